What follows belongs to an exercise in optimizing a design on an open flow for small area, a short achievable clock period and few clock cycles per item; a production flow would make more cautious choices.
Where RTL was checked, it was by simulation tests only, not by an equivalence proof against the original.
The runs stand in the order in which they began. Some may have run side by side, so a run need not build on the results above it, and the first need not be the original design.
The series may have gaps, and a smaller design here may also do less where the tests do not look.
No functional check of the RTL was part of runs 1, 4 and 5.
Power and IR drop assume default switching activity.

--- flow/run.sh ---
#!/bin/bash
# synth_recipe.tcl (not shown) runs the flow's synth.tcl, then flattens the netlist and writes it again
# the make line also repeats each setting of config.mk as NAME=value (left out here)
make -C /OpenROAD-flow-scripts/flow DESIGN_CONFIG=/design/flow/config.mk WORK_HOME=/design/flow/orfs CLKGATE_MAP_FILE= SYNTH_SCRIPT=/design/flow/synth_recipe.tcl finish
--- flow/config.mk ---
export PLATFORM = sky130hd
export DESIGN_NAME = tangram_fma
export DESIGN_NICKNAME = tangram_fma
export VERILOG_FILES = /design/flow/design.v
export SDC_FILE = /design/flow/constraint.sdc
export NUM_CORES = 4
export LEC_CHECK = 0
export CAP_MARGIN = 20
export CORE_MARGIN = 2
export CORE_UTILIZATION = 40
export SLEW_MARGIN = 20
--- flow/constraint.sdc ---
create_clock -name core_clock -period 33.0 [get_ports {clk}]
set_input_delay 6.6000 -clock core_clock [delete_from_list [all_inputs] [get_ports {clk}]]
set_output_delay 6.6000 -clock core_clock [all_outputs]
set_load 0.01 [all_outputs]
--- flow/design.v ---
module fpu_round (
    input  wire               sign,
    input  wire signed [11:0] exp,      
    input  wire        [47:0] m,        
    input  wire               sticky,
    input  wire        [1:0]  rm,       
    input  wire               ftz,
    output reg         [31:0] result,
    output reg         [3:0]  flags     
);
    localparam NX = 4'b0001, UF = 4'b0010, OF = 4'b0100;
    function round_up;
        input       s;
        input [1:0] mode;
        input       lsb, guard, st;
        begin
            case (mode)
                2'd0:    round_up = guard & (st | lsb);
                2'd1:    round_up = 1'b0;
                2'd2:    round_up = s & (guard | st);
                default: round_up = ~s & (guard | st);
            endcase
        end
    endfunction
    wire [23:0] n_keep  = m[47:24];
    wire        n_guard = m[23];
    wire        n_st    = (|m[22:0]) | sticky;
    wire        n_inx   = n_guard | n_st;
    wire [24:0] n_rnd   = {1'b0, n_keep} + round_up(sign, rm, n_keep[0], n_guard, n_st);
    wire        n_carry = n_rnd[24];
    wire signed [11:0] e_rnd = exp + {11'd0, n_carry};
    wire [22:0] n_frac  = n_carry ? n_rnd[23:1] : n_rnd[22:0];
    wire overflow = e_rnd > 12'sd127;
    wire tiny     = e_rnd < -12'sd126;
    wire signed [12:0] sh_full = -13'sd102 - {exp[11], exp};
    wire        [5:0]  sh      = (sh_full > 13'sd63) ? 6'd63 : sh_full[5:0];
    wire       [111:0] wide    = {m, 64'd0} >> sh;
    wire        [23:0] s_keep  = wide[87:64];
    wire               s_guard = wide[63];
    wire               s_st    = (|wide[62:0]) | sticky;
    wire               s_inx   = s_guard | s_st;
    wire        [23:0] s_rnd   = s_keep + {23'd0, round_up(sign, rm, s_keep[0], s_guard, s_st)};
    always @* begin
        if (overflow) begin
            if (rm == 2'd1 || (rm == 2'd2 && !sign) || (rm == 2'd3 && sign))
                result = {sign, 31'h7F7F_FFFF};
            else
                result = {sign, 31'h7F80_0000};
            flags = OF | NX;
        end else if (tiny) begin
            if (ftz) begin
                result = {sign, 31'd0};
                flags  = UF | NX;
            end else begin
                result = {sign, 7'd0, s_rnd};
                flags  = s_inx ? (UF | NX) : 4'd0;
            end
        end else begin
            result = {sign, e_rnd[7:0] + 8'd127, n_frac};
            flags  = n_inx ? NX : 4'd0;
        end
    end
endmodule
module fpu_unpack (
    input  wire        [31:0] x,
    input  wire               ftz,
    output wire               sign,
    output wire signed [11:0] exp,     
    output wire        [23:0] sig,     
    output wire               is_zero,
    output wire               is_inf,
    output wire               is_nan,
    output wire               is_snan
);
    wire [7:0]  e = x[30:23];
    wire [22:0] f = x[22:0];
    wire        sub = (e == 8'd0) && (f != 23'd0);
    assign sign    = x[31];
    assign is_nan  = (e == 8'hFF) && (f != 23'd0);
    assign is_snan = is_nan && !f[22];
    assign is_inf  = (e == 8'hFF) && (f == 23'd0);
    assign is_zero = (e == 8'd0) && ((f == 23'd0) || ftz);
    assign exp     = (e == 8'd0) ? -12'sd126 : ($signed({4'd0, e}) - 12'sd127);
    assign sig     = is_zero ? 24'd0 : {!sub, f};
endmodule
module fma_core (
    input  wire [31:0] a,
    input  wire [31:0] b,
    input  wire [31:0] c,
    input  wire [1:0]  rm,
    input  wire        ftz,
    output reg  [31:0] result,
    output reg  [3:0]  flags        
);
    localparam [3:0]  NV   = 4'b1000;
    localparam [31:0] QNAN = 32'h7FC0_0000;
    wire               sa, sb, sc, za, zb, zc, ia, ib, ic, na, nb, nc, sna, snb, snc;
    wire signed [11:0] ea, eb, ec;
    wire        [23:0] ma, mb, mc;
    fpu_unpack ua (.x(a), .ftz(ftz), .sign(sa), .exp(ea), .sig(ma), .is_zero(za),
                   .is_inf(ia), .is_nan(na), .is_snan(sna));
    fpu_unpack ub (.x(b), .ftz(ftz), .sign(sb), .exp(eb), .sig(mb), .is_zero(zb),
                   .is_inf(ib), .is_nan(nb), .is_snan(snb));
    fpu_unpack uc (.x(c), .ftz(ftz), .sign(sc), .exp(ec), .sig(mc), .is_zero(zc),
                   .is_inf(ic), .is_nan(nc), .is_snan(snc));
    wire sp = sa ^ sb;                  
    wire zp = za || zb;                 
    wire pinf = ia || ib;               
    wire [47:0] p = ma * mb;
    wire signed [12:0] j = {ec[11], ec} - {ea[11], ea} - {eb[11], eb} + 13'sd26;
    wire               c_high = j > 13'sd53;
    wire signed [12:0] sh_p_full = j - 13'sd53;             
    wire signed [12:0] sh_c_full = 13'sd53 - j;             
    wire        [6:0]  sh_p = !c_high ? 7'd0 : (sh_p_full > 13'sd80 ? 7'd80 : sh_p_full[6:0]);
    wire        [6:0]  sh_c =  c_high ? 7'd0 : (sh_c_full > 13'sd80 ? 7'd80 : sh_c_full[6:0]);
    wire signed [12:0] base = c_high ? sh_p_full : 13'sd0;
    wire [156:0] p_wide = {26'd0, p, 3'd0, 80'd0} >> sh_p;
    wire [156:0] c_wide = {mc, 53'd0, 80'd0} >> sh_c;
    wire [76:0]  p_w = {p_wide[156:81], p_wide[80] | (|p_wide[79:0])};
    wire [76:0]  c_w = {c_wide[156:81], c_wide[80] | (|c_wide[79:0])};
    wire        eff_sub = sp ^ sc;
    wire        c_big   = c_w > p_w;
    wire [77:0] w = !eff_sub ? ({1'b0, p_w} + {1'b0, c_w}) :
                    c_big    ? ({1'b0, c_w} - {1'b0, p_w}) : ({1'b0, p_w} - {1'b0, c_w});
    wire        s_sum = !eff_sub ? sp : (c_big ? sc : sp);
    reg [6:0] msb;
    integer i;
    always @* begin
        msb = 7'd0;
        for (i = 0; i < 78; i = i + 1)
            if (w[i]) msb = i[6:0];
    end
    wire [77:0] w_norm = w << (7'd77 - msb);
    wire [47:0] m_norm = w_norm[77:30];
    wire        st     = |w_norm[29:0];
    wire signed [11:0] e_norm = ea + eb - 12'sd49 + base[11:0] + $signed({5'd0, msb});
    wire [31:0] r_round;
    wire [3:0]  f_round;
    fpu_round u_round (.sign(s_sum), .exp(e_norm), .m(m_norm), .sticky(st),
                       .rm(rm), .ftz(ftz), .result(r_round), .flags(f_round));
    wire any_snan = sna || snb || snc;
    always @* begin
        result = r_round;
        flags  = f_round;
        if (pinf && zp) begin
            result = QNAN;
            flags  = NV;
        end else if (na || nb || nc) begin
            result = QNAN;
            flags  = any_snan ? NV : 4'd0;
        end else if (pinf) begin
            result = (ic && sc != sp) ? QNAN : {sp, 31'h7F80_0000};
            flags  = (ic && sc != sp) ? NV : 4'd0;
        end else if (ic) begin
            result = {sc, 31'h7F80_0000};
            flags  = 4'd0;
        end else if (zp) begin
            if (!zc)
                result = c;
            else if (sp == sc)
                result = {sp, 31'd0};
            else
                result = {rm == 2'd2, 31'd0};
            flags = 4'd0;
        end else if (w == 78'd0) begin
            result = {rm == 2'd2, 31'd0};
            flags  = 4'd0;
        end
    end
endmodule
module tangram_fma (
    input  wire        clk,
    input  wire        rst,         
    input  wire        in_valid,
    output wire        in_ready,
    input  wire [31:0] in_a,
    input  wire [31:0] in_b,
    input  wire [31:0] in_c,
    input  wire [1:0]  in_frm,      
    input  wire        in_ftz,
    output reg         out_valid,
    input  wire        out_ready,
    output reg  [31:0] out_result,
    output reg  [3:0]  out_flags    
);
    wire [31:0] res;
    wire [3:0]  flg;
    fma_core u_fma (.a(in_a), .b(in_b), .c(in_c), .rm(in_frm), .ftz(in_ftz),
                    .result(res), .flags(flg));
    assign in_ready = !out_valid || out_ready;
    always @(posedge clk) begin
        if (rst) begin
            out_valid  <= 1'b0;
            out_result <= 32'd0;
            out_flags  <= 4'd0;
        end else begin
            if (in_valid && in_ready) begin
                out_valid  <= 1'b1;
                out_result <= res;
                out_flags  <= flg;
            end else if (out_ready) begin
                out_valid <= 1'b0;
            end
        end
    end
endmodule
==> run summary, run 1 <==
Yosys
The synthesized netlist devotes 27.2% of its cell area to compound gates. The synthesized design spends more area on one cell type than any other, namely sky130_fd_sc_hd__fa_1. The Yosys step of the flow raised 3 warnings.

After synthesis the netlist holds a flip-flop and latch count of 37. The mux contribution to synthesized area is 6.93%. The average instance in the mapped netlist occupies 6.96 um^2.

After technology mapping, the gate count stands at 8360. When the netlist entered floorplanning its net count stood at 9371. Of all flip-flops after synthesis, the portion carrying an async set or reset was 0%. In the synthesized netlist the dominant register cell turns out to be sky130_fd_sc_hd__dfxtp_1.

The synthesized netlist devotes 26.1% of its cell area to adder and majority cells. The most frequent cell after synthesis is sky130_fd_sc_hd__nor2_1. The commonest cells after synthesis are sky130_fd_sc_hd__nor2_1, sky130_fd_sc_hd__nand2_1, sky130_fd_sc_hd__inv_1. Summing the areas of all and, or, nand and nor instances in the mapped netlist gives 26.2% of the synthesized area. After synthesis, the largest family of logic cells by area is compound AO/OA/AOI/OAI gates. The number of enable-type register cells in the synthesized netlist is 0.

After synthesis the cells add up to 58200 um^2. The number of different library cells in the post-synthesis netlist is 144. The area share of xor/xnor cells in the synthesized design is 2.93%. The proportion of netlist area held by the largest area contributor is 17.6%. The portion of the post-synthesis area used by sequential elements is 1.27%.

Yosys attributes the largest share of cell area to sky130_fd_sc_hd__fa_1, sky130_fd_sc_hd__ha_1, sky130_fd_sc_hd__nor2_1, sky130_fd_sc_hd__nand2_1, sky130_fd_sc_hd__inv_1.

Placed design
After detailed placement, the design holds a cell count of 12178. The HPWL reported at the end of detailed placement is 289000 um. OpenSTA, run right after detailed placement, puts the worst setup slack at -1.29 ns. The congestion estimate from routability-driven global placement came to 1.13. During placement, the flow inserted port buffers numbering 140.

Clock network
The H-tree depth reported by CTS is 2. At the later pin of the worst-skew pair, clock insertion delay measures 0.29 ns. No sink is reached through more buffers than the 2 on the longest clock path.

Counting every sink on the clock net gives 37. After clock tree synthesis, the clock-pin slew on the worst setup and hold paths is 0.06 ns. TritonCTS built the clock tree. Buffers inserted during clock tree synthesis total 5. The clock root buffer is sky130_fd_sc_hd__clkbuf_16. The number of hold buffers added after CTS is 0.

Setup path
The cell class contributing the biggest share of worst-path delay is compound AO/OA/AOI/OAI gates. Together, buffers and inverters on the worst path number 23. The worst register-to-register path begins at out_valid. The worst setup path is launched from an input port. On the critical path, the stage with the largest delay is an instance of sky130_fd_sc_hd__clkdlybuf4s50_1. STA puts the critical path data required time at 33.17 ns. The largest single stage delay on the critical path is 0.81 ns. STA classifies the critical path endpoint as a flip-flop. The arrival time of data at the critical path endpoint is 32.26 ns. The largest fanout on the critical path is 17.

The launching instance or port of the critical path is in_ftz. The kind of critical path is input port to flip-flop. The most repeated library cell on the critical path is sky130_fd_sc_hd__buf_4.

Timing
The remaining max-slew budget at the tightest pin is 26.8%. Setup violations remaining at the end of the flow were counted as 0. The fmax is 31.2 MHz. After layout, the worst path uses 97.2% of the clock period. Summed over all failing endpoints, the final setup total negative slack is 0 ns. The number of hold violations in the final report was 0.

The transition time at the pin with the least slew margin is 1.10 ns. The post-route minimum period is 32.09 ns. The final clock skew is 0.00192 ns.

The worst path setup slack after routing is 0.912 ns. The max-slew violation count is 0.

Hold path
The worst hold path begins at out_result[6]. The class of the most critical hold timing path is flip-flop to flip-flop.

Route
In the routed layout, each cell is associated on average with a via count of 6.33. The routed layout has 77301 vias. After detailed routing, the number of remaining DRC violations is 0. The first-iteration detailed-routing DRC count is 10700.

The mean routed wirelength per cell is 28.0 um. The final layout contains routed wiring with a total length of 343000 um. The pre-antenna-repair detailed-routing pass consisted of 9 iterations. The detail route stage leaves a number of antenna-violating nets equal to 0.

Layout
The filler cells instantiated in the layout total 14226. Cells fill 55.0% of the core in the end. The fraction of final layout cells with drive strength greater than 1 is 27.4%. The final layout net count is 11316. The filler-free cell count of the finished design is 12216. Relative to the synthesized area, the layout overhead comes to 36.1%.

Job
Max-cap violations in this run came to 0.

Floorplanning
The number of top-level pins is 141. The starting density of the core is 40.4%. The area of the core is 144000 um^2. The area of the die is 149000 um^2. The initialized floorplan defines 139 standard-cell rows. Measured along the x axis, the die boundary spans 385 um.

The die is 385 um tall.

Global routing
Global routing consumed, over all layers together, 44.5% of the routing resources. The total grt overflow is 0. The via count of the first global-routing pass is 74768. The number of antenna violations at the first check in global routing is 12.

The first global-routing pass estimated 496000 um of wire. Entering global routing, the biggest net connects 148 pins.

Status
The run finished with no timing, DRC or antenna violations.
## flip-flops by register name, summed over array words and instances, names as in the netlist
signal / count
out_result: 32
out_flags: 4
out_valid: 1
## layout make-up
| class | count | area (um^2) | area share [%] |
|---|---|---|---|
| diodes | 7 | 17.5 | 0.0221 |
| clock buffers | 6 | 129 | 0.163 |
| clock inverters | 2 | 10.0 | 0.0126 |
| inverters | 848 | 3180 | 4.02 |
| multi-input cells | 6949 | 53200 | 67.2 |
| flip-flops and latches | 37 | 741 | 0.935 |
| well taps | 1903 | 2380 | 3.01 |
| repair buffers | 2464 | 19500 | 24.6 |
## layout by cell type, fill, tap and decap left out, types with 88 or more instances in the layout
cell                              instances
sky130_fd_sc_hd__o21ai_0                323
sky130_fd_sc_hd__nor2_1                 968
sky130_fd_sc_hd__nand3_1                247
sky130_fd_sc_hd__a211oi_1               173
sky130_fd_sc_hd__clkdlybuf4s50_1        140
sky130_fd_sc_hd__inv_1                  838
sky130_fd_sc_hd__buf_4                 2260
sky130_fd_sc_hd__a21o_1                  96
sky130_fd_sc_hd__o211ai_1               126
sky130_fd_sc_hd__xnor2_1                124
sky130_fd_sc_hd__a31oi_1                 88
sky130_fd_sc_hd__fa_1                   511
sky130_fd_sc_hd__ha_1                   392
sky130_fd_sc_hd__and2_1                 101
sky130_fd_sc_hd__nand4_1                 89
sky130_fd_sc_hd__nor3_1                 279
sky130_fd_sc_hd__mux2i_1                202
sky130_fd_sc_hd__a21oi_1                461
sky130_fd_sc_hd__nand2_1                974
## per-layer routing
metal  share of wire [%]  global-route usage (%)  vias to the layer above
li1                    -                       -                    33706
met1                  39                    57.1                    37177
met2                  42                    67.5                     5238
met3                  12                    10.9                     1170
met4                 7.5                    26.2                       10
met5               0.045                       0                        -
## worst min-delay path: cells and delay by family, from the launching register on
family | cells | cell delay (ns)
AOI/OAI and AO/OA | 2 | 0.13
DFF | 1 | 0.33
## kinds of logic after synthesis
logic type | after synthesis
xor+xnor | 191
flops | 37
mux | 316
compound gates | 2273
fa+ha+maj | 909
buf+inv | 1376
simple gates | 3258
## stage by stage
step	area (um^2)	hold WS (ns)
final	79200	0.486
after global routing	79200	0.512
after CTS	78100	0.485
after detailed placement	77900	0.470
after global placement	77900	0.463
after floorplan	58200	0.474
## worst paths after layout
check                           slack (ns)             end  cells past startpoint
worst max-delay path                  0.91  out_result[18]                    109
worst min-delay path                  0.49   out_result[6]                      2
worst max register to register       30.67   out_result[9]                     10
worst min register to register        0.49   out_result[6]                      2
## what timing repair did
item / CTS / global route
pin swaps: 3 / 54
endpoints found under the setup margin: 33 / 34
cloned: 0 / 2
gates resized for setup: 27 / 211
setup buffers: 2 / 19
endpoints found under the hold margin: 0 / 0
Power of run 1 is not shown: default switching activity piles up to over one toggle a cycle in this logic, so the estimate is an artifact.
==> inputs of run 2 (changes only) <==
--- a/flow/design.v
+++ b/flow/design.v
@@ -85,4 +85,5 @@
 endmodule
 module fma_core (
+    input  wire        clk,
     input  wire [31:0] a,
     input  wire [31:0] b,
@@ -104,12 +105,12 @@
     fpu_unpack uc (.x(c), .ftz(ftz), .sign(sc), .exp(ec), .sig(mc), .is_zero(zc),
                    .is_inf(ic), .is_nan(nc), .is_snan(snc));
-    wire sp = sa ^ sb;                  
-    wire zp = za || zb;                 
-    wire pinf = ia || ib;               
+    wire sp = sa ^ sb;
+    wire zp = za || zb;
+    wire pinf = ia || ib;
     wire [47:0] p = ma * mb;
     wire signed [12:0] j = {ec[11], ec} - {ea[11], ea} - {eb[11], eb} + 13'sd26;
     wire               c_high = j > 13'sd53;
-    wire signed [12:0] sh_p_full = j - 13'sd53;             
-    wire signed [12:0] sh_c_full = 13'sd53 - j;             
+    wire signed [12:0] sh_p_full = j - 13'sd53;
+    wire signed [12:0] sh_c_full = 13'sd53 - j;
     wire        [6:0]  sh_p = !c_high ? 7'd0 : (sh_p_full > 13'sd80 ? 7'd80 : sh_p_full[6:0]);
     wire        [6:0]  sh_c =  c_high ? 7'd0 : (sh_c_full > 13'sd80 ? 7'd80 : sh_c_full[6:0]);
@@ -119,9 +120,44 @@
     wire [76:0]  p_w = {p_wide[156:81], p_wide[80] | (|p_wide[79:0])};
     wire [76:0]  c_w = {c_wide[156:81], c_wide[80] | (|c_wide[79:0])};
-    wire        eff_sub = sp ^ sc;
-    wire        c_big   = c_w > p_w;
-    wire [77:0] w = !eff_sub ? ({1'b0, p_w} + {1'b0, c_w}) :
-                    c_big    ? ({1'b0, c_w} - {1'b0, p_w}) : ({1'b0, p_w} - {1'b0, c_w});
-    wire        s_sum = !eff_sub ? sp : (c_big ? sc : sp);
+    wire signed [11:0] e_base = ea + eb - 12'sd49 + base[11:0];
+    wire any_snan = sna || snb || snc;
+    reg        spec;
+    reg [31:0] spec_res;
+    reg [3:0]  spec_flg;
+    always @* begin
+        spec = 1'b1;
+        spec_res = 32'd0;
+        spec_flg = 4'd0;
+        if (pinf && zp) begin
+            spec_res = QNAN; spec_flg = NV;
+        end else if (na || nb || nc) begin
+            spec_res = QNAN; spec_flg = any_snan ? NV : 4'd0;
+        end else if (pinf) begin
+            spec_res = (ic && sc != sp) ? QNAN : {sp, 31'h7F80_0000};
+            spec_flg = (ic && sc != sp) ? NV : 4'd0;
+        end else if (ic) begin
+            spec_res = {sc, 31'h7F80_0000};
+        end else if (zp) begin
+            if (!zc)           spec_res = c;
+            else if (sp == sc) spec_res = {sp, 31'd0};
+            else               spec_res = {rm == 2'd2, 31'd0};
+        end else
+            spec = 1'b0;
+    end
+    reg [76:0]  p1, c1;
+    reg         sp1, sc1, spec1, ftz1;
+    reg [1:0]   rm1;
+    reg [31:0]  sres1;
+    reg [3:0]   sflg1;
+    reg signed [11:0] eb1;
+    always @(posedge clk) begin
+        p1 <= p_w; c1 <= c_w; sp1 <= sp; sc1 <= sc; spec1 <= spec; ftz1 <= ftz;
+        rm1 <= rm; sres1 <= spec_res; sflg1 <= spec_flg; eb1 <= e_base;
+    end
+    wire        eff_sub = sp1 ^ sc1;
+    wire        c_big   = c1 > p1;
+    wire [77:0] w = !eff_sub ? ({1'b0, p1} + {1'b0, c1}) :
+                    c_big    ? ({1'b0, c1} - {1'b0, p1}) : ({1'b0, p1} - {1'b0, c1});
+    wire        s_sum = !eff_sub ? sp1 : (c_big ? sc1 : sp1);
     reg [6:0] msb;
     integer i;
@@ -131,38 +167,40 @@
             if (w[i]) msb = i[6:0];
     end
-    wire [77:0] w_norm = w << (7'd77 - msb);
-    wire [47:0] m_norm = w_norm[77:30];
-    wire        st     = |w_norm[29:0];
-    wire signed [11:0] e_norm = ea + eb - 12'sd49 + base[11:0] + $signed({5'd0, msb});
+    reg [77:0]  w2;
+    reg [6:0]   msb2;
+    reg         s2, spec2, ftz2;
+    reg [1:0]   rm2;
+    reg [31:0]  sres2;
+    reg [3:0]   sflg2;
+    reg signed [11:0] eb2;
+    always @(posedge clk) begin
+        w2 <= w; msb2 <= msb; s2 <= s_sum; spec2 <= spec1; ftz2 <= ftz1;
+        rm2 <= rm1; sres2 <= sres1; sflg2 <= sflg1; eb2 <= eb1;
+    end
+    wire [77:0] w_norm = w2 << (7'd77 - msb2);
+    wire signed [11:0] e_norm = eb2 + $signed({5'd0, msb2});
+    wire        wz = (w2 == 78'd0);
+    reg [47:0]  m3;
+    reg         st3, s3, spec3, ftz3, wz3;
+    reg [1:0]   rm3;
+    reg [31:0]  sres3;
+    reg [3:0]   sflg3;
+    reg signed [11:0] e3;
+    always @(posedge clk) begin
+        m3 <= w_norm[77:30]; st3 <= |w_norm[29:0]; s3 <= s2; spec3 <= spec2;
+        ftz3 <= ftz2; wz3 <= wz; rm3 <= rm2; sres3 <= sres2; sflg3 <= sflg2; e3 <= e_norm;
+    end
     wire [31:0] r_round;
     wire [3:0]  f_round;
-    fpu_round u_round (.sign(s_sum), .exp(e_norm), .m(m_norm), .sticky(st),
-                       .rm(rm), .ftz(ftz), .result(r_round), .flags(f_round));
-    wire any_snan = sna || snb || snc;
+    fpu_round u_round (.sign(s3), .exp(e3), .m(m3), .sticky(st3),
+                       .rm(rm3), .ftz(ftz3), .result(r_round), .flags(f_round));
     always @* begin
         result = r_round;
         flags  = f_round;
-        if (pinf && zp) begin
-            result = QNAN;
-            flags  = NV;
-        end else if (na || nb || nc) begin
-            result = QNAN;
-            flags  = any_snan ? NV : 4'd0;
-        end else if (pinf) begin
-            result = (ic && sc != sp) ? QNAN : {sp, 31'h7F80_0000};
-            flags  = (ic && sc != sp) ? NV : 4'd0;
-        end else if (ic) begin
-            result = {sc, 31'h7F80_0000};
-            flags  = 4'd0;
-        end else if (zp) begin
-            if (!zc)
-                result = c;
-            else if (sp == sc)
-                result = {sp, 31'd0};
-            else
-                result = {rm == 2'd2, 31'd0};
-            flags = 4'd0;
-        end else if (w == 78'd0) begin
-            result = {rm == 2'd2, 31'd0};
+        if (spec3) begin
+            result = sres3;
+            flags  = sflg3;
+        end else if (wz3) begin
+            result = {rm3 == 2'd2, 31'd0};
             flags  = 4'd0;
         end
@@ -173,5 +211,5 @@
     input  wire        rst,         
     input  wire        in_valid,
-    output wire        in_ready,
+    output reg         in_ready,
     input  wire [31:0] in_a,
     input  wire [31:0] in_b,
@@ -184,23 +222,63 @@
     output reg  [3:0]  out_flags    
 );
+    localparam integer LAT = 3;             
+    localparam integer QN  = LAT + 2;       
+    localparam integer NW  = 4;             
+    reg        v_in;
+    reg [31:0] a_r, b_r, c_r;
+    reg [1:0]  rm_r;
+    reg        ftz_r;
+    wire       acc = in_valid && in_ready;
+    always @(posedge clk) begin
+        v_in  <= !rst && acc;
+        a_r   <= in_a;
+        b_r   <= in_b;
+        c_r   <= in_c;
+        rm_r  <= in_frm;
+        ftz_r <= in_ftz;
+    end
     wire [31:0] res;
     wire [3:0]  flg;
-    fma_core u_fma (.a(in_a), .b(in_b), .c(in_c), .rm(in_frm), .ftz(in_ftz),
+    fma_core u_fma (.clk(clk), .a(a_r), .b(b_r), .c(c_r), .rm(rm_r), .ftz(ftz_r),
                     .result(res), .flags(flg));
-    assign in_ready = !out_valid || out_ready;
-    always @(posedge clk) begin
+    reg [LAT-1:0] v_pipe;
+    always @(posedge clk)
+        if (rst) v_pipe <= {LAT{1'b0}};
+        else     v_pipe <= {v_pipe[LAT-2:0], v_in};
+    wire pv = v_pipe[LAT-1];
+    reg [35:0] q [0:QN-1];
+    reg [2:0]  rp, wp;
+    reg [2:0]  qcnt;
+    wire q_empty = (qcnt == 3'd0);
+    wire o_free  = !out_valid || out_ready;
+    wire take    = out_valid && out_ready;
+    wire pop     = o_free && !q_empty;
+    wire push    = pv && !(o_free && q_empty);
+    wire [2:0] rp_n = (rp == QN-1) ? 3'd0 : rp + 3'd1;
+    wire [2:0] wp_n = (wp == QN-1) ? 3'd0 : wp + 3'd1;
+    always @(posedge clk) begin
+        if (pv) q[wp] <= {res, flg};
         if (rst) begin
-            out_valid  <= 1'b0;
-            out_result <= 32'd0;
-            out_flags  <= 4'd0;
+            out_valid <= 1'b0;
+            rp <= 3'd0; wp <= 3'd0; qcnt <= 3'd0;
         end else begin
-            if (in_valid && in_ready) begin
-                out_valid  <= 1'b1;
-                out_result <= res;
-                out_flags  <= flg;
-            end else if (out_ready) begin
-                out_valid <= 1'b0;
+            if (o_free) begin
+                out_valid <= !q_empty || pv;
+                {out_result, out_flags} <= !q_empty ? q[rp] : {res, flg};
             end
-        end
-    end
-endmodule
+            if (pop)  rp <= rp_n;
+            if (push) wp <= wp_n;
+            qcnt <= qcnt + {2'd0, push} - {2'd0, pop};
+        end
+    end
+    reg [NW-1:0] nout;
+    wire [NW-1:0] nout_n = nout + {{(NW-1){1'b0}}, acc} - {{(NW-1){1'b0}}, take};
+    always @(posedge clk)
+        if (rst) begin
+            nout     <= {NW{1'b0}};
+            in_ready <= 1'b1;
+        end else begin
+            nout     <= nout_n;
+            in_ready <= (nout_n <= QN);
+        end
+endmodule
==> run 2 against run 1 <==
Against the previous run: still clean; first-iteration DRC count fell by 30%; sequential share of layout area rose by 21 points; count of clock-buffer cells in the layout rose by 105; cell count fell by 10%; fmax rose to 2.5 times the previous value; worst setup slack improved by 19 ns; utilization fell by 11 points; highest routed layer is now met4.
==> run summary, run 2 <==
Status
The run finished with no timing, DRC or antenna violations.

Setup path
The number of cells on the worst reg-to-reg path is 37 (+27). The data required time of the critical path is 33.56 ns (+0.39 ns). The most repeated library cell on the critical path is sky130_fd_sc_hd__fa_1. The reg-to-reg setup timing slack is 20.33 ns (-10.34 ns). In this run the critical register-to-register path is captured at u_fma.p1[0]. STA classifies the critical path startpoint as a flip-flop. The destination of the critical timing path is u_fma.p1[0].

The largest fanout on the critical path is 29 (+12). The launching instance or port of the critical path is a_r[23]. The kind of critical path is flip-flop to flip-flop.

The reg-to-reg critical path startpoint is a_r[23]. The worst stage delay on the critical path is 0.94 ns (+0.13 ns). The arrival time of data at the critical path endpoint came to 13.24 ns (-19.02 ns). The worst setup path is captured at a flip-flop.

The cell with the largest stage delay on the worst path is sky130_fd_sc_hd__nand2_1.

Route
The remaining design rule violation count is 0 (unchanged). The remaining antenna violation count came to 0 (unchanged). The first-iteration detailed-routing DRC count is 7525 (-30%). The average vias per placed instance is 6.03 (-4.8%). The total via count in the routed design is 65898 (-15%). The number of detailed-route iterations in the first pass is 8 (-1).

The mean routed wirelength per cell is 24.3 um (-13%). The total detailed-routing wirelength is 266000 um (-22%).

Global routing
The global-route usage over all layers came to 28.2% (-16 points). The number of antenna violations at the first check in global routing is 6 (-6). The via count of the first global-routing pass is 64051 (-14%). The maximum number of pins on one net before global-route repair is 78 (-47%). The wire length of the first global-routing pass was 401000 um (-19%). The total grt overflow is 0 (unchanged).

Placed design
The cell area reported after detailed placement was 75700 um^2 (-2.8%). The count of buffers from port buffering is 140 (unchanged). The HPWL reported at the end of detailed placement was 209000 um (-28%). The placer's final routability congestion estimate was 1.00 (-11%).

Timing
The share of the clock period used by the worst path after layout came to 38.4% (-59 points). The number of hold violations in the final report was 0 (unchanged). The sum of negative setup slack is 0 ns (unchanged). The fmax is 78.9 MHz (+150%).

The post-route minimum period is 12.67 ns (-19.41 ns). The number of failing setup endpoints in the final timing report is 0 (unchanged). The transition time at the pin with the least slew margin was 1.23 ns (+0.136 ns). The max-slew violation count came to 0 (unchanged). The remaining max-slew budget at the tightest pin is 15.6% (-11 points). The final clock skew is 0.0672 ns (+0.0653 ns). Setup repair after global routing left no endpoint under its margin.

The worst slack on hold paths is 0.313 ns (-0.173 ns).

Floorplanning
The area of the die is 184000 um^2 (+24%). The number of top-level pins is 141 (unchanged). The starting density of the core is 40.3% (-0.095 points). The number of rows in the core area came to 155 (+12%).

The floorplan die height is 429 um (+11%). The die width is 429 um (+11%). The area of the core is 179000 um^2 (+24%).

Yosys
The number of different library cells in the post-synthesis netlist came to 110 (-24%). The simple logic cell fraction of the synthesized area was 18.5% (-7.7 points). The mux contribution to synthesized area is 7.98% (+1.1 points). After synthesis, the largest family of logic cells by area is adder cells. The post-synthesis instance area came to 72100 um^2 (+24%). Yosys instantiated no cell more often than sky130_fd_sc_hd__nor2_1. The count of yosys warnings during synthesis was 3 (unchanged).

The average footprint of a synthesized cell is 8.33 um^2 (+20%). The largest total area in the synthesized netlist belongs to sky130_fd_sc_hd__dfxtp_1. The area fraction in compound gates after synthesis came to 18.3% (-8.9 points).

The area share of xor/xnor cells in the synthesized design is 2.80% (-0.12 points). The number of synthesized register bits is 751 (+1900%). The fraction of synthesis flops using an asynchronous set or reset pin is 0% (unchanged). The cell count after synthesis was 8653 (+3.5%). The commonest cells after synthesis are sky130_fd_sc_hd__nor2_1, sky130_fd_sc_hd__inv_1, sky130_fd_sc_hd__nand2_1. The share of synthesized cell area in full adder, half adder and majority cells is 21.2% (-4.9 points). The total nets after synthesis is 9672 (+3.2%).

The number of enable-type register cells in the synthesized netlist is 216 (+216). By area the synthesized netlist is led by sky130_fd_sc_hd__dfxtp_1, sky130_fd_sc_hd__fa_1, sky130_fd_sc_hd__edfxtp_1, sky130_fd_sc_hd__ha_1, sky130_fd_sc_hd__nor2_1. The portion of the post-synthesis area used by sequential elements is 23.8% (+23 points). The proportion of netlist area held by the largest area contributor is 14.9% (-2.8 points). For this run, the leading register cell type out of synthesis is sky130_fd_sc_hd__dfxtp_1.

Layout
The final layout net count came to 9526 (-16%). The final standard cell utilization of the core was 44.0% (-11 points). The number of flip-flops in the largest register came to 180 (+460%).

The most flop-heavy register is q. The final standard cell area without fillers is 78700 um^2 (-0.60%). In the layout the commonest cells are sky130_fd_sc_hd__nor2_1, sky130_fd_sc_hd__inv_1, sky130_fd_sc_hd__nand2_1.

The fraction of final layout cells with drive strength greater than 1 was 6.48% (-21 points). Leaving out fill and tap cells, the most frequent cell in the layout is sky130_fd_sc_hd__nor2_1. The signed area change from the synthesized netlist to the final layout is 9.16%.

The filler cell count in the final layout is 17793 (+25%). The largest registers in the layout are q: 180 flops, u_fma.w2: 78 flops, u_fma.c1: 77 flops.

Hold path
The number of stages on the worst hold path is 0 (-2). The min-delay analysis places its worst path in the category flip-flop to flip-flop.

Clock network
The post-cts gate resize count is 0 (-100%). The number of setup buffers added after CTS is 0 (-2). The maximum buffer depth of the clock tree is 3 (+1). The CTS buffer count is 84 (+79). Clock tree synthesis selected as its root buffer the cell sky130_fd_sc_hd__clkbuf_16. The clock transition at the registers of the reported paths is 0.06 ns (about the same). The number of hold buffers added after CTS is 0 (unchanged). The H-tree depth reported by CTS was 3 (+1). The worst-skew pair later-pin latency is 0.71 ns (+0.42 ns).

The total clock sinks was 751 (+1900%). TritonCTS built the clock tree.

Job
The max-capacitance violation count was 0 (unchanged).
-- run 2: cell count changes in the layout (fill, tap and decap cells not counted), moves of 86 or more --
| cell | delta |
|---|---|
| sky130_fd_sc_hd__mux2i_1 | +113 |
| sky130_fd_sc_hd__a211oi_1 | -86 |
| sky130_fd_sc_hd__nor2_1 | +227 |
| sky130_fd_sc_hd__nor3_1 | -99 |
| sky130_fd_sc_hd__o21ai_0 | +128 |
| sky130_fd_sc_hd__edfxtp_1 | +216 |
| sky130_fd_sc_hd__buf_4 | -2145 |
| sky130_fd_sc_hd__dfxtp_1 | +493 |
| sky130_fd_sc_hd__nand2_1 | -324 |
-- run 2: cell type report --
type | count | area (um^2) | area share (%)
Clock buffer | 111 | 2300 | 2.93
Inverter | 875 | 3280 | 4.17
Multi-Input combinational cell | 6539 | 50000 | 63.5
Sequential cell | 751 | 17200 | 21.9
Antenna cell | 3 | 7.51 | 0.00954
Clock inverter | 44 | 684 | 0.869
Tap cell | 2355 | 2950 | 3.74
Timing Repair Buffer | 256 | 2280 | 2.90
-- run 2: cell families (layout without fill, tap and decap cells) --
logic type | after synthesis | after routing
and+or+nand+nor | 2919 | 2919
AOI/OAI and AO/OA | 2018 | 2018
buffers and inverters | 1363 | 1286
adders and majority gates | 917 | 917
DFF | 751 | 751
muxes | 455 | 455
xor gates and xnor gates | 230 | 230
other | 0 | 3
-- run 2: worst min-delay path by stage --
stage / from / to / slack [ns]
3_5_place_dp: u_fma.eb1[7] / u_fma.eb2[7] / 0.31
6_report: u_fma.sres1[9] / u_fma.sres2[9] / 0.31
4_1_cts: u_fma.sres1[9] / u_fma.sres2[9] / 0.31
5_1_grt: u_fma.sres2[2] / u_fma.sres3[2] / 0.32
2_1_floorplan: u_fma.eb1[0] / u_fma.eb2[0] / 0.31
3_3_place_gp: u_fma.eb1[9] / u_fma.eb2[9] / 0.31
-- run 2: per-layer routing --
| layer | global-route usage (%) | vias to the layer above | part of all wire [%] |
|---|---|---|---|
| met4 | 11.7 | 0 | 4.4 |
| li1 | - | 29940 | - |
| met3 | 4.23 | 442 | 8.0 |
| met5 | 0 | - | 0 |
| met2 | 45.7 | 3007 | 46 |
| met1 | 37.5 | 32509 | 41 |
-- run 2: critical path, delay by kind of cell (launching register included) --
family	cells	cell delay [ns]
compound gates	12	4.06
xor+xnor	1	0.23
fa+ha+maj	9	4.18
buf+inv	6	0.73
flops	1	0.34
simple gates	9	2.92
-- run 2: metrics by stage --
| stage | std cells | setup slack (ns) |
|---|---|---|
| after floorplan | 8653 | 22.26 |
| after global placement | 10775 | 20.63 |
| after detailed placement | 10775 | 20.36 |
| after CTS | 10930 | 20.33 |
| after global routing | 10932 | 19.73 |
| final | 10934 | 20.33 |
Testbench counts for the RTL of run 2, summed over its fixed seeds: cycles 16,040, items 16,000.
Power of run 2 is left out for the same reason.
==> inputs of run 3 (changes only) <==
==> flow/design.v (replaced) <==
module fpu_round (
    input  wire        sign,
    input  wire [8:0]  ebm1,
    input  wire [25:0] n,
    input  wire        st1,      
    input  wire        st0,      
    input  wire [1:0]  rm,       
    input  wire        ftz,
    output reg  [31:0] result,
    output reg  [3:0]  flags     
);
    localparam NX = 4'b0001, UF = 4'b0010, OF = 4'b0100;
    function round_up;
        input       s;
        input [1:0] mode;
        input       lsb, guard, st;
        begin
            case (mode)
                2'd0:    round_up = guard & (st | lsb);
                2'd1:    round_up = 1'b0;
                2'd2:    round_up = s & (guard | st);
                default: round_up = ~s & (guard | st);
            endcase
        end
    endfunction
    wire [23:0] keep  = n[25:2];
    wire        guard = n[1];
    wire        inx   = n[1] | st1;
    wire        inc   = round_up(sign, rm, n[2], n[1], st1);
    wire [32:0] word  = {1'b0, ebm1, 23'd0} + {9'd0, keep} + {32'd0, inc};
    wire        overflow = (word[32:23] >= 10'd255);
    wire        c24  = (&n[24:1]) & round_up(sign, rm, n[1], n[0], st0);
    wire        tiny = !n[25] && !(n[24] && c24);
    always @* begin
        if (overflow) begin
            if (rm == 2'd1 || (rm == 2'd2 && !sign) || (rm == 2'd3 && sign))
                result = {sign, 31'h7F7F_FFFF};
            else
                result = {sign, 31'h7F80_0000};
            flags = OF | NX;
        end else if (tiny && ftz) begin
            result = {sign, 31'd0};
            flags  = UF | NX;
        end else begin
            result = {sign, word[30:0]};
            flags  = inx ? (tiny ? (UF | NX) : NX) : 4'd0;
        end
    end
endmodule
module fpu_unpack (
    input  wire [31:0] x,
    input  wire        ftz,
    output wire        sign,
    output wire [7:0]  exp,      
    output wire [23:0] sig,      
    output wire        is_zero,
    output wire        is_inf,
    output wire        is_nan,
    output wire        is_snan
);
    wire [7:0]  e = x[30:23];
    wire [22:0] f = x[22:0];
    wire        e0 = (e == 8'd0);
    wire        f0 = (f == 23'd0);
    assign sign    = x[31];
    assign is_nan  = (e == 8'hFF) && !f0;
    assign is_snan = is_nan && !f[22];
    assign is_inf  = (e == 8'hFF) && f0;
    assign is_zero = e0 && (f0 || ftz);
    assign exp     = {e[7:1], e[0] | e0};
    assign sig     = {!e0, f};
endmodule
module fma_core (
    input  wire        clk,
    input  wire [31:0] a,
    input  wire [31:0] b,
    input  wire [31:0] c,
    input  wire [1:0]  rm,
    input  wire        ftz,
    output reg  [31:0] result,
    output reg  [3:0]  flags        
);
    wire       sa, sb, sc, za, zb, zc, ia, ib, ic, na, nb, nc, sna, snb, snc;
    wire [7:0] ea, eb, ec;
    wire [23:0] ma, mb, mc0;
    fpu_unpack ua (.x(a), .ftz(ftz), .sign(sa), .exp(ea), .sig(ma), .is_zero(za),
                   .is_inf(ia), .is_nan(na), .is_snan(sna));
    fpu_unpack ub (.x(b), .ftz(ftz), .sign(sb), .exp(eb), .sig(mb), .is_zero(zb),
                   .is_inf(ib), .is_nan(nb), .is_snan(snb));
    fpu_unpack uc (.x(c), .ftz(ftz), .sign(sc), .exp(ec), .sig(mc0), .is_zero(zc),
                   .is_inf(ic), .is_nan(nc), .is_snan(snc));
    wire sp   = sa ^ sb;
    wire zp   = za || zb;
    wire pinf = ia || ib;
    wire        fl = ftz && (a[30:23] == 8'd0 || b[30:23] == 8'd0);
    wire [47:0] ps, pc;
    mul24_cs u_mul (.a(ma), .b(mb & {24{!fl}}), .s(ps), .c(pc));
    wire [23:0] mc = zc ? 24'd0 : mc0;
    wire signed [10:0] shf = $signed({3'd0, ea}) + $signed({3'd0, eb}) - $signed({3'd0, ec})
                           - 11'sd100;
    wire        c_high = zp || shf[10];
    wire [6:0]  sh = c_high ? 7'd0 : ((shf > 11'sd127) ? 7'd127 : shf[6:0]);
    wire [76:0] c_al = {mc, 53'd0} >> sh;
    reg         c_st;
    integer     t;
    always @* begin
        c_st = 1'b0;
        for (t = 0; t < 24; t = t + 1)
            if (sh > 7'd53 + t) c_st = c_st | mc[t];
    end
    wire [8:0]  lexp = c_high ? {1'b0, ec} : ({1'b0, ea} + {1'b0, eb} - 9'd100);
    wire any_nan = na || nb || nc;
    wire inv     = (pinf && zp) || sna || snb || snc || (pinf && ic && (sc != sp));
    wire s_nan   = (pinf && zp) || any_nan || (pinf && ic && (sc != sp));
    wire s_inf   = pinf || ic;
    wire s_zero  = zp && zc;
    wire s_sgn   = pinf ? sp : ic ? sc : (sp == sc) ? sp : (rm == 2'd2);
    reg [47:0] ps1, pc1;
    reg [76:0] c1;
    reg [8:0]  l1;
    reg        sp1, sc1, ftz1, spec1, snan1, sinf1, nv1, ssg1;
    reg [1:0]  rm1;
    always @(posedge clk) begin
        ps1 <= ps; pc1 <= pc;
        c1 <= {c_al[76:1], c_al[0] | c_st};
        l1 <= lexp;
        sp1 <= sp; sc1 <= sc; ftz1 <= ftz; rm1 <= rm;
        spec1 <= s_nan || s_inf || s_zero;
        snan1 <= s_nan; sinf1 <= s_inf; nv1 <= inv; ssg1 <= s_sgn;
    end
    wire        eff_sub = sp1 ^ sc1;
    wire [77:0] cop = {1'b0, c1} ^ {78{eff_sub}};
    wire [77:0] pw0 = {27'd0, ps1, 3'd0};
    wire [77:0] pw1 = {27'd0, pc1, 3'd0};
    wire [77:0] xs  = pw0 ^ pw1 ^ cop;
    wire [77:0] xc  = {((pw0 & pw1) | (pw0 & cop) | (pw1 & cop)), 1'b0};
    wire [77:0] s0, s1;
    add_cmp #(.W(78)) u_add (.x(xs), .y(xc), .s0(s0), .s1(s1));
    wire        neg = eff_sub && s1[77];
    wire [77:0] mag = !eff_sub ? s0 : neg ? ~s0 : s1;
    wire        sgn = neg ? sc1 : sp1;
    reg [77:0] m2;
    reg [8:0]  l2;
    reg        s2, ftz2, spec2, snan2, sinf2, nv2, ssg2;
    reg [1:0]  rm2;
    always @(posedge clk) begin
        m2 <= mag; l2 <= l1; s2 <= sgn; ftz2 <= ftz1; rm2 <= rm1;
        spec2 <= spec1; snan2 <= snan1; sinf2 <= sinf1; nv2 <= nv1; ssg2 <= ssg1;
    end
    wire [6:0]  lz, tz;
    lzc78 u_lzc (.x(m2), .n(lz));
    tzc78 u_tzc (.x(m2), .n(tz));
    wire        mz  = (lz == 7'd78);
    wire        clampd = ({2'd0, lz} > l2);
    wire [6:0]  s   = clampd ? l2[6:0] : lz;
    wire [77:0] h6 = s[6] ? {m2[13:0], 64'd0} : m2;
    wire [77:0] h5 = s[5] ? {h6[45:0], 32'd0} : h6;
    wire [77:0] h4 = s[4] ? {h5[61:0], 16'd0} : h5;
    wire [77:0] h3 = s[3] ? {h4[69:0], 8'd0}  : h4;
    wire [77:0] h2 = s[2] ? {h3[73:0], 4'd0}  : h3;
    wire [77:0] h1 = s[1] ? {h2[75:0], 2'd0}  : h2;
    wire [77:0] h0 = s[0] ? {h1[76:0], 1'd0}  : h1;
    wire [7:0]  lo  = {1'b0, tz} + {1'b0, s};
    wire        st1 = (lo <= 8'd52);
    wire        st0 = (lo <= 8'd51);
    wire [8:0]  ebm1 = l2 - {2'd0, s};
    reg [25:0] n3;
    reg        st0_3, st1_3, s3, ftz3, spec3, snan3, sinf3, nv3, ssg3, mz3;
    reg [8:0]  e3;
    reg [1:0]  rm3;
    always @(posedge clk) begin
        n3 <= h0[77:52]; st0_3 <= st0; st1_3 <= st1;
        e3 <= ebm1; s3 <= s2; ftz3 <= ftz2; rm3 <= rm2; mz3 <= mz;
        spec3 <= spec2; snan3 <= snan2; sinf3 <= sinf2; nv3 <= nv2; ssg3 <= ssg2;
    end
    wire [31:0] r_round;
    wire [3:0]  f_round;
    fpu_round u_round (.sign(s3), .ebm1(e3), .n(n3), .st1(st1_3), .st0(st0_3),
                       .rm(rm3), .ftz(ftz3), .result(r_round), .flags(f_round));
    always @* begin
        result = r_round;
        flags  = f_round;
        if (spec3) begin
            result = snan3 ? 32'h7FC0_0000 : sinf3 ? {ssg3, 31'h7F80_0000} : {ssg3, 31'd0};
            flags  = {nv3, 3'd0};
        end else if (mz3) begin
            result = {rm3 == 2'd2, 31'd0};
            flags  = 4'd0;
        end
    end
endmodule
module mul24_cs (
    input  wire [23:0] a,
    input  wire [23:0] b,
    output wire [47:0] s,
    output wire [47:0] c
);
    function [95:0] csa;
        input [47:0] x, y, z;
        csa = {((x & y) | (x & z) | (y & z)) << 1, x ^ y ^ z};
    endfunction
    reg [47:0] r [0:23];
    integer i;
    always @* for (i = 0; i < 24; i = i + 1)
        r[i] = {24'd0, a & {24{b[i]}}} << i;
    wire [47:0] l1 [0:15];
    genvar g;
    generate for (g = 0; g < 8; g = g + 1) begin : lv1
        assign {l1[2*g+1], l1[2*g]} = csa(r[3*g], r[3*g+1], r[3*g+2]);
    end endgenerate
    wire [47:0] l2 [0:10];
    generate for (g = 0; g < 5; g = g + 1) begin : lv2
        assign {l2[2*g+1], l2[2*g]} = csa(l1[3*g], l1[3*g+1], l1[3*g+2]);
    end endgenerate
    assign l2[10] = l1[15];
    wire [47:0] l3 [0:7];
    generate for (g = 0; g < 3; g = g + 1) begin : lv3
        assign {l3[2*g+1], l3[2*g]} = csa(l2[3*g], l2[3*g+1], l2[3*g+2]);
    end endgenerate
    assign l3[6] = l2[9];
    assign l3[7] = l2[10];
    wire [47:0] l4 [0:5];
    generate for (g = 0; g < 2; g = g + 1) begin : lv4
        assign {l4[2*g+1], l4[2*g]} = csa(l3[3*g], l3[3*g+1], l3[3*g+2]);
    end endgenerate
    assign l4[4] = l3[6];
    assign l4[5] = l3[7];
    wire [47:0] l5 [0:3];
    generate for (g = 0; g < 2; g = g + 1) begin : lv5
        assign {l5[2*g+1], l5[2*g]} = csa(l4[3*g], l4[3*g+1], l4[3*g+2]);
    end endgenerate
    wire [47:0] l6 [0:2];
    assign {l6[1], l6[0]} = csa(l5[0], l5[1], l5[2]);
    assign l6[2] = l5[3];
    assign {c, s} = csa(l6[0], l6[1], l6[2]);
endmodule
module add_cmp #(parameter integer W = 78, parameter integer LV = 7) (
    input  wire [W-1:0] x,
    input  wire [W-1:0] y,
    output wire [W-1:0] s0,
    output wire [W-1:0] s1
);
    wire [W-1:0] g0 = x & y;
    wire [W-1:0] p0 = x ^ y;
    reg  [W-1:0] G [0:LV];
    reg  [W-1:0] P [0:LV];
    integer l, i, j;
    always @* begin
        G[0] = g0;
        P[0] = p0;
        for (l = 0; l < LV; l = l + 1) begin
            for (i = 0; i < W; i = i + 1) begin
                if ((i >> l) & 1) begin
                    j = ((i >> l) << l) - 1;
                    G[l+1][i] = G[l][i] | (P[l][i] & G[l][j]);
                    P[l+1][i] = P[l][i] & P[l][j];
                end else begin
                    G[l+1][i] = G[l][i];
                    P[l+1][i] = P[l][i];
                end
            end
        end
    end
    wire [W-1:0] c0 = {G[LV][W-2:0], 1'b0};
    wire [W-1:0] c1 = {G[LV][W-2:0] | P[LV][W-2:0], 1'b1};
    assign s0 = p0 ^ c0;
    assign s1 = p0 ^ c1;
endmodule
module lzc78 (
    input  wire [77:0] x,
    output wire [6:0]  n
);
    wire [79:0] y = {x, 2'b00};
    reg  [2:0]  gl [0:9];
    reg  [9:0]  gz;
    integer i, k;
    always @* begin
        for (i = 0; i < 10; i = i + 1) begin
            gz[i] = (y[8*i +: 8] == 8'd0);
            gl[i] = 3'd7;
            for (k = 0; k < 8; k = k + 1)
                if (y[8*i + k]) gl[i] = 3'd7 - k[2:0];
        end
    end
    reg [3:0] gi;
    reg [6:0] r;
    always @* begin
        gi = 4'd10;
        for (i = 0; i < 10; i = i + 1)
            if (!gz[i]) gi = 4'd9 - i[3:0];
        case (gi)
            4'd0: r = {4'd0, gl[9]};
            4'd1: r = 7'd8  + {4'd0, gl[8]};
            4'd2: r = 7'd16 + {4'd0, gl[7]};
            4'd3: r = 7'd24 + {4'd0, gl[6]};
            4'd4: r = 7'd32 + {4'd0, gl[5]};
            4'd5: r = 7'd40 + {4'd0, gl[4]};
            4'd6: r = 7'd48 + {4'd0, gl[3]};
            4'd7: r = 7'd56 + {4'd0, gl[2]};
            4'd8: r = 7'd64 + {4'd0, gl[1]};
            4'd9: r = 7'd72 + {4'd0, gl[0]};
            default: r = 7'd78;
        endcase
    end
    assign n = r;
endmodule
module tzc78 (
    input  wire [77:0] x,
    output wire [6:0]  n
);
    wire [79:0] y = {2'b11, x};
    reg  [2:0]  gt [0:9];
    reg  [9:0]  gz;
    integer i, k;
    always @* begin
        for (i = 0; i < 10; i = i + 1) begin
            gz[i] = (y[8*i +: 8] == 8'd0);
            gt[i] = 3'd7;
            for (k = 7; k >= 0; k = k - 1)
                if (y[8*i + k]) gt[i] = k[2:0];
        end
    end
    reg [3:0] gi;
    reg [6:0] r;
    always @* begin
        gi = 4'd9;
        for (i = 9; i >= 0; i = i - 1)
            if (!gz[i]) gi = i[3:0];
        case (gi)
            4'd0: r = {4'd0, gt[0]};
            4'd1: r = 7'd8  + {4'd0, gt[1]};
            4'd2: r = 7'd16 + {4'd0, gt[2]};
            4'd3: r = 7'd24 + {4'd0, gt[3]};
            4'd4: r = 7'd32 + {4'd0, gt[4]};
            4'd5: r = 7'd40 + {4'd0, gt[5]};
            4'd6: r = 7'd48 + {4'd0, gt[6]};
            4'd7: r = 7'd56 + {4'd0, gt[7]};
            4'd8: r = 7'd64 + {4'd0, gt[8]};
            default: r = 7'd72 + {4'd0, gt[9]};
        endcase
    end
    assign n = r;
endmodule
module tangram_fma (
    input  wire        clk,
    input  wire        rst,         
    input  wire        in_valid,
    output reg         in_ready,
    input  wire [31:0] in_a,
    input  wire [31:0] in_b,
    input  wire [31:0] in_c,
    input  wire [1:0]  in_frm,      
    input  wire        in_ftz,
    output reg         out_valid,
    input  wire        out_ready,
    output reg  [31:0] out_result,
    output reg  [3:0]  out_flags    
);
    localparam integer LAT = 4;             
    localparam integer QN  = LAT + 1;       
    reg        v_in;
    reg [31:0] a_r, b_r, c_r;
    reg [1:0]  rm_r;
    reg        ftz_r;
    wire       acc = in_valid && in_ready;
    always @(posedge clk) begin
        v_in  <= !rst && acc;
        a_r   <= in_a;
        b_r   <= in_b;
        c_r   <= in_c;
        rm_r  <= in_frm;
        ftz_r <= in_ftz;
    end
    wire [31:0] res;
    wire [3:0]  flg;
    fma_core u_fma (.clk(clk), .a(a_r), .b(b_r), .c(c_r), .rm(rm_r), .ftz(ftz_r),
                    .result(res), .flags(flg));
    reg [LAT-2:0] v_pipe;
    always @(posedge clk)
        if (rst) v_pipe <= {(LAT-1){1'b0}};
        else     v_pipe <= {v_pipe[LAT-3:0], v_in};
    wire pv = v_pipe[LAT-2];      
    reg [35:0] q [0:QN-1];
    reg [2:0]  rp, wp;
    reg        q_empty;
    wire [2:0] rp_n = (rp == QN-1) ? 3'd0 : rp + 3'd1;
    wire [2:0] wp_n = (wp == QN-1) ? 3'd0 : wp + 3'd1;
    wire       push_f = pv && !q_empty;
    wire       push_h = pv;
    wire       pop_f  = !q_empty;
    always @(posedge clk) begin
        if (pv) q[wp] <= {res, flg};
        if (!out_valid || out_ready)
            {out_result, out_flags} <= !q_empty ? q[rp] : {res, flg};
    end
    always @(posedge clk) begin
        if (rst) begin
            out_valid <= 1'b0;
            rp <= 3'd0; wp <= 3'd0; q_empty <= 1'b1;
        end else if (!out_valid || out_ready) begin
            out_valid <= !q_empty || pv;
            if (pop_f)  rp <= rp_n;
            if (push_f) wp <= wp_n;
            q_empty <= push_f ? 1'b0 : pop_f ? (rp_n == wp) : q_empty;
        end else begin
            if (push_h) wp <= wp_n;
            q_empty <= q_empty && !push_h;
        end
    end
    reg  [3:0] nout;
    wire       take = out_valid && out_ready;
    wire [3:0] n_up = nout + 4'd1;
    wire [3:0] n_dn = nout - 4'd1;
    wire       r_up = (nout <= QN - 1);
    wire       r_eq = (nout <= QN);
    wire       r_dn = (nout <= QN + 1);
    always @(posedge clk)
        if (rst) begin
            nout     <= 4'd0;
            in_ready <= 1'b1;
        end else begin
            case ({acc, take})
                2'b10:   begin nout <= n_up; in_ready <= r_up; end
                2'b01:   begin nout <= n_dn; in_ready <= r_dn; end
                default: begin nout <= nout; in_ready <= r_eq; end
            endcase
        end
endmodule
==> run 3 against run 2 <==
Against the previous run: sequential share of layout area is 5.0 points higher; register-to-register slack better by 4.8 ns; non-clock buffer count decreased by 37; area after synthesis decreased by 28%; via count is 39% lower; first-iteration DRC count is 50% lower; fmax up 55%.
==> run summary, run 3 <==
Timing
The fmax came to 122 MHz (+55%). The number of failing setup endpoints in the final timing report is 0 (unchanged). The remaining max-slew budget at the tightest pin was 20.0% (+4.4 points). The transition time at the pin with the least slew margin is 1.20 ns (-0.0373 ns).

The max-slew violation count is 0 (unchanged). The sum of negative setup slack was 0 ns (unchanged). The share of the clock period used by the worst path after layout was 24.8% (-14 points). The post-route minimum period is 8.17 ns (-4.51 ns). The number of hold violations in the final report was 0 (unchanged).

Setup repair after global routing left no endpoint under its margin. The final clock skew is 0.0335 ns (-0.0337 ns).

Route
The total via count in the routed design is 40062 (-39%). The wire length on met1 is 66500 um (-40%). The met3 layer wire length in the routed design is 9100 um (-57%).

In this run the top signal layer used is met5. The total met2 wirelength after detailed routing is 72900 um (-40%). The first-iteration detailed-routing DRC count is 3731 (-50%). The remaining antenna violation count came to 0 (unchanged). The remaining design rule violation count is 0 (unchanged).

The mean routed wirelength per cell is 21.8 um (-10%). The average vias per placed instance is 5.66 (-6.2%). The total detailed-routing wirelength came to 155000 um (-42%). The number of detailed-route iterations in the first pass came to 6 (-2).

Floorplanning
The area of the core is 128000 um^2 (-29%). The floorplan die height is 363 um (-15%). The starting density of the core came to 40.4% (+0.099 points). The number of rows in the core area is 131 (-15%). The number of top-level pins is 141 (unchanged). The area of the die is 132000 um^2 (-28%).

The die width is 363 um (-15%).

Layout
The number of flip-flops in the largest register is 180 (unchanged). From synthesis to final layout, the design area changed by 11.0%. In the layout the commonest cells are sky130_fd_sc_hd__inv_1, sky130_fd_sc_hd__fa_1, sky130_fd_sc_hd__and3_1. The fraction of final layout cells with drive strength greater than 1 is 7.20% (+0.71 points).

The final layout net count was 6232 (-35%). The library cell used most frequently in the layout, excluding fill and tap cells, is sky130_fd_sc_hd__inv_1. The final standard cell area without fillers came to 57400 um^2 (-27%). The largest registers in the layout are q: 180 flops, u_fma.m2: 78 flops, u_fma.c1: 77 flops. Counting flops per register, the top entry is q.

Clock network
The CTS tree is done. The CTS buffer count is 79 (-6.0%). The post-cts gate resize count is 0 (unchanged). The cell sitting at the root of the clock tree is a sky130_fd_sc_hd__clkbuf_16.

The maximum buffer depth of the clock tree is 3 (unchanged). The clock transition at the registers of the reported paths is 0.06 ns (about the same). The total clock sinks is 662 (-12%). The number of setup buffers added after CTS is 0 (unchanged). The number of hold buffers added after CTS is 0 (unchanged). The H-tree depth reported by CTS came to 3 (unchanged). The worst-skew pair later-pin latency came to 0.69 ns (-0.02 ns).

Setup path
The cell with the largest stage delay on the worst path is sky130_fd_sc_hd__clkdlybuf4s50_1. The buffer and inverter count on the worst path is 1 (-5). The largest fanout on the critical path is 1 (-97%). The cell class contributing the biggest share of worst-path delay is buffers and inverters.

The reg-to-reg setup timing slack is 25.12 ns (+4.79 ns). The worst stage delay on the critical path is 0.54 ns (-0.40 ns). The number of cells on the worst reg-to-reg path is 16 (-57%). The data required time of the critical path is 26.40 ns (-7.16 ns).

Walking the worst path, the cells encountered are clkdlybuf4s50_1. The sort of element at the end of the critical path is an output pin. The most critical setup path has its startpoint at out_result[27].

The worst setup path is launched from a flip-flop. The destination of the critical timing path is out_result[27]. The worst register-to-register path ends at u_fma.ps1[28]. In this run the critical register-to-register path is launched from a_r[25]. The kind of critical path is flip-flop to output pin. The arrival time of data at the critical path endpoint is 1.57 ns (-11.67 ns). The count of cell instances traversed by the critical path is 1 (-97%).

Global routing
The number of antenna violations at the first check in global routing was 3 (-3). The global-route usage over all layers is 23.4% (-4.8 points). The maximum number of pins on one net before global-route repair was 223 (+190%). The total grt overflow is 0 (unchanged). The wire length of the first global-routing pass is 240000 um (-40%).

The via count of the first global-routing pass is 40174 (-37%).

Yosys
The average footprint of a synthesized cell was 9.64 um^2 (+16%). The post-synthesis instance area came to 51700 um^2 (-28%). The total nets after synthesis is 6237 (-36%). The prevailing post-synth register cell is sky130_fd_sc_hd__dfxtp_1. The number of synthesized register bits is 662 (-12%). The fraction of synthesis flops using an asynchronous set or reset pin was 0% (unchanged).

The biggest area consumer among synthesized cells is sky130_fd_sc_hd__fa_1. The number of enable-type register cells in the synthesized netlist is 216 (unchanged). The number of different library cells in the post-synthesis netlist is 112 (+1.8%).

The count of yosys warnings during synthesis came to 12 (+9). The cell count after synthesis is 5364 (-38%). Sorting the synthesized cells by how often they occur yields sky130_fd_sc_hd__inv_1, sky130_fd_sc_hd__fa_1, sky130_fd_sc_hd__and3_1. The proportion of netlist area held by the largest area contributor is 21.0% (+6.2 points). Ranked by total cell area, the synthesized netlist is headed by sky130_fd_sc_hd__fa_1, sky130_fd_sc_hd__dfxtp_1, sky130_fd_sc_hd__edfxtp_1, sky130_fd_sc_hd__ha_1, sky130_fd_sc_hd__and3_1. Yosys instantiated no cell more often than sky130_fd_sc_hd__inv_1.

The portion of the post-synthesis area used by sequential elements is 29.8% (+6.0 points).

Placed design
The cell area reported after detailed placement is 54700 um^2 (-28%). The HPWL reported at the end of detailed placement is 114000 um (-45%). The placer's final routability congestion estimate was 0.975 (-2.8%). The count of buffers from port buffering is 140 (unchanged).

Job
The max-capacitance violation count came to 0 (unchanged).

Status
The flow ran to the end and the layout has no timing, DRC or antenna violations.

Hold path
The class of the most critical hold timing path is flip-flop to flip-flop.
-- run 3: how the worst min path moves through the flow --
| stage | startpoint | endpoint | slack (ns) | cells after the start |
|---|---|---|---|---|
| detailed placement | u_fma.rm1[1] | u_fma.rm2[1] | 0.31 | 0 |
| global route | u_fma.ftz1 | u_fma.ftz2 | 0.33 | 0 |
| floorplan | u_fma.ftz1 | u_fma.ftz2 | 0.31 | 0 |
| finish | u_fma.rm2[0] | u_fma.rm3[0] | 0.32 | 0 |
| CTS | u_fma.rm2[0] | u_fma.rm3[0] | 0.32 | 0 |
| global placement | u_fma.l1[0] | u_fma.l2[0] | 0.31 | 0 |
-- run 3: stage by stage --
| stage | worst slack (ns) | util, % | instances | hold slack (ns) |
|---|---|---|---|---|
| floorplan | 24.57 | - | 5364 | 0.310 |
| global route | 24.73 | 44.9 | 7082 | 0.332 |
| global placement | 24.27 | 42.7 | 6939 | 0.314 |
| detailed placement | 24.33 | 42.7 | 6939 | 0.313 |
| CTS | 24.78 | 44.9 | 7081 | 0.322 |
| finish | 24.83 | 44.9 | 7083 | 0.322 |
-- run 3: cell type report --
type	count	area, um^2
fill	12189	70500
multi-input combinational	3655	32400
sequential	662	15400
inverter	742	2790
clock buffer	97	2170
tap	1662	2080
timing repair buffer	219	2030
clock inverter	45	532
antenna	1	2.50
-- run 3: routing by layer --
| metal | vias to the layer above | track usage, % |
|---|---|---|
| li1 | 18317 | - |
| met1 | 20037 | 31.4 |
| met2 | 1416 | 38.6 |
| met3 | 290 | 3.29 |
| met4 | 2 | 8.64 |
| met5 | - | 0 |
-- run 3: kinds of logic (layout without fill, tap and decap cells) --
family	Yosys count	count (layout)	share of synthesized area [%]
other	0	1	0
flip-flops	662	662	29.8
multiplexers	207	207	4.99
buffers and inverters	1047	1103	7.77
adder cells (fa/ha/maj)	770	770	26.5
AO/OA/AOI/OAI	930	930	12.0
XOR/XNOR	176	176	2.98
AND/OR/NAND/NOR	1572	1572	15.9
Testbench counts for the RTL of run 3, summed over its fixed seeds: cycles 16,040, items 16,000.
Power of run 3 is not shown: the default activity estimate is doubtful for this run.
--- run 4: outline of the changes from run 3 ---
flow/design.v: 428 -> 2073 lines; modules unchanged: 6
  fma_core: edited, 119 -> 118 lines
  mul24_cs: edited, 45 -> 1691 lines, shown in part
==> module fma_core, changes in run 4 <==
@@ -44,27 +44,26 @@
     wire s_zero  = zp && zc;
     wire s_sgn   = pinf ? sp : ic ? sc : (sp == sc) ? sp : (rm == 2'd2);
-    reg [47:0] ps1, pc1;
-    reg [76:0] c1;
+    wire        eff_sub = sp ^ sc;
+    wire [77:0] cop = {1'b0, c_al[76:1], c_al[0] | c_st} ^ {78{eff_sub}};
+    wire [77:0] pw0 = {27'd0, ps, 3'd0};
+    wire [77:0] pw1 = {27'd0, pc, 3'd0};
+    wire [77:0] xs  = pw0 ^ pw1 ^ cop;
+    wire [51:0] xc  = {((pw0[50:0] & pw1[50:0]) | (pw0[50:0] & cop[50:0]) | (pw1[50:0] & cop[50:0])), 1'b0};
+    reg [77:0] xs1;
+    reg [51:0] xc1;
     reg [8:0]  l1;
-    reg        sp1, sc1, ftz1, spec1, snan1, sinf1, nv1, ssg1;
+    reg        sub1, sp1, sc1, ftz1, spec1, snan1, sinf1, nv1, ssg1;
     reg [1:0]  rm1;
     always @(posedge clk) begin
-        ps1 <= ps; pc1 <= pc;
-        c1 <= {c_al[76:1], c_al[0] | c_st};
+        xs1 <= xs; xc1 <= xc;
         l1 <= lexp;
-        sp1 <= sp; sc1 <= sc; ftz1 <= ftz; rm1 <= rm;
+        sub1 <= eff_sub; sp1 <= sp; sc1 <= sc; ftz1 <= ftz; rm1 <= rm;
         spec1 <= s_nan || s_inf || s_zero;
         snan1 <= s_nan; sinf1 <= s_inf; nv1 <= inv; ssg1 <= s_sgn;
     end
-    wire        eff_sub = sp1 ^ sc1;
-    wire [77:0] cop = {1'b0, c1} ^ {78{eff_sub}};
-    wire [77:0] pw0 = {27'd0, ps1, 3'd0};
-    wire [77:0] pw1 = {27'd0, pc1, 3'd0};
-    wire [77:0] xs  = pw0 ^ pw1 ^ cop;
-    wire [77:0] xc  = {((pw0 & pw1) | (pw0 & cop) | (pw1 & cop)), 1'b0};
     wire [77:0] s0, s1;
-    add_cmp #(.W(78)) u_add (.x(xs), .y(xc), .s0(s0), .s1(s1));
-    wire        neg = eff_sub && s1[77];
-    wire [77:0] mag = !eff_sub ? s0 : neg ? ~s0 : s1;
+    add_cmp #(.W(78)) u_add (.x(xs1), .y({26'd0, xc1}), .s0(s0), .s1(s1));
+    wire        neg = sub1 && s1[77];
+    wire [77:0] mag = !sub1 ? s0 : neg ? ~s0 : s1;
     wire        sgn = neg ? sc1 : sp1;
     reg [77:0] m2;
==> module mul24_cs, changes in run 4, first 49 of 1726 lines <==
@@ -5,41 +5,1687 @@
     output wire [47:0] c
 );
-    function [95:0] csa;
-        input [47:0] x, y, z;
-        csa = {((x & y) | (x & z) | (y & z)) << 1, x ^ y ^ z};
-    endfunction
-    reg [47:0] r [0:23];
-    integer i;
-    always @* for (i = 0; i < 24; i = i + 1)
-        r[i] = {24'd0, a & {24{b[i]}}} << i;
-    wire [47:0] l1 [0:15];
-    genvar g;
-    generate for (g = 0; g < 8; g = g + 1) begin : lv1
-        assign {l1[2*g+1], l1[2*g]} = csa(r[3*g], r[3*g+1], r[3*g+2]);
-    end endgenerate
-    wire [47:0] l2 [0:10];
-    generate for (g = 0; g < 5; g = g + 1) begin : lv2
-        assign {l2[2*g+1], l2[2*g]} = csa(l1[3*g], l1[3*g+1], l1[3*g+2]);
-    end endgenerate
-    assign l2[10] = l1[15];
-    wire [47:0] l3 [0:7];
-    generate for (g = 0; g < 3; g = g + 1) begin : lv3
-        assign {l3[2*g+1], l3[2*g]} = csa(l2[3*g], l2[3*g+1], l2[3*g+2]);
-    end endgenerate
-    assign l3[6] = l2[9];
-    assign l3[7] = l2[10];
-    wire [47:0] l4 [0:5];
-    generate for (g = 0; g < 2; g = g + 1) begin : lv4
-        assign {l4[2*g+1], l4[2*g]} = csa(l3[3*g], l3[3*g+1], l3[3*g+2]);
-    end endgenerate
-    assign l4[4] = l3[6];
-    assign l4[5] = l3[7];
-    wire [47:0] l5 [0:3];
-    generate for (g = 0; g < 2; g = g + 1) begin : lv5
-        assign {l5[2*g+1], l5[2*g]} = csa(l4[3*g], l4[3*g+1], l4[3*g+2]);
-    end endgenerate
-    wire [47:0] l6 [0:2];
-    assign {l6[1], l6[0]} = csa(l5[0], l5[1], l5[2]);
-    assign l6[2] = l5[3];
-    assign {c, s} = csa(l6[0], l6[1], l6[2]);
+    wire pp0_0 = a[0] & b[0];
+    wire pp0_1 = a[1] & b[0];
+    wire pp0_2 = a[2] & b[0];
+    wire pp0_3 = a[3] & b[0];
+    wire pp0_4 = a[4] & b[0];
+    wire pp0_5 = a[5] & b[0];
+    wire pp0_6 = a[6] & b[0];
+    wire pp0_7 = a[7] & b[0];
removed: flow/run.sh
==> flow/flow/run.sh (new file) <==
#!/bin/bash
# The standard layout, with plain buffers (not delay cells) on the ports.
bash standard.sh "BUFFER_PORTS_ARGS=-buffer_cell sky130_fd_sc_hd__buf_2" finish > standard_flow.log 2>&1
==> flow/standard.sh (new file) <==
#!/bin/bash
# synth_recipe.tcl (not shown) runs the flow's synth.tcl, then flattens the netlist and writes it again
# the make line also repeats each setting of config.mk as NAME=value (left out here)
make -C /OpenROAD-flow-scripts/flow DESIGN_CONFIG=/design/flow/config.mk WORK_HOME=/design/flow/orfs CLKGATE_MAP_FILE= SYNTH_SCRIPT=/design/flow/synth_recipe.tcl "${@:-finish}"
==> run 4 against run 3 <==
Against the previous run: still clean on timing, DRC and antenna; area after synthesis fell by 3.4%; utilization fell by 0.57 points; sequential cell count fell by 40; worst setup slack got worse by 0.47 ns; sequential share of layout area fell by 0.22 points; hold slack got worse by 0.0029 ns; critical path depth rose by 22; routed wire length rose by 8.7%; via count fell by 0.11%; fmax fell by 5.4%; first-iteration DRC count rose by 7.0%; global-route usage rose by 2.8 points; largest cell class unchanged.
==> run summary, run 4 <==
Status
The flow ran to the end and the layout has no timing, DRC or antenna violations.

Floorplanning
The area of the core is 124000 um^2 (-3.2%). The number of rows in the core area is 129 (-1.5%). The number of top-level pins is 141 (unchanged). The floorplan die height came to 357 um (-1.7%).

The die width is 357 um (-1.7%). The starting density of the core came to 40.3% (-0.11 points). The area of the die is 128000 um^2 (-3.4%).

Global routing
The via count of the first global-routing pass is 40631 (+1.1%). The total grt overflow came to 0 (unchanged). The wire length of the first global-routing pass is 255000 um (+6.1%). The number of antenna violations at the first check in global routing is 1 (-2).

The maximum number of pins on one net before global-route repair came to 121 (-46%). The global-route usage over all layers is 26.2% (+2.8 points).

Timing
The remaining max-slew budget at the tightest pin is 25.3% (+5.3 points). The share of the clock period used by the worst path after layout is 26.2% (+1.4 points). The post-route minimum period is 8.63 ns (+0.465 ns). The number of failing setup endpoints in the final timing report is 0 (unchanged). The max-slew violation count is 0 (unchanged). The final clock skew is 0.0433 ns (+0.00980 ns). The transition time at the pin with the least slew margin was 1.12 ns (-0.0776 ns). The fmax is 116 MHz (-5.4%). The number of hold violations in the final report is 0 (unchanged). Setup repair after global routing left no endpoint under its margin. The sum of negative setup slack is 0 ns (unchanged).

Setup path
The worst setup path is captured at a flip-flop. The number of cells on the worst reg-to-reg path is 23 (+7). The arrival time of data at the critical path endpoint is 9.26 ns (+7.69 ns). The data required time of the critical path is 33.62 ns (+7.22 ns).

The kind of critical path is flip-flop to flip-flop. The largest fanout on the critical path is 28 (+27). The reg-to-reg critical path startpoint is a_r[25]. The capture instance of the worst register-to-register path is u_fma.xs1[13]. The reg-to-reg setup timing slack is 24.37 ns (-0.75 ns). The type of origin of the critical path is a flip-flop.

Placed design
The placer's final routability congestion estimate is 0.995 (+2.1%). The cell area reported after detailed placement is 52200 um^2 (-4.5%). The count of buffers from port buffering came to 140 (unchanged). The HPWL reported at the end of detailed placement is 122000 um (+6.7%).

Power and ir drop
For this design the ratio of total power to cell area is 96.3 nW/um^2. The worst-case IR drop observed on VDD is 62.6 uV. Summed over all cells, the static leakage comes to 23.9 nW.

Route
The number of detailed-route iterations in the first pass is 23 (+17). The total detailed-routing wirelength is 168000 um (+8.7%). The remaining antenna violation count came to 0 (unchanged).

The average vias per placed instance is 5.75 (+1.7%). The first-iteration detailed-routing DRC count is 3994 (+7.0%). The mean routed wirelength per cell was 24.1 um (+11%).

The remaining design rule violation count was 0 (unchanged). The total via count in the routed design was 40017 (-0.11%).

Yosys
The count of yosys warnings during synthesis was 10 (-2). The post-synthesis instance area is 49900 um^2 (-3.4%). The fraction of synthesis flops using an asynchronous set or reset pin is 0% (unchanged).

The average footprint of a synthesized cell is 9.50 um^2 (-1.4%). The proportion of netlist area held by the largest area contributor is 21.8% (+0.79 points). The portion of the post-synthesis area used by sequential elements is 29.3% (-0.55 points). The number of different library cells in the post-synthesis netlist is 107 (-4.5%). The commonest cells after synthesis are sky130_fd_sc_hd__inv_1, sky130_fd_sc_hd__fa_1, sky130_fd_sc_hd__and3_1.

Yosys instantiated no cell more often than sky130_fd_sc_hd__inv_1. Among all flip-flop cells after synthesis, the most frequent one is sky130_fd_sc_hd__dfxtp_1. The cell count after synthesis is 5254 (-2.1%).

The number of enable-type register cells in the synthesized netlist is 216 (unchanged). The number of synthesized register bits is 622 (-6.0%). Of all cell types, the one taking the most synthesized area is sky130_fd_sc_hd__fa_1. The total nets after synthesis was 6042 (-3.1%). Ranked by total cell area, the synthesized netlist is headed by sky130_fd_sc_hd__fa_1, sky130_fd_sc_hd__dfxtp_1, sky130_fd_sc_hd__edfxtp_1, sky130_fd_sc_hd__and3_1, sky130_fd_sc_hd__inv_1.

Layout
In the layout the commonest cells are sky130_fd_sc_hd__inv_1, sky130_fd_sc_hd__fa_1, sky130_fd_sc_hd__and3_1. The final standard cell area without fillers came to 54900 um^2 (-4.4%). The fraction of final layout cells with drive strength greater than 1 is 9.56% (+2.4 points). The largest registers in the layout are q: 180 flops, u_fma.m2: 78 flops, u_fma.xs1: 78 flops. The filler cell count in the final layout is 11885 (-2.5%). Ranked by flip-flop count, first place goes to q. The number of flip-flops in the largest register is 180 (unchanged). The final layout net count was 6045 (-3.0%).

The library cell used most frequently in the layout, excluding fill and tap cells, is sky130_fd_sc_hd__inv_1. The signed area change from the synthesized netlist to the final layout is 9.93%.

Clock network
CTS placed an instance of sky130_fd_sc_hd__clkbuf_16 at the clock tree root. The number of hold buffers added after CTS is 0 (unchanged). The post-cts gate resize count was 0 (unchanged). TritonCTS built the clock tree. The clock transition at the registers of the reported paths came to 0.06 ns (about the same). The total clock sinks is 622 (-6.0%). The H-tree depth reported by CTS is 3 (unchanged). The maximum buffer depth of the clock tree came to 3 (unchanged). The worst-skew pair later-pin latency is 0.69 ns (about the same).

The number of setup buffers added after CTS is 0 (unchanged). The CTS buffer count came to 73 (-7.6%).

Job
The max-capacitance violation count is 0 (unchanged).

Hold path
The hold path startpoint is u_fma.ssg2. The sink of the worst hold path is u_fma.ssg3. The number of stages on the worst hold path came to 0 (unchanged). The path class of the tightest hold or removal check is flip-flop to flip-flop.
run 4: worst max-delay path by stage:
stage,startpoint,end,slack [ns],cells past startpoint
2_1_floorplan,out_ready,flip-flop,24.62,4
3_3_place_gp,out_ready,wp[0],24.63,7
3_5_place_dp,out_ready,flip-flop,24.55,5
4_1_cts,a_r[25],u_fma.xs1[13],24.49,23
5_1_grt,a_r[25],u_fma.xs1[26],24.00,25
6_report,a_r[25],u_fma.xs1[13],24.37,23
run 4: per-stage QoR:
step | cells | hold WS, ns | util, % | worst slack, ns | power [mW]
after global placement | 6817 | 0.312 | 42.2 | 24.63 | 4.32
after floorplan | 5254 | 0.310 | - | 24.62 | 3.36
after global routing | 6954 | 0.329 | 44.3 | 24.00 | 5.73
final | 6955 | 0.319 | 44.3 | 24.37 | 5.29
after CTS | 6951 | 0.326 | 44.3 | 24.49 | 5.27
after detailed placement | 6817 | 0.312 | 42.2 | 24.55 | 4.38
run 4: final cells by class:
type                    instances  area, um^2  share of cell area [%]
diodes                          2        5.00                 0.00912
flip-flops and latches        622       14600                    26.7
clock inverters                48         667                    1.22
clock buffers                  86        1950                    3.55
repair buffers                236        1450                    2.65
well taps                    1637        2050                    3.73
multi-input cells            3653       31600                    57.6
inverters                     671        2520                    4.59
run 4: where the power goes:
group          leakage, nW  switching [mW]  internal (mW)
clock                 1.27           0.357          0.511
combinational         17.2            1.93           1.17
sequential            5.41           0.231           1.09
total                 23.9            2.52           2.77
run 4: per-layer routing:
layer  global-route usage (%)  vias to the layer above  routed length [um]
li1                         -                    17943                   -
met1                     34.3                    19834               69100
met2                     43.0                     1822               78900
met3                     4.10                      418               12100
met4                     11.6                        0                7890
met5                        0                        -                   0
run 4: worst max-delay path, cell delays in order, from the launching register on:
cell and delay [ns]:
sky130_fd_sc_hd__dfxtp_1 0.36, sky130_fd_sc_hd__or4_1 0.63, sky130_fd_sc_hd__o41ai_1 0.40, sky130_fd_sc_hd__ha_1 0.28
sky130_fd_sc_hd__inv_1 0.08, sky130_fd_sc_hd__fa_1 0.40, sky130_fd_sc_hd__nor2_1 0.12, sky130_fd_sc_hd__o21ai_0 0.11
sky130_fd_sc_hd__a21oi_1 0.21, sky130_fd_sc_hd__o21a_1 0.14, sky130_fd_sc_hd__nor2_1 0.06, sky130_fd_sc_hd__xnor2_1 0.17
sky130_fd_sc_hd__ha_1 0.25, sky130_fd_sc_hd__ha_1 0.41, sky130_fd_sc_hd__a21oi_1 0.16, sky130_fd_sc_hd__nor2_1 0.07
sky130_fd_sc_hd__or3_1 0.55, sky130_fd_sc_hd__o21ai_2 0.53, sky130_fd_sc_hd__nand2_1 0.76, sky130_fd_sc_hd__a21oi_1 0.58
sky130_fd_sc_hd__o22ai_1 0.12, sky130_fd_sc_hd__a211oi_1 0.92, sky130_fd_sc_hd__o2111ai_1 0.60, sky130_fd_sc_hd__fa_1 0.66
run 4: cell families (layout without fill, tap and decap cells):
logic type      count (synthesis)  after routing  share of synthesized area [%]
buf+inv                       979           1041                           7.57
flops                         622            622                           29.3
xor+xnor                      204            204                           3.59
mux                           249            249                           6.06
compound gates                884            884                           11.4
fa+ha+maj                     685            685                           25.4
other cells                     0              2                              0
simple gates                 1631           1631                           16.8
==> inputs of run 5 (changes only) <==
==> flow/flow/run.sh (replaced) <==
#!/bin/bash
# The standard layout, with plain buffers (not delay cells) on the ports and
# timing repair aiming 25.5 ns above the clock's slack.
bash standard.sh "BUFFER_PORTS_ARGS=-buffer_cell sky130_fd_sc_hd__buf_2" SETUP_SLACK_MARGIN=25.5 finish > standard_flow.log 2>&1
==> run 5 against run 4 <==
Against the previous run: cell count up 0.39%; worst setup slack better by 0.82 ns; non-clock buffer count up 27; clock power down 6.6%; via count up 0.36%; utilization up 0.72 points; register-to-register slack better by 1.3 ns; combinational power up 6%; die area unchanged; critical path type is now flip-flop to output pin; largest power group unchanged.
==> run summary, run 5 <==
Floorplanning
The area of the core is 124000 um^2 (unchanged). The number of rows in the core area is 129 (unchanged). The number of top-level pins was 141 (unchanged).

The floorplan die height is 357 um (unchanged). The die width is 357 um (unchanged). The starting density of the core is 40.3% (unchanged). The area of the die is 128000 um^2 (unchanged).

Clock network
CTS placed an instance of sky130_fd_sc_hd__clkbuf_16 at the clock tree root. The CTS buffer count is 72 (-1.4%). The number of hold buffers added after CTS is 0 (unchanged). The clock transition at the registers of the reported paths is 0.06 ns (about the same). The H-tree depth reported by CTS is 3 (unchanged). The total clock sinks was 622 (unchanged). The worst-skew pair later-pin latency is 0.70 ns (about the same). The maximum buffer depth of the clock tree is 3 (unchanged). TritonCTS built the clock tree.

Yosys
The portion of the post-synthesis area used by sequential elements was 29.3% (unchanged). The prevailing post-synth register cell is sky130_fd_sc_hd__dfxtp_1. The total nets after synthesis is 6042 (unchanged).

The cell count after synthesis is 5254 (unchanged). The average footprint of a synthesized cell was 9.50 um^2 (unchanged). The number of synthesized register bits is 622 (unchanged).

The post-synthesis instance area is 49900 um^2 (unchanged). The number of enable-type register cells in the synthesized netlist is 216 (unchanged). The number of different library cells in the post-synthesis netlist is 107 (unchanged).

The commonest cells after synthesis are sky130_fd_sc_hd__inv_1, sky130_fd_sc_hd__fa_1, sky130_fd_sc_hd__and3_1. The proportion of netlist area held by the largest area contributor is 21.8% (unchanged). The biggest area consumer among synthesized cells is sky130_fd_sc_hd__fa_1. The count of yosys warnings during synthesis is 10 (unchanged).

Yosys attributes the largest share of cell area to sky130_fd_sc_hd__fa_1, sky130_fd_sc_hd__dfxtp_1, sky130_fd_sc_hd__edfxtp_1, sky130_fd_sc_hd__and3_1, sky130_fd_sc_hd__inv_1. The most frequent cell after synthesis is sky130_fd_sc_hd__inv_1. The fraction of synthesis flops using an asynchronous set or reset pin was 0% (unchanged).

Timing
The transition time at the pin with the least slew margin came to 1.11 ns (-0.0102 ns). The remaining max-slew budget at the tightest pin is 26.0% (+0.78 points). The max-slew violation count is 0 (unchanged). The final clock skew was 0.0442 ns (+0.000991 ns). Setup repair after global routing could not meet its margin everywhere. The number of hold violations in the final report is 0 (unchanged). The number of failing setup endpoints in the final timing report is 0 (unchanged).

The sum of negative setup slack came to 0 ns (unchanged). The share of the clock period used by the worst path after layout is 23.7% (-2.5 points). The fmax came to 128 MHz (+10%).

The post-route minimum period is 7.82 ns (-0.816 ns).

Power and ir drop
The highest ir drop seen on vdd came to 60.8 uV (-2.8%). The post-route total power came to 5.41 mW (+2.3%). The power per standard cell area is 96.9 nW/um^2 (+0.61%). The leakage power summed over all cells is 24.2 nW (+1.3%).

Setup path
STA classifies the critical path startpoint as a flip-flop. The largest fanout on the critical path is 1 (-96%). The arrival time of data at the critical path endpoint was 1.22 ns (-8.04 ns). The buffer and inverter count on the worst path is 1 (unchanged).

The signal on the critical path passes through buf_6. The setup path with the least slack is of type flip-flop to output pin. The data required time of the critical path is 26.40 ns (-7.22 ns). The worst stage delay on the critical path came to 0.40 ns (-0.52 ns). The slowest stage of the critical path belongs to the cell sky130_fd_sc_hd__edfxtp_1. The cell class contributing the biggest share of worst-path delay is flip-flops. STA classifies the critical path endpoint as an output pin.

Layout
The signed area change from the synthesized netlist to the final layout is 11.7%. The most frequent standard cell in the layout excluding fill and tap cells is sky130_fd_sc_hd__inv_1. The combined area of the multi-input logic cells is 32300 um^2 (+2.0%). The final standard cell utilization of the core was 45.1% (+0.72 points). The final layout net count is 6071 (+0.43%). The filler cell count in the final layout was 11871 (-0.12%). The number of flip-flops in the largest register is 180 (unchanged). The largest registers in the layout are q: 180 flops, u_fma.m2: 78 flops, u_fma.xs1: 78 flops. The filler-free cell count of the finished design is 6982 (+0.39%). The fraction of final layout cells with drive strength greater than 1 is 11.5% (+1.9 points). The area used by sequential logic in the layout came to 14600 um^2 (about the same). In the layout the commonest cells are sky130_fd_sc_hd__inv_1, sky130_fd_sc_hd__fa_1, sky130_fd_sc_hd__and3_1. The register with the most flip-flops in the final layout is q.

Route
The number of detailed-route iterations in the first pass came to 28 (+22%). The total detailed-routing wirelength is 167000 um (-0.30%). The average vias per placed instance came to 5.75 (about the same). The remaining antenna violation count is 0 (unchanged).

The first-iteration detailed-routing DRC count is 3522 (-12%). The mean routed wirelength per cell is 24.0 um (-0.69%). The total via count in the routed design is 40163 (+0.36%). The remaining design rule violation count is 0 (unchanged).

Global routing
The global-route usage over all layers is 26.0% (-0.28 points). The number of antenna violations at the first check in global routing is 3 (+2). The total grt overflow is 0 (unchanged).

The maximum number of pins on one net before global-route repair is 204 (+69%). The wire length of the first global-routing pass was 253000 um (-0.92%). The via count of the first global-routing pass is 40504 (-0.31%).

Hold path
The tightest min-delay check is of the flip-flop to flip-flop type.

Placed design
The HPWL reported at the end of detailed placement came to 120000 um (-1.3%). The placer's final routability congestion estimate was 0.987 (-0.85%). The count of buffers from port buffering is 140 (unchanged). The number of cells in the design after placement is 6819 (+0.029%).

Status
The run finished with no timing, DRC or antenna violations.

Job
The max-capacitance violation count is 0 (unchanged).
[run 5: cell counts after synthesis]
No cell type changed its count.
[run 5: area by class of cell]
type | instances | area share (%)
Clock buffer | 92 | 3.49
Sequential cell | 622 | 26.2
Inverter | 671 | 4.52
Antenna cell | 2 | 0.00897
Timing Repair Buffer | 263 | 3.35
Tap cell | 1637 | 3.67
Clock inverter | 42 | 0.893
Multi-Input combinational cell | 3653 | 57.8
[run 5: where the power goes]
group          switching, mW  leakage (nW)  internal, mW  total, mW
sequential             0.224          5.41          1.09       1.32
combinational           2.05          17.6          1.23       3.28
clock                  0.361          1.18         0.450      0.811
[run 5: stage by stage]
stage	setup slack (ns)	cell area, um^2	hold slack [ns]
2_1_floorplan	25.01	50000	0.310
3_3_place_gp	24.74	52300	0.313
3_5_place_dp	24.66	52300	0.312
4_1_cts	25.13	55000	0.316
5_1_grt	25.13	55800	0.324
6_report	25.18	55800	0.319
[run 5: logic make-up after synthesis]
| kind of cell | count (synthesis) | share of synthesized area (%) |
|---|---|---|
| AO/OA/AOI/OAI | 884 | 11.4 |
| buffers and inverters | 979 | 7.57 |
| multiplexers | 249 | 6.06 |
| flip-flops | 622 | 29.3 |
| adder cells (fa/ha/maj) | 685 | 25.4 |
| AND/OR/NAND/NOR | 1631 | 16.8 |
| XOR/XNOR | 204 | 3.59 |
[run 5: worst paths after layout]
path	depth (start not counted)	slack, ns	start	endpoint
max reg2reg	19	25.65	a_r[25]	u_fma.xs1[30]
min reg2reg	0	0.32	u_fma.l1[0]	u_fma.l2[0]
max	1	25.18	out_result[10]	out_result[10]
min	0	0.32	u_fma.l1[0]	u_fma.l2[0]
[run 5: repair_timing]
item / in CTS / in global routing
pin swaps: 3 / 10
setup endpoints to repair: 139 / 147
resized for setup: 48 / 91
setup buffers: 6 / 14
cloned: 0 / 3
[run 5: routing by layer]
metal  global-route usage [%]  vias to the layer above  part of all wire [%]
met4                     12.2                        0                   4.9
li1                         -                    18036                     -
met3                     4.19                      442                   7.0
met1                     33.3                    19919                    41
met2                     42.9                     1766                    47
met5                        0                        -                     0
==> inputs of run 6 (changes only) <==
==> flow/design.v (replaced) <==
module fpu_round (
    input  wire        sign,
    input  wire [8:0]  ebm1,
    input  wire [25:0] n,
    input  wire        st1,      
    input  wire        st0,      
    input  wire [1:0]  rm,       
    input  wire        ftz,
    output reg  [31:0] result,
    output reg  [3:0]  flags     
);
    localparam NX = 4'b0001, UF = 4'b0010, OF = 4'b0100;
    function round_up;
        input       s;
        input [1:0] mode;
        input       lsb, guard, st;
        begin
            case (mode)
                2'd0:    round_up = guard & (st | lsb);
                2'd1:    round_up = 1'b0;
                2'd2:    round_up = s & (guard | st);
                default: round_up = ~s & (guard | st);
            endcase
        end
    endfunction
    wire [23:0] keep  = n[25:2];
    wire        guard = n[1];
    wire        inx   = n[1] | st1;
    wire        inc   = round_up(sign, rm, n[2], n[1], st1);
    wire [32:0] word  = {1'b0, ebm1, 23'd0} + {9'd0, keep} + {32'd0, inc};
    wire        overflow = (word[32:23] >= 10'd255);
    wire        c24  = (&n[24:1]) & round_up(sign, rm, n[1], n[0], st0);
    wire        tiny = !n[25] && !(n[24] && c24);
    always @* begin
        if (overflow) begin
            if (rm == 2'd1 || (rm == 2'd2 && !sign) || (rm == 2'd3 && sign))
                result = {sign, 31'h7F7F_FFFF};
            else
                result = {sign, 31'h7F80_0000};
            flags = OF | NX;
        end else if (tiny && ftz) begin
            result = {sign, 31'd0};
            flags  = UF | NX;
        end else begin
            result = {sign, word[30:0]};
            flags  = inx ? (tiny ? (UF | NX) : NX) : 4'd0;
        end
    end
endmodule
module fpu_unpack (
    input  wire [31:0] x,
    input  wire        ftz,
    output wire        sign,
    output wire [7:0]  exp,      
    output wire [23:0] sig,      
    output wire        is_zero,
    output wire        is_inf,
    output wire        is_nan,
    output wire        is_snan
);
    wire [7:0]  e = x[30:23];
    wire [22:0] f = x[22:0];
    wire        e0 = (e == 8'd0);
    wire        f0 = (f == 23'd0);
    assign sign    = x[31];
    assign is_nan  = (e == 8'hFF) && !f0;
    assign is_snan = is_nan && !f[22];
    assign is_inf  = (e == 8'hFF) && f0;
    assign is_zero = e0 && (f0 || ftz);
    assign exp     = {e[7:1], e[0] | e0};
    assign sig     = {!e0, f};
endmodule
module fma_core (
    input  wire        clk,
    input  wire [31:0] a,
    input  wire [31:0] b,
    input  wire [31:0] c,
    input  wire [1:0]  rm,
    input  wire        ftz,
    output reg  [31:0] result,
    output reg  [3:0]  flags        
);
    wire       sa, sb, sc, za, zb, zc, ia, ib, ic, na, nb, nc, sna, snb, snc;
    wire [7:0] ea, eb, ec;
    wire [23:0] ma, mb, mc0;
    fpu_unpack ua (.x(a), .ftz(ftz), .sign(sa), .exp(ea), .sig(ma), .is_zero(za),
                   .is_inf(ia), .is_nan(na), .is_snan(sna));
    fpu_unpack ub (.x(b), .ftz(ftz), .sign(sb), .exp(eb), .sig(mb), .is_zero(zb),
                   .is_inf(ib), .is_nan(nb), .is_snan(snb));
    fpu_unpack uc (.x(c), .ftz(ftz), .sign(sc), .exp(ec), .sig(mc0), .is_zero(zc),
                   .is_inf(ic), .is_nan(nc), .is_snan(snc));
    wire sp   = sa ^ sb;
    wire zp   = za || zb;
    wire pinf = ia || ib;
    wire        fl = ftz && (a[30:23] == 8'd0 || b[30:23] == 8'd0);
    wire [48:0] ps, pc;      
    mul24_cs u_mul (.a(ma), .b(mb & {24{!fl}}), .s(ps), .c(pc));
    wire [23:0] mc = zc ? 24'd0 : mc0;
    wire        e0a = (a[30:23] == 8'd0), e0b = (b[30:23] == 8'd0), e0c = (c[30:23] == 8'd0);
    wire signed [10:0] shf = $signed({3'd0, a[30:23]}) + $signed({3'd0, b[30:23]})
                           - $signed({3'd0, c[30:23]}) - 11'sd100
                           + $signed({10'd0, e0a}) + $signed({10'd0, e0b}) - $signed({10'd0, e0c});
    wire        c_high = zp || shf[10];
    wire [6:0]  sh = c_high ? 7'd0 : ((shf > 11'sd127) ? 7'd127 : shf[6:0]);
    wire        eff_sub = sp ^ sc;
    wire [38:0] c_lo = {mc ^ {24{eff_sub}}, {15{eff_sub}}};
    wire [38:0] c_l0 = sh[0] ? {eff_sub, c_lo[38:1]}      : c_lo;
    wire [38:0] c_l1 = sh[1] ? {{2{eff_sub}}, c_l0[38:2]} : c_l0;
    wire [38:0] c_l2 = sh[2] ? {{4{eff_sub}}, c_l1[38:4]} : c_l1;
    wire [38:0] c_l3 = sh[3] ? {{8{eff_sub}}, c_l2[38:8]} : c_l2;
    reg         c_st;
    integer     t;
    always @* begin
        c_st = 1'b0;
        for (t = 0; t < 24; t = t + 1)
            if (sh > 7'd53 + t) c_st = c_st | mc[t];
    end
    wire [8:0]  lexp = c_high ? {1'b0, ec} : ({1'b0, ea} + {1'b0, eb} - 9'd100);
    wire any_nan = na || nb || nc;
    wire inv     = (pinf && zp) || sna || snb || snc || (!any_nan && pinf && ic && (sc != sp));
    wire s_nan   = (pinf && zp) || any_nan || (pinf && ic && (sc != sp));
    wire s_inf   = pinf || ic;
    wire s_zero  = zp && zc;
    wire s_sgn   = pinf ? sp : ic ? sc : (sp == sc) ? sp : (rm == 2'd2);
    reg [48:0] ps1, pc1;
    reg [38:0] cl1;
    reg [2:0]  sh1;
    reg [8:0]  l1;
    reg        cst1, sub1, sp1, sc1, ftz1, spec1, snan1, sinf1, nv1, ssg1;
    reg [1:0]  rm1;
    always @(posedge clk) begin
        ps1 <= ps; pc1 <= pc; cl1 <= c_l3; sh1 <= sh[6:4]; cst1 <= c_st;
        l1 <= lexp;
        sub1 <= eff_sub; sp1 <= sp; sc1 <= sc; ftz1 <= ftz; rm1 <= rm;
        spec1 <= s_nan || s_inf || s_zero;
        snan1 <= s_nan; sinf1 <= s_inf; nv1 <= inv; ssg1 <= s_sgn;
    end
    wire [76:0] c_m0 = {cl1, {38{sub1}}};
    wire [76:0] c_m1 = sh1[0] ? {{16{sub1}}, c_m0[76:16]} : c_m0;
    wire [76:0] c_m2 = sh1[1] ? {{32{sub1}}, c_m1[76:32]} : c_m1;
    wire [76:0] c_m3 = sh1[2] ? {{64{sub1}}, c_m2[76:64]} : c_m2;
    wire [77:0] cop  = {sub1, c_m3[76:1], sub1 ? (c_m3[0] & !cst1) : (c_m3[0] | cst1)};
    wire [26:0] cop_hi = cop[77:51] - 27'd1;
    wire [51:0] pw0 = {ps1, 3'd0};
    wire [51:0] pw1 = {pc1, 3'd0};
    wire [51:0] cq  = {cop_hi[0], cop[50:0]};
    wire [77:0] xs  = {cop_hi[26:1], pw0 ^ pw1 ^ cq};
    wire [52:0] xc  = {((pw0 & pw1) | (pw0 & cq) | (pw1 & cq)), 1'b0};
    wire [77:0] s0, s1;
    add_cmp78 u_add (.x(xs), .y(xc), .s0(s0), .s1(s1));
    wire        neg = sub1 && s1[77];
    wire [77:0] mag = !sub1 ? s0 : neg ? ~s0 : s1;
    wire        sgn = neg ? sc1 : sp1;
    reg [77:0] m2;
    reg [8:0]  l2;
    reg        s2, ftz2, spec2, snan2, sinf2, nv2, ssg2;
    reg [1:0]  rm2;
    always @(posedge clk) begin
        m2 <= mag; l2 <= l1; s2 <= sgn; ftz2 <= ftz1; rm2 <= rm1;
        spec2 <= spec1; snan2 <= snan1; sinf2 <= sinf1; nv2 <= nv1; ssg2 <= ssg1;
    end
    wire [6:0]  lz, tz;
    lzc78 u_lzc (.x(m2), .n(lz));
    tzc78 u_tzc (.x(m2), .n(tz));
    wire        mz  = (lz == 7'd78);
    wire        clampd = ({2'd0, lz} > l2);
    wire [6:0]  s   = clampd ? l2[6:0] : lz;
    wire [77:0] h6 = s[6] ? {m2[13:0], 64'd0} : m2;
    wire [77:0] h5 = s[5] ? {h6[45:0], 32'd0} : h6;
    wire [77:0] h4 = s[4] ? {h5[61:0], 16'd0} : h5;
    wire [77:0] h3 = s[3] ? {h4[69:0], 8'd0}  : h4;
    wire [77:0] h2 = s[2] ? {h3[73:0], 4'd0}  : h3;
    wire [77:0] h1 = s[1] ? {h2[75:0], 2'd0}  : h2;
    wire [77:0] h0 = s[0] ? {h1[76:0], 1'd0}  : h1;
    wire [7:0]  lo  = {1'b0, tz} + {1'b0, s};
    wire        st1 = (lo <= 8'd52);
    wire        st0 = (lo <= 8'd51);
    wire [8:0]  lmz  = l2 - {2'd0, lz};
    wire [8:0]  ebm1 = clampd ? 9'd0 : lmz;
    reg [25:0] n3;
    reg        st0_3, st1_3, s3, ftz3, spec3, snan3, sinf3, nv3, ssg3, mz3;
    reg [8:0]  e3;
    reg [1:0]  rm3;
    always @(posedge clk) begin
        n3 <= h0[77:52]; st0_3 <= st0; st1_3 <= st1;
        e3 <= ebm1; s3 <= s2; ftz3 <= ftz2; rm3 <= rm2; mz3 <= mz;
        spec3 <= spec2; snan3 <= snan2; sinf3 <= sinf2; nv3 <= nv2; ssg3 <= ssg2;
    end
    wire [31:0] r_round;
    wire [3:0]  f_round;
    fpu_round u_round (.sign(s3), .ebm1(e3), .n(n3), .st1(st1_3), .st0(st0_3),
                       .rm(rm3), .ftz(ftz3), .result(r_round), .flags(f_round));
    always @* begin
        result = r_round;
        flags  = f_round;
        if (spec3) begin
            result = snan3 ? 32'h7FC0_0000 : sinf3 ? {ssg3, 31'h7F80_0000} : {ssg3, 31'd0};
            flags  = {nv3, 3'd0};
        end else if (mz3) begin
            result = {rm3 == 2'd2, 31'd0};
            flags  = 4'd0;
        end
    end
endmodule
module mul24_cs (
    input  wire [23:0] a,
    input  wire [23:0] b,
    output wire [48:0] s,
    output wire [48:0] c
);
    wire one0 = b[0] ^ 1'b0;
    wire two0 = (b[1] & ~b[0] & ~1'b0) | (~b[1] & b[0] & 1'b0);
    wire neg0 = b[1] & ~(b[0] & 1'b0);
    wire pp0_0 = ((one0 & a[0]) | (two0 & 1'b0)) ^ neg0;
    wire pp0_1 = ((one0 & a[1]) | (two0 & a[0])) ^ neg0;
    wire pp0_2 = ((one0 & a[2]) | (two0 & a[1])) ^ neg0;
    wire pp0_3 = ((one0 & a[3]) | (two0 & a[2])) ^ neg0;
    wire pp0_4 = ((one0 & a[4]) | (two0 & a[3])) ^ neg0;
    wire pp0_5 = ((one0 & a[5]) | (two0 & a[4])) ^ neg0;
    wire pp0_6 = ((one0 & a[6]) | (two0 & a[5])) ^ neg0;
    wire pp0_7 = ((one0 & a[7]) | (two0 & a[6])) ^ neg0;
    wire pp0_8 = ((one0 & a[8]) | (two0 & a[7])) ^ neg0;
    wire pp0_9 = ((one0 & a[9]) | (two0 & a[8])) ^ neg0;
    wire pp0_10 = ((one0 & a[10]) | (two0 & a[9])) ^ neg0;
    wire pp0_11 = ((one0 & a[11]) | (two0 & a[10])) ^ neg0;
    wire pp0_12 = ((one0 & a[12]) | (two0 & a[11])) ^ neg0;
    wire pp0_13 = ((one0 & a[13]) | (two0 & a[12])) ^ neg0;
    wire pp0_14 = ((one0 & a[14]) | (two0 & a[13])) ^ neg0;
    wire pp0_15 = ((one0 & a[15]) | (two0 & a[14])) ^ neg0;
    wire pp0_16 = ((one0 & a[16]) | (two0 & a[15])) ^ neg0;
    wire pp0_17 = ((one0 & a[17]) | (two0 & a[16])) ^ neg0;
    wire pp0_18 = ((one0 & a[18]) | (two0 & a[17])) ^ neg0;
    wire pp0_19 = ((one0 & a[19]) | (two0 & a[18])) ^ neg0;
    wire pp0_20 = ((one0 & a[20]) | (two0 & a[19])) ^ neg0;
    wire pp0_21 = ((one0 & a[21]) | (two0 & a[20])) ^ neg0;
    wire pp0_22 = ((one0 & a[22]) | (two0 & a[21])) ^ neg0;
    wire pp0_23 = ((one0 & a[23]) | (two0 & a[22])) ^ neg0;
    wire pp0_24 = ((one0 & 1'b0) | (two0 & a[23])) ^ neg0;
    wire nn0 = ~neg0;
    wire one1 = b[2] ^ b[1];
    wire two1 = (b[3] & ~b[2] & ~b[1]) | (~b[3] & b[2] & b[1]);
    wire neg1 = b[3] & ~(b[2] & b[1]);
    wire pp1_0 = ((one1 & a[0]) | (two1 & 1'b0)) ^ neg1;
    wire pp1_1 = ((one1 & a[1]) | (two1 & a[0])) ^ neg1;
    wire pp1_2 = ((one1 & a[2]) | (two1 & a[1])) ^ neg1;
    wire pp1_3 = ((one1 & a[3]) | (two1 & a[2])) ^ neg1;
    wire pp1_4 = ((one1 & a[4]) | (two1 & a[3])) ^ neg1;
    wire pp1_5 = ((one1 & a[5]) | (two1 & a[4])) ^ neg1;
    wire pp1_6 = ((one1 & a[6]) | (two1 & a[5])) ^ neg1;
    wire pp1_7 = ((one1 & a[7]) | (two1 & a[6])) ^ neg1;
    wire pp1_8 = ((one1 & a[8]) | (two1 & a[7])) ^ neg1;
    wire pp1_9 = ((one1 & a[9]) | (two1 & a[8])) ^ neg1;
    wire pp1_10 = ((one1 & a[10]) | (two1 & a[9])) ^ neg1;
    wire pp1_11 = ((one1 & a[11]) | (two1 & a[10])) ^ neg1;
    wire pp1_12 = ((one1 & a[12]) | (two1 & a[11])) ^ neg1;
    wire pp1_13 = ((one1 & a[13]) | (two1 & a[12])) ^ neg1;
    wire pp1_14 = ((one1 & a[14]) | (two1 & a[13])) ^ neg1;
    wire pp1_15 = ((one1 & a[15]) | (two1 & a[14])) ^ neg1;
    wire pp1_16 = ((one1 & a[16]) | (two1 & a[15])) ^ neg1;
    wire pp1_17 = ((one1 & a[17]) | (two1 & a[16])) ^ neg1;
    wire pp1_18 = ((one1 & a[18]) | (two1 & a[17])) ^ neg1;
    wire pp1_19 = ((one1 & a[19]) | (two1 & a[18])) ^ neg1;
    wire pp1_20 = ((one1 & a[20]) | (two1 & a[19])) ^ neg1;
    wire pp1_21 = ((one1 & a[21]) | (two1 & a[20])) ^ neg1;
    wire pp1_22 = ((one1 & a[22]) | (two1 & a[21])) ^ neg1;
    wire pp1_23 = ((one1 & a[23]) | (two1 & a[22])) ^ neg1;
    wire pp1_24 = ((one1 & 1'b0) | (two1 & a[23])) ^ neg1;
    wire nn1 = ~neg1;
    wire one2 = b[4] ^ b[3];
    wire two2 = (b[5] & ~b[4] & ~b[3]) | (~b[5] & b[4] & b[3]);
    wire neg2 = b[5] & ~(b[4] & b[3]);
    wire pp2_0 = ((one2 & a[0]) | (two2 & 1'b0)) ^ neg2;
    wire pp2_1 = ((one2 & a[1]) | (two2 & a[0])) ^ neg2;
    wire pp2_2 = ((one2 & a[2]) | (two2 & a[1])) ^ neg2;
    wire pp2_3 = ((one2 & a[3]) | (two2 & a[2])) ^ neg2;
    wire pp2_4 = ((one2 & a[4]) | (two2 & a[3])) ^ neg2;
    wire pp2_5 = ((one2 & a[5]) | (two2 & a[4])) ^ neg2;
    wire pp2_6 = ((one2 & a[6]) | (two2 & a[5])) ^ neg2;
    wire pp2_7 = ((one2 & a[7]) | (two2 & a[6])) ^ neg2;
    wire pp2_8 = ((one2 & a[8]) | (two2 & a[7])) ^ neg2;
    wire pp2_9 = ((one2 & a[9]) | (two2 & a[8])) ^ neg2;
    wire pp2_10 = ((one2 & a[10]) | (two2 & a[9])) ^ neg2;
    wire pp2_11 = ((one2 & a[11]) | (two2 & a[10])) ^ neg2;
    wire pp2_12 = ((one2 & a[12]) | (two2 & a[11])) ^ neg2;
    wire pp2_13 = ((one2 & a[13]) | (two2 & a[12])) ^ neg2;
    wire pp2_14 = ((one2 & a[14]) | (two2 & a[13])) ^ neg2;
    wire pp2_15 = ((one2 & a[15]) | (two2 & a[14])) ^ neg2;
    wire pp2_16 = ((one2 & a[16]) | (two2 & a[15])) ^ neg2;
    wire pp2_17 = ((one2 & a[17]) | (two2 & a[16])) ^ neg2;
    wire pp2_18 = ((one2 & a[18]) | (two2 & a[17])) ^ neg2;
    wire pp2_19 = ((one2 & a[19]) | (two2 & a[18])) ^ neg2;
    wire pp2_20 = ((one2 & a[20]) | (two2 & a[19])) ^ neg2;
    wire pp2_21 = ((one2 & a[21]) | (two2 & a[20])) ^ neg2;
    wire pp2_22 = ((one2 & a[22]) | (two2 & a[21])) ^ neg2;
    wire pp2_23 = ((one2 & a[23]) | (two2 & a[22])) ^ neg2;
    wire pp2_24 = ((one2 & 1'b0) | (two2 & a[23])) ^ neg2;
    wire nn2 = ~neg2;
    wire one3 = b[6] ^ b[5];
    wire two3 = (b[7] & ~b[6] & ~b[5]) | (~b[7] & b[6] & b[5]);
    wire neg3 = b[7] & ~(b[6] & b[5]);
    wire pp3_0 = ((one3 & a[0]) | (two3 & 1'b0)) ^ neg3;
    wire pp3_1 = ((one3 & a[1]) | (two3 & a[0])) ^ neg3;
    wire pp3_2 = ((one3 & a[2]) | (two3 & a[1])) ^ neg3;
    wire pp3_3 = ((one3 & a[3]) | (two3 & a[2])) ^ neg3;
    wire pp3_4 = ((one3 & a[4]) | (two3 & a[3])) ^ neg3;
    wire pp3_5 = ((one3 & a[5]) | (two3 & a[4])) ^ neg3;
    wire pp3_6 = ((one3 & a[6]) | (two3 & a[5])) ^ neg3;
    wire pp3_7 = ((one3 & a[7]) | (two3 & a[6])) ^ neg3;
    wire pp3_8 = ((one3 & a[8]) | (two3 & a[7])) ^ neg3;
    wire pp3_9 = ((one3 & a[9]) | (two3 & a[8])) ^ neg3;
    wire pp3_10 = ((one3 & a[10]) | (two3 & a[9])) ^ neg3;
    wire pp3_11 = ((one3 & a[11]) | (two3 & a[10])) ^ neg3;
    wire pp3_12 = ((one3 & a[12]) | (two3 & a[11])) ^ neg3;
    wire pp3_13 = ((one3 & a[13]) | (two3 & a[12])) ^ neg3;
    wire pp3_14 = ((one3 & a[14]) | (two3 & a[13])) ^ neg3;
    wire pp3_15 = ((one3 & a[15]) | (two3 & a[14])) ^ neg3;
    wire pp3_16 = ((one3 & a[16]) | (two3 & a[15])) ^ neg3;
    wire pp3_17 = ((one3 & a[17]) | (two3 & a[16])) ^ neg3;
    wire pp3_18 = ((one3 & a[18]) | (two3 & a[17])) ^ neg3;
    wire pp3_19 = ((one3 & a[19]) | (two3 & a[18])) ^ neg3;
    wire pp3_20 = ((one3 & a[20]) | (two3 & a[19])) ^ neg3;
    wire pp3_21 = ((one3 & a[21]) | (two3 & a[20])) ^ neg3;
    wire pp3_22 = ((one3 & a[22]) | (two3 & a[21])) ^ neg3;
    wire pp3_23 = ((one3 & a[23]) | (two3 & a[22])) ^ neg3;
    wire pp3_24 = ((one3 & 1'b0) | (two3 & a[23])) ^ neg3;
    wire nn3 = ~neg3;
    wire one4 = b[8] ^ b[7];
    wire two4 = (b[9] & ~b[8] & ~b[7]) | (~b[9] & b[8] & b[7]);
    wire neg4 = b[9] & ~(b[8] & b[7]);
    wire pp4_0 = ((one4 & a[0]) | (two4 & 1'b0)) ^ neg4;
    wire pp4_1 = ((one4 & a[1]) | (two4 & a[0])) ^ neg4;
    wire pp4_2 = ((one4 & a[2]) | (two4 & a[1])) ^ neg4;
    wire pp4_3 = ((one4 & a[3]) | (two4 & a[2])) ^ neg4;
    wire pp4_4 = ((one4 & a[4]) | (two4 & a[3])) ^ neg4;
    wire pp4_5 = ((one4 & a[5]) | (two4 & a[4])) ^ neg4;
    wire pp4_6 = ((one4 & a[6]) | (two4 & a[5])) ^ neg4;
    wire pp4_7 = ((one4 & a[7]) | (two4 & a[6])) ^ neg4;
    wire pp4_8 = ((one4 & a[8]) | (two4 & a[7])) ^ neg4;
    wire pp4_9 = ((one4 & a[9]) | (two4 & a[8])) ^ neg4;
    wire pp4_10 = ((one4 & a[10]) | (two4 & a[9])) ^ neg4;
    wire pp4_11 = ((one4 & a[11]) | (two4 & a[10])) ^ neg4;
    wire pp4_12 = ((one4 & a[12]) | (two4 & a[11])) ^ neg4;
    wire pp4_13 = ((one4 & a[13]) | (two4 & a[12])) ^ neg4;
    wire pp4_14 = ((one4 & a[14]) | (two4 & a[13])) ^ neg4;
    wire pp4_15 = ((one4 & a[15]) | (two4 & a[14])) ^ neg4;
    wire pp4_16 = ((one4 & a[16]) | (two4 & a[15])) ^ neg4;
    wire pp4_17 = ((one4 & a[17]) | (two4 & a[16])) ^ neg4;
    wire pp4_18 = ((one4 & a[18]) | (two4 & a[17])) ^ neg4;
    wire pp4_19 = ((one4 & a[19]) | (two4 & a[18])) ^ neg4;
    wire pp4_20 = ((one4 & a[20]) | (two4 & a[19])) ^ neg4;
    wire pp4_21 = ((one4 & a[21]) | (two4 & a[20])) ^ neg4;
    wire pp4_22 = ((one4 & a[22]) | (two4 & a[21])) ^ neg4;
    wire pp4_23 = ((one4 & a[23]) | (two4 & a[22])) ^ neg4;
    wire pp4_24 = ((one4 & 1'b0) | (two4 & a[23])) ^ neg4;
    wire nn4 = ~neg4;
    wire one5 = b[10] ^ b[9];
    wire two5 = (b[11] & ~b[10] & ~b[9]) | (~b[11] & b[10] & b[9]);
    wire neg5 = b[11] & ~(b[10] & b[9]);
    wire pp5_0 = ((one5 & a[0]) | (two5 & 1'b0)) ^ neg5;
    wire pp5_1 = ((one5 & a[1]) | (two5 & a[0])) ^ neg5;
    wire pp5_2 = ((one5 & a[2]) | (two5 & a[1])) ^ neg5;
    wire pp5_3 = ((one5 & a[3]) | (two5 & a[2])) ^ neg5;
    wire pp5_4 = ((one5 & a[4]) | (two5 & a[3])) ^ neg5;
    wire pp5_5 = ((one5 & a[5]) | (two5 & a[4])) ^ neg5;
    wire pp5_6 = ((one5 & a[6]) | (two5 & a[5])) ^ neg5;
    wire pp5_7 = ((one5 & a[7]) | (two5 & a[6])) ^ neg5;
    wire pp5_8 = ((one5 & a[8]) | (two5 & a[7])) ^ neg5;
    wire pp5_9 = ((one5 & a[9]) | (two5 & a[8])) ^ neg5;
    wire pp5_10 = ((one5 & a[10]) | (two5 & a[9])) ^ neg5;
    wire pp5_11 = ((one5 & a[11]) | (two5 & a[10])) ^ neg5;
    wire pp5_12 = ((one5 & a[12]) | (two5 & a[11])) ^ neg5;
    wire pp5_13 = ((one5 & a[13]) | (two5 & a[12])) ^ neg5;
    wire pp5_14 = ((one5 & a[14]) | (two5 & a[13])) ^ neg5;
    wire pp5_15 = ((one5 & a[15]) | (two5 & a[14])) ^ neg5;
    wire pp5_16 = ((one5 & a[16]) | (two5 & a[15])) ^ neg5;
    wire pp5_17 = ((one5 & a[17]) | (two5 & a[16])) ^ neg5;
    wire pp5_18 = ((one5 & a[18]) | (two5 & a[17])) ^ neg5;
    wire pp5_19 = ((one5 & a[19]) | (two5 & a[18])) ^ neg5;
    wire pp5_20 = ((one5 & a[20]) | (two5 & a[19])) ^ neg5;
    wire pp5_21 = ((one5 & a[21]) | (two5 & a[20])) ^ neg5;
    wire pp5_22 = ((one5 & a[22]) | (two5 & a[21])) ^ neg5;
    wire pp5_23 = ((one5 & a[23]) | (two5 & a[22])) ^ neg5;
    wire pp5_24 = ((one5 & 1'b0) | (two5 & a[23])) ^ neg5;
    wire nn5 = ~neg5;
    wire one6 = b[12] ^ b[11];
    wire two6 = (b[13] & ~b[12] & ~b[11]) | (~b[13] & b[12] & b[11]);
    wire neg6 = b[13] & ~(b[12] & b[11]);
    wire pp6_0 = ((one6 & a[0]) | (two6 & 1'b0)) ^ neg6;
    wire pp6_1 = ((one6 & a[1]) | (two6 & a[0])) ^ neg6;
    wire pp6_2 = ((one6 & a[2]) | (two6 & a[1])) ^ neg6;
    wire pp6_3 = ((one6 & a[3]) | (two6 & a[2])) ^ neg6;
    wire pp6_4 = ((one6 & a[4]) | (two6 & a[3])) ^ neg6;
    wire pp6_5 = ((one6 & a[5]) | (two6 & a[4])) ^ neg6;
    wire pp6_6 = ((one6 & a[6]) | (two6 & a[5])) ^ neg6;
    wire pp6_7 = ((one6 & a[7]) | (two6 & a[6])) ^ neg6;
    wire pp6_8 = ((one6 & a[8]) | (two6 & a[7])) ^ neg6;
    wire pp6_9 = ((one6 & a[9]) | (two6 & a[8])) ^ neg6;
    wire pp6_10 = ((one6 & a[10]) | (two6 & a[9])) ^ neg6;
    wire pp6_11 = ((one6 & a[11]) | (two6 & a[10])) ^ neg6;
    wire pp6_12 = ((one6 & a[12]) | (two6 & a[11])) ^ neg6;
    wire pp6_13 = ((one6 & a[13]) | (two6 & a[12])) ^ neg6;
    wire pp6_14 = ((one6 & a[14]) | (two6 & a[13])) ^ neg6;
    wire pp6_15 = ((one6 & a[15]) | (two6 & a[14])) ^ neg6;
    wire pp6_16 = ((one6 & a[16]) | (two6 & a[15])) ^ neg6;
    wire pp6_17 = ((one6 & a[17]) | (two6 & a[16])) ^ neg6;
    wire pp6_18 = ((one6 & a[18]) | (two6 & a[17])) ^ neg6;
    wire pp6_19 = ((one6 & a[19]) | (two6 & a[18])) ^ neg6;
    wire pp6_20 = ((one6 & a[20]) | (two6 & a[19])) ^ neg6;
    wire pp6_21 = ((one6 & a[21]) | (two6 & a[20])) ^ neg6;
    wire pp6_22 = ((one6 & a[22]) | (two6 & a[21])) ^ neg6;
    wire pp6_23 = ((one6 & a[23]) | (two6 & a[22])) ^ neg6;
    wire pp6_24 = ((one6 & 1'b0) | (two6 & a[23])) ^ neg6;
    wire nn6 = ~neg6;
    wire one7 = b[14] ^ b[13];
    wire two7 = (b[15] & ~b[14] & ~b[13]) | (~b[15] & b[14] & b[13]);
    wire neg7 = b[15] & ~(b[14] & b[13]);
    wire pp7_0 = ((one7 & a[0]) | (two7 & 1'b0)) ^ neg7;
    wire pp7_1 = ((one7 & a[1]) | (two7 & a[0])) ^ neg7;
    wire pp7_2 = ((one7 & a[2]) | (two7 & a[1])) ^ neg7;
    wire pp7_3 = ((one7 & a[3]) | (two7 & a[2])) ^ neg7;
    wire pp7_4 = ((one7 & a[4]) | (two7 & a[3])) ^ neg7;
    wire pp7_5 = ((one7 & a[5]) | (two7 & a[4])) ^ neg7;
    wire pp7_6 = ((one7 & a[6]) | (two7 & a[5])) ^ neg7;
    wire pp7_7 = ((one7 & a[7]) | (two7 & a[6])) ^ neg7;
    wire pp7_8 = ((one7 & a[8]) | (two7 & a[7])) ^ neg7;
    wire pp7_9 = ((one7 & a[9]) | (two7 & a[8])) ^ neg7;
    wire pp7_10 = ((one7 & a[10]) | (two7 & a[9])) ^ neg7;
    wire pp7_11 = ((one7 & a[11]) | (two7 & a[10])) ^ neg7;
    wire pp7_12 = ((one7 & a[12]) | (two7 & a[11])) ^ neg7;
    wire pp7_13 = ((one7 & a[13]) | (two7 & a[12])) ^ neg7;
    wire pp7_14 = ((one7 & a[14]) | (two7 & a[13])) ^ neg7;
    wire pp7_15 = ((one7 & a[15]) | (two7 & a[14])) ^ neg7;
    wire pp7_16 = ((one7 & a[16]) | (two7 & a[15])) ^ neg7;
    wire pp7_17 = ((one7 & a[17]) | (two7 & a[16])) ^ neg7;
    wire pp7_18 = ((one7 & a[18]) | (two7 & a[17])) ^ neg7;
    wire pp7_19 = ((one7 & a[19]) | (two7 & a[18])) ^ neg7;
    wire pp7_20 = ((one7 & a[20]) | (two7 & a[19])) ^ neg7;
    wire pp7_21 = ((one7 & a[21]) | (two7 & a[20])) ^ neg7;
    wire pp7_22 = ((one7 & a[22]) | (two7 & a[21])) ^ neg7;
    wire pp7_23 = ((one7 & a[23]) | (two7 & a[22])) ^ neg7;
    wire pp7_24 = ((one7 & 1'b0) | (two7 & a[23])) ^ neg7;
    wire nn7 = ~neg7;
    wire one8 = b[16] ^ b[15];
    wire two8 = (b[17] & ~b[16] & ~b[15]) | (~b[17] & b[16] & b[15]);
    wire neg8 = b[17] & ~(b[16] & b[15]);
    wire pp8_0 = ((one8 & a[0]) | (two8 & 1'b0)) ^ neg8;
    wire pp8_1 = ((one8 & a[1]) | (two8 & a[0])) ^ neg8;
    wire pp8_2 = ((one8 & a[2]) | (two8 & a[1])) ^ neg8;
    wire pp8_3 = ((one8 & a[3]) | (two8 & a[2])) ^ neg8;
    wire pp8_4 = ((one8 & a[4]) | (two8 & a[3])) ^ neg8;
    wire pp8_5 = ((one8 & a[5]) | (two8 & a[4])) ^ neg8;
    wire pp8_6 = ((one8 & a[6]) | (two8 & a[5])) ^ neg8;
    wire pp8_7 = ((one8 & a[7]) | (two8 & a[6])) ^ neg8;
    wire pp8_8 = ((one8 & a[8]) | (two8 & a[7])) ^ neg8;
    wire pp8_9 = ((one8 & a[9]) | (two8 & a[8])) ^ neg8;
    wire pp8_10 = ((one8 & a[10]) | (two8 & a[9])) ^ neg8;
    wire pp8_11 = ((one8 & a[11]) | (two8 & a[10])) ^ neg8;
    wire pp8_12 = ((one8 & a[12]) | (two8 & a[11])) ^ neg8;
    wire pp8_13 = ((one8 & a[13]) | (two8 & a[12])) ^ neg8;
    wire pp8_14 = ((one8 & a[14]) | (two8 & a[13])) ^ neg8;
    wire pp8_15 = ((one8 & a[15]) | (two8 & a[14])) ^ neg8;
    wire pp8_16 = ((one8 & a[16]) | (two8 & a[15])) ^ neg8;
    wire pp8_17 = ((one8 & a[17]) | (two8 & a[16])) ^ neg8;
    wire pp8_18 = ((one8 & a[18]) | (two8 & a[17])) ^ neg8;
    wire pp8_19 = ((one8 & a[19]) | (two8 & a[18])) ^ neg8;
    wire pp8_20 = ((one8 & a[20]) | (two8 & a[19])) ^ neg8;
    wire pp8_21 = ((one8 & a[21]) | (two8 & a[20])) ^ neg8;
    wire pp8_22 = ((one8 & a[22]) | (two8 & a[21])) ^ neg8;
    wire pp8_23 = ((one8 & a[23]) | (two8 & a[22])) ^ neg8;
    wire pp8_24 = ((one8 & 1'b0) | (two8 & a[23])) ^ neg8;
    wire nn8 = ~neg8;
    wire one9 = b[18] ^ b[17];
    wire two9 = (b[19] & ~b[18] & ~b[17]) | (~b[19] & b[18] & b[17]);
    wire neg9 = b[19] & ~(b[18] & b[17]);
    wire pp9_0 = ((one9 & a[0]) | (two9 & 1'b0)) ^ neg9;
    wire pp9_1 = ((one9 & a[1]) | (two9 & a[0])) ^ neg9;
    wire pp9_2 = ((one9 & a[2]) | (two9 & a[1])) ^ neg9;
    wire pp9_3 = ((one9 & a[3]) | (two9 & a[2])) ^ neg9;
    wire pp9_4 = ((one9 & a[4]) | (two9 & a[3])) ^ neg9;
    wire pp9_5 = ((one9 & a[5]) | (two9 & a[4])) ^ neg9;
    wire pp9_6 = ((one9 & a[6]) | (two9 & a[5])) ^ neg9;
    wire pp9_7 = ((one9 & a[7]) | (two9 & a[6])) ^ neg9;
    wire pp9_8 = ((one9 & a[8]) | (two9 & a[7])) ^ neg9;
    wire pp9_9 = ((one9 & a[9]) | (two9 & a[8])) ^ neg9;
    wire pp9_10 = ((one9 & a[10]) | (two9 & a[9])) ^ neg9;
    wire pp9_11 = ((one9 & a[11]) | (two9 & a[10])) ^ neg9;
    wire pp9_12 = ((one9 & a[12]) | (two9 & a[11])) ^ neg9;
    wire pp9_13 = ((one9 & a[13]) | (two9 & a[12])) ^ neg9;
    wire pp9_14 = ((one9 & a[14]) | (two9 & a[13])) ^ neg9;
    wire pp9_15 = ((one9 & a[15]) | (two9 & a[14])) ^ neg9;
    wire pp9_16 = ((one9 & a[16]) | (two9 & a[15])) ^ neg9;
    wire pp9_17 = ((one9 & a[17]) | (two9 & a[16])) ^ neg9;
    wire pp9_18 = ((one9 & a[18]) | (two9 & a[17])) ^ neg9;
    wire pp9_19 = ((one9 & a[19]) | (two9 & a[18])) ^ neg9;
    wire pp9_20 = ((one9 & a[20]) | (two9 & a[19])) ^ neg9;
    wire pp9_21 = ((one9 & a[21]) | (two9 & a[20])) ^ neg9;
    wire pp9_22 = ((one9 & a[22]) | (two9 & a[21])) ^ neg9;
    wire pp9_23 = ((one9 & a[23]) | (two9 & a[22])) ^ neg9;
    wire pp9_24 = ((one9 & 1'b0) | (two9 & a[23])) ^ neg9;
    wire nn9 = ~neg9;
    wire one10 = b[20] ^ b[19];
    wire two10 = (b[21] & ~b[20] & ~b[19]) | (~b[21] & b[20] & b[19]);
    wire neg10 = b[21] & ~(b[20] & b[19]);
    wire pp10_0 = ((one10 & a[0]) | (two10 & 1'b0)) ^ neg10;
    wire pp10_1 = ((one10 & a[1]) | (two10 & a[0])) ^ neg10;
    wire pp10_2 = ((one10 & a[2]) | (two10 & a[1])) ^ neg10;
    wire pp10_3 = ((one10 & a[3]) | (two10 & a[2])) ^ neg10;
    wire pp10_4 = ((one10 & a[4]) | (two10 & a[3])) ^ neg10;
    wire pp10_5 = ((one10 & a[5]) | (two10 & a[4])) ^ neg10;
    wire pp10_6 = ((one10 & a[6]) | (two10 & a[5])) ^ neg10;
    wire pp10_7 = ((one10 & a[7]) | (two10 & a[6])) ^ neg10;
    wire pp10_8 = ((one10 & a[8]) | (two10 & a[7])) ^ neg10;
    wire pp10_9 = ((one10 & a[9]) | (two10 & a[8])) ^ neg10;
    wire pp10_10 = ((one10 & a[10]) | (two10 & a[9])) ^ neg10;
    wire pp10_11 = ((one10 & a[11]) | (two10 & a[10])) ^ neg10;
    wire pp10_12 = ((one10 & a[12]) | (two10 & a[11])) ^ neg10;
    wire pp10_13 = ((one10 & a[13]) | (two10 & a[12])) ^ neg10;
    wire pp10_14 = ((one10 & a[14]) | (two10 & a[13])) ^ neg10;
    wire pp10_15 = ((one10 & a[15]) | (two10 & a[14])) ^ neg10;
    wire pp10_16 = ((one10 & a[16]) | (two10 & a[15])) ^ neg10;
    wire pp10_17 = ((one10 & a[17]) | (two10 & a[16])) ^ neg10;
    wire pp10_18 = ((one10 & a[18]) | (two10 & a[17])) ^ neg10;
    wire pp10_19 = ((one10 & a[19]) | (two10 & a[18])) ^ neg10;
    wire pp10_20 = ((one10 & a[20]) | (two10 & a[19])) ^ neg10;
    wire pp10_21 = ((one10 & a[21]) | (two10 & a[20])) ^ neg10;
    wire pp10_22 = ((one10 & a[22]) | (two10 & a[21])) ^ neg10;
    wire pp10_23 = ((one10 & a[23]) | (two10 & a[22])) ^ neg10;
    wire pp10_24 = ((one10 & 1'b0) | (two10 & a[23])) ^ neg10;
    wire nn10 = ~neg10;
    wire one11 = b[22] ^ b[21];
    wire two11 = (b[23] & ~b[22] & ~b[21]) | (~b[23] & b[22] & b[21]);
    wire neg11 = b[23] & ~(b[22] & b[21]);
    wire pp11_0 = ((one11 & a[0]) | (two11 & 1'b0)) ^ neg11;
    wire pp11_1 = ((one11 & a[1]) | (two11 & a[0])) ^ neg11;
    wire pp11_2 = ((one11 & a[2]) | (two11 & a[1])) ^ neg11;
    wire pp11_3 = ((one11 & a[3]) | (two11 & a[2])) ^ neg11;
    wire pp11_4 = ((one11 & a[4]) | (two11 & a[3])) ^ neg11;
    wire pp11_5 = ((one11 & a[5]) | (two11 & a[4])) ^ neg11;
    wire pp11_6 = ((one11 & a[6]) | (two11 & a[5])) ^ neg11;
    wire pp11_7 = ((one11 & a[7]) | (two11 & a[6])) ^ neg11;
    wire pp11_8 = ((one11 & a[8]) | (two11 & a[7])) ^ neg11;
    wire pp11_9 = ((one11 & a[9]) | (two11 & a[8])) ^ neg11;
    wire pp11_10 = ((one11 & a[10]) | (two11 & a[9])) ^ neg11;
    wire pp11_11 = ((one11 & a[11]) | (two11 & a[10])) ^ neg11;
    wire pp11_12 = ((one11 & a[12]) | (two11 & a[11])) ^ neg11;
    wire pp11_13 = ((one11 & a[13]) | (two11 & a[12])) ^ neg11;
    wire pp11_14 = ((one11 & a[14]) | (two11 & a[13])) ^ neg11;
    wire pp11_15 = ((one11 & a[15]) | (two11 & a[14])) ^ neg11;
    wire pp11_16 = ((one11 & a[16]) | (two11 & a[15])) ^ neg11;
    wire pp11_17 = ((one11 & a[17]) | (two11 & a[16])) ^ neg11;
    wire pp11_18 = ((one11 & a[18]) | (two11 & a[17])) ^ neg11;
    wire pp11_19 = ((one11 & a[19]) | (two11 & a[18])) ^ neg11;
    wire pp11_20 = ((one11 & a[20]) | (two11 & a[19])) ^ neg11;
    wire pp11_21 = ((one11 & a[21]) | (two11 & a[20])) ^ neg11;
    wire pp11_22 = ((one11 & a[22]) | (two11 & a[21])) ^ neg11;
    wire pp11_23 = ((one11 & a[23]) | (two11 & a[22])) ^ neg11;
    wire pp11_24 = ((one11 & 1'b0) | (two11 & a[23])) ^ neg11;
    wire nn11 = ~neg11;
    wire one12 = 1'b0 ^ b[23];
    wire two12 = (1'b0 & ~1'b0 & ~b[23]) | (~1'b0 & 1'b0 & b[23]);
    wire neg12 = 1'b0 & ~(1'b0 & b[23]);
    wire pp12_0 = ((one12 & a[0]) | (two12 & 1'b0)) ^ neg12;
    wire pp12_1 = ((one12 & a[1]) | (two12 & a[0])) ^ neg12;
    wire pp12_2 = ((one12 & a[2]) | (two12 & a[1])) ^ neg12;
    wire pp12_3 = ((one12 & a[3]) | (two12 & a[2])) ^ neg12;
    wire pp12_4 = ((one12 & a[4]) | (two12 & a[3])) ^ neg12;
    wire pp12_5 = ((one12 & a[5]) | (two12 & a[4])) ^ neg12;
    wire pp12_6 = ((one12 & a[6]) | (two12 & a[5])) ^ neg12;
    wire pp12_7 = ((one12 & a[7]) | (two12 & a[6])) ^ neg12;
    wire pp12_8 = ((one12 & a[8]) | (two12 & a[7])) ^ neg12;
    wire pp12_9 = ((one12 & a[9]) | (two12 & a[8])) ^ neg12;
    wire pp12_10 = ((one12 & a[10]) | (two12 & a[9])) ^ neg12;
    wire pp12_11 = ((one12 & a[11]) | (two12 & a[10])) ^ neg12;
    wire pp12_12 = ((one12 & a[12]) | (two12 & a[11])) ^ neg12;
    wire pp12_13 = ((one12 & a[13]) | (two12 & a[12])) ^ neg12;
    wire pp12_14 = ((one12 & a[14]) | (two12 & a[13])) ^ neg12;
    wire pp12_15 = ((one12 & a[15]) | (two12 & a[14])) ^ neg12;
    wire pp12_16 = ((one12 & a[16]) | (two12 & a[15])) ^ neg12;
    wire pp12_17 = ((one12 & a[17]) | (two12 & a[16])) ^ neg12;
    wire pp12_18 = ((one12 & a[18]) | (two12 & a[17])) ^ neg12;
    wire pp12_19 = ((one12 & a[19]) | (two12 & a[18])) ^ neg12;
    wire pp12_20 = ((one12 & a[20]) | (two12 & a[19])) ^ neg12;
    wire pp12_21 = ((one12 & a[21]) | (two12 & a[20])) ^ neg12;
    wire pp12_22 = ((one12 & a[22]) | (two12 & a[21])) ^ neg12;
    wire pp12_23 = ((one12 & a[23]) | (two12 & a[22])) ^ neg12;
    wire pp12_24 = ((one12 & 1'b0) | (two12 & a[23])) ^ neg12;
    wire t1 = nn0 ^ pp1_23;
    wire t2 = nn0 & pp1_23;
    wire t3 = pp1_24 ^ pp2_22;
    wire t4 = pp1_24 & pp2_22;
    wire t5 = pp0_16 ^ pp1_14;
    wire t6 = pp0_16 & pp1_14;
    wire t7 = pp0_17 ^ pp1_15;
    wire t8 = pp0_17 & pp1_15;
    wire t9 = pp0_18 ^ pp1_16 ^ pp2_14;
    wire t10 = (pp0_18 & pp1_16) | (pp2_14 & (pp0_18 ^ pp1_16));
    wire t11 = pp3_12 ^ pp4_10;
    wire t12 = pp3_12 & pp4_10;
    wire t13 = pp0_19 ^ pp1_17 ^ pp2_15;
    wire t14 = (pp0_19 & pp1_17) | (pp2_15 & (pp0_19 ^ pp1_17));
    wire t15 = pp3_13 ^ pp4_11;
    wire t16 = pp3_13 & pp4_11;
    wire t17 = pp0_20 ^ pp1_18 ^ pp2_16;
    wire t18 = (pp0_20 & pp1_18) | (pp2_16 & (pp0_20 ^ pp1_18));
    wire t19 = pp3_14 ^ pp4_12 ^ pp5_10;
    wire t20 = (pp3_14 & pp4_12) | (pp5_10 & (pp3_14 ^ pp4_12));
    wire t21 = pp6_8 ^ pp7_6;
    wire t22 = pp6_8 & pp7_6;
    wire t23 = pp0_21 ^ pp1_19 ^ pp2_17;
    wire t24 = (pp0_21 & pp1_19) | (pp2_17 & (pp0_21 ^ pp1_19));
    wire t25 = pp3_15 ^ pp4_13 ^ pp5_11;
    wire t26 = (pp3_15 & pp4_13) | (pp5_11 & (pp3_15 ^ pp4_13));
    wire t27 = pp6_9 ^ pp7_7;
    wire t28 = pp6_9 & pp7_7;
    wire t29 = pp0_22 ^ pp1_20 ^ pp2_18;
    wire t30 = (pp0_22 & pp1_20) | (pp2_18 & (pp0_22 ^ pp1_20));
    wire t31 = pp3_16 ^ pp4_14 ^ pp5_12;
    wire t32 = (pp3_16 & pp4_14) | (pp5_12 & (pp3_16 ^ pp4_14));
    wire t33 = pp6_10 ^ pp7_8 ^ pp8_6;
    wire t34 = (pp6_10 & pp7_8) | (pp8_6 & (pp6_10 ^ pp7_8));
    wire t35 = pp9_4 ^ pp10_2;
    wire t36 = pp9_4 & pp10_2;
    wire t37 = pp0_23 ^ pp1_21 ^ pp2_19;
    wire t38 = (pp0_23 & pp1_21) | (pp2_19 & (pp0_23 ^ pp1_21));
    wire t39 = pp3_17 ^ pp4_15 ^ pp5_13;
    wire t40 = (pp3_17 & pp4_15) | (pp5_13 & (pp3_17 ^ pp4_15));
    wire t41 = pp6_11 ^ pp7_9 ^ pp8_7;
    wire t42 = (pp6_11 & pp7_9) | (pp8_7 & (pp6_11 ^ pp7_9));
    wire t43 = pp9_5 ^ pp10_3;
    wire t44 = pp9_5 & pp10_3;
    wire t45 = pp0_24 ^ pp1_22 ^ pp2_20;
    wire t46 = (pp0_24 & pp1_22) | (pp2_20 & (pp0_24 ^ pp1_22));
    wire t47 = pp3_18 ^ pp4_16 ^ pp5_14;
    wire t48 = (pp3_18 & pp4_16) | (pp5_14 & (pp3_18 ^ pp4_16));
    wire t49 = pp6_12 ^ pp7_10 ^ pp8_8;
    wire t50 = (pp6_12 & pp7_10) | (pp8_8 & (pp6_12 ^ pp7_10));
    wire t51 = pp9_6 ^ pp10_4 ^ pp11_2;
    wire t52 = (pp9_6 & pp10_4) | (pp11_2 & (pp9_6 ^ pp10_4));
    wire t53 = t1 ^ pp2_21 ^ pp3_19;
    wire t54 = (t1 & pp2_21) | (pp3_19 & (t1 ^ pp2_21));
    wire t55 = pp4_17 ^ pp5_15 ^ pp6_13;
    wire t56 = (pp4_17 & pp5_15) | (pp6_13 & (pp4_17 ^ pp5_15));
    wire t57 = pp7_11 ^ pp8_9 ^ pp9_7;
    wire t58 = (pp7_11 & pp8_9) | (pp9_7 & (pp7_11 ^ pp8_9));
    wire t59 = pp10_5 ^ pp11_3 ^ pp12_1;
    wire t60 = (pp10_5 & pp11_3) | (pp12_1 & (pp10_5 ^ pp11_3));
    wire t61 = t2 ^ t3 ^ pp3_20;
    wire t62 = (t2 & t3) | (pp3_20 & (t2 ^ t3));
    wire t63 = pp4_18 ^ pp5_16 ^ pp6_14;
    wire t64 = (pp4_18 & pp5_16) | (pp6_14 & (pp4_18 ^ pp5_16));
    wire t65 = pp7_12 ^ pp8_10 ^ pp9_8;
    wire t66 = (pp7_12 & pp8_10) | (pp9_8 & (pp7_12 ^ pp8_10));
    wire t67 = pp10_6 ^ pp11_4 ^ pp12_2;
    wire t68 = (pp10_6 & pp11_4) | (pp12_2 & (pp10_6 ^ pp11_4));
    wire t69 = t4 ^ nn1 ^ pp2_23;
    wire t70 = (t4 & nn1) | (pp2_23 & (t4 ^ nn1));
    wire t71 = pp3_21 ^ pp4_19 ^ pp5_17;
    wire t72 = (pp3_21 & pp4_19) | (pp5_17 & (pp3_21 ^ pp4_19));
    wire t73 = pp6_15 ^ pp7_13 ^ pp8_11;
    wire t74 = (pp6_15 & pp7_13) | (pp8_11 & (pp6_15 ^ pp7_13));
    wire t75 = pp9_9 ^ pp10_7 ^ pp11_5;
    wire t76 = (pp9_9 & pp10_7) | (pp11_5 & (pp9_9 ^ pp10_7));
    wire t77 = pp2_24 ^ pp3_22 ^ pp4_20;
    wire t78 = (pp2_24 & pp3_22) | (pp4_20 & (pp2_24 ^ pp3_22));
    wire t79 = pp5_18 ^ pp6_16 ^ pp7_14;
    wire t80 = (pp5_18 & pp6_16) | (pp7_14 & (pp5_18 ^ pp6_16));
    wire t81 = pp8_12 ^ pp9_10 ^ pp10_8;
    wire t82 = (pp8_12 & pp9_10) | (pp10_8 & (pp8_12 ^ pp9_10));
    wire t83 = pp11_6 ^ pp12_4;
    wire t84 = pp11_6 & pp12_4;
    wire t85 = nn2 ^ pp3_23 ^ pp4_21;
    wire t86 = (nn2 & pp3_23) | (pp4_21 & (nn2 ^ pp3_23));
    wire t87 = pp5_19 ^ pp6_17 ^ pp7_15;
    wire t88 = (pp5_19 & pp6_17) | (pp7_15 & (pp5_19 ^ pp6_17));
    wire t89 = pp8_13 ^ pp9_11 ^ pp10_9;
    wire t90 = (pp8_13 & pp9_11) | (pp10_9 & (pp8_13 ^ pp9_11));
    wire t91 = pp3_24 ^ pp4_22 ^ pp5_20;
    wire t92 = (pp3_24 & pp4_22) | (pp5_20 & (pp3_24 ^ pp4_22));
    wire t93 = pp6_18 ^ pp7_16 ^ pp8_14;
    wire t94 = (pp6_18 & pp7_16) | (pp8_14 & (pp6_18 ^ pp7_16));
    wire t95 = pp9_12 ^ pp10_10;
    wire t96 = pp9_12 & pp10_10;
    wire t97 = nn3 ^ pp4_23 ^ pp5_21;
    wire t98 = (nn3 & pp4_23) | (pp5_21 & (nn3 ^ pp4_23));
    wire t99 = pp6_19 ^ pp7_17 ^ pp8_15;
    wire t100 = (pp6_19 & pp7_17) | (pp8_15 & (pp6_19 ^ pp7_17));
    wire t101 = pp4_24 ^ pp5_22 ^ pp6_20;
    wire t102 = (pp4_24 & pp5_22) | (pp6_20 & (pp4_24 ^ pp5_22));
    wire t103 = pp7_18 ^ pp8_16;
    wire t104 = pp7_18 & pp8_16;
    wire t105 = nn4 ^ pp5_23 ^ pp6_21;
    wire t106 = (nn4 & pp5_23) | (pp6_21 & (nn4 ^ pp5_23));
    wire t107 = pp5_24 ^ pp6_22;
    wire t108 = pp5_24 & pp6_22;
    wire t109 = pp0_10 ^ pp1_8;
    wire t110 = pp0_10 & pp1_8;
    wire t111 = pp0_11 ^ pp1_9;
    wire t112 = pp0_11 & pp1_9;
    wire t113 = pp0_12 ^ pp1_10 ^ pp2_8;
    wire t114 = (pp0_12 & pp1_10) | (pp2_8 & (pp0_12 ^ pp1_10));
    wire t115 = pp3_6 ^ pp4_4;
    wire t116 = pp3_6 & pp4_4;
    wire t117 = pp0_13 ^ pp1_11 ^ pp2_9;
    wire t118 = (pp0_13 & pp1_11) | (pp2_9 & (pp0_13 ^ pp1_11));
    wire t119 = pp3_7 ^ pp4_5;
    wire t120 = pp3_7 & pp4_5;
    wire t121 = pp0_14 ^ pp1_12 ^ pp2_10;
    wire t122 = (pp0_14 & pp1_12) | (pp2_10 & (pp0_14 ^ pp1_12));
    wire t123 = pp3_8 ^ pp4_6 ^ pp5_4;
    wire t124 = (pp3_8 & pp4_6) | (pp5_4 & (pp3_8 ^ pp4_6));
    wire t125 = pp6_2 ^ pp7_0;
    wire t126 = pp6_2 & pp7_0;
    wire t127 = pp0_15 ^ pp1_13 ^ pp2_11;
    wire t128 = (pp0_15 & pp1_13) | (pp2_11 & (pp0_15 ^ pp1_13));
    wire t129 = pp3_9 ^ pp4_7 ^ pp5_5;
    wire t130 = (pp3_9 & pp4_7) | (pp5_5 & (pp3_9 ^ pp4_7));
    wire t131 = pp6_3 ^ pp7_1;
    wire t132 = pp6_3 & pp7_1;
    wire t133 = t5 ^ pp2_12 ^ pp3_10;
    wire t134 = (t5 & pp2_12) | (pp3_10 & (t5 ^ pp2_12));
    wire t135 = pp4_8 ^ pp5_6 ^ pp6_4;
    wire t136 = (pp4_8 & pp5_6) | (pp6_4 & (pp4_8 ^ pp5_6));
    wire t137 = pp7_2 ^ pp8_0 ^ neg8;
    wire t138 = (pp7_2 & pp8_0) | (neg8 & (pp7_2 ^ pp8_0));
    wire t139 = t6 ^ t7 ^ pp2_13;
    wire t140 = (t6 & t7) | (pp2_13 & (t6 ^ t7));
    wire t141 = pp3_11 ^ pp4_9 ^ pp5_7;
    wire t142 = (pp3_11 & pp4_9) | (pp5_7 & (pp3_11 ^ pp4_9));
    wire t143 = pp6_5 ^ pp7_3 ^ pp8_1;
    wire t144 = (pp6_5 & pp7_3) | (pp8_1 & (pp6_5 ^ pp7_3));
    wire t145 = t8 ^ t9 ^ t11;
    wire t146 = (t8 & t9) | (t11 & (t8 ^ t9));
    wire t147 = pp5_8 ^ pp6_6 ^ pp7_4;
    wire t148 = (pp5_8 & pp6_6) | (pp7_4 & (pp5_8 ^ pp6_6));
    wire t149 = pp8_2 ^ pp9_0 ^ neg9;
    wire t150 = (pp8_2 & pp9_0) | (neg9 & (pp8_2 ^ pp9_0));
    wire t151 = t10 ^ t12 ^ t13;
    wire t152 = (t10 & t12) | (t13 & (t10 ^ t12));
    wire t153 = t15 ^ pp5_9 ^ pp6_7;
    wire t154 = (t15 & pp5_9) | (pp6_7 & (t15 ^ pp5_9));
    wire t155 = pp7_5 ^ pp8_3 ^ pp9_1;
    wire t156 = (pp7_5 & pp8_3) | (pp9_1 & (pp7_5 ^ pp8_3));
    wire t157 = t14 ^ t16 ^ t17;
    wire t158 = (t14 & t16) | (t17 & (t14 ^ t16));
    wire t159 = t19 ^ t21 ^ pp8_4;
    wire t160 = (t19 & t21) | (pp8_4 & (t19 ^ t21));
    wire t161 = pp9_2 ^ pp10_0 ^ neg10;
    wire t162 = (pp9_2 & pp10_0) | (neg10 & (pp9_2 ^ pp10_0));
    wire t163 = t18 ^ t20 ^ t22;
    wire t164 = (t18 & t20) | (t22 & (t18 ^ t20));
    wire t165 = t23 ^ t25 ^ t27;
    wire t166 = (t23 & t25) | (t27 & (t23 ^ t25));
    wire t167 = pp8_5 ^ pp9_3 ^ pp10_1;
    wire t168 = (pp8_5 & pp9_3) | (pp10_1 & (pp8_5 ^ pp9_3));
    wire t169 = t24 ^ t26 ^ t28;
    wire t170 = (t24 & t26) | (t28 & (t24 ^ t26));
    wire t171 = t29 ^ t31 ^ t33;
    wire t172 = (t29 & t31) | (t33 & (t29 ^ t31));
    wire t173 = t35 ^ pp11_0 ^ neg11;
    wire t174 = (t35 & pp11_0) | (neg11 & (t35 ^ pp11_0));
    wire t175 = t30 ^ t32 ^ t34;
    wire t176 = (t30 & t32) | (t34 & (t30 ^ t32));
    wire t177 = t36 ^ t37 ^ t39;
    wire t178 = (t36 & t37) | (t39 & (t36 ^ t37));
    wire t179 = t41 ^ t43 ^ pp11_1;
    wire t180 = (t41 & t43) | (pp11_1 & (t41 ^ t43));
    wire t181 = t38 ^ t40 ^ t42;
    wire t182 = (t38 & t40) | (t42 & (t38 ^ t40));
    wire t183 = t44 ^ t45 ^ t47;
    wire t184 = (t44 & t45) | (t47 & (t44 ^ t45));
    wire t185 = t49 ^ t51 ^ pp12_0;
    wire t186 = (t49 & t51) | (pp12_0 & (t49 ^ t51));
    wire t187 = t46 ^ t48 ^ t50;
    wire t188 = (t46 & t48) | (t50 & (t46 ^ t48));
    wire t189 = t52 ^ t53 ^ t55;
    wire t190 = (t52 & t53) | (t55 & (t52 ^ t53));
    wire t191 = t57 ^ t59 ^ 1'b1;
    wire t192 = (t57 & t59) | (1'b1 & (t57 ^ t59));
    wire t193 = t54 ^ t56 ^ t58;
    wire t194 = (t54 & t56) | (t58 & (t54 ^ t56));
    wire t195 = t60 ^ t61 ^ t63;
    wire t196 = (t60 & t61) | (t63 & (t60 ^ t61));
    wire t197 = t65 ^ t67 ^ 1'b1;
    wire t198 = (t65 & t67) | (1'b1 & (t65 ^ t67));
    wire t199 = t62 ^ t64 ^ t66;
    wire t200 = (t62 & t64) | (t66 & (t62 ^ t64));
    wire t201 = t68 ^ t69 ^ t71;
    wire t202 = (t68 & t69) | (t71 & (t68 ^ t69));
    wire t203 = t73 ^ t75 ^ pp12_3;
    wire t204 = (t73 & t75) | (pp12_3 & (t73 ^ t75));
    wire t205 = t70 ^ t72 ^ t74;
    wire t206 = (t70 & t72) | (t74 & (t70 ^ t72));
    wire t207 = t76 ^ t77 ^ t79;
    wire t208 = (t76 & t77) | (t79 & (t76 ^ t77));
    wire t209 = t81 ^ t83 ^ 1'b1;
    wire t210 = (t81 & t83) | (1'b1 & (t81 ^ t83));
    wire t211 = t78 ^ t80 ^ t82;
    wire t212 = (t78 & t80) | (t82 & (t78 ^ t80));
    wire t213 = t84 ^ t85 ^ t87;
    wire t214 = (t84 & t85) | (t87 & (t84 ^ t85));
    wire t215 = t89 ^ pp11_7 ^ pp12_5;
    wire t216 = (t89 & pp11_7) | (pp12_5 & (t89 ^ pp11_7));
    wire t217 = t86 ^ t88 ^ t90;
    wire t218 = (t86 & t88) | (t90 & (t86 ^ t88));
    wire t219 = t91 ^ t93 ^ t95;
    wire t220 = (t91 & t93) | (t95 & (t91 ^ t93));
    wire t221 = pp11_8 ^ pp12_6 ^ 1'b1;
    wire t222 = (pp11_8 & pp12_6) | (1'b1 & (pp11_8 ^ pp12_6));
    wire t223 = t92 ^ t94 ^ t96;
    wire t224 = (t92 & t94) | (t96 & (t92 ^ t94));
    wire t225 = t97 ^ t99 ^ pp9_13;
    wire t226 = (t97 & t99) | (pp9_13 & (t97 ^ t99));
    wire t227 = pp10_11 ^ pp11_9 ^ pp12_7;
    wire t228 = (pp10_11 & pp11_9) | (pp12_7 & (pp10_11 ^ pp11_9));
    wire t229 = t98 ^ t100 ^ t101;
    wire t230 = (t98 & t100) | (t101 & (t98 ^ t100));
    wire t231 = t103 ^ pp9_14 ^ pp10_12;
    wire t232 = (t103 & pp9_14) | (pp10_12 & (t103 ^ pp9_14));
    wire t233 = pp11_10 ^ pp12_8 ^ 1'b1;
    wire t234 = (pp11_10 & pp12_8) | (1'b1 & (pp11_10 ^ pp12_8));
    wire t235 = t102 ^ t104 ^ t105;
    wire t236 = (t102 & t104) | (t105 & (t102 ^ t104));
    wire t237 = pp7_19 ^ pp8_17 ^ pp9_15;
    wire t238 = (pp7_19 & pp8_17) | (pp9_15 & (pp7_19 ^ pp8_17));
    wire t239 = pp10_13 ^ pp11_11 ^ pp12_9;
    wire t240 = (pp10_13 & pp11_11) | (pp12_9 & (pp10_13 ^ pp11_11));
    wire t241 = t106 ^ t107 ^ pp7_20;
    wire t242 = (t106 & t107) | (pp7_20 & (t106 ^ t107));
    wire t243 = pp8_18 ^ pp9_16 ^ pp10_14;
    wire t244 = (pp8_18 & pp9_16) | (pp10_14 & (pp8_18 ^ pp9_16));
    wire t245 = pp11_12 ^ pp12_10 ^ 1'b1;
    wire t246 = (pp11_12 & pp12_10) | (1'b1 & (pp11_12 ^ pp12_10));
    wire t247 = t108 ^ nn5 ^ pp6_23;
    wire t248 = (t108 & nn5) | (pp6_23 & (t108 ^ nn5));
    wire t249 = pp7_21 ^ pp8_19 ^ pp9_17;
    wire t250 = (pp7_21 & pp8_19) | (pp9_17 & (pp7_21 ^ pp8_19));
    wire t251 = pp10_15 ^ pp11_13 ^ pp12_11;
    wire t252 = (pp10_15 & pp11_13) | (pp12_11 & (pp10_15 ^ pp11_13));
    wire t253 = pp6_24 ^ pp7_22 ^ pp8_20;
    wire t254 = (pp6_24 & pp7_22) | (pp8_20 & (pp6_24 ^ pp7_22));
    wire t255 = pp9_18 ^ pp10_16 ^ pp11_14;
    wire t256 = (pp9_18 & pp10_16) | (pp11_14 & (pp9_18 ^ pp10_16));
    wire t257 = pp12_12 ^ 1'b1;
    wire t258 = pp12_12 & 1'b1;
    wire t259 = nn6 ^ pp7_23 ^ pp8_21;
    wire t260 = (nn6 & pp7_23) | (pp8_21 & (nn6 ^ pp7_23));
    wire t261 = pp9_19 ^ pp10_17 ^ pp11_15;
    wire t262 = (pp9_19 & pp10_17) | (pp11_15 & (pp9_19 ^ pp10_17));
    wire t263 = pp7_24 ^ pp8_22 ^ pp9_20;
    wire t264 = (pp7_24 & pp8_22) | (pp9_20 & (pp7_24 ^ pp8_22));
    wire t265 = pp10_18 ^ pp11_16;
    wire t266 = pp10_18 & pp11_16;
    wire t267 = nn7 ^ pp8_23 ^ pp9_21;
    wire t268 = (nn7 & pp8_23) | (pp9_21 & (nn7 ^ pp8_23));
    wire t269 = pp8_24 ^ pp9_22;
    wire t270 = pp8_24 & pp9_22;
    wire t271 = pp0_6 ^ pp1_4;
    wire t272 = pp0_6 & pp1_4;
    wire t273 = pp0_7 ^ pp1_5;
    wire t274 = pp0_7 & pp1_5;
    wire t275 = pp0_8 ^ pp1_6 ^ pp2_4;
    wire t276 = (pp0_8 & pp1_6) | (pp2_4 & (pp0_8 ^ pp1_6));
    wire t277 = pp3_2 ^ pp4_0;
    wire t278 = pp3_2 & pp4_0;
    wire t279 = pp0_9 ^ pp1_7 ^ pp2_5;
    wire t280 = (pp0_9 & pp1_7) | (pp2_5 & (pp0_9 ^ pp1_7));
    wire t281 = pp3_3 ^ pp4_1;
    wire t282 = pp3_3 & pp4_1;
    wire t283 = t109 ^ pp2_6 ^ pp3_4;
    wire t284 = (t109 & pp2_6) | (pp3_4 & (t109 ^ pp2_6));
    wire t285 = pp4_2 ^ pp5_0 ^ neg5;
    wire t286 = (pp4_2 & pp5_0) | (neg5 & (pp4_2 ^ pp5_0));
    wire t287 = t110 ^ t111 ^ pp2_7;
    wire t288 = (t110 & t111) | (pp2_7 & (t110 ^ t111));
    wire t289 = pp3_5 ^ pp4_3 ^ pp5_1;
    wire t290 = (pp3_5 & pp4_3) | (pp5_1 & (pp3_5 ^ pp4_3));
    wire t291 = t112 ^ t113 ^ t115;
    wire t292 = (t112 & t113) | (t115 & (t112 ^ t113));
    wire t293 = pp5_2 ^ pp6_0 ^ neg6;
    wire t294 = (pp5_2 & pp6_0) | (neg6 & (pp5_2 ^ pp6_0));
    wire t295 = t114 ^ t116 ^ t117;
    wire t296 = (t114 & t116) | (t117 & (t114 ^ t116));
    wire t297 = t119 ^ pp5_3 ^ pp6_1;
    wire t298 = (t119 & pp5_3) | (pp6_1 & (t119 ^ pp5_3));
    wire t299 = t118 ^ t120 ^ t121;
    wire t300 = (t118 & t120) | (t121 & (t118 ^ t120));
    wire t301 = t123 ^ t125 ^ neg7;
    wire t302 = (t123 & t125) | (neg7 & (t123 ^ t125));
    wire t303 = t122 ^ t124 ^ t126;
    wire t304 = (t122 & t124) | (t126 & (t122 ^ t124));
    wire t305 = t127 ^ t129 ^ t131;
    wire t306 = (t127 & t129) | (t131 & (t127 ^ t129));
    wire t307 = t128 ^ t130 ^ t132;
    wire t308 = (t128 & t130) | (t132 & (t128 ^ t130));
    wire t309 = t133 ^ t135 ^ t137;
    wire t310 = (t133 & t135) | (t137 & (t133 ^ t135));
    wire t311 = t134 ^ t136 ^ t138;
    wire t312 = (t134 & t136) | (t138 & (t134 ^ t136));
    wire t313 = t139 ^ t141 ^ t143;
    wire t314 = (t139 & t141) | (t143 & (t139 ^ t141));
    wire t315 = t140 ^ t142 ^ t144;
    wire t316 = (t140 & t142) | (t144 & (t140 ^ t142));
    wire t317 = t145 ^ t147 ^ t149;
    wire t318 = (t145 & t147) | (t149 & (t145 ^ t147));
    wire t319 = t146 ^ t148 ^ t150;
    wire t320 = (t146 & t148) | (t150 & (t146 ^ t148));
    wire t321 = t151 ^ t153 ^ t155;
    wire t322 = (t151 & t153) | (t155 & (t151 ^ t153));
    wire t323 = t152 ^ t154 ^ t156;
    wire t324 = (t152 & t154) | (t156 & (t152 ^ t154));
    wire t325 = t157 ^ t159 ^ t161;
    wire t326 = (t157 & t159) | (t161 & (t157 ^ t159));
    wire t327 = t158 ^ t160 ^ t162;
    wire t328 = (t158 & t160) | (t162 & (t158 ^ t160));
    wire t329 = t163 ^ t165 ^ t167;
    wire t330 = (t163 & t165) | (t167 & (t163 ^ t165));
    wire t331 = t164 ^ t166 ^ t168;
    wire t332 = (t164 & t166) | (t168 & (t164 ^ t166));
    wire t333 = t169 ^ t171 ^ t173;
    wire t334 = (t169 & t171) | (t173 & (t169 ^ t171));
    wire t335 = t170 ^ t172 ^ t174;
    wire t336 = (t170 & t172) | (t174 & (t170 ^ t172));
    wire t337 = t175 ^ t177 ^ t179;
    wire t338 = (t175 & t177) | (t179 & (t175 ^ t177));
    wire t339 = t176 ^ t178 ^ t180;
    wire t340 = (t176 & t178) | (t180 & (t176 ^ t178));
    wire t341 = t181 ^ t183 ^ t185;
    wire t342 = (t181 & t183) | (t185 & (t181 ^ t183));
    wire t343 = t182 ^ t184 ^ t186;
    wire t344 = (t182 & t184) | (t186 & (t182 ^ t184));
    wire t345 = t187 ^ t189 ^ t191;
    wire t346 = (t187 & t189) | (t191 & (t187 ^ t189));
    wire t347 = t188 ^ t190 ^ t192;
    wire t348 = (t188 & t190) | (t192 & (t188 ^ t190));
    wire t349 = t193 ^ t195 ^ t197;
    wire t350 = (t193 & t195) | (t197 & (t193 ^ t195));
    wire t351 = t194 ^ t196 ^ t198;
    wire t352 = (t194 & t196) | (t198 & (t194 ^ t196));
    wire t353 = t199 ^ t201 ^ t203;
    wire t354 = (t199 & t201) | (t203 & (t199 ^ t201));
    wire t355 = t200 ^ t202 ^ t204;
    wire t356 = (t200 & t202) | (t204 & (t200 ^ t202));
    wire t357 = t205 ^ t207 ^ t209;
    wire t358 = (t205 & t207) | (t209 & (t205 ^ t207));
    wire t359 = t206 ^ t208 ^ t210;
    wire t360 = (t206 & t208) | (t210 & (t206 ^ t208));
    wire t361 = t211 ^ t213 ^ t215;
    wire t362 = (t211 & t213) | (t215 & (t211 ^ t213));
    wire t363 = t212 ^ t214 ^ t216;
    wire t364 = (t212 & t214) | (t216 & (t212 ^ t214));
    wire t365 = t217 ^ t219 ^ t221;
    wire t366 = (t217 & t219) | (t221 & (t217 ^ t219));
    wire t367 = t218 ^ t220 ^ t222;
    wire t368 = (t218 & t220) | (t222 & (t218 ^ t220));
    wire t369 = t223 ^ t225 ^ t227;
    wire t370 = (t223 & t225) | (t227 & (t223 ^ t225));
    wire t371 = t224 ^ t226 ^ t228;
    wire t372 = (t224 & t226) | (t228 & (t224 ^ t226));
    wire t373 = t229 ^ t231 ^ t233;
    wire t374 = (t229 & t231) | (t233 & (t229 ^ t231));
    wire t375 = t230 ^ t232 ^ t234;
    wire t376 = (t230 & t232) | (t234 & (t230 ^ t232));
    wire t377 = t235 ^ t237 ^ t239;
    wire t378 = (t235 & t237) | (t239 & (t235 ^ t237));
    wire t379 = t236 ^ t238 ^ t240;
    wire t380 = (t236 & t238) | (t240 & (t236 ^ t238));
    wire t381 = t241 ^ t243 ^ t245;
    wire t382 = (t241 & t243) | (t245 & (t241 ^ t243));
    wire t383 = t242 ^ t244 ^ t246;
    wire t384 = (t242 & t244) | (t246 & (t242 ^ t244));
    wire t385 = t247 ^ t249 ^ t251;
    wire t386 = (t247 & t249) | (t251 & (t247 ^ t249));
    wire t387 = t248 ^ t250 ^ t252;
    wire t388 = (t248 & t250) | (t252 & (t248 ^ t250));
    wire t389 = t253 ^ t255 ^ t257;
    wire t390 = (t253 & t255) | (t257 & (t253 ^ t255));
    wire t391 = t254 ^ t256 ^ t258;
    wire t392 = (t254 & t256) | (t258 & (t254 ^ t256));
    wire t393 = t259 ^ t261 ^ pp12_13;
    wire t394 = (t259 & t261) | (pp12_13 & (t259 ^ t261));
    wire t395 = t260 ^ t262 ^ t263;
    wire t396 = (t260 & t262) | (t263 & (t260 ^ t262));
    wire t397 = t265 ^ pp12_14 ^ 1'b1;
    wire t398 = (t265 & pp12_14) | (1'b1 & (t265 ^ pp12_14));
    wire t399 = t264 ^ t266 ^ t267;
    wire t400 = (t264 & t266) | (t267 & (t264 ^ t266));
    wire t401 = pp10_19 ^ pp11_17 ^ pp12_15;
    wire t402 = (pp10_19 & pp11_17) | (pp12_15 & (pp10_19 ^ pp11_17));
    wire t403 = t268 ^ t269 ^ pp10_20;
    wire t404 = (t268 & t269) | (pp10_20 & (t268 ^ t269));
    wire t405 = pp11_18 ^ pp12_16 ^ 1'b1;
    wire t406 = (pp11_18 & pp12_16) | (1'b1 & (pp11_18 ^ pp12_16));
    wire t407 = t270 ^ nn8 ^ pp9_23;
    wire t408 = (t270 & nn8) | (pp9_23 & (t270 ^ nn8));
    wire t409 = pp10_21 ^ pp11_19 ^ pp12_17;
    wire t410 = (pp10_21 & pp11_19) | (pp12_17 & (pp10_21 ^ pp11_19));
    wire t411 = pp9_24 ^ pp10_22 ^ pp11_20;
    wire t412 = (pp9_24 & pp10_22) | (pp11_20 & (pp9_24 ^ pp10_22));
    wire t413 = pp12_18 ^ 1'b1;
    wire t414 = pp12_18 & 1'b1;
    wire t415 = nn9 ^ pp10_23 ^ pp11_21;
    wire t416 = (nn9 & pp10_23) | (pp11_21 & (nn9 ^ pp10_23));
    wire t417 = pp10_24 ^ pp11_22;
    wire t418 = pp10_24 & pp11_22;
    wire t419 = pp0_4 ^ pp1_2;
    wire t420 = pp0_4 & pp1_2;
    wire t421 = pp0_5 ^ pp1_3;
    wire t422 = pp0_5 & pp1_3;
    wire t423 = t271 ^ pp2_2 ^ pp3_0;
    wire t424 = (t271 & pp2_2) | (pp3_0 & (t271 ^ pp2_2));
    wire t425 = t272 ^ t273 ^ pp2_3;
    wire t426 = (t272 & t273) | (pp2_3 & (t272 ^ t273));
    wire t427 = t274 ^ t275 ^ t277;
    wire t428 = (t274 & t275) | (t277 & (t274 ^ t275));
    wire t429 = t276 ^ t278 ^ t279;
    wire t430 = (t276 & t278) | (t279 & (t276 ^ t278));
    wire t431 = t280 ^ t282 ^ t283;
    wire t432 = (t280 & t282) | (t283 & (t280 ^ t282));
    wire t433 = t284 ^ t286 ^ t287;
    wire t434 = (t284 & t286) | (t287 & (t284 ^ t286));
    wire t435 = t288 ^ t290 ^ t291;
    wire t436 = (t288 & t290) | (t291 & (t288 ^ t290));
    wire t437 = t292 ^ t294 ^ t295;
    wire t438 = (t292 & t294) | (t295 & (t292 ^ t294));
    wire t439 = t296 ^ t298 ^ t299;
    wire t440 = (t296 & t298) | (t299 & (t296 ^ t298));
    wire t441 = t300 ^ t302 ^ t303;
    wire t442 = (t300 & t302) | (t303 & (t300 ^ t302));
    wire t443 = t304 ^ t306 ^ t307;
    wire t444 = (t304 & t306) | (t307 & (t304 ^ t306));
    wire t445 = t308 ^ t310 ^ t311;
    wire t446 = (t308 & t310) | (t311 & (t308 ^ t310));
    wire t447 = t312 ^ t314 ^ t315;
    wire t448 = (t312 & t314) | (t315 & (t312 ^ t314));
    wire t449 = t316 ^ t318 ^ t319;
    wire t450 = (t316 & t318) | (t319 & (t316 ^ t318));
    wire t451 = t320 ^ t322 ^ t323;
    wire t452 = (t320 & t322) | (t323 & (t320 ^ t322));
    wire t453 = t324 ^ t326 ^ t327;
    wire t454 = (t324 & t326) | (t327 & (t324 ^ t326));
    wire t455 = t328 ^ t330 ^ t331;
    wire t456 = (t328 & t330) | (t331 & (t328 ^ t330));
    wire t457 = t332 ^ t334 ^ t335;
    wire t458 = (t332 & t334) | (t335 & (t332 ^ t334));
    wire t459 = t336 ^ t338 ^ t339;
    wire t460 = (t336 & t338) | (t339 & (t336 ^ t338));
    wire t461 = t340 ^ t342 ^ t343;
    wire t462 = (t340 & t342) | (t343 & (t340 ^ t342));
    wire t463 = t344 ^ t346 ^ t347;
    wire t464 = (t344 & t346) | (t347 & (t344 ^ t346));
    wire t465 = t348 ^ t350 ^ t351;
    wire t466 = (t348 & t350) | (t351 & (t348 ^ t350));
    wire t467 = t352 ^ t354 ^ t355;
    wire t468 = (t352 & t354) | (t355 & (t352 ^ t354));
    wire t469 = t356 ^ t358 ^ t359;
    wire t470 = (t356 & t358) | (t359 & (t356 ^ t358));
    wire t471 = t360 ^ t362 ^ t363;
    wire t472 = (t360 & t362) | (t363 & (t360 ^ t362));
    wire t473 = t364 ^ t366 ^ t367;
    wire t474 = (t364 & t366) | (t367 & (t364 ^ t366));
    wire t475 = t368 ^ t370 ^ t371;
    wire t476 = (t368 & t370) | (t371 & (t368 ^ t370));
    wire t477 = t372 ^ t374 ^ t375;
    wire t478 = (t372 & t374) | (t375 & (t372 ^ t374));
    wire t479 = t376 ^ t378 ^ t379;
    wire t480 = (t376 & t378) | (t379 & (t376 ^ t378));
    wire t481 = t380 ^ t382 ^ t383;
    wire t482 = (t380 & t382) | (t383 & (t380 ^ t382));
    wire t483 = t384 ^ t386 ^ t387;
    wire t484 = (t384 & t386) | (t387 & (t384 ^ t386));
    wire t485 = t388 ^ t390 ^ t391;
    wire t486 = (t388 & t390) | (t391 & (t388 ^ t390));
    wire t487 = t392 ^ t394 ^ t395;
    wire t488 = (t392 & t394) | (t395 & (t392 ^ t394));
    wire t489 = t396 ^ t398 ^ t399;
    wire t490 = (t396 & t398) | (t399 & (t396 ^ t398));
    wire t491 = t400 ^ t402 ^ t403;
    wire t492 = (t400 & t402) | (t403 & (t400 ^ t402));
    wire t493 = t404 ^ t406 ^ t407;
    wire t494 = (t404 & t406) | (t407 & (t404 ^ t406));
    wire t495 = t408 ^ t410 ^ t411;
    wire t496 = (t408 & t410) | (t411 & (t408 ^ t410));
    wire t497 = t412 ^ t414 ^ t415;
    wire t498 = (t412 & t414) | (t415 & (t412 ^ t414));
    wire t499 = t416 ^ t417 ^ pp12_20;
    wire t500 = (t416 & t417) | (pp12_20 & (t416 ^ t417));
    wire t501 = t418 ^ nn10 ^ pp11_23;
    wire t502 = (t418 & nn10) | (pp11_23 & (t418 ^ nn10));
    wire t503 = pp11_24 ^ pp12_22;
    wire t504 = pp11_24 & pp12_22;
    wire t505 = pp0_2 ^ pp1_0;
    wire t506 = pp0_2 & pp1_0;
    wire t507 = pp0_3 ^ pp1_1;
    wire t508 = pp0_3 & pp1_1;
    wire t509 = t419 ^ pp2_0 ^ neg2;
    wire t510 = (t419 & pp2_0) | (neg2 & (t419 ^ pp2_0));
    wire t511 = t420 ^ t421 ^ pp2_1;
    wire t512 = (t420 & t421) | (pp2_1 & (t420 ^ t421));
    wire t513 = t422 ^ t423 ^ neg3;
    wire t514 = (t422 & t423) | (neg3 & (t422 ^ t423));
    wire t515 = t424 ^ t425 ^ pp3_1;
    wire t516 = (t424 & t425) | (pp3_1 & (t424 ^ t425));
    wire t517 = t426 ^ t427 ^ neg4;
    wire t518 = (t426 & t427) | (neg4 & (t426 ^ t427));
    wire t519 = t428 ^ t429 ^ t281;
    wire t520 = (t428 & t429) | (t281 & (t428 ^ t429));
    wire t521 = t430 ^ t431 ^ t285;
    wire t522 = (t430 & t431) | (t285 & (t430 ^ t431));
    wire t523 = t432 ^ t433 ^ t289;
    wire t524 = (t432 & t433) | (t289 & (t432 ^ t433));
    wire t525 = t434 ^ t435 ^ t293;
    wire t526 = (t434 & t435) | (t293 & (t434 ^ t435));
    wire t527 = t436 ^ t437 ^ t297;
    wire t528 = (t436 & t437) | (t297 & (t436 ^ t437));
    wire t529 = t438 ^ t439 ^ t301;
    wire t530 = (t438 & t439) | (t301 & (t438 ^ t439));
    wire t531 = t440 ^ t441 ^ t305;
    wire t532 = (t440 & t441) | (t305 & (t440 ^ t441));
    wire t533 = t442 ^ t443 ^ t309;
    wire t534 = (t442 & t443) | (t309 & (t442 ^ t443));
    wire t535 = t444 ^ t445 ^ t313;
    wire t536 = (t444 & t445) | (t313 & (t444 ^ t445));
    wire t537 = t446 ^ t447 ^ t317;
    wire t538 = (t446 & t447) | (t317 & (t446 ^ t447));
    wire t539 = t448 ^ t449 ^ t321;
    wire t540 = (t448 & t449) | (t321 & (t448 ^ t449));
    wire t541 = t450 ^ t451 ^ t325;
    wire t542 = (t450 & t451) | (t325 & (t450 ^ t451));
    wire t543 = t452 ^ t453 ^ t329;
    wire t544 = (t452 & t453) | (t329 & (t452 ^ t453));
    wire t545 = t454 ^ t455 ^ t333;
    wire t546 = (t454 & t455) | (t333 & (t454 ^ t455));
    wire t547 = t456 ^ t457 ^ t337;
    wire t548 = (t456 & t457) | (t337 & (t456 ^ t457));
    wire t549 = t458 ^ t459 ^ t341;
    wire t550 = (t458 & t459) | (t341 & (t458 ^ t459));
    wire t551 = t460 ^ t461 ^ t345;
    wire t552 = (t460 & t461) | (t345 & (t460 ^ t461));
    wire t553 = t462 ^ t463 ^ t349;
    wire t554 = (t462 & t463) | (t349 & (t462 ^ t463));
    wire t555 = t464 ^ t465 ^ t353;
    wire t556 = (t464 & t465) | (t353 & (t464 ^ t465));
    wire t557 = t466 ^ t467 ^ t357;
    wire t558 = (t466 & t467) | (t357 & (t466 ^ t467));
    wire t559 = t468 ^ t469 ^ t361;
    wire t560 = (t468 & t469) | (t361 & (t468 ^ t469));
    wire t561 = t470 ^ t471 ^ t365;
    wire t562 = (t470 & t471) | (t365 & (t470 ^ t471));
    wire t563 = t472 ^ t473 ^ t369;
    wire t564 = (t472 & t473) | (t369 & (t472 ^ t473));
    wire t565 = t474 ^ t475 ^ t373;
    wire t566 = (t474 & t475) | (t373 & (t474 ^ t475));
    wire t567 = t476 ^ t477 ^ t377;
    wire t568 = (t476 & t477) | (t377 & (t476 ^ t477));
    wire t569 = t478 ^ t479 ^ t381;
    wire t570 = (t478 & t479) | (t381 & (t478 ^ t479));
    wire t571 = t480 ^ t481 ^ t385;
    wire t572 = (t480 & t481) | (t385 & (t480 ^ t481));
    wire t573 = t482 ^ t483 ^ t389;
    wire t574 = (t482 & t483) | (t389 & (t482 ^ t483));
    wire t575 = t484 ^ t485 ^ t393;
    wire t576 = (t484 & t485) | (t393 & (t484 ^ t485));
    wire t577 = t486 ^ t487 ^ t397;
    wire t578 = (t486 & t487) | (t397 & (t486 ^ t487));
    wire t579 = t488 ^ t489 ^ t401;
    wire t580 = (t488 & t489) | (t401 & (t488 ^ t489));
    wire t581 = t490 ^ t491 ^ t405;
    wire t582 = (t490 & t491) | (t405 & (t490 ^ t491));
    wire t583 = t492 ^ t493 ^ t409;
    wire t584 = (t492 & t493) | (t409 & (t492 ^ t493));
    wire t585 = t494 ^ t495 ^ t413;
    wire t586 = (t494 & t495) | (t413 & (t494 ^ t495));
    wire t587 = t496 ^ t497 ^ pp12_19;
    wire t588 = (t496 & t497) | (pp12_19 & (t496 ^ t497));
    wire t589 = t498 ^ t499 ^ 1'b1;
    wire t590 = (t498 & t499) | (1'b1 & (t498 ^ t499));
    wire t591 = t500 ^ t501 ^ pp12_21;
    wire t592 = (t500 & t501) | (pp12_21 & (t500 ^ t501));
    wire t593 = t502 ^ t503 ^ 1'b1;
    wire t594 = (t502 & t503) | (1'b1 & (t502 ^ t503));
    wire t595 = t504 ^ nn11 ^ pp12_23;
    wire t596 = (t504 & nn11) | (pp12_23 & (t504 ^ nn11));
    assign s[0] = pp0_0;
    assign c[0] = neg0;
    assign s[1] = pp0_1;
    assign c[1] = 1'b0;
    assign s[2] = t505;
    assign c[2] = neg1;
    assign s[3] = t506;
    assign c[3] = t507;
    assign s[4] = t508;
    assign c[4] = t509;
    assign s[5] = t510;
    assign c[5] = t511;
    assign s[6] = t512;
    assign c[6] = t513;
    assign s[7] = t514;
    assign c[7] = t515;
    assign s[8] = t516;
    assign c[8] = t517;
    assign s[9] = t518;
    assign c[9] = t519;
    assign s[10] = t520;
    assign c[10] = t521;
    assign s[11] = t522;
    assign c[11] = t523;
    assign s[12] = t524;
    assign c[12] = t525;
    assign s[13] = t526;
    assign c[13] = t527;
    assign s[14] = t528;
    assign c[14] = t529;
    assign s[15] = t530;
    assign c[15] = t531;
    assign s[16] = t532;
    assign c[16] = t533;
    assign s[17] = t534;
    assign c[17] = t535;
    assign s[18] = t536;
    assign c[18] = t537;
    assign s[19] = t538;
    assign c[19] = t539;
    assign s[20] = t540;
    assign c[20] = t541;
    assign s[21] = t542;
    assign c[21] = t543;
    assign s[22] = t544;
    assign c[22] = t545;
    assign s[23] = t546;
    assign c[23] = t547;
    assign s[24] = t548;
    assign c[24] = t549;
    assign s[25] = t550;
    assign c[25] = t551;
    assign s[26] = t552;
    assign c[26] = t553;
    assign s[27] = t554;
    assign c[27] = t555;
    assign s[28] = t556;
    assign c[28] = t557;
    assign s[29] = t558;
    assign c[29] = t559;
    assign s[30] = t560;
    assign c[30] = t561;
    assign s[31] = t562;
    assign c[31] = t563;
    assign s[32] = t564;
    assign c[32] = t565;
    assign s[33] = t566;
    assign c[33] = t567;
    assign s[34] = t568;
    assign c[34] = t569;
    assign s[35] = t570;
    assign c[35] = t571;
    assign s[36] = t572;
    assign c[36] = t573;
    assign s[37] = t574;
    assign c[37] = t575;
    assign s[38] = t576;
    assign c[38] = t577;
    assign s[39] = t578;
    assign c[39] = t579;
    assign s[40] = t580;
    assign c[40] = t581;
    assign s[41] = t582;
    assign c[41] = t583;
    assign s[42] = t584;
    assign c[42] = t585;
    assign s[43] = t586;
    assign c[43] = t587;
    assign s[44] = t588;
    assign c[44] = t589;
    assign s[45] = t590;
    assign c[45] = t591;
    assign s[46] = t592;
    assign c[46] = t593;
    assign s[47] = t594;
    assign c[47] = t595;
    assign s[48] = t596;
    assign c[48] = pp12_24;
endmodule
module add_cmp78 (
    input  wire [77:0] x,
    input  wire [52:0] y,
    output wire [77:0] s0,
    output wire [77:0] s1
);
    localparam integer W = 53;
    wire [W-1:0] g0 = x[W-1:0] & y;
    wire [W-1:0] p0 = x[W-1:0] ^ y;
    reg  [W-1:0] G, P;
    integer l, i;
    always @* begin
        G = g0;
        P = p0;
        for (l = 0; l < 6; l = l + 1) begin
            for (i = (2 << l) - 1; i < W; i = i + (2 << l)) begin
                G[i] = G[i] | (P[i] & G[i-(1 << l)]);
                P[i] = P[i] & P[i-(1 << l)];
            end
        end
        for (l = 4; l >= 0; l = l - 1) begin
            for (i = (3 << l) - 1; i < W; i = i + (2 << l)) begin
                G[i] = G[i] | (P[i] & G[i-(1 << l)]);
                P[i] = P[i] & P[i-(1 << l)];
            end
        end
    end
    wire [W-1:0] c0 = {G[W-2:0], 1'b0};
    wire [W-1:0] c1 = {G[W-2:0] | P[W-2:0], 1'b1};
    wire         k0 = G[W-1];
    wire         k1 = G[W-1] | P[W-1];
    wire [24:0]  hi  = x[77:53];
    wire [24:0]  hi1 = hi + 25'd1;
    assign s0 = {k0 ? hi1 : hi, p0 ^ c0};
    assign s1 = {k1 ? hi1 : hi, p0 ^ c1};
endmodule
module lzc78 (
    input  wire [77:0] x,
    output wire [6:0]  n
);
    wire [79:0] y = {x, 2'b00};
    reg  [2:0]  gl [0:9];
    reg  [9:0]  gz;
    integer i, k;
    always @* begin
        for (i = 0; i < 10; i = i + 1) begin
            gz[i] = (y[8*i +: 8] == 8'd0);
            gl[i] = 3'd7;
            for (k = 0; k < 8; k = k + 1)
                if (y[8*i + k]) gl[i] = 3'd7 - k[2:0];
        end
    end
    reg [3:0] gi;
    reg [6:0] r;
    always @* begin
        gi = 4'd10;
        for (i = 0; i < 10; i = i + 1)
            if (!gz[i]) gi = 4'd9 - i[3:0];
        case (gi)
            4'd0: r = {4'd0, gl[9]};
            4'd1: r = 7'd8  + {4'd0, gl[8]};
            4'd2: r = 7'd16 + {4'd0, gl[7]};
            4'd3: r = 7'd24 + {4'd0, gl[6]};
            4'd4: r = 7'd32 + {4'd0, gl[5]};
            4'd5: r = 7'd40 + {4'd0, gl[4]};
            4'd6: r = 7'd48 + {4'd0, gl[3]};
            4'd7: r = 7'd56 + {4'd0, gl[2]};
            4'd8: r = 7'd64 + {4'd0, gl[1]};
            4'd9: r = 7'd72 + {4'd0, gl[0]};
            default: r = 7'd78;
        endcase
    end
    assign n = r;
endmodule
module tzc78 (
    input  wire [77:0] x,
    output wire [6:0]  n
);
    wire [79:0] y = {2'b11, x};
    reg  [2:0]  gt [0:9];
    reg  [9:0]  gz;
    integer i, k;
    always @* begin
        for (i = 0; i < 10; i = i + 1) begin
            gz[i] = (y[8*i +: 8] == 8'd0);
            gt[i] = 3'd7;
            for (k = 7; k >= 0; k = k - 1)
                if (y[8*i + k]) gt[i] = k[2:0];
        end
    end
    reg [3:0] gi;
    reg [6:0] r;
    always @* begin
        gi = 4'd9;
        for (i = 9; i >= 0; i = i - 1)
            if (!gz[i]) gi = i[3:0];
        case (gi)
            4'd0: r = {4'd0, gt[0]};
            4'd1: r = 7'd8  + {4'd0, gt[1]};
            4'd2: r = 7'd16 + {4'd0, gt[2]};
            4'd3: r = 7'd24 + {4'd0, gt[3]};
            4'd4: r = 7'd32 + {4'd0, gt[4]};
            4'd5: r = 7'd40 + {4'd0, gt[5]};
            4'd6: r = 7'd48 + {4'd0, gt[6]};
            4'd7: r = 7'd56 + {4'd0, gt[7]};
            4'd8: r = 7'd64 + {4'd0, gt[8]};
            default: r = 7'd72 + {4'd0, gt[9]};
        endcase
    end
    assign n = r;
endmodule
module tangram_fma (
    input  wire        clk,
    input  wire        rst,         
    input  wire        in_valid,
    output reg         in_ready,
    input  wire [31:0] in_a,
    input  wire [31:0] in_b,
    input  wire [31:0] in_c,
    input  wire [1:0]  in_frm,      
    input  wire        in_ftz,
    output reg         out_valid,
    input  wire        out_ready,
    output reg  [31:0] out_result,
    output reg  [3:0]  out_flags    
);
    localparam integer LAT = 4;             
    localparam integer QN  = LAT + 1;       
    reg        v_in;
    reg [31:0] a_r, b_r, c_r;
    reg [1:0]  rm_r;
    reg        ftz_r;
    wire       acc = in_valid && in_ready;
    always @(posedge clk) begin
        v_in  <= !rst && acc;
        a_r   <= in_a;
        b_r   <= in_b;
        c_r   <= in_c;
        rm_r  <= in_frm;
        ftz_r <= in_ftz;
    end
    wire [31:0] res;
    wire [3:0]  flg;
    fma_core u_fma (.clk(clk), .a(a_r), .b(b_r), .c(c_r), .rm(rm_r), .ftz(ftz_r),
                    .result(res), .flags(flg));
    reg [LAT-2:0] v_pipe;
    always @(posedge clk)
        if (rst) v_pipe <= {(LAT-1){1'b0}};
        else     v_pipe <= {v_pipe[LAT-3:0], v_in};
    wire pv = v_pipe[LAT-2];      
    reg [35:0] q [0:QN-1];
    reg [2:0]  rp, wp;
    reg        q_empty;
    wire [2:0] rp_n = (rp == QN-1) ? 3'd0 : rp + 3'd1;
    wire [2:0] wp_n = (wp == QN-1) ? 3'd0 : wp + 3'd1;
    wire       push_f = pv && !q_empty;
    wire       push_h = pv;
    wire       pop_f  = !q_empty;
    always @(posedge clk) begin
        if (pv) q[wp] <= {res, flg};
        if (!out_valid || out_ready)
            {out_result, out_flags} <= !q_empty ? q[rp] : {res, flg};
    end
    always @(posedge clk) begin
        if (rst) begin
            out_valid <= 1'b0;
            rp <= 3'd0; wp <= 3'd0; q_empty <= 1'b1;
        end else if (!out_valid || out_ready) begin
            out_valid <= !q_empty || pv;
            if (pop_f)  rp <= rp_n;
            if (push_f) wp <= wp_n;
            q_empty <= push_f ? 1'b0 : pop_f ? (rp_n == wp) : q_empty;
        end else begin
            if (push_h) wp <= wp_n;
            q_empty <= q_empty && !push_h;
        end
    end
    reg  [3:0] nout;
    wire       take = out_valid && out_ready;
    wire [3:0] n_up = nout + 4'd1;
    wire [3:0] n_dn = nout - 4'd1;
    wire       r_up = (nout <= QN - 1);
    wire       r_eq = (nout <= QN);
    wire       r_dn = (nout <= QN + 1);
    always @(posedge clk)
        if (rst) begin
            nout     <= 4'd0;
            in_ready <= 1'b1;
        end else begin
            case ({acc, take})
                2'b10:   begin nout <= n_up; in_ready <= r_up; end
                2'b01:   begin nout <= n_dn; in_ready <= r_dn; end
                default: begin nout <= nout; in_ready <= r_eq; end
            endcase
        end
endmodule
==> run 6 against run 5 <==
Against the previous run: count of clock-buffer cells in the layout down 2; clock skew fell by 0.0033 ns; synthesized cell count shrank 3.2%; hold slack better by 0.0020 ns; cell count decreased by 3.6%; critical path type unchanged; critical endpoint is now out_result[23].
==> run summary, run 6 <==
Clock network
The total clock sinks is 637 (+2.4%). TritonCTS built the clock tree. The clock root buffer is sky130_fd_sc_hd__clkbuf_16. The maximum buffer depth of the clock tree is 3 (unchanged). The CTS buffer count is 74 (+2.8%). The H-tree depth reported by CTS is 3 (unchanged). The worst-skew pair later-pin latency is 0.70 ns (about the same). The clock transition at the registers of the reported paths is 0.06 ns (about the same). The number of hold buffers added after CTS is 0 (unchanged).

Layout
The signed area change from the synthesized netlist to the final layout is 10.4%. The number of flip-flops in the largest register is 180 (unchanged). The area used by sequential logic in the layout is 14900 um^2 (+2.1%). The antenna diode count is 0 (-2). The final layout net count was 5664 (-6.7%). q holds more flip-flops than any other register. The combined area of the multi-input logic cells is 31100 um^2 (-3.5%). The library cells used most frequently in the layout, excluding fill and tap cells, are sky130_fd_sc_hd__inv_1, sky130_fd_sc_hd__dfxtp_1, sky130_fd_sc_hd__fa_1. Leaving out fill and tap cells, the most frequent cell in the layout is sky130_fd_sc_hd__inv_1. In the final layout, the registers with the most flip-flops are q: 180 flops, u_fma.m2: 78 flops, u_fma.ps1: 49 flops. The filler cell count in the final layout was 11614 (-2.2%). The fraction of final layout cells with drive strength greater than 1 is 12.1% (+0.69 points).

Timing
The final clock skew is 0.0410 ns (-0.00329 ns). The transition time at the pin with the least slew margin is 1.15 ns (+0.0450 ns). The number of hold violations in the final report is 0 (unchanged). The post-route minimum period is 7.87 ns (+0.0554 ns). The max-slew violation count came to 0 (unchanged). The share of the clock period used by the worst path after layout was 23.9% (+0.17 points). Setup repair after global routing could not meet its margin everywhere. The fmax came to 127 MHz (-0.70%). The number of failing setup endpoints in the final timing report is 0 (unchanged). The remaining max-slew budget at the tightest pin was 22.9% (-3.2 points).

The sum of negative setup slack was 0 ns (unchanged).

Route
The first-iteration detailed-routing DRC count came to 3983 (+13%). The mean routed wirelength per cell is 24.9 um (+3.7%). The average vias per placed instance came to 5.90 (+2.6%). The number of detailed-route iterations in the first pass is 6 (-79%). The remaining antenna violation count is 0 (unchanged). The total via count in the routed design is 39749 (-1.0%).

The remaining design rule violation count was 0 (unchanged). The total detailed-routing wirelength is 167000 um (about the same).

Job
The max-capacitance violation count is 0 (unchanged).

Yosys
The most used flip-flop cell after synthesis is sky130_fd_sc_hd__dfxtp_1. The count of yosys warnings during synthesis is 8 (-2). The number of different library cells in the post-synthesis netlist is 115 (+7.5%). The total nets after synthesis is 5688 (-5.9%).

The post-synthesis instance area is 48700 um^2 (-2.5%). sky130_fd_sc_hd__dfxtp_1 takes more of the synthesized area than any other cell. The fraction of synthesis flops using an asynchronous set or reset pin is 0% (unchanged).

Counting instances in the post-synthesis netlist gives the leading cell types as sky130_fd_sc_hd__inv_1, sky130_fd_sc_hd__dfxtp_1, sky130_fd_sc_hd__fa_1. The portion of the post-synthesis area used by sequential elements came to 30.6% (+1.4 points). The proportion of netlist area held by the largest area contributor is 17.3% (-4.5 points). The most frequent cell after synthesis is sky130_fd_sc_hd__inv_1. In the post-synthesis netlist, the biggest area contributors are sky130_fd_sc_hd__dfxtp_1, sky130_fd_sc_hd__fa_1, sky130_fd_sc_hd__edfxtp_1, sky130_fd_sc_hd__xnor2_1, sky130_fd_sc_hd__a22oi_1. The number of enable-type register cells in the synthesized netlist is 216 (unchanged). The number of synthesized register bits was 637 (+2.4%). The average footprint of a synthesized cell is 9.57 um^2 (+0.74%).

The cell count after synthesis is 5085 (-3.2%).

Floorplanning
The number of rows in the core area is 127 (-1.6%). The floorplan die height is 353 um (-1.2%). The area of the core was 120000 um^2 (-2.8%).

The starting density of the core came to 40.5% (+0.14 points). The number of top-level pins is 141 (unchanged). The area of the die is 124000 um^2 (-2.5%). The die width is 353 um (-1.2%).

Placed design
The placer's final routability congestion estimate is 0.986 (about the same). The HPWL reported at the end of detailed placement is 121000 um (+0.43%). The count of buffers from port buffering is 140 (unchanged).

Setup path
The cell with the largest stage delay on the worst path is sky130_fd_sc_hd__edfxtp_1. The buffer and inverter count on the worst path was 1 (unchanged). The cell class contributing the biggest share of worst-path delay is flip-flops. Traced cell by cell, the critical path runs through buf_2.

The kind of critical path is flip-flop to output pin. The arrival time of data at the critical path endpoint is 1.27 ns (+0.05 ns). The data required time of the critical path is 26.40 ns (about the same). The worst setup path is captured at an output pin. STA classifies the critical path startpoint as a flip-flop. The worst stage delay on the critical path came to 0.42 ns (+0.02 ns).

The largest fanout on the critical path came to 1 (unchanged).

Global routing
The maximum number of pins on one net before global-route repair is 74 (-64%). The via count of the first global-routing pass came to 39158 (-3.3%). The total grt overflow was 0 (unchanged). The wire length of the first global-routing pass is 250000 um (-1.1%).

The number of antenna violations at the first check in global routing was 5 (+2). The global-route usage over all layers is 26.1% (+0.16 points).

Status
The run finished with no timing, DRC or antenna violations.

Hold path
The class of the most critical hold timing path is flip-flop to flip-flop.
[run 6: cell families (layout without fill, tap and decap cells)]
family	after synthesis	count (layout)	synth area share, %
AO/OA/AOI/OAI	1229	1229	17.4
XOR/XNOR	484	484	8.71
adder cells (fa/ha/maj)	503	503	18.0
buffers and inverters	771	806	6.18
flip-flops	637	637	30.6
multiplexers	284	284	7.04
AND/OR/NAND/NOR	1177	1177	12.0
[run 6: through the flow]
stage / cell area (um^2) / util (%) / instances / setup WS [ns] / hold slack (ns)
after floorplan: 48700 / - / 5085 / 25.07 / 0.310
after global placement: 50900 / 42.3 / 6592 / 24.41 / 0.313
after detailed placement: 50900 / 42.3 / 6592 / 24.41 / 0.312
after CTS: 53600 / 44.6 / 6730 / 25.06 / 0.323
after global routing: 53700 / 44.7 / 6732 / 25.09 / 0.326
final: 53700 / 44.7 / 6732 / 25.13 / 0.321
[run 6: per-layer routing]
metal	vias to the layer above	wire length, um	GRT usage, %
met5	-	23	0
met1	19391	70900	35.5
met4	4	7420	10.9
li1	17916	-	-
met2	1983	75300	41.0
met3	455	13700	4.59
[run 6: final timing paths]
path	startpoint	end	slack, ns	cells past startpoint
worst min register to register	u_fma.spec2	u_fma.spec3	0.32	0
worst max register to register	u_fma.m2[18]	u_fma.n3[19]	25.86	19
worst max-delay path	out_result[23]	out_result[23]	25.13	1
worst min-delay path	u_fma.spec2	u_fma.spec3	0.32	0
[run 6: area by class of cell]
type                    count  area share, %
clock buffers              90           3.73
clock inverters            45          0.938
inverters                 432           3.04
multi-input cells        3677           57.9
flip-flops and latches    637           27.8
well taps                1612           3.75
repair buffers            239           2.81
[run 6: what timing repair did]
| item | in CTS | in global routing |
|---|---|---|
| gates resized for setup | 30 | 23 |
| pin swaps | 0 | 1 |
| setup endpoints to repair | 118 | 133 |
| setup buffers | 3 | 2 |
Testbench counts for the RTL of run 6, summed over its fixed seeds: cycles 16,040, items 16,000.
Power of run 6 is not shown: the default activity estimate is doubtful for this run.
==> inputs of run 7 (changes only) <==
--- a/flow/config.mk
+++ b/flow/config.mk
@@ -9,3 +9,5 @@
 export CORE_MARGIN = 2
 export CORE_UTILIZATION = 40
+export CTS_CLUSTER_DIAMETER = 120
+export CTS_CLUSTER_SIZE = 25
 export SLEW_MARGIN = 20
==> run 7 against run 6 <==
Against the previous run: register-to-register slack about the same; worst setup slack gained 0.014 ns; die area unchanged; via count down 0.68%; still clean.
==> run summary, run 7 <==
Setup path
The worst setup path is launched from a flip-flop. The arrival time of data at the critical path endpoint is 1.26 ns (about the same). The data required time of the critical path was 26.40 ns (about the same).

The largest fanout on the critical path is 1 (unchanged). The critical path is of the flip-flop to output pin type. The sort of element at the end of the critical path is an output pin.

Grouping stages by cell kind, the critical path spends the most delay in flip-flops. The buffer and inverter count on the worst path came to 1 (unchanged). The cell with the largest stage delay on the worst path is sky130_fd_sc_hd__edfxtp_1. Walking the worst path, the cells encountered are buf_2. The worst stage delay on the critical path came to 0.44 ns (+0.02 ns).

Global routing
The fraction of met3 tracks used by global routing is 4.47% (-0.13 points). The wire length of the first global-routing pass is 248000 um (-0.83%). The maximum number of pins on one net before global-route repair is 74 (unchanged).

The global-route usage over all layers is 25.8% (-0.31 points). The total grt overflow is 0 (unchanged). The layer carrying the most global-route usage is met2. The via count of the first global-routing pass is 38573 (-1.5%).

The met2 demand-to-capacity share in global routing is 40.8% (-0.19 points). The number of antenna violations at the first check in global routing is 6 (+1). The routing usage on met1 is 35.2% (-0.29 points).

Clock network
The maximum buffer depth of the clock tree was 3 (unchanged). The number of hold buffers added after CTS is 0 (unchanged). The worst-skew pair later-pin latency is 0.67 ns (-0.03 ns). The CTS buffer count is 37 (-50%). The clock transition at the registers of the reported paths is 0.10 ns (+0.04 ns). The CTS tree is done. The H-tree depth reported by CTS is 2 (-1). The total clock sinks is 637 (unchanged). The clock root buffer is sky130_fd_sc_hd__clkbuf_16.

Layout
The final standard cell area without fillers is 52500 um^2 (-2.3%). The final layout net count is 5626 (-0.67%). In the layout the commonest cells are sky130_fd_sc_hd__inv_1, sky130_fd_sc_hd__dfxtp_1, sky130_fd_sc_hd__fa_1. The number of flip-flops in the largest register was 180 (unchanged). The register with the most flip-flops in the final layout is q. The signed area change from the synthesized netlist to the final layout is 7.85%. The final standard cell utilization of the core is 43.6% (-1.0 points). The most frequent standard cell in the layout excluding fill and tap cells is sky130_fd_sc_hd__inv_1.

The fraction of final layout cells with drive strength greater than 1 is 11.0% (-1.2 points). The largest registers in the layout are q: 180 flops, u_fma.m2: 78 flops, u_fma.ps1: 49 flops.

Yosys
The fraction of synthesis flops using an asynchronous set or reset pin came to 0% (unchanged). The proportion of netlist area held by the largest area contributor was 17.3% (unchanged). The number of different library cells in the post-synthesis netlist is 115 (unchanged). The post-synthesis instance area is 48700 um^2 (unchanged). Of all cell types, the one taking the most synthesized area is sky130_fd_sc_hd__dfxtp_1. The average footprint of a synthesized cell was 9.57 um^2 (unchanged). The count of yosys warnings during synthesis came to 8 (unchanged). The portion of the post-synthesis area used by sequential elements is 30.6% (unchanged).

The cell count after synthesis is 5085 (unchanged). In the post-synthesis netlist, the cell with the most instances is sky130_fd_sc_hd__inv_1. After synthesis, the cell types taking the most area are sky130_fd_sc_hd__dfxtp_1, sky130_fd_sc_hd__fa_1, sky130_fd_sc_hd__edfxtp_1, sky130_fd_sc_hd__xnor2_1, sky130_fd_sc_hd__a22oi_1. The prevailing post-synth register cell is sky130_fd_sc_hd__dfxtp_1.

The number of enable-type register cells in the synthesized netlist was 216 (unchanged). The number of synthesized register bits is 637 (unchanged). Counting instances in the post-synthesis netlist gives the leading cell types as sky130_fd_sc_hd__inv_1, sky130_fd_sc_hd__dfxtp_1, sky130_fd_sc_hd__fa_1. The total nets after synthesis is 5688 (unchanged).

Placed design
The cell area reported after detailed placement is 50900 um^2 (unchanged). The placer's final routability congestion estimate is 0.986 (unchanged). The count of buffers from port buffering came to 140 (unchanged).

The HPWL reported at the end of detailed placement came to 121000 um (unchanged).

Route
The total via count in the routed design came to 39480 (-0.68%). The average vias per placed instance is 5.92 (+0.34%). The total detailed-routing wirelength is 166000 um (-0.80%). The remaining antenna violation count is 0 (unchanged). The remaining design rule violation count is 0 (unchanged). The number of detailed-route iterations in the first pass is 6 (unchanged). The mean routed wirelength per cell came to 24.9 um (+0.21%).

The first-iteration detailed-routing DRC count is 3896 (-2.2%).

Floorplanning
The number of top-level pins came to 141 (unchanged). The die width came to 353 um (unchanged). The starting density of the core is 40.5% (unchanged). The area of the die was 124000 um^2 (unchanged). The number of rows in the core area was 127 (unchanged). The floorplan die height is 353 um (unchanged). The area of the core is 120000 um^2 (unchanged).

Timing
The number of hold violations in the final report is 0 (unchanged). The share of the clock period used by the worst path after layout was 23.8% (-0.042 points). The remaining max-slew budget at the tightest pin is 22.5% (-0.33 points). The number of failing setup endpoints in the final timing report is 0 (unchanged).

The max-slew violation count came to 0 (unchanged). The sum of negative setup slack is 0 ns (unchanged). Setup repair after global routing could not meet its margin everywhere.

The transition time at the pin with the least slew margin is 1.16 ns (+0.00489 ns). The fmax is 127 MHz (+0.18%). The post-route minimum period is 7.86 ns (-0.0139 ns).

The final clock skew is 0.0422 ns (+0.00121 ns).

Job
The max-capacitance violation count is 0 (unchanged).

Hold path
The path class of the tightest hold or removal check is flip-flop to flip-flop.

Status
The flow ran to the end and the layout has no timing, DRC or antenna violations.
==> run 7: cells by family after synthesis <==
| family | after synthesis | synth area share [%] |
|---|---|---|
| compound gates | 1229 | 17.4 |
| flops | 637 | 30.6 |
| mux | 284 | 7.04 |
| buf+inv | 771 | 6.18 |
| xor+xnor | 484 | 8.71 |
| fa+ha+maj | 503 | 18.0 |
| simple gates | 1177 | 12.0 |
==> run 7: routing by layer <==
| layer | share of wire, % | up-vias |
|---|---|---|
| li1 | - | 17812 |
| met1 | 43 | 19400 |
| met2 | 45 | 1866 |
| met3 | 7.8 | 398 |
| met4 | 4.1 | 4 |
| met5 | 0.012 | - |
==> run 7: layout make-up <==
class                           count  area, um^2
Timing Repair Buffer              238        1490
Antenna cell                        3        7.51
Clock inverter                     16         294
Inverter                          432        1630
Sequential cell                   637       14900
Tap cell                         1612        2020
Multi-Input combinational cell   3677       31100
Fill cell                       11693       67800
Clock buffer                       49         981
==> run 7: final timing paths <==
path                        from  slack, ns  depth (start not counted)        endpoint
setup reg to reg    u_fma.sh1[2]      25.86                         27    u_fma.m2[45]
hold / removal       u_fma.spec2       0.32                          0     u_fma.spec3
hold reg to reg      u_fma.spec2       0.32                          0     u_fma.spec3
setup / recovery  out_result[23]      25.14                          1  out_result[23]
==> run 7: repair_timing <==
action / 4_1_cts / 5_1_grt
hold endpoints to repair: 0 / 0
setup buffers: 3 / 1
resized for setup: 28 / 24
endpoints found under the setup margin: 119 / 139
==> run 7: metrics by stage <==
step	cells	worst slack, ns	hold WS, ns
after CTS	6660	25.08	0.310
after floorplan	5085	25.07	0.310
after global routing	6661	25.11	0.324
after detailed placement	6592	24.41	0.312
final	6664	25.14	0.322
after global placement	6592	24.41	0.313
Power of run 7 is not shown: the default activity estimate is doubtful for this run.
==> inputs of run 8 (changes only) <==
--- a/flow/design.v
+++ b/flow/design.v
@@ -73,4 +73,5 @@
 module fma_core (
     input  wire        clk,
+    input  wire        en,           
     input  wire [31:0] a,
     input  wire [31:0] b,
@@ -129,5 +130,5 @@
     reg        cst1, sub1, sp1, sc1, ftz1, spec1, snan1, sinf1, nv1, ssg1;
     reg [1:0]  rm1;
-    always @(posedge clk) begin
+    always @(posedge clk) if (en) begin
         ps1 <= ps; pc1 <= pc; cl1 <= c_l3; sh1 <= sh[6:4]; cst1 <= c_st;
         l1 <= lexp;
@@ -156,5 +157,5 @@
     reg        s2, ftz2, spec2, snan2, sinf2, nv2, ssg2;
     reg [1:0]  rm2;
-    always @(posedge clk) begin
+    always @(posedge clk) if (en) begin
         m2 <= mag; l2 <= l1; s2 <= sgn; ftz2 <= ftz1; rm2 <= rm1;
         spec2 <= spec1; snan2 <= snan1; sinf2 <= sinf1; nv2 <= nv1; ssg2 <= ssg1;
@@ -182,5 +183,5 @@
     reg [8:0]  e3;
     reg [1:0]  rm3;
-    always @(posedge clk) begin
+    always @(posedge clk) if (en) begin
         n3 <= h0[77:52]; st0_3 <= st0; st1_3 <= st1;
         e3 <= ebm1; s3 <= s2; ftz3 <= ftz2; rm3 <= rm2; mz3 <= mz;
@@ -1406,72 +1407,56 @@
     output reg  [3:0]  out_flags    
 );
-    localparam integer LAT = 4;             
-    localparam integer QN  = LAT + 1;       
+    localparam integer LAT = 4;     
+    reg        k_v;                 
+    reg [35:0] k_d;
+    wire       en  = !k_v;          
+    wire       acc = in_valid && in_ready;
     reg        v_in;
     reg [31:0] a_r, b_r, c_r;
     reg [1:0]  rm_r;
     reg        ftz_r;
-    wire       acc = in_valid && in_ready;
     always @(posedge clk) begin
-        v_in  <= !rst && acc;
-        a_r   <= in_a;
-        b_r   <= in_b;
-        c_r   <= in_c;
-        rm_r  <= in_frm;
-        ftz_r <= in_ftz;
+        if (rst)     v_in <= 1'b0;
+        else if (en) v_in <= acc;
+        if (en) begin
+            a_r   <= in_a;
+            b_r   <= in_b;
+            c_r   <= in_c;
+            rm_r  <= in_frm;
+            ftz_r <= in_ftz;
+        end
     end
     wire [31:0] res;
     wire [3:0]  flg;
-    fma_core u_fma (.clk(clk), .a(a_r), .b(b_r), .c(c_r), .rm(rm_r), .ftz(ftz_r),
+    fma_core u_fma (.clk(clk), .en(en), .a(a_r), .b(b_r), .c(c_r), .rm(rm_r), .ftz(ftz_r),
                     .result(res), .flags(flg));
     reg [LAT-2:0] v_pipe;
     always @(posedge clk)
-        if (rst) v_pipe <= {(LAT-1){1'b0}};
-        else     v_pipe <= {v_pipe[LAT-3:0], v_in};
+        if (rst)     v_pipe <= {(LAT-1){1'b0}};
+        else if (en) v_pipe <= {v_pipe[LAT-3:0], v_in};
     wire pv = v_pipe[LAT-2];      
-    reg [35:0] q [0:QN-1];
-    reg [2:0]  rp, wp;
-    reg        q_empty;
-    wire [2:0] rp_n = (rp == QN-1) ? 3'd0 : rp + 3'd1;
-    wire [2:0] wp_n = (wp == QN-1) ? 3'd0 : wp + 3'd1;
-    wire       push_f = pv && !q_empty;
-    wire       push_h = pv;
-    wire       pop_f  = !q_empty;
-    always @(posedge clk) begin
-        if (pv) q[wp] <= {res, flg};
-        if (!out_valid || out_ready)
-            {out_result, out_flags} <= !q_empty ? q[rp] : {res, flg};
-    end
+    wire o_free = !out_valid || out_ready;
     always @(posedge clk) begin
         if (rst) begin
             out_valid <= 1'b0;
-            rp <= 3'd0; wp <= 3'd0; q_empty <= 1'b1;
-        end else if (!out_valid || out_ready) begin
-            out_valid <= !q_empty || pv;
-            if (pop_f)  rp <= rp_n;
-            if (push_f) wp <= wp_n;
-            q_empty <= push_f ? 1'b0 : pop_f ? (rp_n == wp) : q_empty;
+            k_v       <= 1'b0;
+            in_ready  <= 1'b1;
         end else begin
-            if (push_h) wp <= wp_n;
-            q_empty <= q_empty && !push_h;
+            if (o_free)
+                out_valid <= k_v || pv;
+            if (k_v) begin
+                if (o_free) begin
+                    k_v      <= 1'b0;
+                    in_ready <= 1'b1;
+                end
+            end else if (!o_free && pv) begin
+                k_v      <= 1'b1;
+                in_ready <= 1'b0;
+            end
         end
+        if (o_free)
+            {out_result, out_flags} <= k_v ? k_d : {res, flg};
+        if (!k_v)
+            k_d <= {res, flg};
     end
-    reg  [3:0] nout;
-    wire       take = out_valid && out_ready;
-    wire [3:0] n_up = nout + 4'd1;
-    wire [3:0] n_dn = nout - 4'd1;
-    wire       r_up = (nout <= QN - 1);
-    wire       r_eq = (nout <= QN);
-    wire       r_dn = (nout <= QN + 1);
-    always @(posedge clk)
-        if (rst) begin
-            nout     <= 4'd0;
-            in_ready <= 1'b1;
-        end else begin
-            case ({acc, take})
-                2'b10:   begin nout <= n_up; in_ready <= r_up; end
-                2'b01:   begin nout <= n_dn; in_ready <= r_dn; end
-                default: begin nout <= nout; in_ready <= r_eq; end
-            endcase
-        end
 endmodule
==> run 8 against run 7 <==
Against the previous run: sequential cell count shrank 157; sequential share of layout area shrank 0.66 points; synthesized cell count shrank 4.2%; global-route usage grew 0.61 points; die area shrank 3.7%; hold slack gained 0.097 ns; clock skew shrank 0.00053 ns; utilization shrank 0.34 points; count of clock-buffer cells in the layout shrank 15; routed wire length shrank 2.1%.
==> run summary, run 8 <==
Global routing
The via count of the first global-routing pass came to 37896 (-1.8%). The wire length of the first global-routing pass is 244000 um (-1.4%). The total grt overflow is 0 (unchanged).

The number of antenna violations at the first check in global routing is 1 (-5). The maximum number of pins on one net before global-route repair is 154 (+110%). The global-route usage over all layers is 26.4% (+0.61 points).

Hold path
The min-delay analysis places its worst path in the category flip-flop to flip-flop.

Clock network
The maximum buffer depth of the clock tree is 3 (unchanged). The clock root buffer is sky130_fd_sc_hd__clkbuf_16. The H-tree depth reported by CTS was 1 (-1). The worst-skew pair later-pin latency came to 0.65 ns (-0.02 ns). The total clock sinks is 480 (-25%). The clock transition at the registers of the reported paths was 0.11 ns (about the same). The CTS buffer count is 27 (-27%).

The CTS tree is done.

Route
The number of detailed-route iterations in the first pass is 6 (unchanged). The mean routed wirelength per cell is 25.5 um (+2.5%). The average vias per placed instance is 6.10 (+3.0%).

The first-iteration detailed-routing DRC count is 4189 (+7.5%). The remaining design rule violation count is 0 (unchanged). The total via count in the routed design is 38872 (-1.5%). The total detailed-routing wirelength is 163000 um (-2.1%). The remaining antenna violation count came to 0 (unchanged).

Yosys
Ranked by total cell area, the synthesized netlist is headed by sky130_fd_sc_hd__edfxtp_1, sky130_fd_sc_hd__fa_1, sky130_fd_sc_hd__xnor2_1, sky130_fd_sc_hd__mux2i_1, sky130_fd_sc_hd__a22oi_1. The average footprint of a synthesized cell was 9.62 um^2 (+0.48%). The post-synthesis instance area came to 46900 um^2 (-3.7%). The most frequent cell after synthesis is sky130_fd_sc_hd__edfxtp_1.

The cell count after synthesis is 4873 (-4.2%). The portion of the post-synthesis area used by sequential elements came to 29.8% (-0.81 points). The total nets after synthesis is 5468 (-3.9%). The number of synthesized register bits is 480 (-25%). For this run, the leading register cell type out of synthesis is sky130_fd_sc_hd__edfxtp_1. Summed over all instances, the cell type with the most area after synthesis is sky130_fd_sc_hd__edfxtp_1. The count of yosys warnings during synthesis is 8 (unchanged). The commonest cells after synthesis are sky130_fd_sc_hd__edfxtp_1, sky130_fd_sc_hd__inv_1, sky130_fd_sc_hd__xnor2_1. The proportion of netlist area held by the largest area contributor came to 28.0% (+11 points). The fraction of synthesis flops using an asynchronous set or reset pin is 0% (unchanged). The number of enable-type register cells in the synthesized netlist is 437 (+100%). The number of different library cells in the post-synthesis netlist is 118 (+2.6%).

Placed design
The placer's final routability congestion estimate is 0.972 (-1.5%). The HPWL reported at the end of detailed placement was 120000 um (-0.52%). The cell area reported after detailed placement is 48900 um^2 (-3.9%). The count of buffers from port buffering is 140 (unchanged). The number of cells in the design after placement is 6298 (-4.5%).

Setup path
The number of cells on the worst reg-to-reg path is 21 (-22%). The reg-to-reg critical path startpoint is u_fma.m2[52]. The destination of the critical timing path is out_result[28].

The launching instance or port of the critical path is out_result[28]. The worst stage delay on the critical path is 0.39 ns (-0.05 ns). The buffer and inverter count on the worst path came to 1 (unchanged). The data required time of the critical path is 26.40 ns (about the same). The sort of element at the end of the critical path is an output pin.

The cell class contributing the biggest share of worst-path delay is flip-flops. The arrival time of data at the critical path endpoint came to 1.19 ns (-0.07 ns). The largest fanout on the critical path is 1 (unchanged). The critical path in this run is classified as flip-flop to output pin. The type of origin of the critical path is a flip-flop. The signal on the critical path passes through buf_2. The cell with the largest stage delay on the worst path is sky130_fd_sc_hd__edfxtp_1.

The capture instance of the worst register-to-register path is u_fma.n3[21]. The reg-to-reg setup timing slack was 25.68 ns (-0.18 ns). The count of cell instances traversed by the critical path is 1 (unchanged).

Layout
In the layout the commonest cells are sky130_fd_sc_hd__edfxtp_1, sky130_fd_sc_hd__inv_1, sky130_fd_sc_hd__xnor2_1. The final standard cell area without fillers is 50300 um^2 (-4.1%). The filler-free cell count of the finished design was 6368 (-4.4%).

The most frequent standard cell in the layout excluding fill and tap cells is sky130_fd_sc_hd__edfxtp_1. The final layout net count is 5420 (-3.7%). The register with the most flip-flops in the final layout is u_fma.m2. The largest registers in the layout are u_fma.m2: 78 flops, u_fma.ps1: 49 flops, u_fma.pc1: 47 flops. The fraction of final layout cells with drive strength greater than 1 is 10.2% (-0.79 points). The number of flip-flops in the largest register is 78 (-57%).

Relative to the synthesized area, the layout overhead comes to 7.36%.

Floorplanning
The number of top-level pins is 141 (unchanged). The area of the core is 116000 um^2 (-3.4%). The number of rows in the core area is 125 (-1.6%). The floorplan die height was 346 um (-1.8%). The die width is 346 um (-1.8%).

The area of the die came to 120000 um^2 (-3.7%). The starting density of the core is 40.3% (-0.13 points).

Timing
Setup repair after global routing could not meet its margin everywhere. The sum of negative setup slack was 0 ns (unchanged). The number of hold violations in the final report came to 0 (unchanged). The share of the clock period used by the worst path after layout is 23.6% (-0.21 points).

The worst slack on hold paths is 0.419 ns (+0.0974 ns). The fmax is 128 MHz (+0.90%). The max-slew violation count is 0 (unchanged). The post-route minimum period is 7.79 ns (-0.0699 ns). The final clock skew is 0.0416 ns (-0.000525 ns). The number of failing setup endpoints in the final timing report is 0 (unchanged). The transition time at the pin with the least slew margin was 1.22 ns (+0.0559 ns). The remaining max-slew budget at the tightest pin came to 19.0% (-3.6 points).

Job
The max-capacitance violation count came to 0 (unchanged).

Status
The flow ran to the end and the layout has no timing, DRC or antenna violations.
==> run 8: cell count changes in the layout (fill, tap and decap cells not counted), moves of 35 or more <==
cell / delta
sky130_fd_sc_hd__nand3_1: +36
sky130_fd_sc_hd__mux4_2: -41
sky130_fd_sc_hd__nor2b_1: -35
sky130_fd_sc_hd__xnor2_1: +52
sky130_fd_sc_hd__dfxtp_1: -364
sky130_fd_sc_hd__xor2_1: -75
sky130_fd_sc_hd__edfxtp_1: +221
sky130_fd_sc_hd__mux2i_1: +43
==> run 8: layout make-up <==
| cell class | count | area (um^2) |
|---|---|---|
| Antenna cell | 2 | 5.00 |
| Sequential cell | 480 | 14000 |
| Fill cell | 11243 | 65900 |
| Clock inverter | 12 | 151 |
| Tap cell | 1524 | 1910 |
| Timing Repair Buffer | 259 | 1670 |
| Multi-Input combinational cell | 3628 | 30300 |
| Clock buffer | 34 | 702 |
| Inverter | 429 | 1640 |
==> run 8: worst min-delay path by stage <==
stage | from | end | depth (start not counted)
after floorplan | u_fma.ftz1 | u_fma.ftz2 | 0
after global placement | u_fma.ftz2 | u_fma.ftz3 | 0
after detailed placement | u_fma.l1[8] | u_fma.l2[8] | 0
after CTS | u_fma.rm1[0] | u_fma.rm2[0] | 0
after global routing | u_fma.ftz1 | u_fma.ftz2 | 0
final | u_fma.rm1[1] | u_fma.rm2[1] | 0
==> run 8: cell families (layout without fill, tap and decap cells) <==
group | after synthesis | in the layout | share of synthesized area [%]
and+or+nand+nor | 1211 | 1212 | 13.1
AOI/OAI and AO/OA | 1186 | 1186 | 17.5
buffers and inverters | 766 | 734 | 6.47
adders and majority gates | 492 | 492 | 18.4
DFF | 480 | 480 | 29.8
xor gates and xnor gates | 457 | 457 | 8.54
muxes | 281 | 281 | 6.14
other | 0 | 2 | 0
==> run 8: through the flow <==
stage,utilization (%),setup slack (ns)
floorplan,-,25.70
global placement,42.1,24.42
detailed placement,42.1,24.19
CTS,43.1,25.18
global route,43.3,25.17
finish,43.3,25.21
==> run 8: metal layers <==
layer | wire length, um | GRT usage, % | vias up
met3 | 12700 | 4.07 | 461
li1 | - | - | 17469
met2 | 72400 | 41.3 | 1985
met1 | 68400 | 36.0 | 18957
met4 | 9060 | 12.3 | 0
met5 | 0 | 0 | -
==> run 8: repair_timing <==
action | CTS | global route
pin swaps | 2 | 5
setup endpoints to repair | 144 | 144
hold buffers | 0 | 0
gates resized for setup | 44 | 35
gates cloned | 1 | 0
setup buffers | 6 | 15
Testbench counts for the RTL of run 8, summed over its fixed seeds: cycles 16,040, items 16,000.
Power of run 8 is not shown: the default activity estimate is doubtful for this run.
==> inputs of run 9 (changes only) <==
==> flow/flow/run.sh (replaced) <==
#!/bin/bash
# The standard layout, with plain buffers (not delay cells) on the ports and
# timing repair aiming 25.25 ns above the clock's slack.
bash standard.sh "BUFFER_PORTS_ARGS=-buffer_cell sky130_fd_sc_hd__buf_2" SETUP_SLACK_MARGIN=25.25 finish > standard_flow.log 2>&1
--- a/flow/config.mk
+++ b/flow/config.mk
@@ -8,5 +8,5 @@
 export CAP_MARGIN = 20
 export CORE_MARGIN = 2
-export CORE_UTILIZATION = 40
+export CORE_UTILIZATION = 55
 export CTS_CLUSTER_DIAMETER = 120
 export CTS_CLUSTER_SIZE = 25
==> run 9 against run 8 <==
Against the previous run: non-clock buffer count increased by 5; die area decreased by 27%; fmax is essentially flat; sequential share of layout area rose by 0.22 points; design area fell by 0.81%; register-to-register slack got worse by 0.21 ns; critical endpoint is now out_result[9]; highest routed layer is now met5.
==> run summary, run 9 <==
Layout
The most frequent standard cell in the layout excluding fill and tap cells is sky130_fd_sc_hd__edfxtp_1. The fraction of final layout cells with drive strength greater than 1 is 10.6% (+0.36 points). The most flop-heavy register is u_fma.m2.

The combined area of the multi-input logic cells is 30300 um^2 (about the same). The signed area change from the synthesized netlist to the final layout is 6.48%. The number of flip-flops in the largest register is 78 (unchanged). The filler-free cell count of the finished design was 5992 (-5.9%).

The area used by sequential logic in the layout was 14000 um^2 (about the same). The final layout net count was 5426 (+0.11%). The filler cell count in the final layout is 7425 (-34%). The library cells used most frequently in the layout, excluding fill and tap cells, are sky130_fd_sc_hd__edfxtp_1, sky130_fd_sc_hd__inv_1, sky130_fd_sc_hd__xnor2_1. The largest registers in the layout are u_fma.m2: 78 flops, u_fma.ps1: 49 flops, u_fma.pc1: 47 flops.

Timing
The number of hold violations in the final report is 0 (unchanged). The share of the clock period used by the worst path after layout is 23.6% (about the same). The fmax is 128 MHz (about the same). The post-route minimum period was 7.78 ns (-0.00530 ns). The sum of negative setup slack came to 0 ns (unchanged). The remaining max-slew budget at the tightest pin came to 24.2% (+5.2 points).

The final clock skew is 0.0378 ns (-0.00381 ns). The max-slew violation count is 0 (unchanged). The transition time at the pin with the least slew margin is 1.13 ns (-0.0881 ns).

The number of failing setup endpoints in the final timing report was 0 (unchanged). Setup repair after global routing could not meet its margin everywhere.

Yosys
The number of enable-type register cells in the synthesized netlist was 437 (unchanged). The number of synthesized register bits is 480 (unchanged). After synthesis, the most frequently instantiated cells are sky130_fd_sc_hd__edfxtp_1, sky130_fd_sc_hd__inv_1, sky130_fd_sc_hd__xnor2_1. The count of yosys warnings during synthesis was 8 (unchanged). The cell count after synthesis came to 4873 (unchanged).

The fraction of synthesis flops using an asynchronous set or reset pin came to 0% (unchanged). The average footprint of a synthesized cell is 9.62 um^2 (unchanged). Among all flip-flop cells after synthesis, the most frequent one is sky130_fd_sc_hd__edfxtp_1. The portion of the post-synthesis area used by sequential elements was 29.8% (unchanged).

The total nets after synthesis is 5468 (unchanged). The biggest area consumer among synthesized cells is sky130_fd_sc_hd__edfxtp_1. Yosys instantiated no cell more often than sky130_fd_sc_hd__edfxtp_1. The number of different library cells in the post-synthesis netlist came to 118 (unchanged).

Sorting the synthesized cells by area gives the leading types as sky130_fd_sc_hd__edfxtp_1, sky130_fd_sc_hd__fa_1, sky130_fd_sc_hd__xnor2_1, sky130_fd_sc_hd__mux2i_1, sky130_fd_sc_hd__a22oi_1. The post-synthesis instance area was 46900 um^2 (unchanged). The proportion of netlist area held by the largest area contributor is 28.0% (unchanged).

Placed design
The placer's final routability congestion estimate is 1.02 (+4.5%). The number of cells in the design after placement was 5928 (-5.9%). The HPWL reported at the end of detailed placement came to 121000 um (+1.0%). The count of buffers from port buffering is 140 (unchanged).

Setup path
Walking the worst path, the cells encountered are buf_2. The worst stage delay on the critical path was 0.39 ns (about the same). On the critical path, the stage with the largest delay is an instance of sky130_fd_sc_hd__edfxtp_1. STA classifies the critical path endpoint as an output pin.

The kind of critical path is flip-flop to output pin. The largest fanout on the critical path is 1 (unchanged). The data required time of the critical path is 26.40 ns (about the same). The kind of cell with the highest combined delay along the critical path is flip-flops. The number of cells on the worst reg-to-reg path is 21 (unchanged). The count of cell instances traversed by the critical path came to 1 (unchanged).

The type of origin of the critical path is a flip-flop. The arrival time of data at the critical path endpoint came to 1.18 ns (about the same). The buffer and inverter count on the worst path came to 1 (unchanged).

Global routing
The via count of the first global-routing pass is 37893 (-0.0079%). The maximum number of pins on one net before global-route repair is 138 (-10%). The wire length of the first global-routing pass is 242000 um (-0.86%). The number of antenna violations at the first check in global routing is 4 (+3).

The total grt overflow is 0 (unchanged). The global-route usage over all layers is 36.9% (+10 points).

Floorplanning
The die width is 296 um (-15%). The number of top-level pins was 141 (unchanged). The starting density of the core is 55.3% (+15 points). The area of the die is 87600 um^2 (-27%). The area of the core came to 84700 um^2 (-27%). The floorplan die height is 296 um (-15%). The number of rows in the core area came to 107 (-14%).

Clock network
The total clock sinks came to 480 (unchanged). TritonCTS built the clock tree. The CTS buffer count came to 27 (unchanged). In this run the clock root is driven by a sky130_fd_sc_hd__clkbuf_16.

The number of hold buffers added after CTS is 0 (unchanged). The maximum buffer depth of the clock tree is 3 (unchanged). The worst-skew pair later-pin latency is 0.65 ns (about the same).

The H-tree depth reported by CTS came to 1 (unchanged). The clock transition at the registers of the reported paths is 0.10 ns (about the same).

Hold path
The number of stages on the worst hold path is 0 (unchanged). In this run the worst hold path is classified as flip-flop to flip-flop.

Route
The met3 layer wire length in the routed design is 13700 um (+7.5%). The total met2 wirelength after detailed routing came to 75400 um (+4.1%). The average vias per placed instance is 6.53 (+7.1%). The remaining antenna violation count is 0 (unchanged). The highest layer touched by signal routing is met5. The number of detailed-route iterations in the first pass is 6 (unchanged). The total detailed-routing wirelength is 163000 um (+0.37%). The first-iteration detailed-routing DRC count is 4184 (-0.12%).

The mean routed wirelength per cell was 27.2 um (+6.7%). The wire length on met1 was 61900 um (-9.5%). The remaining design rule violation count was 0 (unchanged). The total via count in the routed design came to 39157 (+0.73%).

Job
The max-capacitance violation count came to 0 (unchanged).

Status
The run finished with no timing, DRC or antenna violations.
==> run 9: final timing paths <==
kind,start,to,slack (ns)
max,out_result[9],out_result[9],25.22
min,u_fma.ftz2,u_fma.ftz3,0.42
max reg2reg,u_fma.m2[41],u_fma.n3[6],25.47
min reg2reg,u_fma.ftz2,u_fma.ftz3,0.42
==> run 9: metrics by stage <==
step	hold WS [ns]	utilization, %	setup slack, ns	instance area, um^2
2_1_floorplan	0.400	-	25.47	46900
3_3_place_gp	0.401	57.3	24.39	48500
3_5_place_dp	0.405	57.3	24.29	48500
4_1_cts	0.428	58.5	25.19	49600
5_1_grt	0.433	58.9	25.16	49900
6_report	0.422	58.9	25.22	49900
==> run 9: kinds of logic after synthesis <==
family | count (synthesis) | share of synthesized area (%)
AO/OA/AOI/OAI | 1186 | 17.5
XOR/XNOR | 457 | 8.54
adder cells (fa/ha/maj) | 492 | 18.4
buffers and inverters | 766 | 6.47
flip-flops | 480 | 29.8
multiplexers | 281 | 6.14
AND/OR/NAND/NOR | 1211 | 13.1
==> run 9: area by class of cell <==
| type | instances | area share [%] |
|---|---|---|
| Multi-Input combinational cell | 3629 | 60.6 |
| Antenna cell | 1 | 0.00501 |
| Tap cell | 1144 | 2.87 |
| Clock buffer | 34 | 1.45 |
| Sequential cell | 480 | 28.0 |
| Clock inverter | 11 | 0.338 |
| Inverter | 429 | 3.25 |
| Timing Repair Buffer | 264 | 3.43 |
==> run 9: repair_timing <==
| item | 4_1_cts | 5_1_grt |
|---|---|---|
| setup buffers | 2 | 14 |
| pin swaps | 2 | 6 |
| endpoints found under the setup margin | 143 | 144 |
| resized for setup | 36 | 42 |
| cloned | 2 | 0 |
==> run 9: per-layer routing <==
layer,global-route usage (%),vias to the layer above
li1,-,17461
met1,46.1,18931
met2,59.9,2189
met3,6.59,572
met4,22.0,4
met5,0,-
Power of run 9 is not shown: the default activity estimate is doubtful for this run.
==> inputs of run 10 (changes only) <==
==> flow/flow/run.sh (replaced) <==
#!/bin/bash
# The standard layout, with plain buffers (not delay cells) on the ports and
# timing repair aiming 25.5 ns above the clock's slack.
bash standard.sh "BUFFER_PORTS_ARGS=-buffer_cell sky130_fd_sc_hd__buf_2" SETUP_SLACK_MARGIN=25.5 finish > standard_flow.log 2>&1
--- a/flow/config.mk
+++ b/flow/config.mk
@@ -6,8 +6,9 @@
 export NUM_CORES = 4
 export LEC_CHECK = 0
-export CAP_MARGIN = 20
+export ABC_AREA = 1
+export CAP_MARGIN = 10
 export CORE_MARGIN = 2
-export CORE_UTILIZATION = 55
+export CORE_UTILIZATION = 40
 export CTS_CLUSTER_DIAMETER = 120
 export CTS_CLUSTER_SIZE = 25
-export SLEW_MARGIN = 20
+export SLEW_MARGIN = 10
==> run 10 against run 9 <==
Against the previous run: still clean on timing, DRC and antenna; cell count rose by 22%; design area decreased by 0.22%; count of clock-buffer cells in the layout is 3 higher; critical path depth did not move; routed wire length decreased by 4.9%; die area increased by 36%; sequential cell count unchanged; via count rose by 2.2%; global-route usage down 11 points; largest cell class unchanged.
==> run summary, run 10 <==
Yosys
The most frequent cell after synthesis is sky130_fd_sc_hd__nand2_1. The cell count after synthesis is 5791 (+19%). Ranked by total cell area, the synthesized netlist is headed by sky130_fd_sc_hd__edfxtp_1, sky130_fd_sc_hd__fa_1, sky130_fd_sc_hd__nand2_1, sky130_fd_sc_hd__xor2_1, sky130_fd_sc_hd__nand3_1.

The portion of the post-synthesis area used by sequential elements is 30.0% (+0.21 points). The post-synthesis instance area is 46500 um^2 (-0.69%). The commonest cells after synthesis are sky130_fd_sc_hd__nand2_1, sky130_fd_sc_hd__inv_1, sky130_fd_sc_hd__nand3_1. The number of synthesized register bits came to 480 (unchanged). Among all flip-flop cells after synthesis, the most frequent one is sky130_fd_sc_hd__edfxtp_1. The number of different library cells in the post-synthesis netlist is 63 (-47%). The number of enable-type register cells in the synthesized netlist was 437 (unchanged). The biggest area consumer among synthesized cells is sky130_fd_sc_hd__edfxtp_1. The count of yosys warnings during synthesis is 8 (unchanged). The fraction of synthesis flops using an asynchronous set or reset pin is 0% (unchanged). The average footprint of a synthesized cell is 8.04 um^2 (-16%). The proportion of netlist area held by the largest area contributor was 28.2% (+0.19 points). The total nets after synthesis came to 6386 (+17%).

Placed design
The cell area reported after detailed placement is 48600 um^2 (+0.21%). The placer's final routability congestion estimate was 0.966 (-4.9%). The HPWL reported at the end of detailed placement came to 120000 um (-1.2%). The count of buffers from port buffering was 140 (unchanged).

Layout
The final standard cell area without fillers came to 49800 um^2 (-0.22%). The number of flip-flops in the largest register was 78 (unchanged). The library cell used most frequently in the layout, excluding fill and tap cells, is sky130_fd_sc_hd__nand2_1. Leaving out fill and tap cells, the most frequent cells in the layout are sky130_fd_sc_hd__nand2_1, sky130_fd_sc_hd__inv_1, sky130_fd_sc_hd__nand3_1. The antenna diode count is 0 (-1).

The most flop-heavy register is u_fma.m2. The largest registers in the layout are u_fma.m2: 78 flops, u_fma.ps1: 49 flops, u_fma.pc1: 47 flops. The fraction of final layout cells with drive strength greater than 1 was 8.42% (-2.1 points). From synthesis to final layout, the design area changed by 6.99%. The final layout net count is 6358 (+17%).

Timing
The share of the clock period used by the worst path after layout was 23.6% (about the same). Setup repair after global routing could not meet its margin everywhere. The number of failing setup endpoints in the final timing report is 0 (unchanged). The remaining max-slew budget at the tightest pin is 20.0% (-4.2 points). The sum of negative setup slack is 0 ns (unchanged). The worst slack on hold paths came to 0.417 ns (-0.00464 ns). The number of hold violations in the final report was 0 (unchanged). The final clock skew is 0.0415 ns (+0.00367 ns). The fmax is 128 MHz (about the same). The post-route minimum period is 7.79 ns (+0.00560 ns). The max-slew violation count is 0 (unchanged). The transition time at the pin with the least slew margin is 1.20 ns (+0.0714 ns).

Status
The flow ran to the end and the layout has no timing, DRC or antenna violations.

Setup path
On the critical path the largest part of the delay comes from flip-flops. The arrival time of data at the critical path endpoint came to 1.19 ns (about the same). STA classifies the critical path startpoint as a flip-flop. The worst stage delay on the critical path is 0.41 ns (+0.02 ns). By startpoint and endpoint, the worst setup path is classified as flip-flop to output pin. Traced cell by cell, the critical path runs through buf_2. The largest fanout on the critical path came to 1 (unchanged). The data required time of the critical path is 26.40 ns (about the same). The slowest stage of the critical path belongs to the cell sky130_fd_sc_hd__edfxtp_1. The buffer and inverter count on the worst path is 1 (unchanged). STA classifies the critical path endpoint as an output pin.

Clock network
The number of hold buffers added after CTS is 0 (unchanged). The maximum buffer depth of the clock tree came to 3 (unchanged). TritonCTS built the clock tree. The H-tree depth reported by CTS is 1 (unchanged). The clock root buffer is sky130_fd_sc_hd__clkbuf_16. The clock transition at the registers of the reported paths is 0.10 ns (about the same).

The CTS buffer count is 29 (+7.4%). The total clock sinks was 480 (unchanged). The worst-skew pair later-pin latency came to 0.65 ns (about the same).

Global routing
The global-route usage over all layers is 25.4% (-11 points). The total grt overflow is 0 (unchanged). The maximum number of pins on one net before global-route repair is 141 (+2.2%).

The via count of the first global-routing pass is 38819 (+2.4%). The wire length of the first global-routing pass is 236000 um (-2.7%). The number of antenna violations at the first check in global routing came to 1 (-3).

Floorplanning
The number of rows in the core area is 125 (+17%). The number of top-level pins came to 141 (unchanged). The starting density of the core is 40.2% (-15 points). The die width is 345 um (+17%). The area of the core is 116000 um^2 (+37%).

The area of the die was 119000 um^2 (+36%). The floorplan die height is 345 um (+17%).

Job
The max-capacitance violation count was 0 (unchanged).

Route
The total via count in the routed design is 40013 (+2.2%). The remaining design rule violation count came to 0 (unchanged). The number of detailed-route iterations in the first pass is 8 (+2). The average vias per placed instance is 5.48 (-16%). The mean routed wirelength per cell is 21.2 um (-22%). The first-iteration detailed-routing DRC count is 4216 (+0.76%). The remaining antenna violation count was 0 (unchanged). The total detailed-routing wirelength came to 155000 um (-4.9%).

Hold path
The worst hold path belongs to the class flip-flop to flip-flop.
-- run 10: kinds of logic after synthesis --
logic type / count (synthesis) / share of synthesized area, %
DFF: 480 / 30.0
AOI/OAI and AO/OA: 889 / 11.1
muxes: 5 / 0.116
xor gates and xnor gates: 441 / 8.31
buffers and inverters: 1072 / 8.99
and+or+nand+nor: 2412 / 22.9
adders and majority gates: 492 / 18.5
-- run 10: worst paths after layout --
kind	cells after the start	slack (ns)	end	from
min reg2reg	0	0.42	u_fma.spec3	u_fma.spec2
max reg2reg	24	25.73	u_fma.pc1[25]	a_r[29]
max	1	25.21	out_result[14]	out_result[14]
min	0	0.42	u_fma.spec3	u_fma.spec2
-- run 10: cell type report --
type / instances / area, um^2
Timing Repair Buffer: 233 / 1430
Fill cell: 11748 / 65900
Timing Repair inverter: 1 / 7.51
Sequential cell: 480 / 14000
Inverter: 778 / 2970
Tap cell: 1524 / 1910
Multi-Input combinational cell: 4240 / 28500
Clock inverter: 14 / 190
Clock buffer: 37 / 777
-- run 10: metrics by stage --
stage               std cells  util (%)  setup WS [ns]
finish                   7307      43.0          25.21
global route             7307      43.0          25.15
CTS                      7298      42.9          25.17
detailed placement       7245      42.0          24.82
global placement         7245      42.0          25.00
floorplan                5791         -          25.40
-- run 10: per-layer routing --
layer	up-vias	track usage [%]	share of wire [%]
met5	-	0	0
met4	0	10.2	4.6
li1	19068	-	-
met1	18966	34.5	43
met2	1625	41.4	46
met3	354	2.97	6.6
-- run 10: timing repair --
item                       CTS  global route
setup endpoints to repair  122           165
setup buffers                1             8
resized for setup           14            18
pin swaps                    0             1
cloned                       1             1
Power of run 10 is not shown: the default activity estimate is doubtful for this run.

-- separate check: timing with driven ports --
How much do the figures lean on ideal ports? The routed layouts below were timed once more, with nothing changed but the port constraints.
Step 1: set_driving_cell puts a clkbuf_16 on clk and a buf_2 on each other input, an assumption about the parent block.
Step 2 also shifts input and output timing later by t, the mid clock arrival at the registers, as if the neighbouring blocks saw the same clock.
Slacks: ideal / step 1 / step 2; pairs: ideal / step 1.
| run | t, ns | setup slack, ns | hold WS [ns] | latest minus earliest clock arrival (ns) | worst register clock-pin slew, ns |
|---|---|---|---|---|---|
| run 1 | 0.327 | 0.912 / 0.923 / 0.596 | 0.486 / 0.486 / 0.486 | 0.003 / 0.004 | 0.06 / 0.06 |
| run 2 | 0.780 | 20.325 / 20.325 / 20.325 | 0.313 / 0.313 / 0.313 | 0.082 / 0.082 | 0.08 / 0.08 |
| run 3 | 0.751 | 24.831 / 24.758 / 24.303 | 0.322 / 0.322 / 0.322 | 0.034 / 0.034 | 0.07 / 0.07 |
| run 4 | 0.751 | 24.366 / 24.366 / 24.366 | 0.319 / 0.319 / 0.319 | 0.044 / 0.044 | 0.07 / 0.07 |
| run 5 | 0.762 | 25.181 / 25.099 / 24.833 | 0.319 / 0.319 / 0.319 | 0.047 / 0.047 | 0.07 / 0.07 |
| run 6 | 0.753 | 25.126 / 25.050 / 24.879 | 0.321 / 0.321 / 0.321 | 0.042 / 0.042 | 0.07 / 0.07 |
| run 7 | 0.722 | 25.140 / 25.063 / 24.883 | 0.322 / 0.322 / 0.322 | 0.054 / 0.054 | 0.11 / 0.11 |
| run 8 | 0.710 | 25.210 / 25.132 / 25.449 | 0.419 / 0.419 / 0.419 | 0.041 / 0.042 | 0.11 / 0.11 |
| run 9 | 0.707 | 25.215 / 25.142 / 25.172 | 0.422 / 0.422 / 0.422 | 0.040 / 0.039 | 0.11 / 0.11 |
| run 10 | 0.710 | 25.209 / 25.134 / 25.004 | 0.417 / 0.417 / 0.417 | 0.042 / 0.042 | 0.11 / 0.11 |
After both steps setup and hold are still met in every run listed. The setup slack of run 3, which loses most, moves by -0.073 ns with the drivers and by -0.528 ns with both steps.
